Context: an optimization exercise on an open-source flow, tuned for small area, a short achievable clock period and few clock cycles per item. The choices shown serve that exercise and are no tape-out recipe. RTL that was checked went through simulation tests only; none was proved equivalent to the original. Order is by start time. A run may have started before the one above it ended, and the first run may already hold edits. Not every run is shown, and edits may drop behaviour that the tests do not exercise. Function not checked in runs 3 to 5, 14, 15, 17, 19 and 25: the RTL went through the layout flow alone. Power and IR drop assume default switching activity.

--- flow/config.mk ---
export PLATFORM = sky130hd
export DESIGN_NAME = exact_sum
export DESIGN_NICKNAME = exact_sum
export VERILOG_FILES = /design/flow/design.v
export SDC_FILE = /design/flow/constraint.sdc
export NUM_CORES = 8
export LEC_CHECK = 0
export CAP_MARGIN = 20
export CORE_MARGIN = 2
export CORE_UTILIZATION = 40
export SLEW_MARGIN = 20
--- flow/constraint.sdc ---
create_clock -name core_clock -period 15.0 [get_ports {clk}]
set_input_delay 3.0000 -clock core_clock [delete_from_list [all_inputs] [get_ports {clk}]]
set_output_delay 3.0000 -clock core_clock [all_outputs]
set_load 0.01 [all_outputs]
--- flow/design.v ---
module exact_sum (
    input  wire        clk,
    input  wire        rst,
    input  wire        in_valid,
    output wire        in_ready,
    input  wire [31:0] in_data,
    input  wire [1:0]  in_dtype,
    input  wire        in_last,
    output wire        out_valid,
    input  wire        out_ready,
    output wire [31:0] out_data
);
    localparam ACC_W = 320;
    localparam [2:0] S_ACC  = 3'd0;   
    localparam [2:0] S_ABS  = 3'd1;   
    localparam [2:0] S_NORM = 3'd2;   
    localparam [2:0] S_RND  = 3'd3;   
    localparam [2:0] S_OUT  = 3'd4;   
    reg [2:0]        state;
    reg [ACC_W-1:0]  acc;
    reg              f_nan, f_pinf, f_ninf;
    reg              res_neg;
    reg [1:0]        set_dtype;
    reg [8:0]        rpos;
    reg              rzero;
    reg [31:0]       out_reg;
    assign in_ready  = (state == S_ACC);
    assign out_valid = (state == S_OUT);
    assign out_data  = out_reg;
    reg        e_sign;
    reg [7:0]  e_exp;
    reg [22:0] e_frac;
    reg        e_exp_max;
    reg [8:0]  e_shift;
    reg [23:0] e_mant;
    reg        e_is_nan, e_is_inf;
    always @(*) begin
        case (in_dtype)
            2'd1: begin  
                e_sign    = in_data[15];
                e_exp     = in_data[14:7];
                e_frac    = {in_data[6:0], 16'd0};
                e_exp_max = (in_data[14:7] == 8'hFF);
            end
            2'd2: begin  
                e_sign    = in_data[15];
                e_exp     = {3'd0, in_data[14:10]};
                e_frac    = {in_data[9:0], 13'd0};
                e_exp_max = (in_data[14:10] == 5'h1F);
            end
            default: begin  
                e_sign    = in_data[31];
                e_exp     = in_data[30:23];
                e_frac    = in_data[22:0];
                e_exp_max = (in_data[30:23] == 8'hFF);
            end
        endcase
        e_is_nan = e_exp_max && (e_frac != 23'd0);
        e_is_inf = e_exp_max && (e_frac == 23'd0);
        e_mant = {(e_exp != 8'd0), e_frac};
        case (in_dtype)
            2'd1:    e_shift = {1'b0, (e_exp == 8'd0) ? 8'd1 : e_exp} - 9'd1;
            2'd2:    e_shift = {1'b0, (e_exp == 8'd0) ? 8'd1 : e_exp} + 9'd111;
            default: e_shift = {1'b0, (e_exp == 8'd0) ? 8'd1 : e_exp} - 9'd1;
        endcase
    end
    wire [ACC_W-1:0] aligned = {{(ACC_W-24){1'b0}}, e_mant} << e_shift;
    wire [ACC_W-1:0] addend  = e_sign ? (~aligned + 1'b1) : aligned;
    reg [4:0] p_m;       
    reg [8:0] p_k0;      
    reg [7:0] p_emax;    
    always @(*) begin
        case (set_dtype)
            2'd1:    begin p_m = 5'd7;  p_k0 = 9'd16;  p_emax = 8'hFF; end
            2'd2:    begin p_m = 5'd10; p_k0 = 9'd125; p_emax = 8'h1F; end
            default: begin p_m = 5'd23; p_k0 = 9'd0;   p_emax = 8'hFF; end
        endcase
    end
    reg [8:0] lead;
    reg       mag_zero;
    integer   i;
    always @(*) begin
        lead     = 9'd0;
        mag_zero = 1'b1;
        for (i = 0; i < ACC_W; i = i + 1) begin
            if (acc[i]) begin
                lead     = i[8:0];
                mag_zero = 1'b0;
            end
        end
    end
    wire [9:0] lead_m = {1'b0, lead} - {5'd0, p_m};
    wire [8:0] rpos_n = (lead < ({4'd0, p_m} + p_k0)) ? p_k0 : lead_m[8:0];
    wire [ACC_W:0] ext     = {acc, 1'b0};
    wire [ACC_W:0] shifted = ext >> rpos;
    wire [ACC_W:0] lowmask = ~({(ACC_W+1){1'b1}} << rpos);
    wire [24:0]    kept    = shifted[25:1];
    wire           guard   = shifted[0];
    wire           sticky  = |(ext & lowmask);
    wire           rnd_up  = guard & (sticky | kept[0]);
    wire [25:0]    rounded = {1'b0, kept} + {25'd0, rnd_up};
    wire [9:0]  rexp    = {1'b0, rpos} - {1'b0, p_k0};
    wire [40:0] packed_v = ({31'd0, rexp} << p_m) + {15'd0, rounded};
    wire [40:0] inf_v    = {33'd0, p_emax} << p_m;
    wire        ovf      = (packed_v >= inf_v);
    reg [31:0] result;
    always @(*) begin
        case (set_dtype)
            2'd1: begin  
                if (f_nan || (f_pinf && f_ninf)) result = 32'h0000_7FC0;
                else if (f_pinf)                 result = 32'h0000_7F80;
                else if (f_ninf)                 result = 32'h0000_FF80;
                else if (rzero)                  result = 32'h0000_0000;
                else if (ovf)                    result = {16'd0, res_neg, 15'h7F80};
                else                             result = {16'd0, res_neg, packed_v[14:0]};
            end
            2'd2: begin  
                if (f_nan || (f_pinf && f_ninf)) result = 32'h0000_7E00;
                else if (f_pinf)                 result = 32'h0000_7C00;
                else if (f_ninf)                 result = 32'h0000_FC00;
                else if (rzero)                  result = 32'h0000_0000;
                else if (ovf)                    result = {16'd0, res_neg, 15'h7C00};
                else                             result = {16'd0, res_neg, packed_v[14:0]};
            end
            default: begin  
                if (f_nan || (f_pinf && f_ninf)) result = 32'h7FC0_0000;
                else if (f_pinf)                 result = 32'h7F80_0000;
                else if (f_ninf)                 result = 32'hFF80_0000;
                else if (rzero)                  result = 32'h0000_0000;
                else if (ovf)                    result = {res_neg, 31'h7F80_0000};
                else                             result = {res_neg, packed_v[30:0]};
            end
        endcase
    end
    always @(posedge clk) begin
        if (rst) begin
            state     <= S_ACC;
            acc       <= {ACC_W{1'b0}};
            f_nan     <= 1'b0;
            f_pinf    <= 1'b0;
            f_ninf    <= 1'b0;
            res_neg   <= 1'b0;
            set_dtype <= 2'd0;
            rpos      <= 9'd0;
            rzero     <= 1'b0;
            out_reg   <= 32'd0;
        end else begin
            case (state)
                S_ACC: begin
                    if (in_valid) begin
                        if (e_is_nan)
                            f_nan <= 1'b1;
                        else if (e_is_inf && e_sign)
                            f_ninf <= 1'b1;
                        else if (e_is_inf)
                            f_pinf <= 1'b1;
                        else
                            acc <= acc + addend;
                        set_dtype <= in_dtype;
                        if (in_last)
                            state <= S_ABS;
                    end
                end
                S_ABS: begin
                    res_neg <= acc[ACC_W-1];
                    if (acc[ACC_W-1])
                        acc <= ~acc + 1'b1;
                    state <= S_NORM;
                end
                S_NORM: begin
                    rpos  <= rpos_n;
                    rzero <= mag_zero;
                    state <= S_RND;
                end
                S_RND: begin
                    out_reg <= result;
                    state   <= S_OUT;
                end
                S_OUT: begin
                    if (out_ready) begin
                        acc    <= {ACC_W{1'b0}};
                        f_nan  <= 1'b0;
                        f_pinf <= 1'b0;
                        f_ninf <= 1'b0;
                        state  <= S_ACC;
                    end
                end
                default: state <= S_ACC;
            endcase
        end
    end
endmodule
--- flow/run.sh ---
#!/bin/bash
# synth_recipe.tcl (not shown) runs the flow's synth.tcl, then flattens the netlist and writes it again
# the make line also repeats each setting of config.mk as NAME=value (left out here)
make -C /OpenROAD-flow-scripts/flow DESIGN_CONFIG=/design/flow/config.mk WORK_HOME=/design/flow/orfs CLKGATE_MAP_FILE= SYNTH_SCRIPT=/design/flow/synth_recipe.tcl finish
==> flow_summary.ini, run 1 <==
[sta]
tightest_slew_ps = 1410
max-slew-margin-rel = 0.0523
rsz0062_at_grt = false
max_freq_mhz = 69.1
layout_min_cycle_time_ps = 14470
post-route-period-util = 0.964
worst_slack_ps = 535
final_max_slew_viol_count = 0
fin_tns_setup_ps = 0
finalSetupViolCount = 0
fin_skew_ps = 93.1
final_hold_viol_count = 0

[run]
maxCapViolCount = 0

[place]
post-place-ws_ps = -2260
dpl.cell_count = 18500
dp_hpwl_mm = 540
placed_area_um2 = 114000
portBuffers = 72
gp_congestion = 1.20

[die]
die_w_um = 477
die_y_um = 477
die_area_um2 = 227000
initial_core_util = 0.402
std_cell_rows = 173
ios = 73
fp.coreArea_um2 = 222000

[grt]
overflow = 0
grt_usage = 0.570
grt_max_degree = 151
grt_pass1_vias = 119000
antenna_found_initial = 95
grt_pass1_wl_mm = 931

[route]
drc_errors = 0
dr.pass1.iters = 14
vias_per_cell = 7.03
ant_nets = 0
wl_per_cell_um = 36.4
vias = 132000
routed_wl_mm = 682
drtIter0Drc = 24200

[setup_path]
crit_slowest_cell = o41ai_2
cp-end-kind = flip-flop
cp_slowest_stage_delay_ps = 450
worstSetupStartpoint = in_dtype[0]
critical_path_class = in -> reg
cp.arrival_ps = 15070
cp-start-kind = input pin
r2r_start = rpos[1]$_SDFFE_PP0N_
cp_max_fo = 8
worstPathRequired_ps = 15610
cp_common_cell = buf_4

[yosys]
synth_area_per_cell_um2 = 6.64
ys_seq_area_frac = 0.0831
synthFlopType = dfxtp_1
yosysMostFrequentCell = nand2_1
yosysTopAreaCell = mux4_2
synth_cell_type_count = 116
synth.top_cells.by_count = 1,911 x nand2_1, 1,535 x nor2_1, 1,415 x a21oi_1, 1,059 x o21ai_0, 948 x clkbuf_1
synthCells = 13500
ys_async_sr_fraction = 0
synth_edf_count = 0
netlist.area_leader.share = 0.106
ys_top_cells_by_area = mux4_2 11%, dfxtp_1 8.3%, nand2_1 8.0%, a21oi_1 7.9%, nor2_1 6.4%
synth-warning-count = 1
synthesis.area_um2 = 89400
ys_seq_elements = 371

[finish]
n_fill_cell = 22700
drive_above_1_share = 0.268
areaGrowthSynthToFinish_pct = 31.4
final_cells = 18700
final_nets = 16100
largest_reg_flops = 320
design_area_um2 = 117000

[cts]
insertion_delay_ps = 780
cts_buffers = 55
root_buffer = clkbuf_16
clk_pin_slew_ps = 70
clock_tree.buffer_depth = 3
hold_buffers = 0
cts.sinks = 371
cts_tree = built
htreeDepth = 2

[pwr]
design_power_total_mw = 28.2
p_leak_nw = 49.7
powerDensity_nw_per_um2 = 240
ir_drop_v = 0.000129

[outcome]
status = timing/DRC/antenna clean

[worst_hold_path]
hold_path_class = reg -> reg
hp-start = out_reg[22]$_SDFFE_PP0P_
==> cell usage in the layout, fill, tap and decap left out, drive strengths merged, types with 225 or more instances in the layout <==
cell type,instances
nor3,340
nand4,225
nand2,1916
buf,3190
o21ai,1080
dfxtp,371
a211oi,349
xnor2,377
nand3,400
inv,278
mux4,423
mux2i,369
nor2,1537
nor4,259
ha,410
a21oi,1415
==> critical path, delay by kind of cell <==
kind / cells / cell delay [ps]
compound gates: 22 / 4590
xor+xnor: 3 / 510
fa+ha+maj: 3 / 710
buf+inv: 21 / 3410
simple gates: 16 / 2750
==> power breakdown <==
part           leakage (nW)  switching (mW)  internal, mW
sequential             3.06           0.580          1.24
combinational          45.8            15.3          9.56
clock                 0.918           0.659         0.800
==> cells by family after synthesis <==
group | share of synthesized area
and+or+nand+nor | 0.274
AOI/OAI and AO/OA | 0.308
buffers and inverters | 0.0633
muxes | 0.158
xor gates and xnor gates | 0.0546
adders and majority gates | 0.0578
DFF | 0.0831
other | 0.0000840
==> path summary, 6_finish.rpt <==
| path | endpoint | slack [ps] | cells past startpoint |
|---|---|---|---|
| max reg2reg | out_reg[15]$_SDFFE_PP0P_ | 2790 | 42 |
| max | acc[301]$_SDFFE_PP0P_ | 530 | 65 |
| min reg2reg | out_reg[22]$_SDFFE_PP0P_ | 450 | 2 |
| min | out_reg[22]$_SDFFE_PP0P_ | 450 | 2 |
==> through the flow <==
stage,util,hold WS [ps]
after floorplan,-,450
after global placement,0.512,439
after detailed placement,0.512,443
after CTS,0.522,450
after global routing,0.528,464
final,0.529,450
==> area by class of cell <==
type	instances	area (µm²)	share of cell area
clock inverters	35	397	0.00338
diodes	93	233	0.00198
well taps	2975	3720	0.0317
clock buffers	67	1490	0.0127
inverters	276	1060	0.00899
repair buffers	3262	25300	0.215
multi-input cells	11700	77800	0.663
flip-flops and latches	371	7460	0.0635
==> routing by layer <==
| metal | routed length (µm) | track usage | vias up | part of all wire |
|---|---|---|---|---|
| li1 | - | - | 54500 | - |
| met1 | 232000 | 0.641 | 61500 | 0.34 |
| met2 | 255000 | 0.768 | 11900 | 0.37 |
| met3 | 114000 | 0.300 | 3680 | 0.17 |
| met4 | 79400 | 0.510 | 78 | 0.12 |
| met5 | 1550 | 0.0347 | - | 0.0023 |
==> timing repair <==
item / 4_1_cts / 5_1_grt
setup buffers: 6 / 28
pin swaps: 17 / 80
resized for setup: 74 / 174
endpoints found under the setup margin: 53 / 52
gates cloned: 0 / 1
Testbench counts, summed over its fixed seeds: cycles 40,678, items 32,678.
==> run 2: changes to the inputs <==
==> flow/design.v (replaced) <==
module exact_sum (
    input  wire        clk,
    input  wire        rst,
    input  wire        in_valid,
    output wire        in_ready,
    input  wire [31:0] in_data,
    input  wire [1:0]  in_dtype,
    input  wire        in_last,
    output wire        out_valid,
    input  wire        out_ready,
    output wire [31:0] out_data
);
    integer i;
    reg        rdy;
    reg        r0_v;
    reg [31:0] r0_d;
    reg [1:0]  r0_t;
    reg        r0_l;
    assign in_ready = rdy;
    wire take = in_valid & rdy;
    always @(posedge clk) begin
        if (rdy) begin
            r0_d <= in_data;
            r0_t <= in_dtype;
            r0_l <= in_last;
        end
    end
    wire        t16  = (r0_t == 2'd2);
    wire        tb16 = (r0_t == 2'd1);
    wire        t32  = !t16 && !tb16;
    wire        c_sgn = t32 ? r0_d[31] : r0_d[15];
    wire [7:0]  c_e   = t32 ? r0_d[30:23] : tb16 ? r0_d[14:7] : {3'd0, r0_d[14:10]};
    wire [22:0] c_f   = t32 ? r0_d[22:0] : tb16 ? {r0_d[6:0], 16'd0} : {r0_d[9:0], 13'd0};
    wire        c_emax = t16 ? (r0_d[14:10] == 5'h1f) : (c_e == 8'hff);
    wire        c_ez  = (c_e == 8'd0);
    wire        c_fz  = (c_f == 23'd0);
    wire        c_nan = c_emax & !c_fz;
    wire        c_inf = c_emax & c_fz;
    wire        c_skip = c_emax | (c_ez & c_fz);
    wire [23:0] c_m   = {!c_ez, c_f};
    wire [7:0]  c_s   = t16 ? (c_ez ? 8'd112 : c_e + 8'd111) : (c_ez ? 8'd0 : c_e - 8'd1);
    wire [4:0]  c_q   = c_s[7:3];
    wire [2:0]  c_r   = c_s[2:0];
    wire        c_neg = c_sgn & !c_skip;
    wire [24:0] c_v   = c_neg ? (~{1'b0, c_m} + 25'd1) : {1'b0, c_m};
    wire [31:0] c_E   = {{7{c_v[24]}}, c_v} << c_r;
    reg        f_open;       
    reg        f_wempty;     
    reg        f_slow;       
    reg [4:0]  f_base;       
    reg [5:0]  f_cnt;        
    wire       c_first  = !f_open;
    wire       c_wempty = c_first | f_wempty;
    wire [5:0] c_dq     = {1'b0, c_q} - {1'b0, f_base};
    wire       c_inrng  = !c_dq[5] && (c_dq[4:0] <= 5'd2) && (f_cnt != 6'd63);
    wire       c_spill  = !c_skip && !c_wempty && !c_inrng;
    wire       c_rebase = !c_skip && (c_wempty || !c_inrng);
    wire [4:0] c_qm1    = (c_q == 5'd0) ? 5'd0 : c_q - 5'd1;
    wire [4:0] c_base   = c_rebase ? c_qm1 : f_base;
    wire [1:0] c_o      = c_rebase ? {1'b0, (c_q != 5'd0)} : c_dq[1:0];
    wire [5:0] c_cnt    = c_rebase ? 6'd1 : c_first ? 6'd0 : (f_cnt + {5'd0, !c_skip});
    wire       c_slow   = (!c_first & f_slow) | c_spill;
    reg        a_v;
    reg [31:0] a_e;
    reg        a_skip;
    reg [1:0]  a_o;
    reg        a_clr, a_first, a_spill, a_last, a_slowlast;
    reg [4:0]  a_base;
    reg [1:0]  a_dt;
    reg        a_nan, a_pinf, a_ninf;
    localparam [2:0] RS_IDLE = 3'd0, RS_GCLR = 3'd1, RS_SPILL = 3'd2,
                     RS_FSPILL = 3'd3, RS_SCAN = 3'd4, RS_CAP = 3'd5;
    reg [2:0]   rs;
    reg         rs_act;
    reg [5:0]   pos;
    reg [303:0] ring;
    reg         rc;
    wire pos0  = (pos == 6'd0);
    wire pos37 = (pos == 6'd37);
    wire act   = (rs != RS_IDLE) && (rs_act || pos0);
    wire rdone = act && pos37;
    reg [55:0] W;
    reg [4:0]  W_base;
    reg [1:0]  set_dt;
    reg        s_nan, s_pinf, s_ninf;
    reg        cap_fast;
    wire acons = a_v && !a_spill &&
                 ((rs == RS_IDLE) || ((rs == RS_GCLR) && !a_slowlast));
    wire [55:0] a_es = {{24{a_e[31]}}, a_e};
    wire [55:0] plc  = (a_o == 2'd0) ? a_es :
                       (a_o == 2'd1) ? {a_es[47:0], 8'd0} : {a_es[39:0], 16'd0};
    wire [55:0] addend = (acons && !a_skip) ? plc : 56'd0;
    wire        wclr   = acons && a_clr;
    wire        cap_slow;
    wire [55:0] rwin;
    wire [55:0] W_nx   = cap_slow ? rwin : (wclr ? 56'd0 : W) + addend;
    reg  pending;                          
    reg  o_v;
    wire out_take = o_v & out_ready;
    wire a_free = !a_v || acons;
    wire adv0   = r0_v && a_free && !(r0_l && pending);
    wire commit = adv0 && r0_l;
    wire spill_done = (rs == RS_SPILL) && rdone;
    reg [2:0] rs_nx;
    always @(*) begin
        rs_nx = rs;
        case (rs)
            RS_GCLR:   if (rdone) rs_nx = RS_IDLE;
            RS_IDLE:   if (acons && a_last && a_slowlast) rs_nx = RS_FSPILL;
                       else if (a_v && a_spill) rs_nx = RS_SPILL;
            RS_SPILL:  if (rdone) rs_nx = RS_IDLE;
            RS_FSPILL: if (rdone) rs_nx = RS_SCAN;
            RS_SCAN:   if (rdone) rs_nx = RS_CAP;
            RS_CAP:    if (rdone) rs_nx = RS_IDLE;
            default:   rs_nx = RS_IDLE;
        endcase
    end
    wire r0v_nx      = take || (r0_v && !adv0);
    wire r0l_nx      = take ? in_last : r0_l;
    wire av_nx       = adv0 || (a_v && !acons);
    wire aspill_nx   = adv0 ? c_spill : (a_spill && !spill_done);
    wire aslowl_nx   = adv0 ? (r0_l && c_slow) : a_slowlast;
    wire pending_nx  = commit || (pending && !out_take);
    wire acons_pred  = !aspill_nx &&
                       ((rs_nx == RS_IDLE) || ((rs_nx == RS_GCLR) && !aslowl_nx));
    wire rdy_nx      = !r0v_nx ||
                       ((!av_nx || acons_pred) && !(r0l_nx && pending_nx));
    always @(posedge clk) begin
        if (rst) begin
            rdy      <= 1'b1;
            r0_v     <= 1'b0;
            pending  <= 1'b0;
        end else begin
            rdy      <= rdy_nx;
            r0_v     <= r0v_nx;
            pending  <= pending_nx;
        end
    end
    always @(posedge clk) begin
        if (rst) begin
            f_open   <= 1'b0;
            f_wempty <= 1'b1;
            f_slow   <= 1'b0;
            f_cnt    <= 6'd0;
            a_v      <= 1'b0;
        end else begin
            if (adv0) begin
                f_open   <= !r0_l;
                f_wempty <= c_wempty & c_skip;
                f_slow   <= c_slow;
                f_base   <= c_base;
                f_cnt    <= c_cnt;
            end
            a_v <= av_nx;
        end
        if (adv0) begin
            a_e        <= c_E;
            a_skip     <= c_skip;
            a_o        <= c_o;
            a_clr      <= c_first;
            a_first    <= c_first;
            a_spill    <= c_spill;
            a_last     <= r0_l;
            a_slowlast <= r0_l && c_slow;
            a_base     <= c_base;
            a_dt       <= r0_t;
            a_nan      <= c_nan;
            a_pinf     <= c_inf & !c_sgn;
            a_ninf     <= c_inf & c_sgn;
        end else if (spill_done) begin
            a_spill <= 1'b0;
            a_clr   <= 1'b1;
        end
    end
    reg        w_ovr;       
    reg        w_sg, w_bz;
    always @(posedge clk) begin
        W <= W_nx;
        if (cap_slow) begin
            W_base <= bwin[4:0];
            w_sg   <= ssign;
            w_bz   <= !pos0 && bzacc;
        end
        if (rst)           w_ovr <= 1'b0;
        else if (cap_slow) w_ovr <= 1'b1;
        else if (acons)    w_ovr <= 1'b0;
        if (acons) begin
            W_base <= a_base;
            set_dt <= a_dt;
            s_nan  <= (!a_first & s_nan)  | a_nan;
            s_pinf <= (!a_first & s_pinf) | a_pinf;
            s_ninf <= (!a_first & s_ninf) | a_ninf;
        end
        if (rst) cap_fast <= 1'b0;
        else     cap_fast <= (acons && a_last && !a_slowlast) || cap_slow;
    end
    wire [7:0] din   = ring[303:296];
    wire [5:0] rel   = pos - {1'b0, W_base};
    wire       below = (pos < {1'b0, W_base});
    reg  [7:0] wdig;
    always @(*) begin
        case (rel[2:0])
            3'd0:    wdig = W[7:0];
            3'd1:    wdig = W[15:8];
            3'd2:    wdig = W[23:16];
            3'd3:    wdig = W[31:24];
            3'd4:    wdig = W[39:32];
            3'd5:    wdig = W[47:40];
            3'd6:    wdig = W[55:48];
            default: wdig = {8{W[55]}};
        endcase
    end
    wire [7:0] addd     = below ? 8'd0 : (rel <= 6'd6) ? wdig : {8{W[55]}};
    wire       spilling = act && ((rs == RS_SPILL) || (rs == RS_FSPILL));
    wire [8:0] sum9     = {1'b0, din} + (spilling ? {1'b0, addd} : 9'd0)
                          + {8'd0, spilling && !pos0 && rc};
    wire       zero_wr  = act && ((rs == RS_GCLR) || (rs == RS_CAP));
    wire [7:0] rg0      = zero_wr ? 8'd0 : sum9[7:0];
    reg  [5:0] hz, ho, bwin;
    reg        ssign, bzacc;
    wire       scanning = act && (rs == RS_SCAN);
    wire       capping  = act && (rs == RS_CAP);
    wire       dnz = (din != 8'd0);
    wire       dno = (din != 8'hff);
    wire [5:0] hz_f = dnz ? pos : (pos0 ? 6'd0 : hz);
    wire [5:0] ho_f = dno ? pos : (pos0 ? 6'd0 : ho);
    wire [5:0] kk   = din[7] ? ho_f : hz_f;
    assign     cap_slow = capping && (pos == bwin);
    always @(posedge clk) begin
        ring <= {ring[295:0], rg0};
        rc   <= sum9[8];
        if (scanning) begin
            hz <= hz_f;
            ho <= ho_f;
            if (pos37) begin
                ssign <= din[7];
                bwin  <= (kk < 6'd6) ? 6'd0 : kk - 6'd6;
            end
        end
        if (capping)
            bzacc <= (pos0 ? 1'b0 : bzacc) | (dnz && (pos < bwin));
        if (rst) begin
            rs     <= RS_GCLR;
            rs_act <= 1'b0;
            pos    <= 6'd0;
        end else begin
            rs     <= rs_nx;
            rs_act <= act && !pos37 && (rs_nx == rs);
            pos    <= pos37 ? 6'd0 : pos + 6'd1;
        end
    end
    assign rwin = {ring[255:248], ring[263:256], ring[271:264], ring[279:272],
                   ring[287:280], ring[295:288], ring[303:296]};
    wire        sg  = w_ovr ? w_sg : W[55];
    wire        bz  = w_ovr & w_bz;
    wire [55:0] U   = W ^ {56{sg}};
    reg  [6:0] dnzv;
    reg  [2:0] dpos [0:6];
    reg  [2:0] ld;
    reg  [2:0] lb;
    reg  [7:0] dsel;
    always @(*) begin
        for (i = 0; i < 7; i = i + 1) begin
            dnzv[i] = (U[8*i +: 8] != 8'd0);
            dpos[i] = U[8*i+7] ? 3'd7 : U[8*i+6] ? 3'd6 : U[8*i+5] ? 3'd5 :
                      U[8*i+4] ? 3'd4 : U[8*i+3] ? 3'd3 : U[8*i+2] ? 3'd2 :
                      U[8*i+1] ? 3'd1 : 3'd0;
        end
        ld = dnzv[6] ? 3'd6 : dnzv[5] ? 3'd5 : dnzv[4] ? 3'd4 : dnzv[3] ? 3'd3 :
             dnzv[2] ? 3'd2 : dnzv[1] ? 3'd1 : 3'd0;
        lb = dpos[ld];
    end
    wire       uz = (dnzv == 7'd0);
    wire [5:0] lw = {ld, lb};
    reg [4:0] pm;    
    reg [6:0] k0;    
    reg [4:0] toff;  
    always @(*) begin
        case (set_dt)
            2'd1:    begin pm = 5'd7;  k0 = 7'd16;  toff = 5'd17; end
            2'd2:    begin pm = 5'd10; k0 = 7'd125; toff = 5'd14; end
            default: begin pm = 5'd23; k0 = 7'd0;   toff = 5'd1;  end
        endcase
    end
    wire signed [9:0] base8 = {2'd0, W_base, 3'd0};
    wire signed [9:0] lim   = {5'd0, pm} + {3'd0, k0} - base8;      
    wire signed [9:0] lwx   = uz ? -10'sd1 : {4'd0, lw};
    wire              sub   = (lwx < lim);
    wire signed [9:0] tsub  = {3'd0, k0} + 10'sd24 - base8;
    wire [6:0]        tnorm = uz ? {2'd0, 5'd23} - {2'd0, pm} : {1'b0, lw} + {2'd0, toff};
    wire [6:0]        tt    = !sub ? tnorm : (tsub > 10'sd81) ? 7'd81 : tsub[6:0];
    reg         p1_v;
    reg [55:0]  p1_w;
    reg         p1_sg, p1_bz, p1_rz, p1_sub;
    reg [6:0]   p1_t;
    reg [9:0]   p1_lx;
    reg [4:0]   p1_b;
    reg [1:0]   p1_dt;
    reg         p1_nan, p1_pinf, p1_ninf;
    always @(posedge clk) begin
        if (rst) p1_v <= 1'b0;
        else     p1_v <= cap_fast;
        p1_w    <= W;
        p1_sg   <= sg;
        p1_bz   <= bz;
        p1_rz   <= !sg && uz && !bz;
        p1_sub  <= sub;
        p1_t    <= tt;
        p1_lx   <= lwx;
        p1_b    <= W_base;
        p1_dt   <= set_dt;
        p1_nan  <= s_nan;
        p1_pinf <= s_pinf;
        p1_ninf <= s_ninf;
    end
    wire [80:0] x0 = {p1_w, 25'd0};
    wire [80:0] x1 = p1_t[6] ? {{64{p1_sg}}, x0[80:64]} : x0;
    wire        s1 = p1_t[6] & (x0[63:0] != 64'd0);
    wire [80:0] x2 = p1_t[5] ? {{32{p1_sg}}, x1[80:32]} : x1;
    wire        s2 = p1_t[5] & (x1[31:0] != 32'd0);
    wire [80:0] x3 = p1_t[4] ? {{16{p1_sg}}, x2[80:16]} : x2;
    wire        s3 = p1_t[4] & (x2[15:0] != 16'd0);
    wire [80:0] x4 = p1_t[3] ? {{8{p1_sg}}, x3[80:8]} : x3;
    wire        s4 = p1_t[3] & (x3[7:0] != 8'd0);
    wire [80:0] x5 = p1_t[2] ? {{4{p1_sg}}, x4[80:4]} : x4;
    wire        s5 = p1_t[2] & (x4[3:0] != 4'd0);
    wire [80:0] x6 = p1_t[1] ? {{2{p1_sg}}, x5[80:2]} : x5;
    wire        s6 = p1_t[1] & (x5[1:0] != 2'd0);
    wire [80:0] x7f = p1_t[0] ? {p1_sg, x6[80:1]} : x6;
    wire        s7 = p1_t[0] & x6[0];
    wire [24:0] x7 = x7f[24:0];
    wire [24:0] fu   = x7 ^ {25{p1_sg}};
    wire        g0   = fu[0];
    wire [23:0] kept = fu[24:1];
    wire        ls   = !p1_bz && !(s1 | s2 | s3 | s4 | s5 | s6 | s7);
    wire        lg   = ls && !x7[0];
    wire        rinc = p1_sg ? (lg || ((g0 ^ ls) && (!ls || kept[0])))
                             : (g0 && (!ls || kept[0]));
    reg [7:0] q_pk;    
    always @(*) begin
        case (p1_dt)
            2'd1:    q_pk = 8'd23;
            2'd2:    q_pk = 8'd135;
            default: q_pk = 8'd23;
        endcase
    end
    wire [9:0] rexp = p1_sub ? 10'd0 : {2'd0, p1_b, 3'd0} + p1_lx - {2'd0, q_pk};
    reg         p2_v;
    reg [23:0]  p2_k;
    reg         p2_inc, p2_sg, p2_rz;
    reg [8:0]   p2_rexp;
    reg [1:0]   p2_dt;
    reg         p2_nan, p2_pinf, p2_ninf;
    always @(posedge clk) begin
        if (rst) p2_v <= 1'b0;
        else     p2_v <= p1_v;
        p2_k    <= kept;
        p2_inc  <= rinc;
        p2_sg   <= p1_sg;
        p2_rz   <= p1_rz;
        p2_rexp <= rexp[8:0];
        p2_dt   <= p1_dt;
        p2_nan  <= p1_nan;
        p2_pinf <= p1_pinf;
        p2_ninf <= p1_ninf;
    end
    wire [24:0] m1 = {1'b0, p2_k} + {24'd0, p2_inc};
    reg  [1:0]  mhi;     
    always @(*) begin
        case (p2_dt)
            2'd1:    mhi = m1[8:7];
            2'd2:    mhi = m1[11:10];
            default: mhi = m1[24:23];
        endcase
    end
    wire [9:0] ef = {1'b0, p2_rexp} + {8'd0, mhi};
    wire ovf8 = (ef >= 10'd255);
    wire ovf5 = (ef >= 10'd31);
    reg [31:0] result;
    always @(*) begin
        case (p2_dt)
            2'd1: begin
                if (p2_nan || (p2_pinf && p2_ninf)) result = 32'h0000_7FC0;
                else if (p2_pinf)                  result = 32'h0000_7F80;
                else if (p2_ninf)                  result = 32'h0000_FF80;
                else if (p2_rz)                    result = 32'h0000_0000;
                else if (ovf8)                     result = {16'd0, p2_sg, 15'h7F80};
                else                               result = {16'd0, p2_sg, ef[7:0], m1[6:0]};
            end
            2'd2: begin
                if (p2_nan || (p2_pinf && p2_ninf)) result = 32'h0000_7E00;
                else if (p2_pinf)                  result = 32'h0000_7C00;
                else if (p2_ninf)                  result = 32'h0000_FC00;
                else if (p2_rz)                    result = 32'h0000_0000;
                else if (ovf5)                     result = {16'd0, p2_sg, 15'h7C00};
                else                               result = {16'd0, p2_sg, ef[4:0], m1[9:0]};
            end
            default: begin
                if (p2_nan || (p2_pinf && p2_ninf)) result = 32'h7FC0_0000;
                else if (p2_pinf)                  result = 32'h7F80_0000;
                else if (p2_ninf)                  result = 32'hFF80_0000;
                else if (p2_rz)                    result = 32'h0000_0000;
                else if (ovf8)                     result = {p2_sg, 31'h7F80_0000};
                else                               result = {p2_sg, ef[7:0], m1[22:0]};
            end
        endcase
    end
    reg [31:0] o_d;
    always @(posedge clk) begin
        if (rst)       o_v <= 1'b0;
        else if (p2_v) o_v <= 1'b1;
        else if (out_ready) o_v <= 1'b0;
        if (p2_v) o_d <= result;
    end
    assign out_valid = o_v;
    assign out_data  = o_d;
endmodule
==> run 2 against run 1 <==
Effect of this change:
- first-iteration DRC count fell by 91%
- largest power group is now registers
- clock power is 32% higher
- critical endpoint is now a_base[0]$_DFFE_PP_
- synthesized cell count down 75%
- worst setup slack better by 8600 ps
- design area fell by 69%
- global-route usage is 36 points lower
==> flow_summary.ini, run 2 <==
[route]
drtIter0Drc = 2182
dr.pass1.iters = 6
routed_wl_mm = 87.9
ant_nets = 0
vias = 24900
drc_errors = 0
vias_per_cell = 5.55
wl_per_cell_um = 19.6

[grt]
grt_usage = 0.209
overflow = 0
grt_pass1_wl_mm = 137
grt_pass1_vias = 23700
antenna_found_initial = 2
grt_max_degree = 91

[finish]
final_common_cell = dfxtp_1
final_cell_mix = 512 x dfxtp_1, 265 x nand2_1, 256 x nor2_1, 256 x a21oi_1, 176 x o21ai_0
design_area_um2 = 36800
regMostFlops = ring
drive_above_1_share = 0.0846
largest_reg_flops = 304
areaGrowthSynthToFinish_pct = 13.2
final_nets = 3558

[cts]
hold_buffers = 0
clock_tree.buffer_depth = 3
cts-resized-gates = 0
cts.sinks = 668
root_buffer = clkbuf_16
clk_pin_slew_ps = 60
cts_buffers = 72
post-cts-setup-buffers = 0
insertion_delay_ps = 630
htreeDepth = 3
cts_tree = built

[die]
ios = 73
fp.coreArea_um2 = 80400
die_area_um2 = 83400
die_y_um = 289
initial_core_util = 0.404
die_w_um = 289
std_cell_rows = 104

[place]
gp_congestion = 0.915
portBuffers = 72
dp_hpwl_mm = 65.3
placed_area_um2 = 34100

[setup_path]
r2r_start = r0_t[0]$_DFFE_PP_
ff2ff_setup_slack_ps = 9140
r2r-end = a_base[0]$_DFFE_PP_
cp.arrival_ps = 6220
critical_path_class = reg -> reg
ff2ff_path_depth = 17
cp-end-kind = flip-flop
cp_slowest_stage_delay_ps = 520
path_buf_inv = 4
path_cells = inv_1 -> ha_1 -> buf_4 -> inv_2 -> mux2i_1 -> nand4_1 -> or2_2 -> mux2_2 -> a22oi_1 -> inv_1 -> ha_1 -> o21a_1 -> or4_1 -> a2111oi_0 -> a221o_1 -> a21oi_1 -> a22o_1
crit_slowest_cell = a2111oi_0
cp-start-kind = flip-flop
cp_max_fo = 56
cp_top_family = compound AO/OA/AOI/OAI gates
worstPathRequired_ps = 15370

[yosys]
synthSimpleGateAreaFrac = 0.151
ys_seq_elements = 668
synthesis.area_um2 = 32500
synthXorXnorAreaFrac = 0.0397
synth_comb_area_leader = compound AO/OA/AOI/OAI gates
netlist.area_leader.share = 0.318
synth_edf_count = 153
synth_compound_area_frac = 0.170
ys_async_sr_fraction = 0
synth_mux_area_frac = 0.0833
ys_top_cells_by_area = dfxtp_1 32%, edfxtp_1 14%, ha_1 5.5%, mux2i_1 4.7%, a21oi_1 3.9%
synth-warning-count = 2
yosysTopAreaCell = dfxtp_1
synthCells = 3361
synth_cell_type_count = 93
synth.top_cells.by_count = 515 x dfxtp_1, 265 x nand2_1, 256 x a21oi_1, 256 x nor2_1, 176 x o21ai_0
synth_fa_ha_area_frac = 0.0612
synthFlopType = dfxtp_1
ys_seq_area_frac = 0.459
yosysMostFrequentCell = dfxtp_1
synth_area_per_cell_um2 = 9.66

[pwr]
cellInternalPower_mw = 4.27
clockPowerShare = 0.284
power.net_switching_mw = 2.49
powerDensity_nw_per_um2 = 184
p_comb_frac = 0.351
seq_power_share = 0.365
ir_drop_v = 0.0000915
p_leak_nw = 14.8
design_power_total_mw = 6.75
p_sw_frac = 0.368

[sta]
layout_min_cycle_time_ps = 5860
finalSetupViolCount = 0
final_max_slew_viol_count = 0
post-route-period-util = 0.390
rsz0062_at_grt = false
tightest_slew_ps = 1130
max_freq_mhz = 171
max-slew-margin-rel = 0.241
fin_tns_setup_ps = 0
fin_skew_ps = 59.4
final_hold_viol_count = 0

[worst_hold_path]
min_delay_path_depth = 0
hold_path_class = reg -> reg
hold_end = ring[206]$_DFF_P_
hp-start = ring[198]$_DFF_P_

[outcome]
status = timing/DRC/antenna clean

[run]
maxCapViolCount = 0
==> run 2: stage by stage <==
step                      std cells  hold WS, ps  setup slack (ps)  utilization
after CTS                      4487          320              9190        0.457
after detailed placement       4353          312              9240        0.424
after floorplan                3364          310              9860            -
final                          4488          319              9140        0.457
after global placement         4353          310              9380        0.424
after global routing           4487          322              8550        0.457
==> run 2: power by group through the flow <==
stage	Combinational [mW]	Clock, mW	Sequential [mW]
after detailed placement	2.33	0	2.49
after floorplan	1.85	0	2.28
after global routing	2.61	2.04	2.48
final	2.37	1.92	2.46
after global placement	2.33	0	2.49
after CTS	2.34	1.97	2.45
==> run 2: area by class of cell <==
cell class	count	area, µm²
diodes	1	2.50
clock inverters	37	554
repair buffers	101	938
clock buffers	97	2130
inverters	129	488
multi-input cells	2395	16400
flip-flops and latches	668	14900
well taps	1060	1330
fillers	7654	43700
==> run 2: kinds of logic (layout without fill, tap and decap cells) <==
logic type,Yosys count,after routing
AOI/OAI and AO/OA,851,851
xor gates and xnor gates,147,147
adders and majority gates,153,153
buffers and inverters,301,364
DFF,668,668
muxes,237,237
other,2,6
and+or+nand+nor,1002,1002
==> run 2: worst max-delay path by stage <==
stage	startpoint	endpoint	slack, ps	depth (start not counted)
finish	r0_t[0]$_DFFE_PP_	a_base[0]$_DFFE_PP_	9140	17
global route	r0_t[0]$_DFFE_PP_	f_cnt[3]$_SDFFE_PP0P_	8550	19
CTS	r0_t[0]$_DFFE_PP_	a_base[0]$_DFFE_PP_	9190	17
detailed placement	r0_t[0]$_DFFE_PP_	f_base[3]$_DFFE_PP_	9240	17
global placement	r0_t[0]$_DFFE_PP_	a_base[3]$_DFFE_PP_	9380	17
floorplan	r0_t[0]$_DFFE_PP_	rdy$_SDFF_PP1_	9860	21
==> run 2: layer usage <==
metal / routed length, µm / global-route usage
met5: 0 / 0
met4: 3190 / 0.0794
met3: 4790 / 0.0300
met2: 40800 / 0.344
met1: 39100 / 0.279
Testbench counts for the RTL of run 2, summed over its fixed seeds: cycles 33,671, items 32,678.
==> run 3: changes to the inputs <==
==> flow/design.v (replaced) <==
module exact_sum (
    input  wire        clk,
    input  wire        rst,
    input  wire        in_valid,
    output wire        in_ready,
    input  wire [31:0] in_data,
    input  wire [1:0]  in_dtype,
    input  wire        in_last,
    output wire        out_valid,
    input  wire        out_ready,
    output wire [31:0] out_data
);
    integer i;
    reg        rdy;
    reg        r0_v;
    reg        r0_s;        
    reg [4:0]  r0_q;        
    reg [2:0]  r0_r;        
    reg        r0_h;        
    reg [22:0] r0_f;        
    reg        r0_skip;     
    reg        r0_nan, r0_inf;
    reg [1:0]  r0_t;
    reg        r0_l;
    assign in_ready = rdy;
    wire take = in_valid & rdy;
    wire        i16  = (in_dtype == 2'd2);
    wire        ib16 = (in_dtype == 2'd1);
    wire [7:0]  ie32 = in_data[30:23];
    wire [7:0]  ie16b = in_data[14:7];
    wire [4:0]  ie16 = in_data[14:10];
    wire        iz32 = (ie32 == 8'd0), iz16b = (ie16b == 8'd0), iz16 = (ie16 == 5'd0);
    wire [7:0]  is32 = iz32 ? 8'd0 : ie32 - 8'd1;
    wire [7:0]  is16b = iz16b ? 8'd0 : ie16b - 8'd1;
    wire [4:0]  is16 = iz16 ? 5'd0 : ie16 - 5'd1;
    wire [22:0] i_f  = i16 ? {in_data[9:0], 13'd0} : ib16 ? {in_data[6:0], 16'd0} : in_data[22:0];
    wire        i_fz = (i_f == 23'd0);
    wire        i_ez = i16 ? iz16 : ib16 ? iz16b : iz32;
    wire        i_em = i16 ? (ie16 == 5'h1f) : ib16 ? (ie16b == 8'hff) : (ie32 == 8'hff);
    always @(posedge clk) begin
        if (rdy) begin
            r0_s    <= (i16 || ib16) ? in_data[15] : in_data[31];
            r0_q    <= i16 ? 5'd14 + {3'd0, is16[4:3]} : ib16 ? is16b[7:3] : is32[7:3];
            r0_r    <= i16 ? is16[2:0] : ib16 ? is16b[2:0] : is32[2:0];
            r0_h    <= !i_ez;
            r0_f    <= i_f;
            r0_skip <= i_em | (i_ez & i_fz);
            r0_nan  <= i_em & !i_fz;
            r0_inf  <= i_em & i_fz;
            r0_t    <= in_dtype;
            r0_l    <= in_last;
        end
    end
    wire        c_sgn  = r0_s;
    wire        c_nan  = r0_nan;
    wire        c_inf  = r0_inf;
    wire        c_skip = r0_skip;
    wire [23:0] c_m    = {r0_h, r0_f};
    wire [4:0]  c_q    = r0_q;
    wire [2:0]  c_r    = r0_r;
    wire        c_neg  = c_sgn & !c_skip;
    reg  [23:0] c_lo;
    always @(*) begin
        c_lo[0] = 1'b0;
        for (i = 1; i < 24; i = i + 1)
            c_lo[i] = c_lo[i-1] | c_m[i-1];
    end
    wire [24:0] c_v   = {c_neg, c_m ^ ({24{c_neg}} & c_lo)};
    wire [31:0] c_E   = {{7{c_v[24]}}, c_v} << c_r;
    reg        f_open;       
    reg        f_wempty;     
    reg        f_slow;       
    reg [4:0]  f_base;       
    reg [5:0]  f_cnt;        
    wire [5:0] c_df     = {1'b0, c_q} - {1'b0, f_base};
    wire       c_first  = !f_open;
    wire       c_wempty = c_first | f_wempty;
    wire       c_inrng  = !c_df[5] && (c_df[4:0] <= 5'd2) && (f_cnt != 6'd63);
    wire       c_spill  = !c_skip && !c_wempty && !c_inrng;
    wire       c_rebase = !c_skip && (c_wempty || !c_inrng);
    wire       c_q0     = (c_q == 5'd0);
    wire [4:0] c_qm1    = c_q0 ? 5'd0 : c_q - 5'd1;
    wire [4:0] c_base   = c_rebase ? c_qm1 : f_base;
    wire [1:0] c_o      = c_rebase ? {1'b0, !c_q0} : c_df[1:0];
    wire [5:0] c_cnt    = c_rebase ? 6'd1 : c_first ? 6'd0 : (f_cnt + {5'd0, !c_skip});
    wire       c_slow   = (!c_first & f_slow) | c_spill;
    reg        a_v;
    reg [31:0] a_e;
    reg        a_skip;
    reg [1:0]  a_o;
    reg        a_clr, a_first, a_spill, a_last, a_slowlast;
    reg [4:0]  a_base;
    reg [1:0]  a_dt;
    reg        a_nan, a_pinf, a_ninf;
    localparam [2:0] RS_IDLE = 3'd0, RS_GCLR = 3'd1, RS_SPILL = 3'd2,
                     RS_FSPILL = 3'd3, RS_SCAN = 3'd4, RS_CAP = 3'd5;
    reg [2:0]   rs;
    reg         rs_act;
    reg [5:0]   pos;
    reg [303:0] ring;
    reg         rc;
    reg         sfin_req;       
    wire pos0  = (pos == 6'd0);
    wire pos37 = (pos == 6'd37);
    wire act   = (rs != RS_IDLE) && (rs_act || pos0);
    wire rdone = act && pos37;
    reg [55:0] W;
    reg [4:0]  W_base;
    reg [1:0]  set_dt;
    reg        s_nan, s_pinf, s_ninf;
    reg        cap_fast;
    reg        acons;           
    wire [55:0] a_es = {{24{a_e[31]}}, a_e};
    reg  [2:0]  wsel;           
    reg         wclr;           
    wire [55:0] addend = ({56{wsel[0]}} & a_es) | ({56{wsel[1]}} & {a_es[47:0], 8'd0}) |
                         ({56{wsel[2]}} & {a_es[39:0], 16'd0});
    wire        cap_slow;
    wire [55:0] rwin;
    wire [55:0] wsum;
    sk_add #(.N(56)) u_wadd (.a(wclr ? 56'd0 : W), .b(addend), .s(wsum));
    wire [55:0] W_nx   = cap_slow ? rwin : wsum;
    reg  pending;                     
    reg  o_v;
    wire out_take = o_v & out_ready;
    wire adv0       = r0_v && (!a_v || acons);
    wire spill_done = (rs == RS_SPILL) && rdone;
    wire fin_start  = acons && a_last && a_slowlast;
    reg [2:0] rs_nx;
    always @(*) begin
        rs_nx = rs;
        case (rs)
            RS_GCLR:   if (rdone) rs_nx = RS_IDLE;
            RS_IDLE:   if (sfin_req) rs_nx = RS_FSPILL;
                       else if (a_v && a_spill) rs_nx = RS_SPILL;
            RS_SPILL:  if (rdone) rs_nx = RS_IDLE;
            RS_FSPILL: if (rdone) rs_nx = RS_SCAN;
            RS_SCAN:   if (rdone) rs_nx = RS_CAP;
            RS_CAP:    if (rdone) rs_nx = RS_IDLE;
            default:   rs_nx = RS_IDLE;
        endcase
    end
    wire r0v_nx     = take || (r0_v && !adv0);
    wire av_nx      = adv0 || (a_v && !acons);
    wire aspill_nx  = adv0 ? c_spill : (a_spill && !spill_done);
    wire aslowl_nx  = adv0 ? (r0_l && c_slow) : a_slowlast;
    wire alast_nx   = adv0 ? r0_l : a_last;
    wire pending_nx = (acons && a_last) || (pending && !out_take);
    wire acons_nx   = av_nx && !aspill_nx && !(alast_nx && pending_nx) &&
                      (((rs_nx == RS_IDLE) && !fin_start) ||
                       ((rs_nx == RS_GCLR) && !aslowl_nx));
    wire rdy_nx     = !r0v_nx || !av_nx || acons_nx;
    wire [1:0] ao_nx    = adv0 ? c_o : a_o;
    wire       askip_nx = adv0 ? c_skip : a_skip;
    wire       aclr_nx  = adv0 ? c_first : (spill_done || a_clr);
    always @(posedge clk) begin
        if (rst) begin
            rdy      <= 1'b1;
            r0_v     <= 1'b0;
            pending  <= 1'b0;
            acons    <= 1'b0;
            sfin_req <= 1'b0;
        end else begin
            rdy      <= rdy_nx;
            r0_v     <= r0v_nx;
            pending  <= pending_nx;
            acons    <= acons_nx;
            sfin_req <= fin_start;
        end
        wsel[0] <= !rst && acons_nx && !askip_nx && (ao_nx == 2'd0);
        wsel[1] <= !rst && acons_nx && !askip_nx && (ao_nx == 2'd1);
        wsel[2] <= !rst && acons_nx && !askip_nx && (ao_nx == 2'd2);
        wclr    <= !rst && acons_nx && aclr_nx;
    end
    always @(posedge clk) begin
        if (rst) begin
            f_open   <= 1'b0;
            f_wempty <= 1'b1;
            f_slow   <= 1'b0;
            f_cnt    <= 6'd0;
            a_v      <= 1'b0;
        end else begin
            if (adv0) begin
                f_open   <= !r0_l;
                f_wempty <= c_wempty & c_skip;
                f_slow   <= c_slow;
                f_base   <= c_base;
                f_cnt    <= c_cnt;
            end
            a_v <= av_nx;
        end
        if (adv0) begin
            a_e        <= c_E;
            a_skip     <= c_skip;
            a_o        <= c_o;
            a_clr      <= c_first;
            a_first    <= c_first;
            a_spill    <= c_spill;
            a_last     <= r0_l;
            a_slowlast <= r0_l && c_slow;
            a_base     <= c_base;
            a_dt       <= r0_t;
            a_nan      <= c_nan;
            a_pinf     <= c_inf & !c_sgn;
            a_ninf     <= c_inf & c_sgn;
        end else if (spill_done) begin
            a_spill <= 1'b0;
            a_clr   <= 1'b1;
        end
    end
    reg        w_ovr;       
    reg        w_bz;
    reg [5:0]  bwin;
    reg        ssign, bzacc;
    always @(posedge clk) begin
        W <= W_nx;
        if (cap_slow) begin
            W_base <= bwin[4:0];
            w_bz   <= !pos0 && bzacc;
        end
        if (rst)           w_ovr <= 1'b0;
        else if (cap_slow) w_ovr <= 1'b1;
        else if (acons)    w_ovr <= 1'b0;
        if (acons) begin
            W_base <= a_base;
            set_dt <= a_dt;
            s_nan  <= (!a_first & s_nan)  | a_nan;
            s_pinf <= (!a_first & s_pinf) | a_pinf;
            s_ninf <= (!a_first & s_ninf) | a_ninf;
        end
        if (rst) cap_fast <= 1'b0;
        else     cap_fast <= (acons && a_last && !a_slowlast) || cap_slow;
    end
    wire [5:0] pos_nx    = pos37 ? 6'd0 : pos + 6'd1;
    wire       rs_act_nx = act && !pos37;
    wire       act_nx    = (rs_nx != RS_IDLE) && (rs_act_nx || (pos_nx == 6'd0));
    reg  [6:0] rel;           
    wire       spilling = act && ((rs == RS_SPILL) || (rs == RS_FSPILL));
    reg  [7:0] nwdig;
    always @(*) begin
        case (rel[2:0])
            3'd0:    nwdig = W[7:0];
            3'd1:    nwdig = W[15:8];
            3'd2:    nwdig = W[23:16];
            3'd3:    nwdig = W[31:24];
            3'd4:    nwdig = W[39:32];
            3'd5:    nwdig = W[47:40];
            3'd6:    nwdig = W[55:48];
            default: nwdig = {8{W[55]}};
        endcase
    end
    wire [7:0] addd = (!spilling || rel[6]) ? 8'd0 : (rel <= 7'd6) ? nwdig : {8{W[55]}};
    wire [7:0] din      = ring[303:296];
    wire [8:0] sum9     = {1'b0, din} + {1'b0, addd} + {8'd0, spilling && !pos0 && rc};
    wire       zero_wr  = act && ((rs == RS_GCLR) || (rs == RS_CAP));
    wire [7:0] rg0      = zero_wr ? 8'd0 : sum9[7:0];
    reg  [5:0] hz, ho;
    wire       scanning = act && (rs == RS_SCAN);
    wire       capping  = act && (rs == RS_CAP);
    wire       dnz = (din != 8'd0);
    wire       dno = (din != 8'hff);
    wire [5:0] hz_f = dnz ? pos : (pos0 ? 6'd0 : hz);
    wire [5:0] ho_f = dno ? pos : (pos0 ? 6'd0 : ho);
    wire [5:0] kk   = din[7] ? ho_f : hz_f;
    assign     cap_slow = capping && (pos == bwin);
    always @(posedge clk) begin
        ring     <= {ring[295:0], rg0};
        rc       <= sum9[8];
        rel      <= {1'b0, pos_nx} - {2'b0, W_base};
        if (scanning) begin
            hz <= hz_f;
            ho <= ho_f;
            if (pos37) begin
                ssign <= din[7];
                bwin  <= (kk < 6'd5) ? 6'd0 : kk - 6'd5;
            end
        end
        if (capping)
            bzacc <= (pos0 ? 1'b0 : bzacc) | (dnz && (pos < bwin));
        if (rst) begin
            rs     <= RS_GCLR;
            rs_act <= 1'b0;
            pos    <= 6'd0;
        end else begin
            rs     <= rs_nx;
            rs_act <= rs_act_nx;
            pos    <= pos_nx;
        end
    end
    assign rwin = {{8{ssign}}, ring[263:256], ring[271:264], ring[279:272],
                   ring[287:280], ring[295:288], ring[303:296]};
    wire        sg  = W[55];
    wire        bz  = w_ovr & w_bz;
    wire [55:0] U   = W ^ {56{sg}};
    reg [4:0] pm;     
    reg [6:0] k0;     
    reg [7:0] kp;     
    reg [4:0] toff;   
    always @(*) begin
        case (set_dt)
            2'd1:    begin pm = 5'd7;  k0 = 7'd16;  kp = 8'd23;  toff = 5'd17; end
            2'd2:    begin pm = 5'd10; k0 = 7'd125; kp = 8'd135; toff = 5'd14; end
            default: begin pm = 5'd23; k0 = 7'd0;   kp = 8'd23;  toff = 5'd1;  end
        endcase
    end
    wire signed [9:0] base8 = {2'd0, W_base, 3'd0};
    wire signed [9:0] dlim  = {2'd0, kp} - base8;             
    reg  [6:0] dnzv;
    reg  [2:0] dpos [0:6];
    reg  [6:0] dsub;
    reg  [6:0] dt_n [0:6];
    always @(*) begin
        for (i = 0; i < 7; i = i + 1) begin
            dnzv[i] = (U[8*i +: 8] != 8'd0);
            dpos[i] = U[8*i+7] ? 3'd7 : U[8*i+6] ? 3'd6 : U[8*i+5] ? 3'd5 :
                      U[8*i+4] ? 3'd4 : U[8*i+3] ? 3'd3 : U[8*i+2] ? 3'd2 :
                      U[8*i+1] ? 3'd1 : 3'd0;
            dsub[i] = ($signed({4'd0, i[2:0], dpos[i]}) < dlim);
            dt_n[i] = {1'b0, i[2:0], dpos[i]} + {2'd0, toff};
        end
    end
    reg [2:0] ld;
    always @(*) begin
        ld = dnzv[6] ? 3'd6 : dnzv[5] ? 3'd5 : dnzv[4] ? 3'd4 : dnzv[3] ? 3'd3 :
             dnzv[2] ? 3'd2 : dnzv[1] ? 3'd1 : 3'd0;
    end
    wire              uz    = (dnzv == 7'd0);
    wire [5:0]        lw    = {ld, dpos[ld]};
    wire              sub   = uz ? !dlim[9] : dsub[ld];
    wire signed [9:0] tsub  = {3'd0, k0} + 10'sd24 - base8;
    wire [6:0]        tnorm = uz ? 7'd23 - {2'd0, pm} : dt_n[ld];
    wire [6:0]        tt    = !sub ? tnorm : (tsub > 10'sd81) ? 7'd81 : tsub[6:0];
    reg         p1_v;
    reg [55:0]  p1_w;
    reg         p1_sg, p1_bz, p1_rz, p1_sub;
    reg [6:0]   p1_t;
    reg [6:0]   p1_lx;
    reg [4:0]   p1_b;
    reg [1:0]   p1_dt;
    reg         p1_nan, p1_pinf, p1_ninf;
    always @(posedge clk) begin
        if (rst) p1_v <= 1'b0;
        else     p1_v <= cap_fast;
        p1_w    <= W;
        p1_sg   <= sg;
        p1_bz   <= bz;
        p1_rz   <= !sg && uz && !bz;
        p1_sub  <= sub;
        p1_t    <= tt;
        p1_lx   <= uz ? 7'h7f : {1'b0, lw};
        p1_b    <= W_base;
        p1_dt   <= set_dt;
        p1_nan  <= s_nan;
        p1_pinf <= s_pinf;
        p1_ninf <= s_ninf;
    end
    wire [80:0] x0  = {p1_w, 25'd0};
    wire [80:0] x1  = p1_t[6] ? {{64{p1_sg}}, x0[80:64]} : x0;
    wire        s1  = p1_t[6] & (x0[63:0] != 64'd0);
    wire [80:0] x2  = p1_t[5] ? {{32{p1_sg}}, x1[80:32]} : x1;
    wire        s2  = p1_t[5] & (x1[31:0] != 32'd0);
    wire [80:0] x3  = p1_t[4] ? {{16{p1_sg}}, x2[80:16]} : x2;
    wire        s3  = p1_t[4] & (x2[15:0] != 16'd0);
    wire [80:0] x4  = p1_t[3] ? {{8{p1_sg}}, x3[80:8]} : x3;
    wire        s4  = p1_t[3] & (x3[7:0] != 8'd0);
    wire [80:0] x5  = p1_t[2] ? {{4{p1_sg}}, x4[80:4]} : x4;
    wire        s5  = p1_t[2] & (x4[3:0] != 4'd0);
    wire [80:0] x6  = p1_t[1] ? {{2{p1_sg}}, x5[80:2]} : x5;
    wire        s6  = p1_t[1] & (x5[1:0] != 2'd0);
    wire [80:0] x7f = p1_t[0] ? {p1_sg, x6[80:1]} : x6;
    wire        s7  = p1_t[0] & x6[0];
    wire [24:0] x7  = x7f[24:0];
    wire [24:0] fu   = x7 ^ {25{p1_sg}};
    wire        g0   = fu[0];
    wire [23:0] kept = fu[24:1];
    wire        ls   = !p1_bz && !(s1 | s2 | s3 | s4 | s5 | s6 | s7);
    wire        lg   = ls && !x7[0];
    wire        rinc = p1_sg ? (lg || ((g0 ^ ls) && (!ls || kept[0])))
                             : (g0 && (!ls || kept[0]));
    reg [7:0] q_kp;
    reg [7:0] q_emax;
    always @(*) begin
        case (p1_dt)
            2'd2:    begin q_kp = 8'd135; q_emax = 8'd31;  end
            default: begin q_kp = 8'd23;  q_emax = 8'd255; end
        endcase
    end
    wire signed [10:0] rexp = p1_sub ? 11'sd0 :
                              {3'd0, p1_b, 3'd0} + {{4{p1_lx[6]}}, p1_lx} - {3'd0, q_kp};
    reg         p2_v;
    reg [23:0]  p2_k;
    reg         p2_inc, p2_sg, p2_rz;
    reg [7:0]   p2_e;
    reg         p2_ge0, p2_ge1, p2_ge2;
    reg [1:0]   p2_dt;
    reg         p2_nan, p2_pinf, p2_ninf;
    always @(posedge clk) begin
        if (rst) p2_v <= 1'b0;
        else     p2_v <= p1_v;
        p2_k    <= kept;
        p2_inc  <= rinc;
        p2_sg   <= p1_sg;
        p2_rz   <= p1_rz;
        p2_e    <= rexp[7:0];
        p2_ge0  <= (rexp >= $signed({3'd0, q_emax}));
        p2_ge1  <= (rexp >= $signed({3'd0, q_emax}) - 11'sd1);
        p2_ge2  <= (rexp >= $signed({3'd0, q_emax}) - 11'sd2);
        p2_dt   <= p1_dt;
        p2_nan  <= p1_nan;
        p2_pinf <= p1_pinf;
        p2_ninf <= p1_ninf;
    end
    wire [24:0] m1 = {1'b0, p2_k} + {24'd0, p2_inc};
    reg  [1:0]  mhi;     
    always @(*) begin
        case (p2_dt)
            2'd1:    mhi = m1[8:7];
            2'd2:    mhi = m1[11:10];
            default: mhi = m1[24:23];
        endcase
    end
    wire [7:0] ef  = (mhi == 2'd0) ? p2_e : (mhi == 2'd1) ? p2_e + 8'd1 : p2_e + 8'd2;
    wire       ovf = (mhi == 2'd0) ? p2_ge0 : (mhi == 2'd1) ? p2_ge1 : p2_ge2;
    reg [31:0] result;
    always @(*) begin
        case (p2_dt)
            2'd1: begin
                if (p2_nan || (p2_pinf && p2_ninf)) result = 32'h0000_7FC0;
                else if (p2_pinf)                  result = 32'h0000_7F80;
                else if (p2_ninf)                  result = 32'h0000_FF80;
                else if (p2_rz)                    result = 32'h0000_0000;
                else if (ovf)                      result = {16'd0, p2_sg, 15'h7F80};
                else                               result = {16'd0, p2_sg, ef[7:0], m1[6:0]};
            end
            2'd2: begin
                if (p2_nan || (p2_pinf && p2_ninf)) result = 32'h0000_7E00;
                else if (p2_pinf)                  result = 32'h0000_7C00;
                else if (p2_ninf)                  result = 32'h0000_FC00;
                else if (p2_rz)                    result = 32'h0000_0000;
                else if (ovf)                      result = {16'd0, p2_sg, 15'h7C00};
                else                               result = {16'd0, p2_sg, ef[4:0], m1[9:0]};
            end
            default: begin
                if (p2_nan || (p2_pinf && p2_ninf)) result = 32'h7FC0_0000;
                else if (p2_pinf)                  result = 32'h7F80_0000;
                else if (p2_ninf)                  result = 32'hFF80_0000;
                else if (p2_rz)                    result = 32'h0000_0000;
                else if (ovf)                      result = {p2_sg, 31'h7F80_0000};
                else                               result = {p2_sg, ef[7:0], m1[22:0]};
            end
        endcase
    end
    reg [31:0] o_d;
    always @(posedge clk) begin
        if (rst)            o_v <= 1'b0;
        else if (p2_v)      o_v <= 1'b1;
        else if (out_ready) o_v <= 1'b0;
        if (p2_v) o_d <= result;
    end
    assign out_valid = o_v;
    assign out_data  = o_d;
endmodule
module sk_add #(parameter N = 56) (
    input  wire [N-1:0] a,
    input  wire [N-1:0] b,
    output wire [N-1:0] s
);
    localparam L = $clog2(N);
    reg [N-1:0] g [0:L];
    reg [N-1:0] p [0:L];
    integer l, i, j;
    always @(*) begin
        g[0] = a & b;
        p[0] = a ^ b;
        for (l = 0; l < L; l = l + 1) begin
            for (i = 0; i < N; i = i + 1) begin
                if ((i >> l) & 1) begin
                    j = ((i >> l) << l) - 1;
                    g[l+1][i] = g[l][i] | (p[l][i] & g[l][j]);
                    p[l+1][i] = p[l][i] & p[l][j];
                end else begin
                    g[l+1][i] = g[l][i];
                    p[l+1][i] = p[l][i];
                end
            end
        end
    end
    assign s = p[0] ^ {g[L][N-2:0], 1'b0};
endmodule
==> run 3 against run 2 <==
Effect of this change:
- still clean on timing, DRC and antenna
- first-iteration DRC count down 17%
- clock-buffer cell count up 6
- design area down 1.7%
- cell count down 2.1%
- critical endpoint is now r0_nan$_DFFE_PP_
- largest cell class unchanged
- largest power group unchanged
==> flow_summary.ini, run 3 <==
[die]
ios = 73
initial_core_util = 0.404
die_w_um = 287
fp.coreArea_um2 = 79100
std_cell_rows = 103
die_y_um = 287
die_area_um2 = 82300

[cts]
clock_tree.buffer_depth = 3
clk_pin_slew_ps = 60
cts-resized-gates = 0
insertion_delay_ps = 630
cts.sinks = 685
post-cts-setup-buffers = 0
cts_buffers = 72
hold_buffers = 0
htreeDepth = 3
cts_tree = built
root_buffer = clkbuf_16

[place]
dp_hpwl_mm = 56.4
post-place-ws_ps = 8550
dpl.cell_count = 4259
portBuffers = 72
gp_congestion = 0.911

[grt]
grt_max_degree = 65
grt_pass1_vias = 22400
overflow = 0
antenna_found_initial = 0
grt_pass1_wl_mm = 122
grt_usage = 0.184

[sta]
finalSetupViolCount = 0
max_freq_mhz = 175
final_hold_viol_count = 0
fin_tns_setup_ps = 0
final_max_slew_viol_count = 0
fin_skew_ps = 39.2
rsz0062_at_grt = false
whs_ps = 299
layout_min_cycle_time_ps = 5710
max-slew-margin-rel = 0.271
tightest_slew_ps = 1090
worst_slack_ps = 9290
post-route-period-util = 0.381

[run]
maxCapViolCount = 0

[yosys]
synthesis.area_um2 = 32000
synth_area_per_cell_um2 = 9.78
ys_top_cells_by_area = dfxtp_1 33%, edfxtp_1 14%, ha_1 5.4%, nand2_1 3.6%, mux2i_1 3.4%
ys_async_sr_fraction = 0
synth.top_cells.by_count = 533 x dfxtp_1, 304 x nand2_1, 238 x nor2_1, 193 x a21oi_1, 172 x o21ai_0
yosysTopAreaCell = dfxtp_1
synth_edf_count = 152
netlist.area_leader.share = 0.333
yosysMostFrequentCell = dfxtp_1
synthFlopType = dfxtp_1
synth-warning-count = 6
synthCells = 3273
synth_cell_type_count = 87
ys_seq_elements = 685
ys_seq_area_frac = 0.476

[finish]
n_fill_cell = 7545
drive_above_1_share = 0.0838
final_cell_mix = 527 x dfxtp_1, 304 x nand2_1, 238 x nor2_1
multiInputGateArea_um2 = 15500
seqCellArea_um2 = 15200
final_cells = 4392
largest_reg_flops = 304
regMostFlops = ring
utilization = 0.456
areaGrowthSynthToFinish_pct = 12.9
final_common_cell = dfxtp_1
num_antenna_cells = 0
final_nets = 3475

[setup_path]
worstPathRequired_ps = 15360
r2r-end = p1_t[4]$_DFF_P_
worstSetupStartpoint = in_dtype[0]
cp.arrival_ps = 6070
r2r_start = W[55]$_DFF_P_
critical_path_class = in -> reg
cp_max_fo = 20
cp-endpoint = r0_nan$_DFFE_PP_
cp-start-kind = input pin
ff2ff_setup_slack_ps = 9910
cp-end-kind = flip-flop
ff2ff_path_depth = 19

[route]
routed_wl_mm = 77.0
drtIter0Drc = 1818
drc_errors = 0
dr.pass1.iters = 6
vias_per_cell = 5.38
ant_nets = 0
wl_per_cell_um = 17.5
vias = 23600

[pwr]
p_leak_nw = 14.4
ir_drop_v = 0.0000887
powerDensity_nw_per_um2 = 175

[outcome]
status = timing/DRC/antenna clean

[worst_hold_path]
hold_path_class = reg -> reg
## run 3: worst min path at each step
stage	depth (start not counted)	slack [ps]	startpoint	end
final	0	300	ring[136]$_DFF_P_	ring[144]$_DFF_P_
after global routing	0	310	ring[136]$_DFF_P_	ring[144]$_DFF_P_
after CTS	0	300	ring[136]$_DFF_P_	ring[144]$_DFF_P_
after detailed placement	0	310	ring[119]$_DFF_P_	ring[127]$_DFF_P_
after global placement	0	310	ring[213]$_DFF_P_	ring[221]$_DFF_P_
after floorplan	0	310	p1_nan$_DFF_P_	p2_nan$_DFF_P_
## run 3: metal layers
metal | GRT usage | vias up | wire [µm]
li1 | - | 11800 | -
met1 | 0.248 | 11100 | 35600
met2 | 0.303 | 604 | 35500
met3 | 0.0252 | 138 | 3390
met4 | 0.0654 | 0 | 2500
met5 | 0 | - | 0
## run 3: cell families after synthesis
group           count (synthesis)  synth area share
compound gates                771             0.159
xor+xnor                      133            0.0364
fa+ha+maj                     153            0.0634
buf+inv                       322            0.0382
flops                         685             0.476
mux                           198            0.0725
simple gates                 1011             0.154
## run 3: cell type report
class | count | share of cell area
clock inverter | 30 | 0.0102
tap | 1050 | 0.0364
multi-input combinational | 2266 | 0.431
inverter | 158 | 0.0164
timing repair buffer | 100 | 0.0258
clock buffer | 103 | 0.0586
sequential | 685 | 0.422
## run 3: where the power goes
part | internal [mW] | total (mW) | switching, mW
Clock | 1.07 | 1.82 | 0.754
Sequential | 2.15 | 2.51 | 0.362
Combinational | 0.907 | 2.01 | 1.10
## run 3: per-stage QoR
stage / total power, mW / cell area [µm²]
floorplan: 3.97 / 32000
global placement: 4.51 / 33600
detailed placement: 4.53 / 33600
CTS: 6.36 / 36100
global route: 6.71 / 36100
finish: 6.34 / 36100
## run 3: worst max-delay path, cell delays in order
cell and delay, ps:
clkdlybuf4s50_1 500, ha_1 720, nor2_1 300, and2_1 260, or3_1 340, or4_1 400, nor3_1 440, nor2b_1 100
==> run 4: changes to the inputs <==
--- a/flow/design.v
+++ b/flow/design.v
@@ -36,5 +36,8 @@
     wire [22:0] i_f  = i16 ? {in_data[9:0], 13'd0} : ib16 ? {in_data[6:0], 16'd0} : in_data[22:0];
-    wire        i_fz = (i_f == 23'd0);
+    wire        fz32 = (in_data[22:0] == 23'd0), fz16b = (in_data[6:0] == 7'd0), fz16 = (in_data[9:0] == 10'd0);
+    wire        em32 = (ie32 == 8'hff), em16b = (ie16b == 8'hff), em16 = (ie16 == 5'h1f);
+    wire        sk32 = em32 | (iz32 & fz32), sk16b = em16b | (iz16b & fz16b), sk16 = em16 | (iz16 & fz16);
+    wire        na32 = em32 & !fz32, na16b = em16b & !fz16b, na16 = em16 & !fz16;
+    wire        in32 = em32 & fz32, in16b = em16b & fz16b, in16 = em16 & fz16;
     wire        i_ez = i16 ? iz16 : ib16 ? iz16b : iz32;
-    wire        i_em = i16 ? (ie16 == 5'h1f) : ib16 ? (ie16b == 8'hff) : (ie32 == 8'hff);
     always @(posedge clk) begin
@@ -46,5 +49,5 @@
             r0_f    <= i_f;
-            r0_skip <= i_em | (i_ez & i_fz);
-            r0_nan  <= i_em & !i_fz;
-            r0_inf  <= i_em & i_fz;
+            r0_skip <= i16 ? sk16 : ib16 ? sk16b : sk32;
+            r0_nan  <= i16 ? na16 : ib16 ? na16b : na32;
+            r0_inf  <= i16 ? in16 : ib16 ? in16b : in32;
             r0_t    <= in_dtype;
@@ -293,3 +296,3 @@
     wire        bz  = w_ovr & w_bz;
-    wire [55:0] U   = W ^ {56{sg}};
+    wire [55:0] U   = W ^ {{24{W[55]}}, {16{W[54]}}, {16{W[53]}}};
     reg [4:0] pm;     
==> run 4 against run 3 <==
Effect of this change:
- register-to-register slack got worse by 200 ps
- power rose by 6.5%
- critical path depth rose by 10
- first-iteration DRC count rose by 3.8%
- clock skew fell by 5.1 ps
- maximum frequency rose by 8.0%
- routed wire length rose by 3.7%
- clock-buffer cell count fell by 2
- global-route usage rose by 0.62 points
- critical path type is now reg -> reg
- synthesized area rose by 0.60%
- still clean
==> flow_summary.ini, run 4 <==
[outcome]
status = timing/DRC/antenna clean

[yosys]
synth_edf_count = 152
synth_comb_area_leader = compound AO/OA/AOI/OAI gates
synth_area_per_cell_um2 = 9.76
synthSimpleGateAreaFrac = 0.153
ys_async_sr_fraction = 0
synthCells = 3297
synth_cell_type_count = 92
synth_mux_area_frac = 0.0732
synth.top_cells.by_count = 533 x dfxtp_1, 278 x nand2_1, 260 x nor2_1, 187 x o21ai_0, 178 x a21oi_1
netlist.area_leader.share = 0.332
synthFlopType = dfxtp_1
ys_seq_area_frac = 0.473
synthesis.area_um2 = 32200
synth-warning-count = 6
ys_top_cells_by_area = dfxtp_1 33%, edfxtp_1 14%, ha_1 5.5%, mux2i_1 4.5%, nand2_1 3.2%
yosysTopAreaCell = dfxtp_1
synthXorXnorAreaFrac = 0.0359
synth_fa_ha_area_frac = 0.0645
ys_seq_elements = 685
yosysMostFrequentCell = dfxtp_1
synth_compound_area_frac = 0.163

[pwr]
powerDensity_nw_per_um2 = 185
p_leak_nw = 14.8
ir_drop_v = 0.0000889

[sta]
finalSetupViolCount = 0
worst_slack_ps = 9710
final_hold_viol_count = 0
rsz0062_at_grt = false
final_max_slew_viol_count = 0
fin_tns_setup_ps = 0
layout_min_cycle_time_ps = 5290
max-slew-margin-rel = 0.253
max_freq_mhz = 189
tightest_slew_ps = 1090
post-route-period-util = 0.353
fin_skew_ps = 34.1

[worst_hold_path]
hold_path_class = reg -> reg
min_delay_path_depth = 0
hp-start = p1_rz$_DFF_P_
hold_end = p2_rz$_DFF_P_

[setup_path]
cp_slowest_stage_delay_ps = 640
critical_path_class = reg -> reg
cp_max_fo = 24
ff2ff_path_depth = 18
worstSetupStartpoint = W[55]$_DFF_P_
r2r_start = W[55]$_DFF_P_
path_depth = 18
worstPathRequired_ps = 15500
cp.arrival_ps = 5790
cp_top_family = simple AND/OR/NAND/NOR gates
ff2ff_setup_slack_ps = 9710
crit_slowest_cell = or4_1
path_buf_inv = 2
r2r-end = p1_t[4]$_DFF_P_
path_cells = or4_1 -> o22a_1 -> or4_1 -> nor2_2 -> o21ai_1 -> o32ai_1 -> nor2_1 -> mux2i_1 -> ha_1 -> inv_1 -> fa_1 -> inv_1 -> a21o_1 -> a21oi_1 -> xnor2_1 -> nand2_1 -> a31oi_1 -> mux2_2
cp-start-kind = flip-flop
cp-end-kind = flip-flop

[finish]
final_common_cell = dfxtp_1
final_nets = 3511
num_antenna_cells = 0
regMostFlops = ring
final_cell_mix = 530 x dfxtp_1, 277 x nand2_1, 259 x nor2_1
areaGrowthSynthToFinish_pct = 13.1
largest_reg_flops = 304
drive_above_1_share = 0.0768

[place]
post-place-ws_ps = 9420
gp_congestion = 0.920
dp_hpwl_mm = 59.0
portBuffers = 72

[route]
vias = 24100
drc_errors = 0
routed_wl_mm = 79.8
vias_per_cell = 5.45
wl_per_cell_um = 18.0
ant_nets = 0
drtIter0Drc = 1887
dr.pass1.iters = 9

[cts]
cts.sinks = 685
insertion_delay_ps = 630
post-cts-setup-buffers = 0
clock_tree.buffer_depth = 3
root_buffer = clkbuf_16
hold_buffers = 0
cts_tree = built
cts_buffers = 73
htreeDepth = 3
clk_pin_slew_ps = 60
cts-resized-gates = 0

[die]
std_cell_rows = 104
initial_core_util = 0.402
ios = 73
die_area_um2 = 82800
die_w_um = 288
die_y_um = 288
fp.coreArea_um2 = 80200

[grt]
grt_pass1_wl_mm = 126
overflow = 0
grt_max_degree = 73
top_usage_layer = met2
use_met3 = 0.0284
met2_usage = 0.320
grt_pass1_vias = 22900
antenna_found_initial = 3
grt_usage = 0.190
grt_util_met1 = 0.252

[run]
maxCapViolCount = 0
## run 4: logic make-up (layout without fill, tap and decap cells)
logic type / after synthesis / after routing
muxes: 209 / 209
xor gates and xnor gates: 132 / 132
buffers and inverters: 313 / 389
AOI/OAI and AO/OA: 792 / 792
adders and majority gates: 157 / 157
and+or+nand+nor: 1009 / 1009
DFF: 685 / 685
## run 4: through the flow
step	util	hold WS (ps)	instance area [µm²]	cells	total power, mW
detailed placement	0.422	312	33800	4299	4.91
global route	0.454	317	36400	4433	7.16
floorplan	-	310	32200	3297	4.25
finish	0.454	315	36400	4433	6.75
CTS	0.454	315	36400	4432	6.77
global placement	0.422	310	33800	4299	4.90
## run 4: layout make-up
cell class | instances | area, µm²
tap | 1060 | 1330
clock inverter | 32 | 335
fill | 7646 | 43800
multi-input combinational | 2299 | 15800
inverter | 156 | 586
clock buffer | 101 | 2210
sequential | 685 | 15200
timing repair buffer | 100 | 928
## run 4: per-layer routing
metal	share of wire	routed length, µm
met5	0.00015	12
met3	0.050	3970
met4	0.028	2270
met1	0.45	35900
met2	0.47	37700
## run 4: how the worst max path moves through the flow
stage | end | slack (ps)
final | p1_t[4]$_DFF_P_ | 9710
after global routing | p1_t[4]$_DFF_P_ | 9410
after floorplan | r0_inf$_DFFE_PP_ | 10330
after CTS | p1_t[4]$_DFF_P_ | 9430
after detailed placement | r0_r[2]$_DFFE_PP_ | 9420
after global placement | r0_inf$_DFFE_PP_ | 9460
## run 4: report_power, final
part           switching (mW)  internal, mW  total, mW
combinational            1.30          1.02       2.33
sequential              0.403          2.17       2.58
clock                   0.757          1.09       1.84
total                    2.46          4.28       6.75
==> run 5: changes to the inputs <==
==> flow/flow/run.sh (new file) <==
#!/bin/bash
# Standard synthesis, then the standard layout steps with repair_timing asked
# for a larger setup margin (the SDC, period and IO constraints are unchanged).
set -e
bash standard.sh synth > synth.log 2>&1
bash standard.sh SETUP_SLACK_MARGIN=11 finish > layout.log 2>&1
==> flow/standard.sh (new file) <==
#!/bin/bash
# synth_recipe.tcl (not shown) runs the flow's synth.tcl, then flattens the netlist and writes it again
# the make line also repeats each setting of config.mk as NAME=value (left out here)
make -C /OpenROAD-flow-scripts/flow DESIGN_CONFIG=/design/flow/config.mk WORK_HOME=/design/flow/orfs CLKGATE_MAP_FILE= SYNTH_SCRIPT=/design/flow/synth_recipe.tcl "${@:-finish}"
removed: flow/run.sh
==> run 5 against run 4 <==
Effect of this change:
- clock skew decreased by 13 ps
- largest power group unchanged
- maximum frequency is 26% higher
- critical endpoint is now in_ready
- global-route usage is 0.34 points higher
- non-clock buffer count increased by 48
- die area stayed put
- design area up 1.9%
- still clean
==> flow_summary.ini, run 5 <==
[outcome]
status = timing/DRC/antenna clean

[worst_hold_path]
hold_path_class = reg -> reg
min_delay_path_depth = 0
hold_end = ring[69]$_DFF_P_
hp-start = ring[61]$_DFF_P_

[finish]
final_cell_mix = 516 x dfxtp_1, 275 x nand2_1, 249 x nor2_1
final_cells = 4481
design_area_um2 = 37100
drive_above_1_share = 0.128
largest_reg_flops = 304
areaGrowthSynthToFinish_pct = 15.2
regMostFlops = ring
n_fill_cell = 7624
utilization = 0.463
final_common_cell = dfxtp_1
final_nets = 3558

[pwr]
ir_drop_v = 0.000107
powerDensity_nw_per_um2 = 184
p_leak_nw = 15.2
design_power_total_mw = 6.84

[sta]
post-route-period-util = 0.280
fin_tns_setup_ps = 0
rsz0062_at_grt = true
worst_slack_ps = 10790
finalSetupViolCount = 0
max-slew-margin-rel = 0.321
final_max_slew_viol_count = 0
tightest_slew_ps = 1010
fin_skew_ps = 20.9
final_hold_viol_count = 0
max_freq_mhz = 238
whs_ps = 316
layout_min_cycle_time_ps = 4210

[cts]
cts_tree = built
htreeDepth = 3
clock_tree.buffer_depth = 3
insertion_delay_ps = 620
cts_buffers = 72
clk_pin_slew_ps = 60
hold_buffers = 0
cts.sinks = 685
root_buffer = clkbuf_16

[die]
ios = 73
die_area_um2 = 82800
initial_core_util = 0.402
die_w_um = 288
die_y_um = 288
std_cell_rows = 104
fp.coreArea_um2 = 80200

[yosys]
synth_edf_count = 152
ys_top_cells_by_area = dfxtp_1 33%, edfxtp_1 14%, ha_1 5.5%, mux2i_1 4.5%, nand2_1 3.2%
synth_cell_type_count = 92
ys_async_sr_fraction = 0
yosysTopAreaCell = dfxtp_1
synth-warning-count = 6
synthCells = 3297
synthesis.area_um2 = 32200
ys_seq_elements = 685
synth.top_cells.by_count = 533 x dfxtp_1, 278 x nand2_1, 260 x nor2_1, 187 x o21ai_0, 178 x a21oi_1
synthFlopType = dfxtp_1
netlist.area_leader.share = 0.332
ys_seq_area_frac = 0.473
yosysMostFrequentCell = dfxtp_1
synth_area_per_cell_um2 = 9.76

[route]
wl_per_cell_um = 18.2
dr.pass1.iters = 6
ant_nets = 0
routed_wl_mm = 81.5
drc_errors = 0
drtIter0Drc = 1844
vias = 24500
vias_per_cell = 5.46

[setup_path]
cp_max_fo = 2
worstPathRequired_ps = 12000
r2r_start = W[54]$_DFF_P_
cp.arrival_ps = 1210
critical_path_class = reg -> out
ff2ff_path_depth = 20
cp-start-kind = flip-flop
ff2ff_setup_slack_ps = 10970
r2r-end = p1_t[4]$_DFF_P_
cp-end-kind = primary output

[grt]
grt_usage = 0.194
antenna_found_initial = 2
overflow = 0
grt_pass1_wl_mm = 128
grt_pass1_vias = 23000
grt_max_degree = 69

[place]
placed_area_um2 = 33900
dpl.cell_count = 4298
post-place-ws_ps = 9790
portBuffers = 72
gp_congestion = 0.922
dp_hpwl_mm = 58.7

[run]
maxCapViolCount = 0
run 5: cell counts after synthesis:
No cell type changed its count.
run 5: layer usage:
layer / GRT usage / vias up / part of all wire
met2: 0.321 / 719 / 0.47
li1: - / 12000 / -
met4: 0.0659 / 2 / 0.034
met5: 0 / - / 0.00017
met3: 0.0271 / 178 / 0.051
met1: 0.259 / 11500 / 0.45
run 5: cells by family (layout without fill, tap and decap cells):
group                    after synthesis  in the layout  share of synthesized area
AND/OR/NAND/NOR                     1009           1009                      0.153
AO/OA/AOI/OAI                        792            792                      0.163
flip-flops                           685            685                      0.473
buffers and inverters                313            436                     0.0371
multiplexers                         209            209                     0.0732
adder cells (fa/ha/maj)              157            157                     0.0645
XOR/XNOR                             132            132                     0.0359
other                                  0              1                          0
run 5: how the worst max path moves through the flow:
stage                        endpoint            from  depth (start not counted)  slack (ps)
floorplan           r0_q[0]$_DFFE_PP_     in_data[26]                          5       10480
CTS                          in_ready  rdy$_SDFF_PP1_                          2       10760
detailed placement  r0_r[2]$_DFFE_PP_     in_data[25]                          6        9790
global placement    r0_r[2]$_DFFE_PP_     in_data[25]                          6        9790
global route          p1_t[4]$_DFF_P_   W[54]$_DFF_P_                         20       10720
finish                       in_ready  rdy$_SDFF_PP1_                          2       10790
run 5: what timing repair did:
action,4_1_cts,5_1_grt
gates cloned,2,0
setup buffers,26,22
pin swaps,22,27
gates resized for setup,248,65
setup endpoints to repair,99,86
run 5: power breakdown:
part	internal, mW	total [mW]	leakage (nW)	switching, mW
Sequential	2.18	2.58	5.86	0.408
Combinational	1.07	2.40	8.10	1.33
Clock	1.10	1.86	1.26	0.758
Total	4.34	6.84	15.2	2.49
run 5: final cells by class:
type | count | area, µm² | area share
clock buffers | 98 | 2130 | 0.0574
flip-flops and latches | 685 | 15300 | 0.412
well taps | 1060 | 1330 | 0.0358
clock inverters | 34 | 429 | 0.0116
inverters | 156 | 599 | 0.0162
multi-input cells | 2299 | 16200 | 0.436
repair buffers | 148 | 1180 | 0.0318
diodes | 1 | 2.50 | 0.0000675
run 5: critical path, cell delays in order (launching register included):
cell,delay (ps)
dfxtp_4,350
buf_12,120
buf_6,110
==> run 6: changes to the inputs <==
--- a/flow/design.v
+++ b/flow/design.v
@@ -314,2 +314,3 @@
     reg  [6:0] dt_n [0:6];
+    reg  signed [9:0] dval;
     always @(*) begin
@@ -320,3 +321,4 @@
                       U[8*i+1] ? 3'd1 : 3'd0;
-            dsub[i] = ($signed({4'd0, i[2:0], dpos[i]}) < dlim);
+            dval    = {4'd0, i[2:0], dpos[i]};
+            dsub[i] = (dval < dlim);
             dt_n[i] = {1'b0, i[2:0], dpos[i]} + {2'd0, toff};
@@ -392,2 +394,3 @@
                               {3'd0, p1_b, 3'd0} + {{4{p1_lx[6]}}, p1_lx} - {3'd0, q_kp};
+    wire signed [10:0] emx = {3'd0, q_emax};
     reg         p2_v;
@@ -407,5 +410,5 @@
         p2_e    <= rexp[7:0];
-        p2_ge0  <= (rexp >= $signed({3'd0, q_emax}));
-        p2_ge1  <= (rexp >= $signed({3'd0, q_emax}) - 11'sd1);
-        p2_ge2  <= (rexp >= $signed({3'd0, q_emax}) - 11'sd2);
+        p2_ge0  <= (rexp >= emx);
+        p2_ge1  <= (rexp >= emx - 11'sd1);
+        p2_ge2  <= (rexp >= emx - 11'sd2);
         p2_dt   <= p1_dt;
@@ -470,3 +473,3 @@
 );
-    localparam L = $clog2(N);
+    localparam L = 6;    
     reg [N-1:0] g [0:L];
==> run 6 against run 5 <==
Effect of this change:
- still clean
- combinational power about the same
- non-clock buffer count unchanged
- routed wire length unchanged
- design area unchanged
- utilization unchanged
- die area unchanged
- critical path depth unchanged
- flip-flop and latch count unchanged
- largest cell class unchanged
- highest routed layer unchanged
==> flow_summary.ini, run 6 <==
[yosys]
synthXorXnorAreaFrac = 0.0359
ys_seq_elements = 685
yosysTopAreaCell = dfxtp_1
synthesis.area_um2 = 32200
synth_mux_area_frac = 0.0732
synth_edf_count = 152
ys_top_cells_by_area = dfxtp_1 33%, edfxtp_1 14%, ha_1 5.5%, mux2i_1 4.5%, nand2_1 3.2%
ys_seq_area_frac = 0.473
synth_area_per_cell_um2 = 9.76
synthFlopType = dfxtp_1
synth.top_cells.by_count = 533 x dfxtp_1, 278 x nand2_1, 260 x nor2_1, 187 x o21ai_0, 178 x a21oi_1
synth_cell_type_count = 92
netlist.area_leader.share = 0.332
synth_compound_area_frac = 0.163
synth-warning-count = 6
ys_async_sr_fraction = 0
synthSimpleGateAreaFrac = 0.153
yosysMostFrequentCell = dfxtp_1
synth_comb_area_leader = compound AO/OA/AOI/OAI gates
synth_fa_ha_area_frac = 0.0645
synthCells = 3297

[setup_path]
ff2ff_setup_slack_ps = 10970
r2r_start = W[54]$_DFF_P_
ff2ff_path_depth = 20
cp.arrival_ps = 1210
cp-end-kind = primary output
r2r-end = p1_t[4]$_DFF_P_
crit_slowest_cell = dfxtp_4
worstPathRequired_ps = 12000
path_cells = buf_12 -> buf_6
cp_max_fo = 2
cp-start-kind = flip-flop
cp_slowest_stage_delay_ps = 350
critical_path_class = reg -> out

[sta]
max_freq_mhz = 238
rsz0062_at_grt = true
post-route-period-util = 0.280
fin_skew_ps = 20.9
final_hold_viol_count = 0
worst_slack_ps = 10790
tightest_slew_ps = 1010
finalSetupViolCount = 0
final_max_slew_viol_count = 0
fin_tns_setup_ps = 0
layout_min_cycle_time_ps = 4210
whs_ps = 316
max-slew-margin-rel = 0.321

[route]
ant_nets = 0
vias = 24500
drc_errors = 0
dr.pass1.iters = 6
routed_wl_mm = 81.5
wl_per_cell_um = 18.2
drtIter0Drc = 1844
vias_per_cell = 5.46

[die]
initial_core_util = 0.402
fp.coreArea_um2 = 80200
die_area_um2 = 82800
die_w_um = 288
die_y_um = 288
ios = 73
std_cell_rows = 104

[grt]
grt_util_met1 = 0.259
use_met3 = 0.0271
met2_usage = 0.321
top_usage_layer = met2
overflow = 0
grt_pass1_vias = 23000
grt_usage = 0.194
antenna_found_initial = 2
grt_max_degree = 69
grt_pass1_wl_mm = 128

[place]
dpl.cell_count = 4298
portBuffers = 72
dp_hpwl_mm = 58.7
post-place-ws_ps = 9790
gp_congestion = 0.922
placed_area_um2 = 33900

[cts]
clock_tree.buffer_depth = 3
root_buffer = clkbuf_16
htreeDepth = 3
cts_buffers = 72
insertion_delay_ps = 620
hold_buffers = 0
cts_tree = built
cts.sinks = 685
clk_pin_slew_ps = 60

[finish]
utilization = 0.463
final_nets = 3558
final_cells = 4481
largest_reg_flops = 304
design_area_um2 = 37100
regMostFlops = ring
areaGrowthSynthToFinish_pct = 15.2
final_cell_mix = 516 x dfxtp_1, 275 x nand2_1, 249 x nor2_1
drive_above_1_share = 0.128
final_common_cell = dfxtp_1

[pwr]
design_power_total_mw = 6.84
ir_drop_v = 0.000107
powerDensity_nw_per_um2 = 184
p_leak_nw = 15.2

[worst_hold_path]
min_delay_path_depth = 0
hold_end = ring[69]$_DFF_P_
hp-start = ring[61]$_DFF_P_
hold_path_class = reg -> reg

[outcome]
status = timing/DRC/antenna clean

[run]
maxCapViolCount = 0
==> run 6: cell counts after synthesis <==
Identical to the previous run, type by type.
==> run 6: worst max-delay path by stage <==
stage / start / to / slack [ps] / cells after the start
after global placement: in_data[25] / r0_r[2]$_DFFE_PP_ / 9790 / 6
after floorplan: in_data[26] / r0_q[0]$_DFFE_PP_ / 10480 / 5
after CTS: rdy$_SDFF_PP1_ / in_ready / 10760 / 2
after detailed placement: in_data[25] / r0_r[2]$_DFFE_PP_ / 9790 / 6
after global routing: W[54]$_DFF_P_ / p1_t[4]$_DFF_P_ / 10720 / 20
final: rdy$_SDFF_PP1_ / in_ready / 10790 / 2
==> run 6: final cells by class <==
cell class	count	area, µm²
diodes	1	2.50
clock buffers	98	2130
clock inverters	34	429
fillers	7624	43100
inverters	156	599
multi-input cells	2299	16200
flip-flops and latches	685	15300
well taps	1060	1330
repair buffers	148	1180
==> run 6: critical path: cells and delay by family (launching register included) <==
family	cells	cell delay, ps
flip-flops	1	350
buffers and inverters	2	230
==> run 6: cell families (layout without fill, tap and decap cells) <==
group / after synthesis / in the layout
and+or+nand+nor: 1009 / 1009
AOI/OAI and AO/OA: 792 / 792
DFF: 685 / 685
buffers and inverters: 313 / 436
muxes: 209 / 209
adders and majority gates: 157 / 157
xor gates and xnor gates: 132 / 132
other: 0 / 1
==> run 6: power breakdown <==
| part | total [mW] | switching (mW) | internal, mW |
|---|---|---|---|
| Clock | 1.86 | 0.758 | 1.10 |
| Combinational | 2.40 | 1.33 | 1.07 |
| Sequential | 2.58 | 0.408 | 2.18 |
| Total | 6.84 | 2.49 | 4.34 |
==> run 6: routing by layer <==
layer | vias up | share of wire | wire length [µm]
li1 | 12000 | - | -
met1 | 11500 | 0.45 | 36700
met2 | 719 | 0.47 | 37900
met3 | 178 | 0.051 | 4140
met4 | 2 | 0.034 | 2740
met5 | - | 0.00017 | 14
==> run 6: what timing repair did <==
item / in CTS / in global routing
pin swaps: 22 / 27
setup endpoints to repair: 99 / 86
cloned: 2 / 0
gates resized for setup: 248 / 65
setup buffers: 26 / 22
Testbench counts for the RTL of run 6, summed over its fixed seeds: cycles 33,366, items 32,678.
==> run 7: changes to the inputs <==
--- a/flow/design.v
+++ b/flow/design.v
@@ -24,3 +24,3 @@
     reg        r0_l;
-    assign in_ready = rdy;
+    assign in_ready = rdy_o;
     wire take = in_valid & rdy;
@@ -125,4 +125,5 @@
     wire [55:0] W_nx   = cap_slow ? rwin : wsum;
-    reg  pending;                     
+    reg  [1:0] pcnt;                  
     reg  o_v;
+    reg  rdy_o, o_vo;                 
     wire out_take = o_v & out_ready;
@@ -150,7 +151,18 @@
     wire alast_nx   = adv0 ? r0_l : a_last;
-    wire pending_nx = (acons && a_last) || (pending && !out_take);
-    wire acons_nx   = av_nx && !aspill_nx && !(alast_nx && pending_nx) &&
+    wire [1:0] pcnt_nx = pcnt + {1'b0, acons && a_last} - {1'b0, out_take};
+    wire pinc       = acons && a_last;
+    wire full_nt    = pcnt[1] || (pcnt[0] && pinc);           
+    wire full_t     = pcnt[1] && pinc;                        
+    wire acons_b    = av_nx && !aspill_nx &&
                       (((rs_nx == RS_IDLE) && !fin_start) ||
                        ((rs_nx == RS_GCLR) && !aslowl_nx));
-    wire rdy_nx     = !r0v_nx || !av_nx || acons_nx;
+    wire acons_0    = acons_b && !(alast_nx && full_nt);
+    wire acons_1    = acons_b && !(alast_nx && full_t);
+    wire acons_nx   = out_take ? acons_1 : acons_0;
+    wire r0_hold    = r0_v && !adv0;
+    wire rdy_t0     = !av_nx || acons_0;                       
+    wire rdy_t1     = !av_nx || acons_1;
+    wire rdy_n0     = !r0_hold || rdy_t0;                      
+    wire rdy_n1     = !r0_hold || rdy_t1;
+    wire rdy_nx     = take ? (out_take ? rdy_t1 : rdy_t0) : (out_take ? rdy_n1 : rdy_n0);
     wire [1:0] ao_nx    = adv0 ? c_o : a_o;
@@ -162,3 +174,4 @@
             r0_v     <= 1'b0;
-            pending  <= 1'b0;
+            pcnt     <= 2'd0;
+            rdy_o    <= 1'b1;
             acons    <= 1'b0;
@@ -168,3 +181,4 @@
             r0_v     <= r0v_nx;
-            pending  <= pending_nx;
+            pcnt     <= pcnt_nx;
+            rdy_o    <= in_valid && rdy ? (out_take ? rdy_t1 : rdy_t0) : (out_take ? rdy_n1 : rdy_n0);
             acons    <= acons_nx;
@@ -402,5 +416,8 @@
     reg         p2_nan, p2_pinf, p2_ninf;
+    wire p2_blk = p2_v && o_v && !out_ready;
     always @(posedge clk) begin
-        if (rst) p2_v <= 1'b0;
-        else     p2_v <= p1_v;
+        if (rst)          p2_v <= 1'b0;
+        else if (!p2_blk) p2_v <= p1_v;
+    end
+    always @(posedge clk) if (!p2_blk) begin
         p2_k    <= kept;
@@ -460,8 +477,12 @@
     always @(posedge clk) begin
-        if (rst)            o_v <= 1'b0;
-        else if (p2_v)      o_v <= 1'b1;
-        else if (out_ready) o_v <= 1'b0;
-        if (p2_v) o_d <= result;
+        if (rst) begin
+            o_v  <= 1'b0;
+            o_vo <= 1'b0;
+        end else begin
+            o_v  <= p2_v || (o_v && !out_ready);
+            o_vo <= !(!p2_v && !(o_vo && !out_ready));
+        end
+        if (p2_v && (!o_v || out_ready)) o_d <= result;
     end
-    assign out_valid = o_v;
+    assign out_valid = o_vo;
     assign out_data  = o_d;
==> run 7 against run 6 <==
Effect of this change:
- critical path depth stayed put
- flip-flop and latch count is 2 higher
- design area is 0.48% higher
- worst setup slack worse by 17 ps
- still clean
==> flow_summary.ini, run 7 <==
[yosys]
yosysMostFrequentCell = dfxtp_1
synth_edf_count = 195
synthesis.area_um2 = 32500
synth.top_cells.by_count = 492 x dfxtp_1, 289 x nand2_1, 248 x nor2_1, 204 x a21oi_1, 195 x edfxtp_1
synth_cell_type_count = 103
ys_async_sr_fraction = 0
ys_seq_area_frac = 0.484
synthCells = 3269
synth_area_per_cell_um2 = 9.93
synthFlopType = dfxtp_1
yosysTopAreaCell = dfxtp_1
ys_seq_elements = 687
ys_top_cells_by_area = dfxtp_1 30%, edfxtp_1 18%, ha_1 5.6%, mux2i_1 3.7%, nand2_1 3.3%
synth-warning-count = 6
netlist.area_leader.share = 0.303

[die]
fp.coreArea_um2 = 80400
die_y_um = 289
std_cell_rows = 104
die_area_um2 = 83400
initial_core_util = 0.404
ios = 73
die_w_um = 289

[setup_path]
worstPathRequired_ps = 12000
cp_max_fo = 2
cp-start-kind = flip-flop
cp-end-kind = primary output
critical_path_class = reg -> out
cp.arrival_ps = 1220

[cts]
root_buffer = clkbuf_16
htreeDepth = 3
clk_pin_slew_ps = 60
cts.sinks = 687
insertion_delay_ps = 640
cts_tree = built
clock_tree.buffer_depth = 3
cts_buffers = 73

[place]
gp_congestion = 0.884
post-place-ws_ps = 9670
portBuffers = 72
dp_hpwl_mm = 57.3

[route]
drtIter0Drc = 2012
ant_nets = 0
dr.pass1.iters = 6
routed_wl_mm = 80.2
wl_per_cell_um = 18.1
vias = 24200
drc_errors = 0
vias_per_cell = 5.45

[sta]
max-slew-margin-rel = 0.398
finalSetupViolCount = 0
max_freq_mhz = 237
fin_tns_setup_ps = 0
final_max_slew_viol_count = 0
worst_slack_ps = 10780
tightest_slew_ps = 902
final_hold_viol_count = 0
rsz0062_at_grt = true
post-route-period-util = 0.282
fin_skew_ps = 55.4
layout_min_cycle_time_ps = 4220
whs_ps = 308

[run]
maxCapViolCount = 0

[grt]
grt_max_degree = 57
grt_usage = 0.188
antenna_found_initial = 1
grt_pass1_wl_mm = 125
grt_pass1_vias = 22600
overflow = 0

[finish]
final_nets = 3518
final_cell_mix = 475 x dfxtp_1, 283 x nand2_1, 246 x nor2_1
areaGrowthSynthToFinish_pct = 14.8
drive_above_1_share = 0.129
final_common_cell = dfxtp_1
num_antenna_cells = 0
regMostFlops = ring
largest_reg_flops = 304
n_fill_cell = 7651

[pwr]
ir_drop_v = 0.0000845
powerDensity_nw_per_um2 = 183
p_leak_nw = 15.3
design_power_total_mw = 6.82

[outcome]
status = timing/DRC/antenna clean

[worst_hold_path]
hold_path_class = reg -> reg
## run 7: changes by cell type after synthesis, moves of 17 or more
cell,delta
o21a_1,-20
dfxtp_1,-41
xnor2_1,-17
mux2i_1,-25
edfxtp_1,+43
xor2_1,+27
a21oi_1,+26
## run 7: power breakdown
part	internal, mW	total, mW	switching [mW]
sequential	2.23	2.62	0.391
clock	1.08	1.83	0.758
combinational	1.04	2.37	1.33
total	4.34	6.82	2.48
## run 7: worst max-delay path, cell delays in order (launching register included)
cell and delay, ps:
dfxtp_4 350, buf_12 130, buf_6 110
## run 7: cells by family after synthesis
family | share of synthesized area
xor+xnor | 0.0383
mux | 0.0673
buf+inv | 0.0374
simple gates | 0.147
compound gates | 0.161
flops | 0.484
fa+ha+maj | 0.0648
## run 7: through the flow
step | instance area [µm²] | instances | util
finish | 37300 | 4437 | 0.463
global route | 37300 | 4437 | 0.463
CTS | 36800 | 4412 | 0.458
detailed placement | 34200 | 4264 | 0.425
global placement | 34200 | 4264 | 0.425
floorplan | 32600 | 3269 | -
## run 7: final timing paths
| kind | startpoint | to | slack (ps) | cells after the start |
|---|---|---|---|---|
| max | rdy$_SDFF_PP1_ | in_ready | 10780 | 2 |
| min | ring[148]$_DFF_P_ | ring[156]$_DFF_P_ | 310 | 0 |
| max reg2reg | W[55]$_DFF_P_ | p1_t[4]$_DFF_P_ | 11110 | 19 |
| min reg2reg | ring[148]$_DFF_P_ | ring[156]$_DFF_P_ | 310 | 0 |
## run 7: per-layer routing
layer / global-route usage / routed length [µm]
met5: 0 / 0
met4: 0.0521 / 1770
met3: 0.0267 / 3950
met2: 0.309 / 37700
met1: 0.260 / 36700
## run 7: area by class of cell
cell class              count  area [µm²]  share of cell area
clock buffers              92        1980              0.0531
multi-input cells        2270       16000               0.429
repair buffers            141        1180              0.0316
inverters                 147         572              0.0153
well taps                1060        1330              0.0356
clock inverters            40         503              0.0135
flip-flops and latches    687       15700               0.422
## run 7: timing repair
| item | 4_1_cts | 5_1_grt |
|---|---|---|
| gates resized for setup | 215 | 80 |
| setup buffers | 14 | 24 |
| hold buffers | 0 | 0 |
| pin swaps | 15 | 29 |
| endpoints found under the setup margin | 116 | 82 |
| gates cloned | 2 | 1 |
Testbench counts for the RTL of run 7, summed over its fixed seeds: cycles 32,739, items 32,678.
==> run 8: changes to the inputs <==
==> flow/design.v: back to that of run 6 <==
--- a/flow/flow/run.sh
+++ b/flow/flow/run.sh
@@ -5,2 +5,2 @@
 bash standard.sh synth > synth.log 2>&1
-bash standard.sh SETUP_SLACK_MARGIN=11 finish > layout.log 2>&1
+bash standard.sh SETUP_SLACK_MARGIN=11 CORE_UTILIZATION=60 finish > layout.log 2>&1
==> run 8 against run 7 <==
Effect of this change:
- hold slack is essentially flat
- critical endpoint unchanged
- routed wire length grew 6.8%
- flip-flop and latch count shrank 2
- cell count shrank 7.6%
- utilization grew 23 points
- critical path type unchanged
- combinational power grew 3%
- clock skew shrank 19 ps
- design area shrank 1.9%
- still clean on timing, DRC and antenna
- synthesized area shrank 0.83%
- maximum frequency shrank 0.15%
- die area shrank 33%
==> flow_summary.ini, run 8 <==
[outcome]
status = timing/DRC/antenna clean

[finish]
final_nets = 3548
regMostFlops = ring
largest_reg_flops = 304
utilization = 0.693
n_fill_cell = 4010
final_common_cell = dfxtp_1
areaGrowthSynthToFinish_pct = 13.6
seqCellArea_um2 = 15300
drive_above_1_share = 0.122
final_cell_mix = 523 x dfxtp_1, 274 x nand2_1, 250 x nor2_1
multiInputGateArea_um2 = 16200
final_cells = 4098

[sta]
max_freq_mhz = 236
final_hold_viol_count = 0
post-route-period-util = 0.282
fin_skew_ps = 36.1
rsz0062_at_grt = true
fin_tns_setup_ps = 0
tightest_slew_ps = 1000
finalSetupViolCount = 0
layout_min_cycle_time_ps = 4230
max-slew-margin-rel = 0.329
final_max_slew_viol_count = 0

[setup_path]
cp-end-kind = primary output
cp_max_fo = 2
worstPathRequired_ps = 12000
cp-start-kind = flip-flop
critical_path_class = reg -> out
cp.arrival_ps = 1230

[pwr]
ir_drop_v = 0.000149
p_comb_frac = 0.355
seq_power_share = 0.375
clockPowerShare = 0.270
powerDensity_nw_per_um2 = 189
p_sw_frac = 0.373
p_leak_nw = 15.2
power.net_switching_mw = 2.57
cellInternalPower_mw = 4.33

[yosys]
synthFlopType = dfxtp_1
yosysMostFrequentCell = dfxtp_1
yosysTopAreaCell = dfxtp_1
synth_cell_type_count = 92
synthesis.area_um2 = 32200
ys_top_cells_by_area = dfxtp_1 33%, edfxtp_1 14%, ha_1 5.5%, mux2i_1 4.5%, nand2_1 3.2%
ys_seq_area_frac = 0.473
synth_edf_count = 152
ys_async_sr_fraction = 0
ys_seq_elements = 685
netlist.area_leader.share = 0.332
synth_area_per_cell_um2 = 9.76
synth-warning-count = 6
synthCells = 3297
synth.top_cells.by_count = 533 x dfxtp_1, 278 x nand2_1, 260 x nor2_1, 187 x o21ai_0, 178 x a21oi_1

[cts]
cts_tree = built
clock_tree.buffer_depth = 3
htreeDepth = 3
clk_pin_slew_ps = 60
insertion_delay_ps = 640
root_buffer = clkbuf_16
cts_buffers = 70
cts.sinks = 685

[route]
routed_wl_mm = 85.6
wl_per_cell_um = 20.9
drc_errors = 0
ant_nets = 0
dr.pass1.iters = 11
vias = 25500
vias_per_cell = 6.22
drtIter0Drc = 2297

[grt]
grt_max_degree = 57
grt_usage = 0.302
grt_pass1_vias = 24600
grt_pass1_wl_mm = 134
overflow = 0
antenna_found_initial = 2

[die]
die_y_um = 236
die_w_um = 236
ios = 73
fp.coreArea_um2 = 52800
initial_core_util = 0.610
die_area_um2 = 55500
std_cell_rows = 84

[place]
portBuffers = 72
gp_congestion = 0.965
dp_hpwl_mm = 60.1
dpl.cell_count = 3927

[worst_hold_path]
hold_path_class = reg -> reg

[run]
maxCapViolCount = 0
-- run 8: cell count changes after synthesis, moves of 17 or more --
cell,delta
mux2i_1,+25
xnor2_1,+17
dfxtp_1,+41
a21oi_1,-26
o21a_1,+20
edfxtp_1,-43
xor2_1,-27
-- run 8: cell families after synthesis --
group	Yosys count	synth area share
and+or+nand+nor	1009	0.153
AOI/OAI and AO/OA	792	0.163
DFF	685	0.473
buffers and inverters	313	0.0371
muxes	209	0.0732
adders and majority gates	157	0.0645
xor gates and xnor gates	132	0.0359
-- run 8: power groups by stage --
stage | Combinational, mW | Sequential [mW] | Clock [mW]
2_1_floorplan | 1.87 | 2.38 | 0
3_3_place_gp | 2.29 | 2.59 | 0
3_5_place_dp | 2.33 | 2.60 | 0
4_1_cts | 2.40 | 2.57 | 1.89
5_1_grt | 2.68 | 2.61 | 1.96
6_report | 2.45 | 2.59 | 1.87
-- run 8: through the flow --
| stage | power (mW) | hold slack (ps) | setup slack, ps | area [µm²] |
|---|---|---|---|---|
| global route | 7.25 | 312 | 10740 | 36600 |
| finish | 6.90 | 309 | 10770 | 36600 |
| detailed placement | 4.93 | 312 | 9740 | 33500 |
| CTS | 6.85 | 304 | 10750 | 36300 |
| global placement | 4.88 | 310 | 9730 | 33500 |
| floorplan | 4.25 | 310 | 10480 | 32300 |
-- run 8: repair_timing --
action | in CTS | in global routing
hold buffers | 0 | 0
endpoints found under the setup margin | 80 | 87
pin swaps | 24 | 33
hold endpoints to repair | 0 | 0
gates resized for setup | 266 | 53
cloned | 3 | 0
setup buffers | 27 | 11
-- run 8: final timing paths --
check,startpoint,to,slack [ps],depth (start not counted)
setup / recovery,rdy$_SDFF_PP1_,in_ready,10770,2
hold / removal,ring[57]$_DFF_P_,ring[65]$_DFF_P_,310,0
setup reg to reg,W[55]$_DFF_P_,p1_t[4]$_DFF_P_,10890,20
hold reg to reg,ring[57]$_DFF_P_,ring[65]$_DFF_P_,310,0
-- run 8: metal layers --
layer / wire length, µm / track usage / share of wire / vias to the layer above
met1: 35700 / 0.387 / 0.42 / 12200
met5: 0 / 0 / 0 / -
li1: - / - / - / 12000
met3: 5270 / 0.0435 / 0.062 / 208
met2: 41600 / 0.519 / 0.49 / 1051
met4: 3020 / 0.108 / 0.035 / 0
-- run 8: cell type report --
cell class | count | share of cell area
inverters | 156 | 0.0164
repair buffers | 140 | 0.0318
diodes | 1 | 0.0000684
well taps | 688 | 0.0235
clock buffers | 92 | 0.0529
multi-input cells | 2299 | 0.442
clock inverters | 37 | 0.0159
flip-flops and latches | 685 | 0.417
-- run 8: worst max-delay path, cell delays in order (launching register included) --
cell     delay (ps)
dfxtp_4         350
buf_12          130
buf_6           110
Testbench counts for the RTL of run 8, summed over its fixed seeds: cycles 33,366, items 32,678.
==> run 9: changes to the inputs <==
==> flow/design.v: back to that of run 7 <==
==> flow/flow/run.sh (replaced) <==
#!/bin/bash
# Standard synthesis, then the standard layout steps with repair_timing asked
# for a larger setup margin (the SDC, period and IO constraints are unchanged)
# and a smaller clock buffer for the clock tree.
set -e
bash standard.sh synth > synth.log 2>&1
bash standard.sh SETUP_SLACK_MARGIN=11 CTS_BUF_LIST=sky130_fd_sc_hd__clkbuf_8 finish > layout.log 2>&1
==> run 9 against run 8 <==
Effect of this change:
- still clean
- first-iteration DRC count decreased by 7.0%
- combinational power decreased by 4%
- clock skew increased by 45 ps
- power decreased by 0.20%
- register-to-register slack improved by 310 ps
- critical path depth unchanged
- sequential power about the same
- synthesized area increased by 0.84%
- design area increased by 2.6%
- critical endpoint unchanged
- largest cell class unchanged
- highest routed layer unchanged
==> flow_summary.ini, run 9 <==
[setup_path]
cp-endpoint = in_ready
ff2ff_setup_slack_ps = 11200
ff2ff_path_depth = 15
worstSetupStartpoint = rdy$_SDFF_PP1_
r2r_start = wsel[0]$_DFF_P_
critical_path_class = reg -> out
cp-end-kind = primary output
worstPathRequired_ps = 12000
cp_max_fo = 2
cp.arrival_ps = 1340
r2r-end = W[50]$_DFF_P_
cp-start-kind = flip-flop

[sta]
layout_min_cycle_time_ps = 4340
max_freq_mhz = 231
fin_tns_setup_ps = 0
post-route-period-util = 0.289
max-slew-margin-rel = 0.402
tightest_slew_ps = 896
fin_skew_ps = 80.9
worst_slack_ps = 10660
final_hold_viol_count = 0
finalSetupViolCount = 0
final_max_slew_viol_count = 0
rsz0062_at_grt = true

[die]
initial_core_util = 0.404
fp.coreArea_um2 = 80400
ios = 73
std_cell_rows = 104
die_y_um = 289
die_area_um2 = 83400
die_w_um = 289

[yosys]
synthCells = 3269
ys_seq_elements = 687
ys_seq_area_frac = 0.484
synth_edf_count = 195
synth_area_per_cell_um2 = 9.93
yosysMostFrequentCell = dfxtp_1
synthesis.area_um2 = 32500
synth.top_cells.by_count = 492 x dfxtp_1, 289 x nand2_1, 248 x nor2_1, 204 x a21oi_1, 195 x edfxtp_1
ys_async_sr_fraction = 0
netlist.area_leader.share = 0.303
ys_top_cells_by_area = dfxtp_1 30%, edfxtp_1 18%, ha_1 5.6%, mux2i_1 3.7%, nand2_1 3.3%
synthFlopType = dfxtp_1
yosysTopAreaCell = dfxtp_1
synth-warning-count = 6
synth_cell_type_count = 103

[cts]
cts_tree = built
cts.sinks = 687
htreeDepth = 3
clock_tree.buffer_depth = 3
cts_buffers = 110
hold_buffers = 0
clk_pin_slew_ps = 60
root_buffer = clkbuf_8
insertion_delay_ps = 780

[worst_hold_path]
hold_path_class = reg -> reg
hp-start = ring[169]$_DFF_P_

[route]
drtIter0Drc = 2136
wl_per_cell_um = 17.9
vias_per_cell = 5.39
drc_errors = 0
vias = 24300
ant_nets = 0
dr.pass1.iters = 6
routed_wl_mm = 80.6

[finish]
multiInputGateArea_um2 = 16000
regMostFlops = ring
final_cell_mix = 478 x dfxtp_1, 284 x nand2_1, 246 x nor2_1
final_nets = 3548
final_common_cell = dfxtp_1
largest_reg_flops = 304
areaGrowthSynthToFinish_pct = 15.6
n_fill_cell = 7668
seqCellArea_um2 = 15700
design_area_um2 = 37500
drive_above_1_share = 0.141

[pwr]
p_leak_nw = 15.6
p_comb_frac = 0.342
design_power_total_mw = 6.89
clockPowerShare = 0.278
powerDensity_nw_per_um2 = 184
cellInternalPower_mw = 4.39
power.net_switching_mw = 2.50
p_sw_frac = 0.363
ir_drop_v = 0.0000841
seq_power_share = 0.381

[place]
gp_congestion = 0.884
portBuffers = 72
placed_area_um2 = 34200
post-place-ws_ps = 9670
dp_hpwl_mm = 57.3

[grt]
grt_max_degree = 57
grt_usage = 0.189
overflow = 0
grt_pass1_wl_mm = 125
grt_pass1_vias = 23000
antenna_found_initial = 1

[run]
maxCapViolCount = 0

[outcome]
status = timing/DRC/antenna clean
[run 9: changes by cell type after synthesis, sizes merged, moves of 12 or more]
cell and delta:
a21oi +26, a221oi +12, dfxtp -41, edfxtp +43
mux2 +16, mux2i -25, nand2 +12, nand4 -12
o21a -20, o2bb2ai -12, xnor2 -17, xor2 +27
[run 9: worst min path at each step]
stage | cells past startpoint | end
detailed placement | 0 | ring[12]$_DFF_P_
CTS | 0 | ring[177]$_DFF_P_
floorplan | 0 | ring[100]$_DFF_P_
global placement | 0 | ring[178]$_DFF_P_
global route | 0 | ring[177]$_DFF_P_
finish | 0 | ring[177]$_DFF_P_
[run 9: cell families (layout without fill, tap and decap cells)]
group	after synthesis	after routing	synth area share
other	0	2	0
muxes	195	195	0.0673
DFF	687	687	0.484
AOI/OAI and AO/OA	795	795	0.161
xor gates and xnor gates	142	142	0.0383
adders and majority gates	159	159	0.0648
and+or+nand+nor	979	979	0.147
buffers and inverters	312	489	0.0374
[run 9: power by group through the flow]
stage / registers (mW) / logic, mW / clock network (mW)
floorplan: 2.43 / 1.86 / 0
global placement: 2.64 / 2.27 / 0
detailed placement: 2.64 / 2.28 / 0
CTS: 2.61 / 2.31 / 1.96
global route: 2.65 / 2.62 / 2.04
finish: 2.62 / 2.35 / 1.91
[run 9: cell type report]
class                   count  area share
inverters                 147      0.0152
clock buffers             138      0.0506
well taps                1060      0.0354
clock inverters            70      0.0225
flip-flops and latches    687       0.419
repair buffers            134      0.0307
diodes                      2    0.000133
multi-input cells        2270       0.426
[run 9: critical path, cell delays in order, from the launching register on]
cell and delay (ps):
dfxtp_4 360, buf_12 130, buf_6 110
[run 9: layer usage]
layer  vias up  track usage  part of all wire
li1      12000            -                 -
met1     11500        0.259              0.46
met2       666        0.308              0.47
met3       143       0.0277             0.053
met4         0       0.0611             0.026
met5         -            0                 0
[run 9: what timing repair did]
item                       in CTS  in global routing
gates resized for setup       203                 74
setup endpoints to repair      79                 74
pin swaps                      13                 28
setup buffers                  11                 20
cloned                          2                  1
[run 9: per-stage QoR]
step                hold WS [ps]  std cells  utilization
finish                       258       4508        0.466
detailed placement           312       4264        0.425
CTS                          245       4485        0.461
global route                 268       4506        0.466
floorplan                    310       3269            -
global placement             310       4264        0.425
Testbench counts for the RTL of run 9, summed over its fixed seeds: cycles 32,739, items 32,678.
==> run 10: changes to the inputs <==
--- a/flow/flow/run.sh
+++ b/flow/flow/run.sh
@@ -6,2 +6,2 @@
 bash standard.sh synth > synth.log 2>&1
-bash standard.sh SETUP_SLACK_MARGIN=11 CTS_BUF_LIST=sky130_fd_sc_hd__clkbuf_8 finish > layout.log 2>&1
+bash standard.sh SETUP_SLACK_MARGIN=11 CTS_BUF_LIST=sky130_fd_sc_hd__clkbuf_4 finish > layout.log 2>&1
==> run 10 against run 9 <==
Effect of this change:
- non-clock buffer count decreased by 12
- synthesized cell count unchanged
- still clean on timing, DRC and antenna
- largest power group unchanged
- register-to-register slack lost 30 ps
- maximum frequency down 5.7%
- clock-buffer cell count rose by 113
- design area fell by 1.7%
- critical path depth did not move
- combinational power about the same
- critical endpoint unchanged
==> flow_summary.ini, run 10 <==
[outcome]
status = timing/DRC/antenna clean

[pwr]
ir_drop_v = 0.0000785
seq_power_share = 0.399
p_sw_frac = 0.381
clockPowerShare = 0.243
powerDensity_nw_per_um2 = 178
power.net_switching_mw = 2.50
cellInternalPower_mw = 4.07
p_comb_frac = 0.358
p_leak_nw = 15.3

[worst_hold_path]
hold_path_class = reg -> reg

[setup_path]
cp_max_fo = 2
cp_slowest_stage_delay_ps = 360
critical_path_class = reg -> out
crit_slowest_cell = dfxtp_4
worstPathRequired_ps = 12000
cp-end-kind = primary output
cp-start-kind = flip-flop
cp.arrival_ps = 1600
path_cells = buf_12 -> buf_6

[sta]
max_freq_mhz = 217
fin_tns_setup_ps = 0
final_max_slew_viol_count = 0
max-slew-margin-rel = 0.406
tightest_slew_ps = 891
final_hold_viol_count = 0
post-route-period-util = 0.307
layout_min_cycle_time_ps = 4600
rsz0062_at_grt = true
fin_skew_ps = 105
finalSetupViolCount = 0

[finish]
final_common_cell = dfxtp_1
utilization = 0.459
largest_reg_flops = 304
final_nets = 3599
n_fill_cell = 7824
regMostFlops = ring
drive_above_1_share = 0.155
areaGrowthSynthToFinish_pct = 13.6
final_cell_mix = 476 x dfxtp_1, 285 x nand2_1, 251 x clkbuf_4

[route]
vias_per_cell = 5.35
wl_per_cell_um = 17.5
drtIter0Drc = 2034
vias = 24600
routed_wl_mm = 80.5
drc_errors = 0
dr.pass1.iters = 6
ant_nets = 0

[grt]
grt_usage = 0.191
antenna_found_initial = 3
grt_pass1_wl_mm = 126
grt_max_degree = 57
overflow = 0
grt_pass1_vias = 23400

[yosys]
yosysTopAreaCell = dfxtp_1
ys_seq_elements = 687
yosysMostFrequentCell = dfxtp_1
synthCells = 3269
synth.top_cells.by_count = 492 x dfxtp_1, 289 x nand2_1, 248 x nor2_1, 204 x a21oi_1, 195 x edfxtp_1
synth-warning-count = 6
synth_area_per_cell_um2 = 9.93
ys_async_sr_fraction = 0
synthFlopType = dfxtp_1
synth_cell_type_count = 103
synth_edf_count = 195
netlist.area_leader.share = 0.303
synthesis.area_um2 = 32500
ys_top_cells_by_area = dfxtp_1 30%, edfxtp_1 18%, ha_1 5.6%, mux2i_1 3.7%, nand2_1 3.3%
ys_seq_area_frac = 0.484

[place]
gp_congestion = 0.884
portBuffers = 72
dp_hpwl_mm = 57.3

[die]
die_y_um = 289
ios = 73
fp.coreArea_um2 = 80400
initial_core_util = 0.404
std_cell_rows = 104
die_w_um = 289
die_area_um2 = 83400

[cts]
insertion_delay_ps = 1050
cts_buffers = 173
root_buffer = clkbuf_4
htreeDepth = 4
clock_tree.buffer_depth = 3
clk_pin_slew_ps = 70
cts_tree = built
hold_buffers = 0
cts.sinks = 687

[run]
maxCapViolCount = 0
run 10: cell counts after synthesis:
Identical to the previous run, type by type.
run 10: critical path, delay by kind of cell, from the launching register on:
family / cells / cell delay (ps)
DFF: 1 / 360
buffers and inverters: 2 / 240
run 10: area by class of cell:
type	instances	area [µm²]	area share
multi-input cells	2270	15900	0.431
repair buffers	122	1040	0.0282
inverters	147	568	0.0154
well taps	1060	1330	0.0360
clock inverters	63	412	0.0112
diodes	6	15.0	0.000407
clock buffers	251	1880	0.0511
flip-flops and latches	687	15700	0.427
run 10: path summary, 6_finish.rpt:
kind | from | to | slack (ps) | cells after the start
max | rdy$_SDFF_PP1_ | in_ready | 10400 | 2
min | ring[147]$_DFF_P_ | ring[155]$_DFF_P_ | 270 | 0
max reg2reg | wsel[0]$_DFF_P_ | W[50]$_DFF_P_ | 11170 | 15
min reg2reg | ring[147]$_DFF_P_ | ring[155]$_DFF_P_ | 270 | 0
run 10: logic make-up after synthesis:
family,share of synthesized area
flops,0.484
compound gates,0.161
buf+inv,0.0374
simple gates,0.147
mux,0.0673
xor+xnor,0.0383
fa+ha+maj,0.0648
run 10: routing by layer:
metal	GRT usage	part of all wire	vias to the layer above
li1	-	-	12200
met1	0.258	0.46	11600
met2	0.307	0.47	688
met3	0.0348	0.050	142
met4	0.0647	0.024	0
met5	0	0	-
run 10: repair_timing:
action                                  4_1_cts  5_1_grt
gates resized for setup                     174       50
endpoints found under the setup margin       62       59
pin swaps                                     8       18
cloned                                        2        1
setup buffers                                 7       12
run 10: power groups by stage:
stage	registers (mW)	logic (mW)	clock network (mW)
after detailed placement	2.64	2.28	0
after global routing	2.65	2.61	1.75
final	2.62	2.35	1.60
after floorplan	2.43	1.86	0
after global placement	2.64	2.27	0
after CTS	2.60	2.31	1.65
run 10: stage by stage:
step	area [µm²]	setup WS [ps]	power [mW]	std cells	hold slack (ps)
after floorplan	32600	10400	4.28	3269	310
after global placement	34200	9700	4.92	4264	310
after detailed placement	34200	9670	4.93	4264	312
after CTS	36600	10290	6.57	4587	266
after global routing	36900	10300	7.01	4606	300
final	36900	10400	6.57	4606	274
==> run 11: changes to the inputs <==
==> flow/flow/run.sh (replaced) <==
#!/bin/bash
# Standard synthesis, then the standard layout steps with repair_timing asked
# for a larger setup margin (the SDC, period and IO constraints are unchanged)
# and larger clock sink clusters.
set -e
bash standard.sh synth > synth.log 2>&1
bash standard.sh SETUP_SLACK_MARGIN=11 CTS_CLUSTER_SIZE=30 CTS_CLUSTER_DIAMETER=80 finish > layout.log 2>&1
==> run 11 against run 10 <==
Effect of this change:
- highest routed layer unchanged
- die area unchanged
- cell count fell by 5.3%
- critical endpoint is now r0_nan$_DFFE_PP_
- still clean on timing, DRC and antenna
- critical path type is now in -> reg
- utilization decreased by 1.1 points
- largest power group unchanged
- routed wire length is 1.6% lower
- combinational power about the same
- via count fell by 3.3%
- global-route usage is 0.61 points lower
- sequential share of layout area increased by 1.1 points
==> flow_summary.ini, run 11 <==
[sta]
final_max_slew_viol_count = 0
tightest_slew_ps = 897
whs_ps = 327
max_freq_mhz = 236
max-slew-margin-rel = 0.401
layout_min_cycle_time_ps = 4230
final_hold_viol_count = 0
finalSetupViolCount = 0
post-route-period-util = 0.282
fin_tns_setup_ps = 0
rsz0062_at_grt = true
fin_skew_ps = 40.5

[setup_path]
r2r-end = W[50]$_DFF_P_
cp.arrival_ps = 4590
cp_slowest_stage_delay_ps = 540
path_depth = 8
cp-start-kind = input pin
cp-endpoint = r0_nan$_DFFE_PP_
worstSetupStartpoint = in_data[2]
r2r_start = wsel[0]$_DFF_P_
ff2ff_setup_slack_ps = 11180
cp_top_family = simple AND/OR/NAND/NOR gates
cp_max_fo = 3
critical_path_class = in -> reg
crit_slowest_cell = or4_4
ff2ff_path_depth = 15
path_cells = buf_8 -> or4_4 -> nor4_4 -> nand2_2 -> nor3_4 -> nand3_2 -> a21oi_2 -> o22ai_1
path_buf_inv = 1
cp-end-kind = flip-flop
worstPathRequired_ps = 15350

[pwr]
p_leak_nw = 14.7
powerDensity_nw_per_um2 = 169
design_power_total_mw = 6.10
ir_drop_v = 0.000104

[cts]
htreeDepth = 2
root_buffer = clkbuf_16
cts_tree = built
insertion_delay_ps = 610
clk_pin_slew_ps = 100
cts.sinks = 687
hold_buffers = 0
clock_tree.buffer_depth = 3
cts_buffers = 34

[yosys]
synth_area_per_cell_um2 = 9.93
synthCells = 3269
synth.top_cells.by_count = 492 x dfxtp_1, 289 x nand2_1, 248 x nor2_1, 204 x a21oi_1, 195 x edfxtp_1
ys_seq_elements = 687
synth-warning-count = 6
synth_edf_count = 195
synth_cell_type_count = 103
synthFlopType = dfxtp_1
ys_async_sr_fraction = 0
ys_seq_area_frac = 0.484
yosysMostFrequentCell = dfxtp_1
netlist.area_leader.share = 0.303
yosysTopAreaCell = dfxtp_1
ys_top_cells_by_area = dfxtp_1 30%, edfxtp_1 18%, ha_1 5.6%, mux2i_1 3.7%, nand2_1 3.3%
synthesis.area_um2 = 32500

[place]
dp_hpwl_mm = 57.3
portBuffers = 72
gp_congestion = 0.884

[route]
ant_nets = 0
wl_per_cell_um = 18.2
routed_wl_mm = 79.2
vias_per_cell = 5.47
drtIter0Drc = 2058
vias = 23800
drc_errors = 0
dr.pass1.iters = 6

[grt]
grt_pass1_vias = 22100
grt_max_degree = 57
antenna_found_initial = 1
grt_pass1_wl_mm = 123
overflow = 0
grt_usage = 0.185

[finish]
largest_reg_flops = 304
num_antenna_cells = 0
seqCellArea_um2 = 15700
regMostFlops = ring
final_common_cell = dfxtp_1
multiInputGateArea_um2 = 16000
final_nets = 3477
areaGrowthSynthToFinish_pct = 10.8
final_cell_mix = 474 x dfxtp_1, 282 x nand2_1, 246 x nor2_1
drive_above_1_share = 0.112
n_fill_cell = 7778

[die]
die_y_um = 289
die_area_um2 = 83400
std_cell_rows = 104
fp.coreArea_um2 = 80400
initial_core_util = 0.404
ios = 73
die_w_um = 289

[run]
maxCapViolCount = 0

[worst_hold_path]
hp-start = ring[162]$_DFF_P_
hold_path_class = reg -> reg

[outcome]
status = timing/DRC/antenna clean
==> run 11: area by class of cell <==
type                    instances  area share
multi-input cells            2271       0.445
clock inverters                20     0.00807
clock buffers                  37      0.0240
well taps                    1060      0.0369
flip-flops and latches        687       0.438
inverters                     147      0.0160
repair buffers                138      0.0322
==> run 11: logic make-up (layout without fill, tap and decap cells) <==
group           count (synthesis)  count (layout)  synth area share
fa+ha+maj                     159             159            0.0648
compound gates                795             795             0.161
simple gates                  979             980             0.147
mux                           195             195            0.0673
buf+inv                       312             342            0.0374
xor+xnor                      142             142            0.0383
flops                         687             687             0.484
==> run 11: worst register-to-register path, delay by kind of cell, from the launching register on <==
kind,cells,cell delay (ps)
AO/OA/AOI/OAI,8,1830
AND/OR/NAND/NOR,3,700
adder cells (fa/ha/maj),2,550
flip-flops,1,420
buffers and inverters,2,210
==> run 11: routing by layer <==
metal / vias up / track usage / share of wire
li1: 11800 / - / -
met1: 11500 / 0.261 / 0.47
met2: 529 / 0.306 / 0.47
met3: 99 / 0.0176 / 0.041
met4: 0 / 0.0425 / 0.021
met5: - / 0 / 0
==> run 11: metrics by stage <==
stage,setup slack [ps],std cells,util,area (µm²)
4_1_cts,10700,4338,0.442,35500
6_report,10770,4360,0.447,36000
2_1_floorplan,10400,3269,-,32600
3_5_place_dp,9670,4264,0.425,34200
5_1_grt,10730,4360,0.447,36000
3_3_place_gp,9700,4264,0.425,34200
==> run 11: worst min-delay path by stage <==
stage	endpoint	cells after the start
6_report	ring[170]$_DFF_P_	0
5_1_grt	ring[86]$_DFF_P_	0
4_1_cts	ring[246]$_DFF_P_	0
3_5_place_dp	ring[12]$_DFF_P_	0
3_3_place_gp	ring[178]$_DFF_P_	0
2_1_floorplan	ring[100]$_DFF_P_	0
==> run 11: repair_timing <==
action	CTS	global route
cloned	2	2
hold endpoints to repair	0	0
pin swaps	19	35
setup buffers	15	20
gates resized for setup	221	82
endpoints found under the setup margin	116	89
==> run 11: report_power, final <==
part	leakage, nW	internal, mW	switching, mW	total, mW
clock	0.556	0.470	0.642	1.11
combinational	8.15	1.04	1.33	2.37
sequential	5.96	2.23	0.388	2.61
total	14.7	3.73	2.36	6.10
==> run 12: changes to the inputs <==
==> flow/flow/run.sh (replaced) <==
#!/bin/bash
# Standard synthesis, then the standard layout steps with repair_timing asked
# for a larger setup margin (the SDC, period and IO constraints are unchanged)
# and clock tree synthesis without dummy loads.
set -e
bash standard.sh synth > synth.log 2>&1
bash standard.sh SETUP_SLACK_MARGIN=11 "CTS_ARGS=-sink_clustering_enable -repair_clock_nets -dont_use_dummy_load" finish > layout.log 2>&1
==> run 12 against run 11 <==
Effect of this change:
- worst setup slack improved by 24 ps
- still clean on timing, DRC and antenna
- critical endpoint unchanged
- combinational power barely moved
- register-to-register slack got worse by 110 ps
- hold slack got worse by 43 ps
- die area did not move
- clock power rose by 34%
- power rose by 6.4%
- via count rose by 0.44%
- synthesized area did not move
==> flow_summary.ini, run 12 <==
[outcome]
status = timing/DRC/antenna clean

[setup_path]
cp.arrival_ps = 4560
critical_path_class = in -> reg
worstPathRequired_ps = 15350
crit_slowest_cell = or4_4
path_buf_inv = 1
cp-end-kind = flip-flop
cp_top_family = simple AND/OR/NAND/NOR gates
cp_slowest_stage_delay_ps = 540
cp-start-kind = input pin
path_cells = buf_8 -> or4_4 -> nor4_4 -> nand2_2 -> nor3_4 -> nand3_2 -> a21oi_2 -> o22ai_1
cp_max_fo = 3

[finish]
areaGrowthSynthToFinish_pct = 12.9
final_cell_mix = 476 x dfxtp_1, 283 x nand2_1, 246 x nor2_1
final_common_cell = dfxtp_1
final_cells = 4379
drive_above_1_share = 0.117
regMostFlops = ring
utilization = 0.456
largest_reg_flops = 304
design_area_um2 = 36600
final_nets = 3518

[route]
ant_nets = 0
wl_per_cell_um = 18.3
routed_wl_mm = 80.2
dr.pass1.iters = 6
vias_per_cell = 5.47
vias = 24000
drtIter0Drc = 1950
drc_errors = 0

[grt]
grt_pass1_wl_mm = 125
grt_pass1_vias = 22600
antenna_found_initial = 1
grt_max_degree = 57
grt_usage = 0.188
overflow = 0

[yosys]
yosysTopAreaCell = dfxtp_1
synthFlopType = dfxtp_1
netlist.area_leader.share = 0.303
synth.top_cells.by_count = 492 x dfxtp_1, 289 x nand2_1, 248 x nor2_1, 204 x a21oi_1, 195 x edfxtp_1
synthesis.area_um2 = 32500
ys_seq_elements = 687
synth_cell_type_count = 103
synth_area_per_cell_um2 = 9.93
synthCells = 3269
ys_top_cells_by_area = dfxtp_1 30%, edfxtp_1 18%, ha_1 5.6%, mux2i_1 3.7%, nand2_1 3.3%
ys_async_sr_fraction = 0
synth-warning-count = 6
synth_edf_count = 195
ys_seq_area_frac = 0.484
yosysMostFrequentCell = dfxtp_1

[sta]
fin_tns_setup_ps = 0
post-route-period-util = 0.281
layout_min_cycle_time_ps = 4210
final_hold_viol_count = 0
max-slew-margin-rel = 0.399
fin_skew_ps = 84.0
worst_slack_ps = 10790
final_max_slew_viol_count = 0
max_freq_mhz = 237
rsz0062_at_grt = true
tightest_slew_ps = 900
whs_ps = 284
finalSetupViolCount = 0

[die]
std_cell_rows = 104
die_w_um = 289
die_area_um2 = 83400
ios = 73
initial_core_util = 0.404
die_y_um = 289
fp.coreArea_um2 = 80400

[cts]
clk_pin_slew_ps = 60
hold_buffers = 0
cts_tree = built
root_buffer = clkbuf_16
insertion_delay_ps = 610
htreeDepth = 3
cts.sinks = 687
clock_tree.buffer_depth = 3
cts_buffers = 73

[worst_hold_path]
hold_path_class = reg -> reg

[pwr]
design_power_total_mw = 6.48
ir_drop_v = 0.0000748
powerDensity_nw_per_um2 = 177
p_leak_nw = 15.0

[run]
maxCapViolCount = 0

[place]
dp_hpwl_mm = 57.3
post-place-ws_ps = 9670
dpl.cell_count = 4264
placed_area_um2 = 34200
portBuffers = 72
gp_congestion = 0.884
-- run 12: cell count changes in the layout (fill, tap and decap cells not counted), moves of 3 or more --
cell,before,now
inv_6,5,1
buf_4,57,60
clkbuf_1,3,0
inv_8,3,0
clkbuf_16,35,74
dfxtp_2,13,10
clkinv_8,4,0
-- run 12: layer usage --
layer,GRT usage,wire (µm),part of all wire
met1,0.259,37000,0.46
met2,0.310,37600,0.47
met3,0.0232,3590,0.045
met4,0.0568,1990,0.025
met5,0,0,0
-- run 12: kinds of logic after synthesis --
group | count (synthesis) | share of synthesized area
and+or+nand+nor | 979 | 0.147
AOI/OAI and AO/OA | 795 | 0.161
DFF | 687 | 0.484
buffers and inverters | 312 | 0.0374
muxes | 195 | 0.0673
adders and majority gates | 159 | 0.0648
xor gates and xnor gates | 142 | 0.0383
-- run 12: area by class of cell --
cell class,instances,area [µm²]
sequential,687,15700
clock buffer,73,1830
fill,7695,43800
timing repair buffer,141,1180
multi-input combinational,2270,16000
inverter,147,576
antenna,1,2.50
tap,1060,1330
-- run 12: what timing repair did --
item,4_1_cts,5_1_grt
endpoints found under the setup margin,117,84
pin swaps,19,28
setup buffers,16,22
cloned,2,1
endpoints found under the hold margin,0,0
resized for setup,221,77
-- run 12: report_power, final --
| part | internal (mW) | leakage, nW | switching (mW) |
|---|---|---|---|
| Combinational | 1.04 | 8.16 | 1.33 |
| Clock | 0.851 | 0.900 | 0.641 |
| Sequential | 2.23 | 5.96 | 0.392 |
-- run 12: path summary, 6_finish.rpt --
path	start	cells past startpoint	endpoint	slack, ps
max	in_data[2]	8	r0_nan$_DFFE_PP_	10790
min	ring[88]$_DFF_P_	0	ring[96]$_DFF_P_	280
max reg2reg	W[38]$_DFF_P_	19	p1_t[4]$_DFF_P_	11070
min reg2reg	ring[88]$_DFF_P_	0	ring[96]$_DFF_P_	280
==> run 13: changes to the inputs <==
==> flow/flow/run.sh (replaced) <==
#!/bin/bash
# Standard synthesis, then the standard layout steps with repair_timing asked
# for a larger setup margin (the SDC, period and IO constraints are unchanged),
# larger clock sink clusters and no dummy clock loads.
set -e
bash standard.sh synth > synth.log 2>&1
bash standard.sh SETUP_SLACK_MARGIN=11 "CTS_ARGS=-sink_clustering_enable -repair_clock_nets -dont_use_dummy_load -sink_clustering_size 30 -sink_clustering_max_diameter 80" finish > layout.log 2>&1
==> run 13 against run 12 <==
Effect of this change:
- critical path depth unchanged
- flip-flop and latch count unchanged
- utilization shrank 1.2 points
- power is 8.4% lower
- design area shrank 2.6%
- global-route usage down 0.39 points
- clock-buffer cell count decreased by 39
- via count fell by 0.92%
- synthesized cell count is the same
- largest cell class unchanged
==> flow_summary.ini, run 13 <==
[outcome]
status = timing/DRC/antenna clean

[cts]
insertion_delay_ps = 600
cts_buffers = 34
root_buffer = clkbuf_16
htreeDepth = 2
clk_pin_slew_ps = 100
cts.sinks = 687
clock_tree.buffer_depth = 3
hold_buffers = 0
cts_tree = built

[run]
maxCapViolCount = 0

[place]
dpl.cell_count = 4264
gp_congestion = 0.884
placed_area_um2 = 34200
portBuffers = 72
dp_hpwl_mm = 57.3

[pwr]
powerDensity_nw_per_um2 = 166
ir_drop_v = 0.0000956
p_sw_frac = 0.382
clockPowerShare = 0.161
seq_power_share = 0.441
cellInternalPower_mw = 3.67
p_leak_nw = 14.5
power.net_switching_mw = 2.27
design_power_total_mw = 5.94
p_comb_frac = 0.398

[yosys]
ys_seq_area_frac = 0.484
yosysTopAreaCell = dfxtp_1
ys_async_sr_fraction = 0
ys_seq_elements = 687
synth_cell_type_count = 103
yosysMostFrequentCell = dfxtp_1
synth.top_cells.by_count = 492 x dfxtp_1, 289 x nand2_1, 248 x nor2_1, 204 x a21oi_1, 195 x edfxtp_1
synthesis.area_um2 = 32500
synth_area_per_cell_um2 = 9.93
synthCells = 3269
synthFlopType = dfxtp_1
synth-warning-count = 6
synth_edf_count = 195
ys_top_cells_by_area = dfxtp_1 30%, edfxtp_1 18%, ha_1 5.6%, mux2i_1 3.7%, nand2_1 3.3%
netlist.area_leader.share = 0.303

[setup_path]
worstPathRequired_ps = 15310
r2r-end = p1_t[4]$_DFF_P_
ff2ff_path_depth = 16
cp_max_fo = 3
cp-end-kind = flip-flop
cp-endpoint = r0_nan$_DFFE_PP_
cp.arrival_ps = 4570
r2r_start = W[55]$_DFF_P_
cp-start-kind = input pin
worstSetupStartpoint = in_data[2]
ff2ff_setup_slack_ps = 11160
critical_path_class = in -> reg

[route]
wl_met1_mm = 37.1
routed.top_layer = met4
vias = 23700
routed_wl_mm = 79.0
vias_per_cell = 5.47
dr.pass1.iters = 7
drtIter0Drc = 1806
wl_met3_mm = 3.24
wl_met2_mm = 37.0
drc_errors = 0
ant_nets = 0
wl_per_cell_um = 18.2

[finish]
final_cells = 4340
utilization = 0.444
design_area_um2 = 35700
n_fill_cell = 7797
drive_above_1_share = 0.108
final_nets = 3478
areaGrowthSynthToFinish_pct = 9.92
regMostFlops = ring
final_common_cell = dfxtp_1
final_cell_mix = 474 x dfxtp_1, 283 x nand2_1, 246 x nor2_1
largest_reg_flops = 304

[sta]
fin_skew_ps = 105
rsz0062_at_grt = true
layout_min_cycle_time_ps = 4260
post-route-period-util = 0.284
final_hold_viol_count = 0
finalSetupViolCount = 0
max-slew-margin-rel = 0.403
tightest_slew_ps = 895
fin_tns_setup_ps = 0
final_max_slew_viol_count = 0
max_freq_mhz = 235

[die]
die_w_um = 289
ios = 73
die_y_um = 289
std_cell_rows = 104
fp.coreArea_um2 = 80400
initial_core_util = 0.404
die_area_um2 = 83400

[worst_hold_path]
hold_path_class = reg -> reg

[grt]
grt_max_degree = 57
grt_usage = 0.184
grt_pass1_wl_mm = 123
antenna_found_initial = 1
overflow = 0
grt_pass1_vias = 22100
==> run 13: cell counts after synthesis <==
No cell type changed its count.
==> run 13: repair_timing <==
action / in CTS / in global routing
pin swaps: 18 / 33
setup buffers: 16 / 21
resized for setup: 222 / 84
cloned: 2 / 1
setup endpoints to repair: 116 / 74
==> run 13: per-layer routing <==
metal | up-vias | global-route usage
met3 | 92 | 0.0162
li1 | 11700 | -
met4 | 0 | 0.0430
met2 | 523 | 0.307
met1 | 11400 | 0.260
met5 | - | 0
==> run 13: worst min path at each step <==
| stage | from | endpoint | cells past startpoint |
|---|---|---|---|
| after floorplan | ring[92]$_DFF_P_ | ring[100]$_DFF_P_ | 0 |
| after CTS | ring[238]$_DFF_P_ | ring[246]$_DFF_P_ | 0 |
| after global placement | ring[170]$_DFF_P_ | ring[178]$_DFF_P_ | 0 |
| after global routing | ring[238]$_DFF_P_ | ring[246]$_DFF_P_ | 0 |
| after detailed placement | ring[4]$_SDFF_PP0_ | ring[12]$_DFF_P_ | 0 |
| final | ring[238]$_DFF_P_ | ring[246]$_DFF_P_ | 0 |
==> run 13: power groups by stage <==
stage	combinational (mW)	clock [mW]	sequential (mW)
global placement	2.27	0	2.64
detailed placement	2.28	0	2.64
CTS	2.31	0.997	2.60
floorplan	1.86	0	2.43
finish	2.37	0.956	2.62
global route	2.63	1.05	2.64
==> run 13: metrics by stage <==
| step | hold WS [ps] | worst slack (ps) |
|---|---|---|
| final | 296 | 10740 |
| after floorplan | 310 | 10400 |
| after global routing | 298 | 10670 |
| after detailed placement | 312 | 9670 |
| after CTS | 289 | 10650 |
| after global placement | 310 | 9700 |
==> run 13: kinds of logic after synthesis <==
| logic type | count (synthesis) | synth area share |
|---|---|---|
| and+or+nand+nor | 979 | 0.147 |
| muxes | 195 | 0.0673 |
| DFF | 687 | 0.484 |
| xor gates and xnor gates | 142 | 0.0383 |
| buffers and inverters | 312 | 0.0374 |
| adders and majority gates | 159 | 0.0648 |
| AOI/OAI and AO/OA | 795 | 0.161 |
==> run 13: layout make-up <==
class	instances	area (µm²)	area share
multi-input combinational	2270	16000	0.449
sequential	687	15700	0.441
tap	1060	1330	0.0372
timing repair buffer	140	1180	0.0330
clock buffer	34	851	0.0238
inverter	147	572	0.0160
antenna	2	5.00	0.000140
==> run 13: worst max-delay path: stages <==
cell and delay [ps]:
buf_8 100, or4_4 540, nor4_4 250, nand2_2 130, nor3_4 170, nand3_2 150, a21oi_2 160, o22ai_1 80
==> run 14: changes to the inputs <==
--- a/flow/design.v
+++ b/flow/design.v
@@ -20,4 +20,4 @@
     reg [22:0] r0_f;        
-    reg        r0_skip;     
-    reg        r0_nan, r0_inf;
+    reg        r0_em;       
+    reg        r0_fz;       
     reg [1:0]  r0_t;
@@ -38,5 +38,2 @@
     wire        em32 = (ie32 == 8'hff), em16b = (ie16b == 8'hff), em16 = (ie16 == 5'h1f);
-    wire        sk32 = em32 | (iz32 & fz32), sk16b = em16b | (iz16b & fz16b), sk16 = em16 | (iz16 & fz16);
-    wire        na32 = em32 & !fz32, na16b = em16b & !fz16b, na16 = em16 & !fz16;
-    wire        in32 = em32 & fz32, in16b = em16b & fz16b, in16 = em16 & fz16;
     wire        i_ez = i16 ? iz16 : ib16 ? iz16b : iz32;
@@ -49,5 +46,4 @@
             r0_f    <= i_f;
-            r0_skip <= i16 ? sk16 : ib16 ? sk16b : sk32;
-            r0_nan  <= i16 ? na16 : ib16 ? na16b : na32;
-            r0_inf  <= i16 ? in16 : ib16 ? in16b : in32;
+            r0_em   <= i16 ? em16 : ib16 ? em16b : em32;
+            r0_fz   <= i16 ? fz16 : ib16 ? fz16b : fz32;
             r0_t    <= in_dtype;
@@ -57,5 +53,5 @@
     wire        c_sgn  = r0_s;
-    wire        c_nan  = r0_nan;
-    wire        c_inf  = r0_inf;
-    wire        c_skip = r0_skip;
+    wire        c_nan  = r0_em & !r0_fz;
+    wire        c_inf  = r0_em & r0_fz;
+    wire        c_skip = r0_em | (!r0_h & r0_fz);
     wire [23:0] c_m    = {r0_h, r0_f};
@@ -353,3 +349,4 @@
     reg [55:0]  p1_w;
-    reg         p1_sg, p1_bz, p1_rz, p1_sub;
+    wire        p1_sg = p1_w[55];
+    reg         p1_bz, p1_rz, p1_sub;
     reg [6:0]   p1_t;
@@ -363,3 +360,2 @@
         p1_w    <= W;
-        p1_sg   <= sg;
         p1_bz   <= bz;
@@ -435,3 +431,12 @@
     end
-    wire [24:0] m1 = {1'b0, p2_k} + {24'd0, p2_inc};
+    reg  [24:0] m1;
+    reg         mc;
+    always @(*) begin
+        mc = p2_inc;
+        for (i = 0; i < 24; i = i + 1) begin
+            m1[i] = p2_k[i] ^ mc;
+            mc    = mc & p2_k[i];
+        end
+        m1[24] = mc;
+    end
     reg  [1:0]  mhi;     
==> run 14 against run 13 <==
Effect of this change:
- register-to-register slack worse by 1900 ps
- via count is 4.2% lower
- die area is 2.1% lower
- largest power group unchanged
- worst setup slack worse by 1500 ps
- highest routed layer unchanged
- sequential power is 2% lower
- first-iteration DRC count is 1.8% higher
- power is 2.5% lower
==> flow_summary.ini, run 14 <==
[yosys]
ys_async_sr_fraction = 0
synthFlopType = dfxtp_1
synthesis.area_um2 = 31800
yosysMostFrequentCell = dfxtp_1
synth_area_per_cell_um2 = 10.2
synth-warning-count = 6
ys_seq_elements = 686
netlist.area_leader.share = 0.310
ys_top_cells_by_area = dfxtp_1 31%, edfxtp_1 18%, ha_1 6.4%, mux2i_1 4.7%, nand2_1 3.0%
synth.top_cells.by_count = 492 x dfxtp_1, 255 x nand2_1, 242 x nor2_1, 194 x edfxtp_1, 182 x o21ai_0
synthCells = 3128
ys_seq_area_frac = 0.493
synth_cell_type_count = 87
synth_edf_count = 194
yosysTopAreaCell = dfxtp_1

[grt]
grt_max_degree = 72
grt_pass1_vias = 21700
grt_pass1_wl_mm = 120
overflow = 0
antenna_found_initial = 1
grt_usage = 0.184

[cts]
cts.sinks = 686
clk_pin_slew_ps = 100
root_buffer = clkbuf_16
clock_tree.buffer_depth = 3
insertion_delay_ps = 600
cts_buffers = 37
cts_tree = built
hold_buffers = 0
htreeDepth = 2

[sta]
finalSetupViolCount = 0
layout_min_cycle_time_ps = 5740
post-route-period-util = 0.382
fin_tns_setup_ps = 0
whs_ps = 277
fin_skew_ps = 65.3
final_max_slew_viol_count = 0
max_freq_mhz = 174
final_hold_viol_count = 0
max-slew-margin-rel = 0.363
tightest_slew_ps = 951
rsz0062_at_grt = true

[pwr]
cellInternalPower_mw = 3.64
seq_power_share = 0.444
clockPowerShare = 0.173
ir_drop_v = 0.0000971
p_comb_frac = 0.383
powerDensity_nw_per_um2 = 162
p_sw_frac = 0.371
p_leak_nw = 14.7
power.net_switching_mw = 2.15

[setup_path]
cp-start-kind = flip-flop
critical_path_class = reg -> reg
crit_slowest_cell = edfxtp_1
cp_slowest_stage_delay_ps = 360
worstPathRequired_ps = 15440
cp.arrival_ps = 6180
cp_max_fo = 5
cp_common_cell = ha_4
cp-end-kind = flip-flop

[worst_hold_path]
hold_path_class = reg -> reg

[finish]
num_antenna_cells = 0
final_common_cell = dfxtp_1
drive_above_1_share = 0.127
final_cell_mix = 477 x dfxtp_1, 245 x nand2_1, 227 x nor2_1
final_nets = 3380
areaGrowthSynthToFinish_pct = 12.5
largest_reg_flops = 304
n_fill_cell = 7365
regMostFlops = ring

[die]
fp.coreArea_um2 = 78700
die_area_um2 = 81700
die_y_um = 286
ios = 73
die_w_um = 286
std_cell_rows = 103
initial_core_util = 0.403

[route]
drtIter0Drc = 1839
vias_per_cell = 5.40
dr.pass1.iters = 6
wl_per_cell_um = 18.2
vias = 22700
ant_nets = 0
drc_errors = 0
routed_wl_mm = 76.8

[place]
portBuffers = 72
gp_congestion = 0.881
dp_hpwl_mm = 55.2

[outcome]
status = timing/DRC/antenna clean

[run]
maxCapViolCount = 0
[run 14: cell count changes in the layout (fill, tap and decap cells not counted), moves of 11 or more]
cell / before / now
ha_4: 3 / 29
xor2_1: 74 / 55
a211oi_1: 32 / 19
nor2_1: 246 / 227
nand2_1: 283 / 245
a221oi_1: 16 / 4
a21oi_1: 198 / 169
a21o_1: 43 / 54
o22ai_1: 33 / 17
mux2i_1: 120 / 148
[run 14: layer usage]
metal / global-route usage / vias to the layer above / part of all wire
met5: 0 / - / 0
met2: 0.304 / 534 / 0.47
li1: - / 11300 / -
met1: 0.245 / 10800 / 0.45
met4: 0.0709 / 0 / 0.039
met3: 0.0222 / 154 / 0.043
[run 14: worst paths after layout]
| path | slack (ps) | cells after the start | end | start |
|---|---|---|---|---|
| worst min register to register | 280 | 0 | ring[114]$_DFF_P_ | ring[106]$_DFF_P_ |
| worst max register to register | 9260 | 33 | o_d[17]$_SDFFCE_PP0P_ | p2_k[0]$_DFFE_PN_ |
| worst min-delay path | 280 | 0 | ring[114]$_DFF_P_ | ring[106]$_DFF_P_ |
| worst max-delay path | 9260 | 33 | o_d[17]$_SDFFCE_PP0P_ | p2_k[0]$_DFFE_PN_ |
[run 14: through the flow]
stage               total power, mW  setup WS, ps  instances  utilization  area [µm²]
finish                         5.79          9260       4212        0.454       35800
global route                   6.16          9050       4212        0.454       35800
CTS                            5.77          9270       4189        0.448       35300
detailed placement             4.70          8550       4119        0.430       33800
global placement               4.69          8660       4119        0.430       33800
floorplan                      4.10          9240       3128            -       32200
[run 14: worst max-delay path, delay by kind of cell, from the launching register on]
family                   cells  cell delay (ps)
adder cells (fa/ha/maj)     24             3820
multiplexers                 1              290
flip-flops                   1              360
AND/OR/NAND/NOR              5              680
buffers and inverters        1              200
AO/OA/AOI/OAI                2              240
[run 14: cell type report]
cell class	instances	area (µm²)	share of cell area
sequential	686	15700	0.439
timing repair buffer	150	1320	0.0369
clock buffer	37	926	0.0259
multi-input combinational	2156	16000	0.447
inverter	133	528	0.0148
tap	1050	1310	0.0367
[run 14: kinds of logic after synthesis]
group	share of synthesized area
buffers and inverters	0.0343
and+or+nand+nor	0.137
muxes	0.0760
AOI/OAI and AO/OA	0.152
xor gates and xnor gates	0.0345
DFF	0.493
adders and majority gates	0.0733
[run 14: what timing repair did]
item / 4_1_cts / 5_1_grt
pin swaps: 30 / 39
endpoints found under the hold margin: 0 / 0
setup buffers: 30 / 22
setup endpoints to repair: 177 / 116
gates resized for setup: 248 / 89
gates cloned: 3 / 1
[run 14: power by group through the flow]
| stage | Clock [mW] | Combinational (mW) | Sequential, mW |
|---|---|---|---|
| floorplan | 0 | 1.70 | 2.40 |
| global placement | 0 | 2.09 | 2.60 |
| detailed placement | 0 | 2.10 | 2.60 |
| CTS | 1.04 | 2.17 | 2.56 |
| global route | 1.10 | 2.46 | 2.60 |
| finish | 0.999 | 2.22 | 2.57 |
==> run 15: changes to the inputs <==
--- a/flow/design.v
+++ b/flow/design.v
@@ -114,9 +114,13 @@
     reg         wclr;           
+    reg  [5:0]  csel;           
+    wire [7:0]  din;
+    wire        ssg;
+    wire [55:0] rdig   = {{8{csel[0] & ssg}}, {8{csel[5]}} & din, {8{csel[4]}} & din,
+                          {8{csel[3]}} & din, {8{csel[2]}} & din, {8{csel[1]}} & din,
+                          {8{csel[0]}} & din};
     wire [55:0] addend = ({56{wsel[0]}} & a_es) | ({56{wsel[1]}} & {a_es[47:0], 8'd0}) |
-                         ({56{wsel[2]}} & {a_es[39:0], 16'd0});
+                         ({56{wsel[2]}} & {a_es[39:0], 16'd0}) | rdig;
     wire        cap_slow;
-    wire [55:0] rwin;
-    wire [55:0] wsum;
-    sk_add #(.N(56)) u_wadd (.a(wclr ? 56'd0 : W), .b(addend), .s(wsum));
-    wire [55:0] W_nx   = cap_slow ? rwin : wsum;
+    wire [55:0] W_nx;
+    sk_add #(.N(56)) u_wadd (.a(wclr ? 56'd0 : W), .b(addend), .s(W_nx));
     reg  [1:0] pcnt;                  
@@ -185,3 +189,4 @@
         wsel[2] <= !rst && acons_nx && !askip_nx && (ao_nx == 2'd2);
-        wclr    <= !rst && acons_nx && aclr_nx;
+        wclr    <= !rst && ((acons_nx && aclr_nx) || csel_nx[0]);
+        csel    <= rst ? 6'd0 : csel_nx;
     end
@@ -244,3 +249,3 @@
         if (rst) cap_fast <= 1'b0;
-        else     cap_fast <= (acons && a_last && !a_slowlast) || cap_slow;
+        else     cap_fast <= (acons && a_last && !a_slowlast) || cap_last;
     end
@@ -249,2 +254,8 @@
     wire       act_nx    = (rs_nx != RS_IDLE) && (rs_act_nx || (pos_nx == 6'd0));
+    wire [5:0] bwin_nx;
+    wire [5:0] csel_nx;
+    genvar gj;
+    generate for (gj = 0; gj < 6; gj = gj + 1) begin : g_csel
+        assign csel_nx[gj] = act_nx && (rs_nx == RS_CAP) && (pos_nx == bwin_nx + gj);
+    end endgenerate
     reg  [6:0] rel;           
@@ -265,3 +276,3 @@
     wire [7:0] addd = (!spilling || rel[6]) ? 8'd0 : (rel <= 7'd6) ? nwdig : {8{W[55]}};
-    wire [7:0] din      = ring[303:296];
+    assign     din      = ring[303:296];
     wire [8:0] sum9     = {1'b0, din} + {1'b0, addd} + {8'd0, spilling && !pos0 && rc};
@@ -278,2 +289,5 @@
     assign     cap_slow = capping && (pos == bwin);
+    wire       cap_last = capping && (pos == bwin + 6'd5);
+    assign     bwin_nx  = (scanning && pos37) ? ((kk < 6'd5) ? 6'd0 : kk - 6'd5) : bwin;
+    assign     ssg      = ssign;
     always @(posedge clk) begin
@@ -302,4 +316,2 @@
     end
-    assign rwin = {{8{ssign}}, ring[263:256], ring[271:264], ring[279:272],
-                   ring[287:280], ring[295:288], ring[303:296]};
     wire        sg  = W[55];
@@ -431,12 +443,3 @@
     end
-    reg  [24:0] m1;
-    reg         mc;
-    always @(*) begin
-        mc = p2_inc;
-        for (i = 0; i < 24; i = i + 1) begin
-            m1[i] = p2_k[i] ^ mc;
-            mc    = mc & p2_k[i];
-        end
-        m1[24] = mc;
-    end
+    wire [24:0] m1 = {1'b0, p2_k} + {24'd0, p2_inc};
     reg  [1:0]  mhi;     
==> run 15 against run 14 <==
Effect of this change:
- critical endpoint is now out_data[5]
- first-iteration DRC count barely moved
- critical path type is now reg -> out
- clock-buffer cell count unchanged
- routed wire length grew 8.7%
- largest cell class unchanged
- combinational power rose by 2%
- synthesized area grew 4.1%
==> flow_summary.ini, run 15 <==
[outcome]
status = timing/DRC/antenna clean

[setup_path]
cp_top_family = flip-flops
worstPathRequired_ps = 12000
cp-end-kind = primary output
cp_slowest_stage_delay_ps = 380
ff2ff_path_depth = 17
cp.arrival_ps = 1120
crit_slowest_cell = edfxtp_1
cp_max_fo = 1
path_buf_inv = 1
path_depth = 1
critical_path_class = reg -> out
path_cells = buf_2
cp-start-kind = flip-flop

[finish]
final_cell_mix = 468 x dfxtp_1, 277 x nand2_1, 221 x nor2_1
regMostFlops = ring
final_common_cell = dfxtp_1
areaGrowthSynthToFinish_pct = 12.1
n_fill_cell = 7775
num_antenna_cells = 0
design_area_um2 = 37100
drive_above_1_share = 0.136
largest_reg_flops = 304
final_nets = 3563

[yosys]
synth_edf_count = 194
yosysMostFrequentCell = dfxtp_1
synth_area_per_cell_um2 = 10.0
netlist.area_leader.share = 0.301
synth_cell_type_count = 115
synthesis.area_um2 = 33100
ys_seq_elements = 692
ys_async_sr_fraction = 0
yosysTopAreaCell = dfxtp_1
synthCells = 3303
ys_seq_area_frac = 0.478
ys_top_cells_by_area = dfxtp_1 30%, edfxtp_1 18%, ha_1 5.6%, mux2i_1 4.1%, nand2_1 3.2%
synth-warning-count = 6
synth.top_cells.by_count = 498 x dfxtp_1, 285 x nand2_1, 229 x nor2_1, 199 x o21ai_0, 194 x edfxtp_1
synthFlopType = dfxtp_1

[cts]
clock_tree.buffer_depth = 3
hold_buffers = 0
cts_buffers = 37
cts.sinks = 692
clk_pin_slew_ps = 100
root_buffer = clkbuf_16
insertion_delay_ps = 600
htreeDepth = 2
cts_tree = built

[sta]
post-route-period-util = 0.275
finalSetupViolCount = 0
max-slew-margin-rel = 0.385
rsz0062_at_grt = true
max_freq_mhz = 243
final_max_slew_viol_count = 0
final_hold_viol_count = 0
fin_tns_setup_ps = 0
layout_min_cycle_time_ps = 4120
whs_ps = 286
fin_skew_ps = 74.1
tightest_slew_ps = 899

[die]
initial_core_util = 0.403
std_cell_rows = 105
die_w_um = 292
fp.coreArea_um2 = 82000
die_area_um2 = 85000
die_y_um = 292
ios = 73

[grt]
overflow = 0
grt_usage = 0.191
antenna_found_initial = 0
grt_pass1_wl_mm = 130
grt_max_degree = 66
grt_pass1_vias = 22900

[pwr]
design_power_total_mw = 5.88
powerDensity_nw_per_um2 = 159
p_leak_nw = 15.0
ir_drop_v = 0.0000878

[worst_hold_path]
hold_path_class = reg -> reg
min_delay_path_depth = 0

[place]
placed_area_um2 = 34800
portBuffers = 72
gp_congestion = 0.917
dp_hpwl_mm = 60.3

[route]
wl_met3_mm = 4.04
drtIter0Drc = 1840
routed_wl_mm = 83.5
vias_per_cell = 5.52
wl_met2_mm = 39.0
dr.pass1.iters = 5
routed.top_layer = met4
wl_per_cell_um = 18.8
ant_nets = 0
drc_errors = 0
vias = 24400
wl_met1_mm = 37.6

[run]
maxCapViolCount = 0
-- run 15: area by class of cell --
| cell class | instances | area (µm²) | share of cell area |
|---|---|---|---|
| multi-input cells | 2306 | 16800 | 0.455 |
| inverters | 146 | 568 | 0.0153 |
| clock buffers | 37 | 926 | 0.0250 |
| repair buffers | 178 | 1520 | 0.0410 |
| flip-flops and latches | 692 | 15900 | 0.428 |
| well taps | 1070 | 1340 | 0.0361 |
-- run 15: worst paths after layout --
kind	start	endpoint	slack (ps)
hold reg to reg	ring[123]$_DFF_P_	ring[131]$_DFF_P_	290
setup / recovery	o_d[5]$_DFFE_PP_	out_data[5]	10880
setup reg to reg	ring[298]$_DFF_P_	csel[2]$_SDFF_PP0_	10990
hold / removal	ring[123]$_DFF_P_	ring[131]$_DFF_P_	290
-- run 15: power by group --
part / internal, mW / total, mW / switching (mW)
clock: 0.441 / 1.00 / 0.559
combinational: 0.978 / 2.26 / 1.28
sequential: 2.23 / 2.62 / 0.384
total: 3.65 / 5.88 / 2.22
-- run 15: kinds of logic (layout without fill, tap and decap cells) --
logic type                 after synthesis  in the layout  share of synthesized area
buffers and inverters                  305            361                     0.0376
xor gates and xnor gates               153            153                     0.0405
muxes                                  205            205                     0.0691
DFF                                    692            692                      0.478
and+or+nand+nor                        992            992                      0.148
AOI/OAI and AO/OA                      793            793                      0.162
adders and majority gates              163            163                     0.0651
-- run 15: per-stage QoR --
| step | cells | setup slack [ps] | util |
|---|---|---|---|
| 6_report | 4429 | 10880 | 0.452 |
| 5_1_grt | 4429 | 10830 | 0.452 |
| 4_1_cts | 4394 | 10840 | 0.444 |
| 3_5_place_dp | 4311 | 9780 | 0.425 |
| 3_3_place_gp | 4311 | 9780 | 0.425 |
| 2_1_floorplan | 3303 | 10600 | - |
-- run 15: worst reg2reg max path, stage by stage (launching register included) --
cell	delay (ps)
dfxtp_4	460
nand4_1	200
or2_4	340
a22o_1	250
mux2_4	270
inv_2	70
ha_4	170
nor2b_1	60
o21ai_1	130
o311ai_4	160
or3b_4	440
a31oi_4	320
buf_12	160
ha_4	150
inv_1	60
nor3_2	140
o21ai_2	80
a2111oi_2	400
-- run 15: per-layer routing --
| metal | up-vias | global-route usage |
|---|---|---|
| li1 | 12100 | - |
| met1 | 11600 | 0.260 |
| met2 | 623 | 0.315 |
| met3 | 152 | 0.0239 |
| met4 | 0 | 0.0636 |
| met5 | - | 0 |
-- run 15: what timing repair did --
item / CTS / global route
resized for setup: 259 / 114
endpoints found under the setup margin: 167 / 106
pin swaps: 29 / 54
gates cloned: 2 / 0
setup buffers: 44 / 35
==> run 16: changes to the inputs <==
--- a/flow/design.v
+++ b/flow/design.v
@@ -114,13 +114,9 @@
     reg         wclr;           
-    reg  [5:0]  csel;           
-    wire [7:0]  din;
-    wire        ssg;
-    wire [55:0] rdig   = {{8{csel[0] & ssg}}, {8{csel[5]}} & din, {8{csel[4]}} & din,
-                          {8{csel[3]}} & din, {8{csel[2]}} & din, {8{csel[1]}} & din,
-                          {8{csel[0]}} & din};
     wire [55:0] addend = ({56{wsel[0]}} & a_es) | ({56{wsel[1]}} & {a_es[47:0], 8'd0}) |
-                         ({56{wsel[2]}} & {a_es[39:0], 16'd0}) | rdig;
+                         ({56{wsel[2]}} & {a_es[39:0], 16'd0});
     wire        cap_slow;
-    wire [55:0] W_nx;
-    sk_add #(.N(56)) u_wadd (.a(wclr ? 56'd0 : W), .b(addend), .s(W_nx));
+    wire [55:0] rwin;
+    wire [55:0] wsum;
+    sk_add #(.N(56)) u_wadd (.a(wclr ? 56'd0 : W), .b(addend), .s(wsum));
+    wire [55:0] W_nx   = cap_slow ? rwin : wsum;
     reg  [1:0] pcnt;                  
@@ -189,4 +185,3 @@
         wsel[2] <= !rst && acons_nx && !askip_nx && (ao_nx == 2'd2);
-        wclr    <= !rst && ((acons_nx && aclr_nx) || csel_nx[0]);
-        csel    <= rst ? 6'd0 : csel_nx;
+        wclr    <= !rst && acons_nx && aclr_nx;
     end
@@ -249,3 +244,3 @@
         if (rst) cap_fast <= 1'b0;
-        else     cap_fast <= (acons && a_last && !a_slowlast) || cap_last;
+        else     cap_fast <= (acons && a_last && !a_slowlast) || cap_slow;
     end
@@ -254,8 +249,2 @@
     wire       act_nx    = (rs_nx != RS_IDLE) && (rs_act_nx || (pos_nx == 6'd0));
-    wire [5:0] bwin_nx;
-    wire [5:0] csel_nx;
-    genvar gj;
-    generate for (gj = 0; gj < 6; gj = gj + 1) begin : g_csel
-        assign csel_nx[gj] = act_nx && (rs_nx == RS_CAP) && (pos_nx == bwin_nx + gj);
-    end endgenerate
     reg  [6:0] rel;           
@@ -276,3 +265,3 @@
     wire [7:0] addd = (!spilling || rel[6]) ? 8'd0 : (rel <= 7'd6) ? nwdig : {8{W[55]}};
-    assign     din      = ring[303:296];
+    wire [7:0] din      = ring[303:296];
     wire [8:0] sum9     = {1'b0, din} + {1'b0, addd} + {8'd0, spilling && !pos0 && rc};
@@ -289,5 +278,2 @@
     assign     cap_slow = capping && (pos == bwin);
-    wire       cap_last = capping && (pos == bwin + 6'd5);
-    assign     bwin_nx  = (scanning && pos37) ? ((kk < 6'd5) ? 6'd0 : kk - 6'd5) : bwin;
-    assign     ssg      = ssign;
     always @(posedge clk) begin
@@ -316,2 +302,4 @@
     end
+    assign rwin = {{8{ssign}}, ring[263:256], ring[271:264], ring[279:272],
+                   ring[287:280], ring[295:288], ring[303:296]};
     wire        sg  = W[55];
==> run 16 against run 15 <==
Effect of this change:
- critical path depth up 1
- design area down 4.7%
- maximum frequency down 1.9%
- clock skew up 7.7 ps
- global-route usage down 0.46 points
- sequential power about the same
- non-clock buffer count down 35
- register-to-register slack worse by 20 ps
- routed wire length down 6.1%
- hold slack worse by 13 ps
- clock-buffer cell count up 1
==> flow_summary.ini, run 16 <==
[outcome]
status = timing/DRC/antenna clean

[place]
gp_congestion = 0.910
dpl.cell_count = 4246
post-place-ws_ps = 9930
portBuffers = 72
dp_hpwl_mm = 57.4
placed_area_um2 = 33900

[sta]
finalSetupViolCount = 0
final_max_slew_viol_count = 0
tightest_slew_ps = 965
layout_min_cycle_time_ps = 4200
fin_tns_setup_ps = 0
max_freq_mhz = 238
worst_slack_ps = 10800
rsz0062_at_grt = true
fin_skew_ps = 81.8
max-slew-margin-rel = 0.351
final_hold_viol_count = 0
post-route-period-util = 0.280

[route]
wl_per_cell_um = 18.1
dr.pass1.iters = 7
ant_nets = 0
drc_errors = 0
routed_wl_mm = 78.4
vias = 23600
vias_per_cell = 5.46
drtIter0Drc = 1818

[die]
fp.coreArea_um2 = 79300
die_w_um = 287
die_y_um = 287
initial_core_util = 0.405
std_cell_rows = 103
die_area_um2 = 82600
ios = 73

[pwr]
p_leak_nw = 14.5
powerDensity_nw_per_um2 = 170
ir_drop_v = 0.0000797

[grt]
grt_usage = 0.187
overflow = 0
grt_max_degree = 68
grt_pass1_vias = 22100
antenna_found_initial = 0
grt_pass1_wl_mm = 123

[yosys]
ys_seq_elements = 686
synth.top_cells.by_count = 492 x dfxtp_1, 295 x nand2_1, 229 x nor2_1, 204 x a21oi_1, 194 x edfxtp_1
synthesis.area_um2 = 32100
synth_cell_type_count = 92
netlist.area_leader.share = 0.307
synthCells = 3243
synth-warning-count = 6
ys_top_cells_by_area = dfxtp_1 31%, edfxtp_1 18%, ha_1 5.5%, mux2i_1 4.2%, nand2_1 3.4%
synth_edf_count = 194
synth_area_per_cell_um2 = 9.91
yosysMostFrequentCell = dfxtp_1
ys_async_sr_fraction = 0
ys_seq_area_frac = 0.488
yosysTopAreaCell = dfxtp_1
synthFlopType = dfxtp_1

[finish]
n_fill_cell = 7558
final_common_cell = dfxtp_1
largest_reg_flops = 304
final_cell_mix = 480 x dfxtp_1, 293 x nand2_1, 224 x nor2_1
design_area_um2 = 35300
multiInputGateArea_um2 = 15600
seqCellArea_um2 = 15700
num_antenna_cells = 0
drive_above_1_share = 0.0978
final_cells = 4323
areaGrowthSynthToFinish_pct = 9.89
regMostFlops = ring
final_nets = 3469

[setup_path]
path_cells = buf_12 -> buf_6
crit_slowest_cell = dfxtp_4
worstPathRequired_ps = 12000
cp.arrival_ps = 1200
critical_path_class = reg -> out
ff2ff_setup_slack_ps = 10970
cp-start-kind = flip-flop
cp_max_fo = 2
cp_slowest_stage_delay_ps = 370
cp-end-kind = primary output

[cts]
cts_tree = built
clock_tree.buffer_depth = 3
clk_pin_slew_ps = 100
root_buffer = clkbuf_16
htreeDepth = 2
hold_buffers = 0
cts_buffers = 38
cts.sinks = 686
insertion_delay_ps = 600

[worst_hold_path]
hold_path_class = reg -> reg

[run]
maxCapViolCount = 0
[run 16: changes by cell type after synthesis, sizes merged, moves of 11 or more]
| cell | before | now |
|---|---|---|
| a21o | 35 | 55 |
| a22oi | 54 | 22 |
| a21oi | 166 | 207 |
| nand3 | 85 | 70 |
| mux2 | 57 | 37 |
| xor2 | 79 | 62 |
| and2 | 33 | 46 |
| and3 | 33 | 22 |
[run 16: cell type report]
type / count / area share
multi-input cells: 2251 / 0.442
well taps: 1050 / 0.0372
clock buffers: 38 / 0.0269
repair buffers: 143 / 0.0328
inverters: 155 / 0.0167
flip-flops and latches: 686 / 0.445
[run 16: cell families (layout without fill, tap and decap cells)]
group | Yosys count | count (layout) | share of synthesized area
buf+inv | 306 | 336 | 0.0373
xor+xnor | 141 | 141 | 0.0384
simple gates | 965 | 965 | 0.145
fa+ha+maj | 155 | 155 | 0.0639
mux | 185 | 185 | 0.0645
flops | 686 | 686 | 0.488
compound gates | 805 | 805 | 0.163
[run 16: worst paths after layout]
| check | startpoint | endpoint | depth (start not counted) |
|---|---|---|---|
| max | rdy$_SDFF_PP1_ | in_ready | 2 |
| min | ring[2]$_SDFF_PP0_ | ring[10]$_DFF_P_ | 0 |
| max reg2reg | W[54]$_DFF_P_ | p1_t[5]$_DFF_P_ | 16 |
| min reg2reg | ring[2]$_SDFF_PP0_ | ring[10]$_DFF_P_ | 0 |
[run 16: report_power, final]
part           switching [mW]  internal [mW]
clock network           0.557          0.452
registers               0.370           2.22
logic                    1.38           1.04
total                    2.31           3.71
[run 16: critical path, delay by kind of cell, from the launching register on]
kind | cells | cell delay [ps]
DFF | 1 | 370
buffers and inverters | 2 | 240
[run 16: through the flow]
step                utilization  hold slack, ps  power, mW
global route              0.445             282       6.41
CTS                       0.442             278       5.98
floorplan                     -             310       4.26
global placement          0.428             310       4.92
finish                    0.445             273       6.01
detailed placement        0.428             312       4.92
[run 16: timing repair]
action	CTS	global route
gates cloned	2	0
gates resized for setup	228	52
setup buffers	19	18
setup endpoints to repair	105	74
pin swaps	19	21
[run 16: per-layer routing]
layer,GRT usage,routed length [µm],vias up
met1,0.255,36100,11200
met2,0.316,37000,613
met5,0,0,-
met3,0.0187,3540,118
li1,-,-,11700
met4,0.0475,1740,0
Testbench counts for the RTL of run 16, summed over its fixed seeds: cycles 32,739, items 32,678.
==> run 17: changes to the inputs <==
--- a/flow/design.v
+++ b/flow/design.v
@@ -149,4 +149,4 @@
     wire pinc       = acons && a_last;
-    wire full_nt    = pcnt[1] || (pcnt[0] && pinc);           
-    wire full_t     = pcnt[1] && pinc;                        
+    wire full_nt    = pcnt[1] || pcnt[0] || pinc;              
+    wire full_t     = pcnt[1] || (pcnt[0] && pinc);           
     wire acons_b    = av_nx && !aspill_nx &&
@@ -405,28 +405,15 @@
     wire signed [10:0] emx = {3'd0, q_emax};
-    reg         p2_v;
-    reg [23:0]  p2_k;
-    reg         p2_inc, p2_sg, p2_rz;
-    reg [7:0]   p2_e;
-    reg         p2_ge0, p2_ge1, p2_ge2;
-    reg [1:0]   p2_dt;
-    reg         p2_nan, p2_pinf, p2_ninf;
-    wire p2_blk = p2_v && o_v && !out_ready;
-    always @(posedge clk) begin
-        if (rst)          p2_v <= 1'b0;
-        else if (!p2_blk) p2_v <= p1_v;
-    end
-    always @(posedge clk) if (!p2_blk) begin
-        p2_k    <= kept;
-        p2_inc  <= rinc;
-        p2_sg   <= p1_sg;
-        p2_rz   <= p1_rz;
-        p2_e    <= rexp[7:0];
-        p2_ge0  <= (rexp >= emx);
-        p2_ge1  <= (rexp >= emx - 11'sd1);
-        p2_ge2  <= (rexp >= emx - 11'sd2);
-        p2_dt   <= p1_dt;
-        p2_nan  <= p1_nan;
-        p2_pinf <= p1_pinf;
-        p2_ninf <= p1_ninf;
-    end
+    wire        p2_v    = p1_v;
+    wire [23:0] p2_k    = kept;
+    wire        p2_inc  = rinc;
+    wire        p2_sg   = p1_sg;
+    wire        p2_rz   = p1_rz;
+    wire [7:0]  p2_e    = rexp[7:0];
+    wire        p2_ge0  = (rexp >= emx);
+    wire        p2_ge1  = (rexp >= emx - 11'sd1);
+    wire        p2_ge2  = (rexp >= emx - 11'sd2);
+    wire [1:0]  p2_dt   = p1_dt;
+    wire        p2_nan  = p1_nan;
+    wire        p2_pinf = p1_pinf;
+    wire        p2_ninf = p1_ninf;
     wire [24:0] m1 = {1'b0, p2_k} + {24'd0, p2_inc};
==> run 17 against run 16 <==
Effect of this change:
- worst setup slack got worse by 1700 ps
- still clean
- critical endpoint is now o_d[11]$_DFFE_PP_
- first-iteration DRC count increased by 14%
- critical path type is now reg -> reg
- synthesized area increased by 1.9%
- routed wire length increased by 19%
- synthesized cell count increased by 7.1%
==> flow_summary.ini, run 17 <==
[route]
ant_nets = 0
drtIter0Drc = 2080
vias_per_cell = 5.81
drc_errors = 0
vias = 26700
routed_wl_mm = 93.0
dr.pass1.iters = 7
wl_per_cell_um = 20.3

[place]
portBuffers = 72
dp_hpwl_mm = 65.3
gp_congestion = 0.966
placed_area_um2 = 34500

[cts]
root_buffer = clkbuf_16
cts_tree = built
clock_tree.buffer_depth = 3
htreeDepth = 2
clk_pin_slew_ps = 100
cts_buffers = 37
insertion_delay_ps = 620
cts.sinks = 642

[setup_path]
path_cells = nor4_1 -> nand3_1 -> o21ai_0 -> a21oi_1 -> nor2_1 -> a21oi_1 -> nor3_1 -> o221ai_1 -> nor2_1 -> a21oi_2 -> xnor2_1 -> ha_2 -> and2_4 -> or4b_4 -> buf_6 -> a21oi_2 -> a2111o_1 -> nor4_4 -> buf_4 -> or3_4 -> a211o_4 -> o31a_1 -> a221o_1
cp_slowest_stage_delay_ps = 670
worstPathRequired_ps = 15300
cp.arrival_ps = 6160
crit_slowest_cell = nor4_1
cp-start-kind = flip-flop
cp_top_family = simple AND/OR/NAND/NOR gates
critical_path_class = reg -> reg
cp_max_fo = 7
path_buf_inv = 2
cp-end-kind = flip-flop

[finish]
num_antenna_cells = 0
utilization = 0.463
drive_above_1_share = 0.149
final_common_cell = dfxtp_1
design_area_um2 = 37400
regMostFlops = ring
multiInputGateArea_um2 = 18100
n_fill_cell = 7743
largest_reg_flops = 304
areaGrowthSynthToFinish_pct = 14.3
final_cell_mix = 477 x dfxtp_1, 291 x nand2_1, 276 x nor2_1
final_nets = 3732
seqCellArea_um2 = 14400

[pwr]
p_leak_nw = 15.1
ir_drop_v = 0.0000874
powerDensity_nw_per_um2 = 187

[yosys]
synth_area_per_cell_um2 = 9.43
synthesis.area_um2 = 32800
synth_comb_area_leader = compound AO/OA/AOI/OAI gates
synth.top_cells.by_count = 491 x dfxtp_1, 301 x nand2_1, 291 x nor2_1, 191 x a21oi_1, 176 x o21ai_0
synth_mux_area_frac = 0.0629
synth-warning-count = 6
synthSimpleGateAreaFrac = 0.165
synth_cell_type_count = 110
yosysMostFrequentCell = dfxtp_1
yosysTopAreaCell = dfxtp_1
synth_compound_area_frac = 0.194
ys_async_sr_fraction = 0
synthFlopType = dfxtp_1
netlist.area_leader.share = 0.300
synthXorXnorAreaFrac = 0.0310
synth_fa_ha_area_frac = 0.0641
ys_top_cells_by_area = dfxtp_1 30%, edfxtp_1 14%, ha_1 5.5%, nand2_1 3.4%, mux2i_1 3.4%
synthCells = 3474
ys_seq_area_frac = 0.439
synth_edf_count = 151
ys_seq_elements = 642

[grt]
antenna_found_initial = 0
overflow = 0
grt_pass1_vias = 24900
grt_pass1_wl_mm = 144
grt_max_degree = 67
grt_usage = 0.213

[sta]
tightest_slew_ps = 1030
layout_min_cycle_time_ps = 5860
finalSetupViolCount = 0
max-slew-margin-rel = 0.313
fin_skew_ps = 88.7
max_freq_mhz = 171
final_max_slew_viol_count = 0
rsz0062_at_grt = true
post-route-period-util = 0.391
final_hold_viol_count = 0
fin_tns_setup_ps = 0

[die]
die_y_um = 290
std_cell_rows = 104
die_w_um = 290
die_area_um2 = 84200
ios = 73
fp.coreArea_um2 = 80800
initial_core_util = 0.405

[worst_hold_path]
hold_path_class = reg -> reg

[run]
maxCapViolCount = 0

[outcome]
status = timing/DRC/antenna clean
## run 17: cell count changes in the layout (fill, tap and decap cells not counted), moves of 13 or more
cell	delta
buf_4	+32
mux2i_1	-28
nor3_1	+23
edfxtp_1	-43
nand3b_1	+14
o221ai_1	+16
a21oi_1	-26
o22ai_1	+20
xor2_1	-24
o31ai_1	+13
o21ai_0	-20
or3_1	+14
nor2_1	+52
## run 17: final timing paths
path / slack (ps) / depth (start not counted) / startpoint / end
max reg2reg: 9140 / 23 / p1_w[46]$_DFF_P_ / o_d[11]$_DFFE_PP_
min reg2reg: 260 / 0 / ring[139]$_DFF_P_ / ring[147]$_DFF_P_
min: 260 / 0 / ring[139]$_DFF_P_ / ring[147]$_DFF_P_
max: 9140 / 23 / p1_w[46]$_DFF_P_ / o_d[11]$_DFFE_PP_
## run 17: kinds of logic after synthesis
logic type / Yosys count
muxes: 178
adders and majority gates: 159
xor gates and xnor gates: 116
buffers and inverters: 351
DFF: 642
and+or+nand+nor: 1109
AOI/OAI and AO/OA: 919
## run 17: final cells by class
class                   count  area share
multi-input cells        2484       0.482
flip-flops and latches    642       0.385
clock buffers              37      0.0247
repair buffers            206      0.0553
inverters                 163      0.0176
well taps                1060      0.0354
repair inverters            1    0.000134
## run 17: power breakdown
part | leakage [nW] | switching, mW | internal, mW
Combinational | 9.21 | 2.17 | 1.54
Clock | 0.456 | 0.526 | 0.440
Sequential | 5.45 | 0.344 | 1.97
Total | 15.1 | 3.04 | 3.95
## run 17: what timing repair did
action                                  4_1_cts  5_1_grt
cloned                                       15        1
pin swaps                                    45       56
hold buffers                                  0        0
resized for setup                           345      107
setup buffers                                48       38
endpoints found under the setup margin      188      112
## run 17: stage by stage
stage | hold WS, ps | std cells | setup slack (ps) | power [mW]
after floorplan | 310 | 3474 | 9520 | 4.67
after global placement | 310 | 4453 | 7910 | 5.57
after detailed placement | 312 | 4453 | 7900 | 5.56
after CTS | 256 | 4553 | 9250 | 6.85
after global routing | 252 | 4593 | 8970 | 7.39
final | 257 | 4593 | 9140 | 6.99
## run 17: per-layer routing
layer	wire length [µm]	global-route usage	vias to the layer above
met5	0	0	-
met4	3320	0.0722	0
met3	5370	0.0241	180
met2	42500	0.347	890
met1	41800	0.294	12800
li1	-	-	12800
==> run 18: changes to the inputs <==
--- a/flow/design.v
+++ b/flow/design.v
@@ -149,4 +149,4 @@
     wire pinc       = acons && a_last;
-    wire full_nt    = pcnt[1] || pcnt[0] || pinc;              
-    wire full_t     = pcnt[1] || (pcnt[0] && pinc);           
+    wire full_nt    = pcnt[1] || (pcnt[0] && pinc);           
+    wire full_t     = pcnt[1] && pinc;                        
     wire acons_b    = av_nx && !aspill_nx &&
@@ -405,15 +405,28 @@
     wire signed [10:0] emx = {3'd0, q_emax};
-    wire        p2_v    = p1_v;
-    wire [23:0] p2_k    = kept;
-    wire        p2_inc  = rinc;
-    wire        p2_sg   = p1_sg;
-    wire        p2_rz   = p1_rz;
-    wire [7:0]  p2_e    = rexp[7:0];
-    wire        p2_ge0  = (rexp >= emx);
-    wire        p2_ge1  = (rexp >= emx - 11'sd1);
-    wire        p2_ge2  = (rexp >= emx - 11'sd2);
-    wire [1:0]  p2_dt   = p1_dt;
-    wire        p2_nan  = p1_nan;
-    wire        p2_pinf = p1_pinf;
-    wire        p2_ninf = p1_ninf;
+    reg         p2_v;
+    reg [23:0]  p2_k;
+    reg         p2_inc, p2_sg, p2_rz;
+    reg [7:0]   p2_e;
+    reg         p2_ge0, p2_ge1, p2_ge2;
+    reg [1:0]   p2_dt;
+    reg         p2_nan, p2_pinf, p2_ninf;
+    wire p2_blk = p2_v && o_v && !out_ready;
+    always @(posedge clk) begin
+        if (rst)          p2_v <= 1'b0;
+        else if (!p2_blk) p2_v <= p1_v;
+    end
+    always @(posedge clk) if (!p2_blk) begin
+        p2_k    <= kept;
+        p2_inc  <= rinc;
+        p2_sg   <= p1_sg;
+        p2_rz   <= p1_rz;
+        p2_e    <= rexp[7:0];
+        p2_ge0  <= (rexp >= emx);
+        p2_ge1  <= (rexp >= emx - 11'sd1);
+        p2_ge2  <= (rexp >= emx - 11'sd2);
+        p2_dt   <= p1_dt;
+        p2_nan  <= p1_nan;
+        p2_pinf <= p1_pinf;
+        p2_ninf <= p1_ninf;
+    end
     wire [24:0] m1 = {1'b0, p2_k} + {24'd0, p2_inc};
==> flow/flow/run.sh (replaced) <==
#!/bin/bash
# Standard synthesis, then the standard layout steps with repair_timing asked
# for a larger setup margin (the SDC, period and IO constraints are unchanged),
# larger clock sink clusters and no dummy clock loads.
set -e
bash standard.sh synth > synth.log 2>&1
bash standard.sh SETUP_SLACK_MARGIN=10.8 "CTS_ARGS=-sink_clustering_enable -repair_clock_nets -dont_use_dummy_load -sink_clustering_size 30 -sink_clustering_max_diameter 80" finish > layout.log 2>&1
==> run 18 against run 17 <==
Effect of this change:
- largest cell class is now flip-flops and latches
- power shrank 14%
- maximum frequency rose by 39%
- clock skew down 19 ps
- die area fell by 1.9%
- critical path depth is 21 lower
- routed wire length shrank 15%
- flip-flop and latch count rose by 44
- first-iteration DRC count down 6.5%
- largest power group is now registers
- critical endpoint is now in_ready
- hold slack better by 32 ps
- cell count fell by 6.4%
==> flow_summary.ini, run 18 <==
[outcome]
status = timing/DRC/antenna clean

[yosys]
synth_cell_type_count = 92
synth-warning-count = 6
ys_seq_area_frac = 0.488
yosysMostFrequentCell = dfxtp_1
yosysTopAreaCell = dfxtp_1
netlist.area_leader.share = 0.307
synth_edf_count = 194
ys_async_sr_fraction = 0
synth_area_per_cell_um2 = 9.91
synthCells = 3243
synth.top_cells.by_count = 492 x dfxtp_1, 295 x nand2_1, 229 x nor2_1, 204 x a21oi_1, 194 x edfxtp_1
ys_top_cells_by_area = dfxtp_1 31%, edfxtp_1 18%, ha_1 5.5%, mux2i_1 4.2%, nand2_1 3.4%
synthFlopType = dfxtp_1
ys_seq_elements = 686
synthesis.area_um2 = 32100

[cts]
hold_buffers = 0
clock_tree.buffer_depth = 3
root_buffer = clkbuf_16
htreeDepth = 2
cts_tree = built
insertion_delay_ps = 610
cts.sinks = 686
clk_pin_slew_ps = 100
cts_buffers = 37

[route]
routed_wl_mm = 78.8
wl_per_cell_um = 18.3
drc_errors = 0
dr.pass1.iters = 7
vias_per_cell = 5.47
ant_nets = 0
drtIter0Drc = 1944
vias = 23500

[sta]
rsz0062_at_grt = true
max_freq_mhz = 238
fin_tns_setup_ps = 0
tightest_slew_ps = 1010
fin_skew_ps = 69.9
worst_slack_ps = 10800
max-slew-margin-rel = 0.322
final_hold_viol_count = 0
layout_min_cycle_time_ps = 4200
final_max_slew_viol_count = 0
post-route-period-util = 0.280
whs_ps = 289
finalSetupViolCount = 0

[die]
die_y_um = 287
ios = 73
die_w_um = 287
initial_core_util = 0.405
die_area_um2 = 82600
std_cell_rows = 103
fp.coreArea_um2 = 79300

[setup_path]
cp-start-kind = flip-flop
cp_slowest_stage_delay_ps = 360
r2r_start = W[54]$_DFF_P_
cp-endpoint = in_ready
worstPathRequired_ps = 12000
crit_slowest_cell = dfxtp_4
cp.arrival_ps = 1200
worstSetupStartpoint = rdy$_SDFF_PP1_
cp_max_fo = 2
ff2ff_setup_slack_ps = 10830
ff2ff_path_depth = 16
critical_path_class = reg -> out
path_cells = buf_12 -> buf_6
cp-end-kind = primary output
r2r-end = p1_t[5]$_DFF_P_

[grt]
antenna_found_initial = 0
grt_pass1_wl_mm = 124
overflow = 0
grt_usage = 0.188
grt_max_degree = 68
grt_pass1_vias = 22200

[pwr]
clockPowerShare = 0.166
powerDensity_nw_per_um2 = 170
design_power_total_mw = 5.98
p_leak_nw = 14.4
ir_drop_v = 0.0000749
cellInternalPower_mw = 3.67
seq_power_share = 0.434
p_comb_frac = 0.400
power.net_switching_mw = 2.31
p_sw_frac = 0.386

[finish]
final_common_cell = dfxtp_1
largest_reg_flops = 304
num_antenna_cells = 0
design_area_um2 = 35100
seqCellArea_um2 = 15700
final_nets = 3447
multiInputGateArea_um2 = 15500
areaGrowthSynthToFinish_pct = 9.23
n_fill_cell = 7696
drive_above_1_share = 0.0827
final_cell_mix = 480 x dfxtp_1, 294 x nand2_1, 226 x nor2_1
regMostFlops = ring

[place]
dp_hpwl_mm = 57.9
placed_area_um2 = 33900
post-place-ws_ps = 9600
gp_congestion = 0.909
portBuffers = 72

[worst_hold_path]
hold_path_class = reg -> reg

[run]
maxCapViolCount = 0
==> run 18: cell types whose count changed after synthesis, sizes merged, moves of 22 or more <==
cell	change
o221ai	-22
nor3	-28
edfxtp	+43
nor2	-62
mux2i	+23
o21ai	+23
clkbuf	-28
xor2	+24
==> run 18: cell families after synthesis <==
group           share of synthesized area
compound gates                      0.163
xor+xnor                           0.0384
fa+ha+maj                          0.0639
buf+inv                            0.0373
flops                               0.488
mux                                0.0645
simple gates                        0.145
==> run 18: layout make-up <==
class	instances	area share
Tap cell	1050	0.0374
Multi-Input combinational cell	2251	0.443
Timing Repair Buffer	122	0.0296
Inverter	155	0.0166
Sequential cell	686	0.447
Clock buffer	37	0.0264
==> run 18: power by group through the flow <==
stage | clock, mW | sequential [mW] | combinational (mW)
5_1_grt | 1.09 | 2.62 | 2.66
6_report | 0.993 | 2.60 | 2.39
3_3_place_gp | 0 | 2.62 | 2.30
2_1_floorplan | 0 | 2.43 | 1.83
3_5_place_dp | 0 | 2.63 | 2.31
4_1_cts | 1.03 | 2.59 | 2.33
==> run 18: worst min path at each step <==
stage | from | endpoint | depth (start not counted)
after global placement | ring[242]$_DFF_P_ | ring[250]$_DFF_P_ | 0
after floorplan | ring[92]$_DFF_P_ | ring[100]$_DFF_P_ | 0
after global routing | ring[18]$_DFF_P_ | ring[26]$_DFF_P_ | 0
after detailed placement | ring[140]$_DFF_P_ | ring[148]$_DFF_P_ | 0
final | ring[18]$_DFF_P_ | ring[26]$_DFF_P_ | 0
after CTS | ring[18]$_DFF_P_ | ring[26]$_DFF_P_ | 0
==> run 18: through the flow <==
stage | instances | utilization
2_1_floorplan | 3243 | -
3_3_place_gp | 4245 | 0.427
3_5_place_dp | 4245 | 0.427
4_1_cts | 4291 | 0.440
5_1_grt | 4301 | 0.443
6_report | 4301 | 0.443
==> run 18: per-layer routing <==
layer | routed length, µm | up-vias | part of all wire | GRT usage
met1 | 36400 | 11200 | 0.46 | 0.261
met5 | 0 | - | 0 | 0
met4 | 2200 | 0 | 0.028 | 0.0564
met2 | 36900 | 626 | 0.47 | 0.311
met3 | 3270 | 130 | 0.041 | 0.0185
li1 | - | 11600 | - | -
==> run 18: worst max-delay path, delay by kind of cell (launching register included) <==
family | cells | cell delay [ps]
buffers and inverters | 2 | 240
flip-flops | 1 | 360
==> run 18: repair_timing <==
item,in CTS,in global routing
gates resized for setup,144,52
pin swaps,7,9
setup buffers,7,10
cloned,2,0
endpoints found under the setup margin,63,36
Testbench counts for the RTL of run 18, summed over its fixed seeds: cycles 32,739, items 32,678.
==> run 19: changes to the inputs <==
--- a/flow/design.v
+++ b/flow/design.v
@@ -40,3 +40,3 @@
     always @(posedge clk) begin
-        if (rdy) begin
+        if (rdy || !r0_v) begin
             r0_s    <= (i16 || ib16) ? in_data[15] : in_data[31];
==> flow/flow/run.sh (replaced) <==
#!/bin/bash
# Standard synthesis, then the standard layout steps with repair_timing asked
# for a larger setup margin (the SDC, period and IO constraints are unchanged),
# larger clock sink clusters and no dummy clock loads.
set -e
bash standard.sh synth > synth.log 2>&1
bash standard.sh SETUP_SLACK_MARGIN=11 "CTS_ARGS=-sink_clustering_enable -repair_clock_nets -dont_use_dummy_load -sink_clustering_size 30 -sink_clustering_max_diameter 80" finish > layout.log 2>&1
==> run 19 against run 18 <==
Effect of this change:
- routed wire length is 6.2% higher
- global-route usage is 0.28 points higher
- synthesized cell count is 2.3% higher
- maximum frequency is 2.5% higher
- still clean
- critical path depth is 1 lower
- register-to-register slack better by 130 ps
- non-clock buffer count is 34 higher
- clock power hardly changed
==> flow_summary.ini, run 19 <==
[sta]
max-slew-margin-rel = 0.298
rsz0062_at_grt = true
fin_skew_ps = 83.9
post-route-period-util = 0.273
layout_min_cycle_time_ps = 4100
final_hold_viol_count = 0
max_freq_mhz = 244
finalSetupViolCount = 0
fin_tns_setup_ps = 0
tightest_slew_ps = 1050
final_max_slew_viol_count = 0

[pwr]
design_power_total_mw = 6.00
p_leak_nw = 14.6
ir_drop_v = 0.0000996
powerDensity_nw_per_um2 = 165

[grt]
grt_util_met1 = 0.269
use_met3 = 0.0196
grt_pass1_vias = 23300
grt_usage = 0.191
grt_pass1_wl_mm = 131
antenna_found_initial = 1
overflow = 0
top_usage_layer = met2
grt_max_degree = 83
met2_usage = 0.311

[setup_path]
ff2ff_path_depth = 18
r2r_start = W[54]$_DFF_P_
path_depth = 1
crit_slowest_cell = edfxtp_1
cp-end-kind = primary output
cp-endpoint = out_data[5]
cp.arrival_ps = 1100
cp_top_family = flip-flops
cp_slowest_stage_delay_ps = 390
cp-start-kind = flip-flop
r2r-end = p1_t[4]$_DFF_P_
cp_max_fo = 1
critical_path_class = reg -> out
worstSetupStartpoint = o_d[5]$_DFFE_PP_
path_buf_inv = 1
path_cells = buf_2
ff2ff_setup_slack_ps = 10960
worstPathRequired_ps = 12000

[yosys]
yosysTopAreaCell = dfxtp_1
synth_area_per_cell_um2 = 9.95
synth_comb_area_leader = compound AO/OA/AOI/OAI gates
ys_seq_elements = 686
synthXorXnorAreaFrac = 0.0303
synth_cell_type_count = 96
synth.top_cells.by_count = 492 x dfxtp_1, 270 x nand2_1, 206 x nor2_1, 194 x edfxtp_1, 176 x a21oi_1
synthFlopType = dfxtp_1
synthCells = 3317
synthSimpleGateAreaFrac = 0.157
synth_fa_ha_area_frac = 0.0622
synth_compound_area_frac = 0.166
ys_async_sr_fraction = 0
synthesis.area_um2 = 33000
ys_top_cells_by_area = dfxtp_1 30%, edfxtp_1 18%, ha_1 5.3%, mux2i_1 4.4%, nand2_1 3.1%
ys_seq_area_frac = 0.475
yosysMostFrequentCell = dfxtp_1
synth-warning-count = 6
netlist.area_leader.share = 0.299
synth_mux_area_frac = 0.0728
synth_edf_count = 194

[finish]
areaGrowthSynthToFinish_pct = 10.5
drive_above_1_share = 0.114
multiInputGateArea_um2 = 16700
largest_reg_flops = 304
final_cell_mix = 474 x dfxtp_1, 266 x nand2_1, 202 x nor2_1
final_common_cell = dfxtp_1
regMostFlops = ring
n_fill_cell = 7847
seqCellArea_um2 = 15700
final_nets = 3551

[route]
vias_per_cell = 5.62
routed_wl_mm = 83.7
ant_nets = 0
drc_errors = 0
vias = 24900
drtIter0Drc = 2255
wl_per_cell_um = 18.9
dr.pass1.iters = 9

[die]
fp.coreArea_um2 = 81800
die_area_um2 = 84800
die_w_um = 291
ios = 73
die_y_um = 291
std_cell_rows = 105
initial_core_util = 0.403

[place]
gp_congestion = 0.905
dp_hpwl_mm = 61.3
portBuffers = 72

[cts]
hold_buffers = 0
root_buffer = clkbuf_16
cts_buffers = 38
clk_pin_slew_ps = 100
insertion_delay_ps = 600
htreeDepth = 2
clock_tree.buffer_depth = 3
cts_tree = built
cts.sinks = 686

[worst_hold_path]
hp-start = ring[61]$_DFF_P_
hold_path_class = reg -> reg

[outcome]
status = timing/DRC/antenna clean

[run]
maxCapViolCount = 0
## run 19: logic make-up after synthesis
logic type      Yosys count
compound gates          810
simple gates           1023
xor+xnor                114
buf+inv                 316
fa+ha+maj               155
flops                   686
mux                     213
## run 19: what timing repair did
action                     in CTS  in global routing
pin swaps                      19                 42
gates resized for setup       219                 84
cloned                          0                  2
setup endpoints to repair     127                 86
setup buffers                  33                 25
## run 19: how the worst min path moves through the flow
stage,depth (start not counted),to
3_3_place_gp,0,ring[261]$_DFF_P_
2_1_floorplan,0,ring[100]$_DFF_P_
4_1_cts,0,ring[296]$_DFF_P_
3_5_place_dp,0,ring[53]$_DFF_P_
6_report,0,ring[69]$_DFF_P_
5_1_grt,0,ring[69]$_DFF_P_
## run 19: final cells by class
cell class,count,area share
Multi-Input combinational cell,2316,0.457
Sequential cell,686,0.431
Tap cell,1070,0.0367
Clock buffer,38,0.0261
Inverter,159,0.0165
Timing Repair Buffer,156,0.0327
Antenna cell,1,0.0000687
## run 19: metal layers
metal,routed length [µm],up-vias
met5,0,-
met4,2110,0
met3,4620,130
met2,38300,778
met1,38700,11800
li1,-,12100
## run 19: report_power, final
group          internal [mW]  leakage [nW]  switching (mW)
logic                   1.07          8.19            1.31
registers               2.20          5.96           0.409
clock network          0.452         0.468           0.553
total                   3.72          14.6            2.27
## run 19: metrics by stage
step           std cells   util  instance area [µm²]  hold slack (ps)  setup WS, ps
2_1_floorplan       3317      -                33100              310         10760
3_3_place_gp        4327  0.425                34800              310          9790
3_5_place_dp        4327  0.425                34800              312          9820
4_1_cts             4398  0.440                36000              286         10850
5_1_grt             4425  0.445                36400              292         10790
6_report            4426  0.445                36400              287         10900
## run 19: worst register-to-register path, stage by stage, from the launching register on
cell and delay (ps):
dfxtp_4 440, or4_1 550, o22ai_1 210, and2_4 240, a311oi_4 130, or4_4 560
a31o_4 240, o21ai_2 60, ha_2 200, inv_2 40, fa_2 370, inv_2 50
a21o_1 110, a21oi_2 60, xor2_1 140, nand2_1 60, o21ai_1 80, a21oi_1 80
mux2_4 290
==> run 20: changes to the inputs <==
--- a/flow/design.v
+++ b/flow/design.v
@@ -105,3 +105,4 @@
     wire rdone = act && pos37;
-    reg [55:0] W;
+    reg [53:0] Wr;
+    wire [55:0] W = {Wr[53], Wr[53], Wr};
     reg [4:0]  W_base;
@@ -228,3 +229,3 @@
     always @(posedge clk) begin
-        W <= W_nx;
+        Wr <= W_nx[53:0];
         if (cap_slow) begin
@@ -348,3 +349,4 @@
     reg         p1_v;
-    reg [55:0]  p1_w;
+    reg [53:0]  p1_wr;
+    wire [55:0] p1_w = {p1_wr[53], p1_wr[53], p1_wr};
     wire        p1_sg = p1_w[55];
@@ -359,3 +361,3 @@
         else     p1_v <= cap_fast;
-        p1_w    <= W;
+        p1_wr   <= W[53:0];
         p1_bz   <= bz;
==> run 20 against run 19 <==
Effect of this change:
- critical path depth stayed put
- non-clock buffer count is 33 lower
- maximum frequency is 0.19% higher
- cell count is 2.7% lower
- largest cell class unchanged
- synthesized area is 2.3% lower
==> flow_summary.ini, run 20 <==
[grt]
grt_pass1_vias = 22100
grt_usage = 0.182
grt_pass1_wl_mm = 121
grt_max_degree = 71
antenna_found_initial = 0
overflow = 0

[route]
ant_nets = 0
routed_wl_mm = 76.2
dr.pass1.iters = 8
vias_per_cell = 5.42
drtIter0Drc = 1784
drc_errors = 0
vias = 23300
wl_per_cell_um = 17.7

[finish]
largest_reg_flops = 304
regMostFlops = ring
areaGrowthSynthToFinish_pct = 9.40
final_cell_mix = 478 x dfxtp_1, 276 x nand2_1, 218 x nor2_1
final_nets = 3439
final_common_cell = dfxtp_1
final_cells = 4305
design_area_um2 = 35300
num_antenna_cells = 0
drive_above_1_share = 0.0989
utilization = 0.440

[yosys]
synthXorXnorAreaFrac = 0.0372
synth_area_per_cell_um2 = 9.96
synthSimpleGateAreaFrac = 0.145
synth-warning-count = 6
synth_fa_ha_area_frac = 0.0629
ys_top_cells_by_area = dfxtp_1 30%, edfxtp_1 18%, ha_1 5.4%, mux2i_1 4.7%, nand2_1 3.3%
synth_cell_type_count = 101
synth_mux_area_frac = 0.0747
synth.top_cells.by_count = 488 x dfxtp_1, 280 x nand2_1, 223 x nor2_1, 194 x edfxtp_1, 193 x o21ai_0
synth_compound_area_frac = 0.159
ys_async_sr_fraction = 0
netlist.area_leader.share = 0.303
synthesis.area_um2 = 32200
ys_seq_elements = 682
ys_seq_area_frac = 0.484
synthCells = 3235
yosysMostFrequentCell = dfxtp_1
synthFlopType = dfxtp_1
yosysTopAreaCell = dfxtp_1
synth_edf_count = 194
synth_comb_area_leader = compound AO/OA/AOI/OAI gates

[cts]
insertion_delay_ps = 620
root_buffer = clkbuf_16
cts_tree = built
htreeDepth = 2
clock_tree.buffer_depth = 3
clk_pin_slew_ps = 110
cts.sinks = 682
cts_buffers = 39

[sta]
final_hold_viol_count = 0
rsz0062_at_grt = true
post-route-period-util = 0.273
finalSetupViolCount = 0
layout_min_cycle_time_ps = 4090
whs_ps = 288
tightest_slew_ps = 995
fin_skew_ps = 86.4
max-slew-margin-rel = 0.337
final_max_slew_viol_count = 0
fin_tns_setup_ps = 0
max_freq_mhz = 244

[pwr]
power.net_switching_mw = 2.01
clockPowerShare = 0.184
powerDensity_nw_per_um2 = 157
p_sw_frac = 0.363
ir_drop_v = 0.0000849
p_leak_nw = 14.2
cellInternalPower_mw = 3.53
seq_power_share = 0.452
p_comb_frac = 0.364

[run]
maxCapViolCount = 0

[outcome]
status = timing/DRC/antenna clean

[setup_path]
path_cells = buf_2
worstPathRequired_ps = 12000
cp.arrival_ps = 1090
cp_max_fo = 1
cp-end-kind = primary output
cp_top_family = flip-flops
ff2ff_setup_slack_ps = 11070
cp_slowest_stage_delay_ps = 380
cp-start-kind = flip-flop
critical_path_class = reg -> out
path_buf_inv = 1
crit_slowest_cell = edfxtp_1

[place]
dp_hpwl_mm = 56.6
dpl.cell_count = 4241
placed_area_um2 = 34000
gp_congestion = 0.893
portBuffers = 72

[die]
die_y_um = 288
die_area_um2 = 82900
ios = 73
initial_core_util = 0.402
std_cell_rows = 104
die_w_um = 288
fp.coreArea_um2 = 80200

[worst_hold_path]
hold_path_class = reg -> reg
-- run 20: final timing paths --
path / startpoint / end / depth (start not counted)
worst max-delay path: o_d[13]$_DFFE_PP_ / out_data[13] / 1
worst max register to register: Wr[53]$_DFF_P_ / p1_t[4]$_DFF_P_ / 19
worst min register to register: ring[264]$_DFF_P_ / ring[272]$_DFF_P_ / 0
worst min-delay path: ring[264]$_DFF_P_ / ring[272]$_DFF_P_ / 0
-- run 20: cells by family after synthesis --
kind of cell / after synthesis
simple gates: 960
compound gates: 774
flops: 682
buf+inv: 308
mux: 221
fa+ha+maj: 153
xor+xnor: 137
-- run 20: area by class of cell --
cell class	instances	area [µm²]
multi-input combinational	2245	15800
tap	1060	1330
clock buffer	39	976
sequential	682	15600
fill	7727	44900
timing repair buffer	123	916
inverter	156	593
-- run 20: power groups by stage --
stage          Combinational (mW)  Clock [mW]  Sequential [mW]
2_1_floorplan                1.61           0             2.36
3_3_place_gp                 1.98           0             2.53
3_5_place_dp                 1.98           0             2.53
4_1_cts                      2.00        1.06             2.49
5_1_grt                      2.24        1.12             2.53
6_report                     2.02        1.02             2.50
-- run 20: metrics by stage --
stage / power, mW / worst slack, ps
after global routing: 5.89 / 10850
after global placement: 4.51 / 9940
after detailed placement: 4.51 / 9920
after CTS: 5.55 / 10860
after floorplan: 3.96 / 10760
final: 5.53 / 10910
-- run 20: layer usage --
layer,up-vias,GRT usage,part of all wire
met5,-,0,0
met4,0,0.0674,0.033
met3,137,0.0188,0.042
met2,573,0.302,0.46
met1,11000,0.246,0.46
li1,11600,-,-
-- run 20: what timing repair did --
action | in CTS | in global routing
hold buffers | 0 | 0
resized for setup | 204 | 56
cloned | 0 | 0
setup endpoints to repair | 120 | 87
setup buffers | 13 | 12
pin swaps | 10 | 17
Testbench counts for the RTL of run 20, summed over its fixed seeds: cycles 32,739, items 32,678.
==> run 21: changes to the inputs <==
==> flow/flow/run.sh (replaced) <==
#!/bin/bash
# Standard synthesis, then the standard layout steps with repair_timing asked
# for a larger setup margin (the SDC, period and IO constraints are unchanged),
# larger clock sink clusters and no dummy clock loads.
set -e
bash standard.sh synth > synth.log 2>&1
bash standard.sh SETUP_SLACK_MARGIN=11 "CTS_ARGS=-sink_clustering_enable -repair_clock_nets -dont_use_dummy_load -sink_clustering_size 30 -sink_clustering_max_diameter 80 -sink_clustering_levels 1" finish > layout.log 2>&1
==> run 21 against run 20 <==
Effect of this change:
- sequential share of layout area is the same
- clock-buffer cell count did not move
- routed wire length unchanged
- synthesized area is the same
- via count did not move
- critical endpoint unchanged
- highest routed layer unchanged
==> flow_summary.ini, run 21 <==
[sta]
max_freq_mhz = 244
whs_ps = 288
final_max_slew_viol_count = 0
rsz0062_at_grt = true
fin_tns_setup_ps = 0
post-route-period-util = 0.273
final_hold_viol_count = 0
tightest_slew_ps = 995
fin_skew_ps = 86.4
layout_min_cycle_time_ps = 4090
finalSetupViolCount = 0
max-slew-margin-rel = 0.337

[die]
std_cell_rows = 104
ios = 73
die_y_um = 288
die_area_um2 = 82900
initial_core_util = 0.402
fp.coreArea_um2 = 80200
die_w_um = 288

[finish]
seqCellArea_um2 = 15600
final_common_cell = dfxtp_1
regMostFlops = ring
n_fill_cell = 7727
utilization = 0.440
final_nets = 3439
final_cell_mix = 478 x dfxtp_1, 276 x nand2_1, 218 x nor2_1
drive_above_1_share = 0.0989
multiInputGateArea_um2 = 15800
largest_reg_flops = 304
num_antenna_cells = 0
areaGrowthSynthToFinish_pct = 9.40

[cts]
cts_tree = built
hold_buffers = 0
clock_tree.buffer_depth = 3
clk_pin_slew_ps = 110
cts_buffers = 39
cts.sinks = 682
insertion_delay_ps = 620
htreeDepth = 2
root_buffer = clkbuf_16

[place]
gp_congestion = 0.893
dp_hpwl_mm = 56.6
portBuffers = 72

[setup_path]
cp.arrival_ps = 1090
crit_slowest_cell = edfxtp_1
cp_max_fo = 1
cp-start-kind = flip-flop
cp_top_family = flip-flops
path_cells = buf_2
cp_slowest_stage_delay_ps = 380
cp-end-kind = primary output
critical_path_class = reg -> out
worstPathRequired_ps = 12000
path_buf_inv = 1

[grt]
grt_pass1_wl_mm = 121
grt_pass1_vias = 22100
overflow = 0
antenna_found_initial = 0
grt_max_degree = 71
grt_usage = 0.182

[yosys]
synth.top_cells.by_count = 488 x dfxtp_1, 280 x nand2_1, 223 x nor2_1, 194 x edfxtp_1, 193 x o21ai_0
synth_cell_type_count = 101
yosysTopAreaCell = dfxtp_1
synthCells = 3235
ys_seq_area_frac = 0.484
yosysMostFrequentCell = dfxtp_1
synth-warning-count = 6
ys_async_sr_fraction = 0
ys_top_cells_by_area = dfxtp_1 30%, edfxtp_1 18%, ha_1 5.4%, mux2i_1 4.7%, nand2_1 3.3%
synthesis.area_um2 = 32200
synth_edf_count = 194
synth_area_per_cell_um2 = 9.96
netlist.area_leader.share = 0.303
synthFlopType = dfxtp_1
ys_seq_elements = 682

[route]
wl_met1_mm = 35.2
vias_per_cell = 5.42
drc_errors = 0
drtIter0Drc = 1784
ant_nets = 0
vias = 23300
wl_met3_mm = 3.20
wl_met2_mm = 35.4
routed_wl_mm = 76.2
wl_per_cell_um = 17.7
routed.top_layer = met4
dr.pass1.iters = 8

[worst_hold_path]
hold_path_class = reg -> reg

[pwr]
design_power_total_mw = 5.53
powerDensity_nw_per_um2 = 157
ir_drop_v = 0.0000849
p_leak_nw = 14.2

[outcome]
status = timing/DRC/antenna clean

[run]
maxCapViolCount = 0
run 21: cell type report:
cell class | count | area share
tap | 1060 | 0.0376
multi-input combinational | 2245 | 0.449
sequential | 682 | 0.443
clock buffer | 39 | 0.0277
timing repair buffer | 123 | 0.0260
inverter | 156 | 0.0168
run 21: where the power goes:
group          switching, mW  total, mW  internal [mW]
sequential             0.329       2.50           2.17
clock                  0.554       1.02          0.463
combinational           1.12       2.02          0.892
run 21: cell families (layout without fill, tap and decap cells):
| logic type | after synthesis | after routing | synth area share |
|---|---|---|---|
| compound gates | 774 | 774 | 0.159 |
| xor+xnor | 137 | 137 | 0.0372 |
| fa+ha+maj | 153 | 153 | 0.0629 |
| buf+inv | 308 | 318 | 0.0368 |
| flops | 682 | 682 | 0.484 |
| mux | 221 | 221 | 0.0747 |
| simple gates | 960 | 960 | 0.145 |
run 21: path summary, 6_finish.rpt:
| kind | startpoint | to | slack (ps) | cells after the start |
|---|---|---|---|---|
| worst min register to register | ring[264]$_DFF_P_ | ring[272]$_DFF_P_ | 290 | 0 |
| worst max register to register | Wr[53]$_DFF_P_ | p1_t[4]$_DFF_P_ | 11070 | 19 |
| worst min-delay path | ring[264]$_DFF_P_ | ring[272]$_DFF_P_ | 290 | 0 |
| worst max-delay path | o_d[13]$_DFFE_PP_ | out_data[13] | 10910 | 1 |
run 21: per-layer routing:
layer | vias up | track usage
li1 | 11600 | -
met1 | 11000 | 0.246
met2 | 573 | 0.302
met3 | 137 | 0.0188
met4 | 0 | 0.0674
met5 | - | 0
run 21: timing repair:
action / 4_1_cts / 5_1_grt
pin swaps: 10 / 17
setup buffers: 13 / 12
resized for setup: 204 / 56
endpoints found under the setup margin: 120 / 87
run 21: metrics by stage:
stage	setup slack [ps]	area (µm²)	std cells
finish	10910	35300	4305
global route	10850	35300	4305
CTS	10860	35100	4293
detailed placement	9920	34000	4241
global placement	9940	34000	4241
floorplan	10760	32400	3235
==> run 22: changes to the inputs <==
==> flow/flow/run.sh (replaced) <==
#!/bin/bash
# Standard synthesis, then the standard layout steps with repair_timing asked
# for a larger setup margin (the SDC, period and IO constraints are unchanged),
# larger clock sink clusters and no dummy clock loads.
set -e
bash standard.sh synth > synth.log 2>&1
bash standard.sh SETUP_SLACK_MARGIN=11 "CTS_ARGS=-sink_clustering_enable -repair_clock_nets -dont_use_dummy_load -sink_clustering_size 30 -sink_clustering_max_diameter 80 -clustering_exponent 2" finish > layout.log 2>&1
==> run 22 against run 21 <==
Effect of this change:
- still clean
- clock power about the same
- combinational power barely moved
- design area is the same
- clock skew unchanged
- critical endpoint unchanged
==> flow_summary.ini, run 22 <==
[place]
dp_hpwl_mm = 56.6
portBuffers = 72
gp_congestion = 0.893

[sta]
layout_min_cycle_time_ps = 4090
fin_tns_setup_ps = 0
rsz0062_at_grt = true
final_hold_viol_count = 0
finalSetupViolCount = 0
max_freq_mhz = 244
max-slew-margin-rel = 0.337
post-route-period-util = 0.273
tightest_slew_ps = 995
final_max_slew_viol_count = 0
fin_skew_ps = 86.4

[cts]
htreeDepth = 2
hold_buffers = 0
clock_tree.buffer_depth = 3
root_buffer = clkbuf_16
cts_buffers = 39
cts.sinks = 682
cts_tree = built
insertion_delay_ps = 620
clk_pin_slew_ps = 110

[route]
routed_wl_mm = 76.2
dr.pass1.iters = 8
vias = 23300
vias_per_cell = 5.42
drtIter0Drc = 1784
wl_per_cell_um = 17.7
drc_errors = 0
ant_nets = 0

[finish]
areaGrowthSynthToFinish_pct = 9.40
n_fill_cell = 7727
final_common_cell = dfxtp_1
final_cell_mix = 478 x dfxtp_1, 276 x nand2_1, 218 x nor2_1
multiInputGateArea_um2 = 15800
seqCellArea_um2 = 15600
num_antenna_cells = 0
regMostFlops = ring
final_nets = 3439
drive_above_1_share = 0.0989
largest_reg_flops = 304

[worst_hold_path]
hp-start = ring[264]$_DFF_P_
hold_path_class = reg -> reg
hold_end = ring[272]$_DFF_P_
min_delay_path_depth = 0

[setup_path]
critical_path_class = reg -> out
ff2ff_path_depth = 19
r2r_start = Wr[53]$_DFF_P_
path_cells = buf_2
worstPathRequired_ps = 12000
ff2ff_setup_slack_ps = 11070
crit_slowest_cell = edfxtp_1
path_buf_inv = 1
cp_slowest_stage_delay_ps = 380
cp_top_family = flip-flops
cp-end-kind = primary output
r2r-end = p1_t[4]$_DFF_P_
cp_max_fo = 1
cp-start-kind = flip-flop
cp.arrival_ps = 1090

[yosys]
synth_cell_type_count = 101
synth_edf_count = 194
ys_seq_area_frac = 0.484
synthCells = 3235
ys_async_sr_fraction = 0
ys_top_cells_by_area = dfxtp_1 30%, edfxtp_1 18%, ha_1 5.4%, mux2i_1 4.7%, nand2_1 3.3%
synth_area_per_cell_um2 = 9.96
yosysTopAreaCell = dfxtp_1
ys_seq_elements = 682
synthFlopType = dfxtp_1
synth.top_cells.by_count = 488 x dfxtp_1, 280 x nand2_1, 223 x nor2_1, 194 x edfxtp_1, 193 x o21ai_0
synth-warning-count = 6
synthesis.area_um2 = 32200
yosysMostFrequentCell = dfxtp_1
netlist.area_leader.share = 0.303

[grt]
grt_pass1_vias = 22100
met2_usage = 0.302
grt_max_degree = 71
grt_usage = 0.182
overflow = 0
use_met3 = 0.0188
antenna_found_initial = 0
grt_util_met1 = 0.246
top_usage_layer = met2
grt_pass1_wl_mm = 121

[die]
die_w_um = 288
ios = 73
std_cell_rows = 104
die_area_um2 = 82900
die_y_um = 288
initial_core_util = 0.402
fp.coreArea_um2 = 80200

[pwr]
ir_drop_v = 0.0000849
design_power_total_mw = 5.53
p_leak_nw = 14.2
powerDensity_nw_per_um2 = 157

[outcome]
status = timing/DRC/antenna clean

[run]
maxCapViolCount = 0
## run 22: routing by layer
layer	wire length, µm	part of all wire
met1	35200	0.46
met2	35400	0.46
met3	3200	0.042
met4	2490	0.033
met5	0	0
## run 22: how the worst max path moves through the flow
stage | startpoint | cells after the start | endpoint
global placement | in_dtype[0] | 5 | r0_q[4]$_DFFE_PP_
detailed placement | in_dtype[1] | 6 | r0_q[4]$_DFFE_PP_
floorplan | in_data[10] | 5 | r0_q[1]$_DFFE_PP_
CTS | o_d[14]$_DFFE_PP_ | 1 | out_data[14]
global route | o_d[29]$_SDFFCE_PN0P_ | 1 | out_data[29]
finish | o_d[13]$_DFFE_PP_ | 1 | out_data[13]
## run 22: cell type report
| type | count | share of cell area |
|---|---|---|
| clock buffers | 39 | 0.0277 |
| multi-input cells | 2245 | 0.449 |
| inverters | 156 | 0.0168 |
| repair buffers | 123 | 0.0260 |
| flip-flops and latches | 682 | 0.443 |
| well taps | 1060 | 0.0376 |
## run 22: power breakdown
part	internal [mW]	leakage, nW	switching [mW]
logic	0.892	7.84	1.12
registers	2.17	5.90	0.329
clock network	0.463	0.481	0.554
## run 22: what timing repair did
action	CTS	global route
setup buffers	13	12
setup endpoints to repair	120	87
resized for setup	204	56
pin swaps	10	17
## run 22: logic make-up (layout without fill, tap and decap cells)
group	after synthesis	in the layout	share of synthesized area
adder cells (fa/ha/maj)	153	153	0.0629
multiplexers	221	221	0.0747
XOR/XNOR	137	137	0.0372
flip-flops	682	682	0.484
AND/OR/NAND/NOR	960	960	0.145
AO/OA/AOI/OAI	774	774	0.159
buffers and inverters	308	318	0.0368
## run 22: through the flow
| step | util | hold slack [ps] | setup slack (ps) | area, µm² | std cells |
|---|---|---|---|---|---|
| global placement | 0.424 | 310 | 9940 | 34000 | 4241 |
| global route | 0.440 | 294 | 10850 | 35300 | 4305 |
| finish | 0.440 | 288 | 10910 | 35300 | 4305 |
| CTS | 0.437 | 292 | 10860 | 35100 | 4293 |
| detailed placement | 0.424 | 312 | 9920 | 34000 | 4241 |
| floorplan | - | 310 | 10760 | 32400 | 3235 |
## run 22: worst register-to-register path, delay by kind of cell (launching register included)
family	cells	cell delay [ps]
AOI/OAI and AO/OA	7	940
xor gates and xnor gates	1	130
adders and majority gates	2	570
buffers and inverters	3	300
DFF	1	330
muxes	2	430
and+or+nand+nor	4	1130
==> run 23: changes to the inputs <==
==> flow/flow/run.sh (replaced) <==
#!/bin/bash
# Standard synthesis, then the standard layout steps with repair_timing asked
# for a larger setup margin (the SDC, period and IO constraints are unchanged),
# larger clock sink clusters and no dummy clock loads.
set -e
bash standard.sh synth > synth.log 2>&1
bash standard.sh SETUP_SLACK_MARGIN=10.9 "CTS_ARGS=-sink_clustering_enable -repair_clock_nets -dont_use_dummy_load -sink_clustering_size 30 -sink_clustering_max_diameter 80" finish > layout.log 2>&1
==> run 23 against run 22 <==
Effect of this change:
- still clean on timing, DRC and antenna
- worst setup slack worse by 18 ps
- clock skew is 10 ps higher
- hold slack worse by 17 ps
- clock power hardly changed
- global-route usage hardly changed
- register-to-register slack got worse by 140 ps
- cell count down 0.21%
- flip-flop and latch count unchanged
- clock-buffer cell count is 1 lower
- sequential power about the same
- critical endpoint unchanged
==> flow_summary.ini, run 23 <==
[pwr]
ir_drop_v = 0.000110
seq_power_share = 0.452
p_leak_nw = 14.1
cellInternalPower_mw = 3.51
p_comb_frac = 0.365
powerDensity_nw_per_um2 = 157
clockPowerShare = 0.183
p_sw_frac = 0.363
power.net_switching_mw = 2.00

[setup_path]
path_cells = buf_2
cp_slowest_stage_delay_ps = 380
crit_slowest_cell = edfxtp_1
path_buf_inv = 1
cp-start-kind = flip-flop
critical_path_class = reg -> out
cp.arrival_ps = 1110
cp-end-kind = primary output
cp_top_family = flip-flops
worstPathRequired_ps = 12000
cp_max_fo = 1

[die]
die_area_um2 = 82900
fp.coreArea_um2 = 80200
ios = 73
initial_core_util = 0.402
die_w_um = 288
std_cell_rows = 104
die_y_um = 288

[finish]
n_fill_cell = 7758
final_nets = 3429
largest_reg_flops = 304
design_area_um2 = 35000
areaGrowthSynthToFinish_pct = 8.76
drive_above_1_share = 0.0915
final_cell_mix = 478 x dfxtp_1, 279 x nand2_1, 218 x nor2_1
regMostFlops = ring
final_common_cell = dfxtp_1

[route]
routed_wl_mm = 76.8
wl_per_cell_um = 17.9
vias_per_cell = 5.39
vias = 23200
drtIter0Drc = 1673
drc_errors = 0
ant_nets = 0
dr.pass1.iters = 6

[yosys]
ys_async_sr_fraction = 0
ys_seq_elements = 682
synth_area_per_cell_um2 = 9.96
synth-warning-count = 6
synthFlopType = dfxtp_1
ys_seq_area_frac = 0.484
synth.top_cells.by_count = 488 x dfxtp_1, 280 x nand2_1, 223 x nor2_1, 194 x edfxtp_1, 193 x o21ai_0
synthCells = 3235
ys_top_cells_by_area = dfxtp_1 30%, edfxtp_1 18%, ha_1 5.4%, mux2i_1 4.7%, nand2_1 3.3%
synth_cell_type_count = 101
synth_edf_count = 194
yosysMostFrequentCell = dfxtp_1
synthesis.area_um2 = 32200
netlist.area_leader.share = 0.303
yosysTopAreaCell = dfxtp_1

[grt]
grt_usage = 0.183
antenna_found_initial = 1
grt_pass1_wl_mm = 121
grt_max_degree = 71
grt_pass1_vias = 22000
overflow = 0

[place]
gp_congestion = 0.905
placed_area_um2 = 34000
portBuffers = 72
dp_hpwl_mm = 57.2

[sta]
rsz0062_at_grt = true
post-route-period-util = 0.274
fin_skew_ps = 96.9
tightest_slew_ps = 988
fin_tns_setup_ps = 0
layout_min_cycle_time_ps = 4110
final_max_slew_viol_count = 0
final_hold_viol_count = 0
finalSetupViolCount = 0
max_freq_mhz = 243
max-slew-margin-rel = 0.337
whs_ps = 271

[cts]
cts_tree = built
cts_buffers = 38
insertion_delay_ps = 610
clock_tree.buffer_depth = 3
htreeDepth = 2
cts.sinks = 682
clk_pin_slew_ps = 100
root_buffer = clkbuf_16

[outcome]
status = timing/DRC/antenna clean

[run]
maxCapViolCount = 0

[worst_hold_path]
hold_path_class = reg -> reg
[run 23: final cells by class]
cell class	count	area (µm²)	share of cell area
inverters	156	593	0.0169
well taps	1060	1330	0.0378
diodes	1	2.50	0.0000714
multi-input cells	2245	15700	0.449
repair buffers	114	840	0.0240
flip-flops and latches	682	15600	0.445
clock buffers	38	951	0.0271
[run 23: kinds of logic (layout without fill, tap and decap cells)]
kind of cell               after synthesis  count (layout)  share of synthesized area
xor gates and xnor gates               137             137                     0.0372
AOI/OAI and AO/OA                      774             774                      0.159
other                                    0               1                          0
DFF                                    682             682                      0.484
muxes                                  221             221                     0.0747
adders and majority gates              153             153                     0.0629
and+or+nand+nor                        960             960                      0.145
buffers and inverters                  308             308                     0.0368
[run 23: final timing paths]
kind,startpoint,endpoint,slack (ps),cells after the start
worst max-delay path,o_d[13]$_DFFE_PP_,out_data[13],10890,1
worst min-delay path,ring[51]$_DFF_P_,ring[59]$_DFF_P_,270,0
worst max register to register,Wr[53]$_DFF_P_,p1_t[4]$_DFF_P_,10930,19
worst min register to register,ring[51]$_DFF_P_,ring[59]$_DFF_P_,270,0
[run 23: through the flow]
step	setup WS (ps)	util	instances	total power [mW]
after floorplan	10760	-	3235	3.96
after CTS	10620	0.435	4283	5.53
after detailed placement	9920	0.424	4241	4.51
after global routing	10750	0.437	4295	5.86
final	10890	0.437	4296	5.51
after global placement	9940	0.424	4241	4.50
[run 23: what timing repair did]
item	in CTS	in global routing
pin swaps	8	17
endpoints found under the setup margin	153	94
hold buffers	0	0
gates resized for setup	178	58
setup buffers	4	12
[run 23: power by group through the flow]
stage | clock (mW) | sequential, mW | combinational [mW]
after floorplan | 0 | 2.36 | 1.61
after global placement | 0 | 2.52 | 1.98
after detailed placement | 0 | 2.52 | 1.99
after CTS | 1.04 | 2.48 | 2.00
after global routing | 1.10 | 2.52 | 2.24
final | 1.01 | 2.49 | 2.01
[run 23: worst register-to-register path: cells and delay by family (launching register included)]
family                     cells  cell delay [ps]
AOI/OAI and AO/OA              7             1030
muxes                          2              440
adders and majority gates      2              590
xor gates and xnor gates       1              130
DFF                            1              320
and+or+nand+nor                4             1170
buffers and inverters          3              320
[run 23: per-layer routing]
| metal | GRT usage | wire, µm | up-vias |
|---|---|---|---|
| met5 | 0 | 0 | - |
| met4 | 0.0522 | 2090 | 0 |
| met3 | 0.0181 | 3150 | 127 |
| met2 | 0.309 | 35900 | 547 |
| met1 | 0.247 | 35600 | 10900 |
| li1 | - | - | 11600 |
==> run 24: changes to the inputs <==
==> flow/flow/run.sh (replaced) <==
#!/bin/bash
# Standard synthesis, then the standard layout steps with repair_timing asked
# for a larger setup margin (the SDC, period and IO constraints are unchanged),
# larger clock sink clusters and no dummy clock loads.
set -e
bash standard.sh synth > synth.log 2>&1
bash standard.sh SETUP_SLACK_MARGIN=11.3 "CTS_ARGS=-sink_clustering_enable -repair_clock_nets -dont_use_dummy_load -sink_clustering_size 30 -sink_clustering_max_diameter 80" finish > layout.log 2>&1
==> run 24 against run 23 <==
Effect of this change:
- power increased by 0.76%
- register-to-register slack improved by 160 ps
- non-clock buffer count grew 24
- critical endpoint is now out_data[14]
==> flow_summary.ini, run 24 <==
[finish]
utilization = 0.447
seqCellArea_um2 = 15600
areaGrowthSynthToFinish_pct = 11.1
n_fill_cell = 7695
final_cell_mix = 475 x dfxtp_1, 276 x nand2_1, 213 x nor2_1
num_antenna_cells = 0
multiInputGateArea_um2 = 16100
regMostFlops = ring
design_area_um2 = 35800
final_nets = 3453
drive_above_1_share = 0.120
final_common_cell = dfxtp_1
largest_reg_flops = 304

[yosys]
netlist.area_leader.share = 0.303
synth_mux_area_frac = 0.0747
synthFlopType = dfxtp_1
synthesis.area_um2 = 32200
synth_cell_type_count = 101
synth_compound_area_frac = 0.159
synthXorXnorAreaFrac = 0.0372
yosysTopAreaCell = dfxtp_1
yosysMostFrequentCell = dfxtp_1
ys_seq_area_frac = 0.484
ys_seq_elements = 682
synthSimpleGateAreaFrac = 0.145
ys_async_sr_fraction = 0
synth.top_cells.by_count = 488 x dfxtp_1, 280 x nand2_1, 223 x nor2_1, 194 x edfxtp_1, 193 x o21ai_0
synthCells = 3235
synth_edf_count = 194
synth_area_per_cell_um2 = 9.96
synth_fa_ha_area_frac = 0.0629
synth_comb_area_leader = compound AO/OA/AOI/OAI gates
synth-warning-count = 6
ys_top_cells_by_area = dfxtp_1 30%, edfxtp_1 18%, ha_1 5.4%, mux2i_1 4.7%, nand2_1 3.3%

[sta]
layout_min_cycle_time_ps = 4100
final_hold_viol_count = 0
fin_tns_setup_ps = 0
max_freq_mhz = 244
final_max_slew_viol_count = 0
post-route-period-util = 0.273
finalSetupViolCount = 0
tightest_slew_ps = 1010
rsz0062_at_grt = true
max-slew-margin-rel = 0.328
fin_skew_ps = 112

[place]
gp_congestion = 0.884
portBuffers = 72
dp_hpwl_mm = 56.8
placed_area_um2 = 34100

[die]
std_cell_rows = 104
fp.coreArea_um2 = 80200
die_w_um = 288
initial_core_util = 0.402
ios = 73
die_area_um2 = 82900
die_y_um = 288

[setup_path]
ff2ff_path_depth = 19
path_cells = buf_2
cp-start-kind = flip-flop
cp_max_fo = 1
worstPathRequired_ps = 12000
critical_path_class = reg -> out
crit_slowest_cell = edfxtp_1
cp.arrival_ps = 1100
r2r_start = Wr[53]$_DFF_P_
cp-end-kind = primary output
r2r-end = p1_t[4]$_DFF_P_
cp_top_family = flip-flops
ff2ff_setup_slack_ps = 11090
cp_slowest_stage_delay_ps = 380
path_buf_inv = 1

[pwr]
p_comb_frac = 0.372
cellInternalPower_mw = 3.53
seq_power_share = 0.449
ir_drop_v = 0.0000979
power.net_switching_mw = 2.02
p_sw_frac = 0.364
design_power_total_mw = 5.56
clockPowerShare = 0.178
powerDensity_nw_per_um2 = 155
p_leak_nw = 14.4

[worst_hold_path]
hp-start = ring[123]$_DFF_P_
min_delay_path_depth = 0
hold_path_class = reg -> reg
hold_end = ring[131]$_DFF_P_

[route]
wl_met3_mm = 3.29
wl_met2_mm = 36.4
vias = 23400
vias_per_cell = 5.42
wl_per_cell_um = 18.0
ant_nets = 0
drc_errors = 0
routed_wl_mm = 77.7
wl_met1_mm = 35.6
dr.pass1.iters = 10
drtIter0Drc = 1634
routed.top_layer = met4

[cts]
htreeDepth = 2
cts.sinks = 682
insertion_delay_ps = 620
hold_buffers = 0
clk_pin_slew_ps = 100
root_buffer = clkbuf_16
clock_tree.buffer_depth = 3
cts_buffers = 37
cts_tree = built

[run]
maxCapViolCount = 0

[grt]
grt_pass1_wl_mm = 122
grt_usage = 0.184
overflow = 0
grt_max_degree = 71
antenna_found_initial = 1
grt_pass1_vias = 22200

[outcome]
status = timing/DRC/antenna clean
## run 24: cell counts after synthesis
No cell type changed its count.
## run 24: worst max-delay path by stage
| stage | startpoint | endpoint | slack (ps) | cells after the start |
|---|---|---|---|---|
| floorplan | in_data[10] | r0_q[2]$_DFFE_PP_ | 10780 | 5 |
| global placement | in_data[7] | r0_q[2]$_DFFE_PP_ | 9940 | 6 |
| detailed placement | in_data[12] | r0_q[3]$_DFFE_PP_ | 9940 | 6 |
| CTS | o_d[13]$_DFFE_PP_ | out_data[13] | 10860 | 1 |
| global route | o_d[14]$_DFFE_PP_ | out_data[14] | 10840 | 1 |
| finish | o_d[14]$_DFFE_PP_ | out_data[14] | 10900 | 1 |
## run 24: area by class of cell
| type | count | area share |
|---|---|---|
| sequential | 682 | 0.436 |
| multi-input combinational | 2246 | 0.451 |
| clock buffer | 37 | 0.0259 |
| inverter | 156 | 0.0175 |
| timing repair buffer | 138 | 0.0321 |
| tap | 1060 | 0.0371 |
## run 24: power by group through the flow
| stage | Combinational (mW) | Clock [mW] | Sequential (mW) |
|---|---|---|---|
| after CTS | 2.03 | 1.03 | 2.48 |
| final | 2.07 | 0.990 | 2.50 |
| after floorplan | 1.61 | 0 | 2.36 |
| after global routing | 2.29 | 1.08 | 2.52 |
| after global placement | 1.99 | 0 | 2.52 |
| after detailed placement | 1.99 | 0 | 2.53 |
## run 24: logic make-up (layout without fill, tap and decap cells)
kind of cell | after synthesis | after routing
and+or+nand+nor | 960 | 961
xor gates and xnor gates | 137 | 137
buffers and inverters | 308 | 331
muxes | 221 | 221
adders and majority gates | 153 | 153
AOI/OAI and AO/OA | 774 | 774
DFF | 682 | 682
## run 24: per-stage QoR
step / hold slack (ps) / setup WS (ps) / instances
after floorplan: 310 / 10780 / 3235
after global placement: 310 / 9940 / 4243
after detailed placement: 312 / 9940 / 4243
after CTS: 274 / 10860 / 4304
after global routing: 269 / 10840 / 4319
final: 277 / 10900 / 4319
## run 24: metal layers
| layer | vias up | GRT usage |
|---|---|---|
| li1 | 11700 | - |
| met1 | 11100 | 0.247 |
| met2 | 523 | 0.312 |
| met3 | 134 | 0.0194 |
| met4 | 0 | 0.0569 |
| met5 | - | 0 |
## run 24: what timing repair did
action,in CTS,in global routing
setup endpoints to repair,197,92
pin swaps,37,39
resized for setup,299,82
setup buffers,22,14
hold endpoints to repair,0,0
cloned,2,1
==> run 25: changes to the inputs <==
--- a/flow/design.v
+++ b/flow/design.v
@@ -124,3 +124,3 @@
     reg  o_v;
-    reg  rdy_o, o_vo;                 
+    reg  rdy_o;                       
     wire out_take = o_v & out_ready;
@@ -150,4 +150,4 @@
     wire pinc       = acons && a_last;
-    wire full_nt    = pcnt[1] || (pcnt[0] && pinc);           
-    wire full_t     = pcnt[1] && pinc;                        
+    wire full_nt    = pcnt[1] || pcnt[0] || pinc;              
+    wire full_t     = pcnt[1] || (pcnt[0] && pinc);           
     wire acons_b    = av_nx && !aspill_nx &&
@@ -414,3 +414,3 @@
     reg         p2_nan, p2_pinf, p2_ninf;
-    wire p2_blk = p2_v && o_v && !out_ready;
+    wire p2_blk = p2_v && !(o_v && out_ready);
     always @(posedge clk) begin
@@ -477,10 +477,8 @@
             o_v  <= 1'b0;
-            o_vo <= 1'b0;
         end else begin
-            o_v  <= p2_v || (o_v && !out_ready);
-            o_vo <= !(!p2_v && !(o_vo && !out_ready));
+            o_v  <= p2_blk;
         end
-        if (p2_v && (!o_v || out_ready)) o_d <= result;
+        o_d <= result;
     end
-    assign out_valid = o_vo;
+    assign out_valid = o_v;
     assign out_data  = o_d;
==> flow/flow/run.sh (replaced) <==
#!/bin/bash
# Standard synthesis, then the standard layout steps with repair_timing asked
# for a larger setup margin (the SDC, period and IO constraints are unchanged),
# larger clock sink clusters and no dummy clock loads.
set -e
bash standard.sh synth > synth.log 2>&1
bash standard.sh SETUP_SLACK_MARGIN=11 "CTS_ARGS=-sink_clustering_enable -repair_clock_nets -dont_use_dummy_load -sink_clustering_size 30 -sink_clustering_max_diameter 80" finish > layout.log 2>&1
==> run 25 against run 24 <==
Effect of this change:
- still clean on timing, DRC and antenna
- first-iteration DRC count up 6.5%
- power up 3.6%
- synthesized area down 2.2%
- largest cell class unchanged
- largest power group unchanged
==> flow_summary.ini, run 25 <==
[finish]
design_area_um2 = 34500
areaGrowthSynthToFinish_pct = 9.43
n_fill_cell = 7435
multiInputGateArea_um2 = 15500
final_cells = 4250
utilization = 0.444
regMostFlops = ring
drive_above_1_share = 0.0988
final_common_cell = dfxtp_1
seqCellArea_um2 = 15300
final_cell_mix = 494 x dfxtp_1, 273 x nand2_1, 260 x nor2_1
largest_reg_flops = 304
num_antenna_cells = 0
final_nets = 3404

[sta]
final_hold_viol_count = 0
post-route-period-util = 0.270
worst_slack_ps = 10950
final_max_slew_viol_count = 0
rsz0062_at_grt = true
fin_tns_setup_ps = 0
whs_ps = 292
tightest_slew_ps = 1040
fin_skew_ps = 76.4
layout_min_cycle_time_ps = 4050
finalSetupViolCount = 0
max-slew-margin-rel = 0.305
max_freq_mhz = 247

[place]
placed_area_um2 = 33100
dp_hpwl_mm = 55.6
post-place-ws_ps = 9840
gp_congestion = 0.890
portBuffers = 72
dpl.cell_count = 4194

[grt]
grt_max_degree = 72
overflow = 0
grt_pass1_wl_mm = 117
grt_usage = 0.180
grt_pass1_vias = 21200
antenna_found_initial = 0

[yosys]
synth-warning-count = 6
ys_async_sr_fraction = 0
synth_cell_type_count = 96
yosysMostFrequentCell = dfxtp_1
synth_edf_count = 162
synth.top_cells.by_count = 519 x dfxtp_1, 278 x nand2_1, 266 x nor2_1, 202 x a21oi_1, 192 x o21ai_0
ys_seq_elements = 681
synth_area_per_cell_um2 = 9.78
synthesis.area_um2 = 31500
ys_seq_area_frac = 0.484
synthCells = 3223
yosysTopAreaCell = dfxtp_1
netlist.area_leader.share = 0.330
ys_top_cells_by_area = dfxtp_1 33%, edfxtp_1 15%, ha_1 5.5%, mux2i_1 3.6%, nand2_1 3.3%
synthFlopType = dfxtp_1

[route]
wl_per_cell_um = 17.8
drc_errors = 0
routed_wl_mm = 75.4
ant_nets = 0
vias_per_cell = 5.41
vias = 23000
drtIter0Drc = 1741
dr.pass1.iters = 6

[worst_hold_path]
hold_path_class = reg -> reg

[cts]
clk_pin_slew_ps = 100
cts.sinks = 681
root_buffer = clkbuf_16
hold_buffers = 0
clock_tree.buffer_depth = 3
htreeDepth = 2
cts_buffers = 36
cts_tree = built
insertion_delay_ps = 600

[setup_path]
cp-start-kind = flip-flop
cp_top_family = flip-flops
crit_slowest_cell = dfxtp_4
cp_max_fo = 2
cp.arrival_ps = 1050
path_buf_inv = 1
path_cells = buf_6
cp-end-kind = primary output
worstPathRequired_ps = 12000
cp_slowest_stage_delay_ps = 350
critical_path_class = reg -> out

[die]
die_w_um = 285
std_cell_rows = 102
die_area_um2 = 81000
initial_core_util = 0.405
ios = 73
fp.coreArea_um2 = 77700
die_y_um = 285

[pwr]
p_sw_frac = 0.377
seq_power_share = 0.445
ir_drop_v = 0.0000890
cellInternalPower_mw = 3.58
p_leak_nw = 14.1
p_comb_frac = 0.385
clockPowerShare = 0.170
power.net_switching_mw = 2.17
design_power_total_mw = 5.75
powerDensity_nw_per_um2 = 167

[run]
maxCapViolCount = 0

[outcome]
status = timing/DRC/antenna clean
==> run 25: changes by cell type in the layout (fill, tap and decap cells not counted), moves of 11 or more <==
cell	delta
nor2_1	+47
a21oi_1	+40
mux2i_1	-39
edfxtp_1	-32
buf_4	-26
xnor2_1	-21
dfxtp_1	+19
nand3_1	-19
buf_2	-18
xor2_1	+18
o21ai_1	-17
a21o_1	-14
clkdlybuf4s50_1	+13
dfxtp_2	+11
==> run 25: final timing paths <==
| check | from | slack [ps] | to | depth (start not counted) |
|---|---|---|---|---|
| worst max-delay path | o_v$_SDFF_PP0_ | 10950 | out_valid | 1 |
| worst min-delay path | ring[218]$_DFF_P_ | 290 | ring[226]$_DFF_P_ | 0 |
| worst max register to register | Wr[53]$_DFF_P_ | 10970 | p1_t[4]$_DFF_P_ | 20 |
| worst min register to register | ring[218]$_DFF_P_ | 290 | ring[226]$_DFF_P_ | 0 |
==> run 25: kinds of logic (layout without fill, tap and decap cells) <==
family          Yosys count  after routing  share of synthesized area
fa+ha+maj               153            153                     0.0643
xor+xnor                134            134                     0.0372
compound gates          778            778                      0.161
buf+inv                 308            295                     0.0376
simple gates            990            990                      0.152
mux                     179            179                     0.0634
flops                   681            681                      0.484
==> run 25: final cells by class <==
class / count / area share
Timing Repair Buffer: 110 / 0.0271
Multi-Input combinational cell: 2234 / 0.449
Clock buffer: 36 / 0.0261
Tap cell: 1040 / 0.0377
Sequential cell: 681 / 0.443
Inverter: 149 / 0.0165
==> run 25: what timing repair did <==
item / CTS / global route
setup endpoints to repair: 143 / 95
pin swaps: 11 / 14
setup buffers: 10 / 9
gates cloned: 0 / 0
resized for setup: 227 / 79
==> run 25: power by group through the flow <==
| stage | combinational (mW) | sequential [mW] | clock [mW] |
|---|---|---|---|
| 3_3_place_gp | 2.15 | 2.59 | 0 |
| 6_report | 2.22 | 2.56 | 0.975 |
| 3_5_place_dp | 2.17 | 2.59 | 0 |
| 5_1_grt | 2.47 | 2.59 | 1.07 |
| 2_1_floorplan | 1.75 | 2.39 | 0 |
| 4_1_cts | 2.18 | 2.55 | 1.01 |
==> run 25: layer usage <==
layer,track usage,vias to the layer above,routed length (µm)
li1,-,11500,-
met1,0.245,10800,34500
met2,0.300,593,35400
met3,0.0222,109,3580
met4,0.0499,0,1980
met5,0,-,0

## re-timing with driven ports
How much do the figures lean on ideal ports? The routed layouts below were timed once more, with nothing changed but the port constraints.
Step 1 (the two cells are an assumption about what drives the block):
set clk [get_ports {clk}]
set_driving_cell -lib_cell sky130_fd_sc_hd__clkbuf_16 $clk
set_driving_cell -lib_cell sky130_fd_sc_hd__buf_2 [delete_from_list [all_inputs] $clk]
Step 2 times the ports against the registers' clock, not the clock port: input delays grow and output delays shrink by t, the midpoint of the rising clock arrivals with the driver on.
a / b / c = no drivers / after step 1 / after step 2; a / b = the first two.
| run | shift t [ns] | setup slack, ns | worst register clock-pin slew, ns |
|---|---|---|---|
| run 1 | 0.837 | 0.535 / 0.613 / -0.223 | 0.07 / 0.07 |
| run 2 | 0.666 | 9.144 / 9.144 / 9.144 | 0.07 / 0.07 |
| run 3 | 0.678 | 9.291 / 9.331 / 8.653 | 0.07 / 0.07 |
| run 4 | 0.679 | 9.712 / 9.712 / 9.471 | 0.07 / 0.07 |
| run 5 | 0.680 | 10.794 / 10.726 / 10.266 | 0.07 / 0.07 |
| run 6 | 0.680 | 10.794 / 10.726 / 10.266 | 0.07 / 0.07 |
| run 7 | 0.676 | 10.777 / 10.712 / 10.124 | 0.06 / 0.06 |
| run 8 | 0.685 | 10.771 / 10.706 / 10.241 | 0.07 / 0.07 |
| run 9 | 0.801 | 10.664 / 10.601 / 10.153 | 0.07 / 0.07 |
| run 10 | 1.053 | 10.401 / 10.345 / 10.020 | 0.08 / 0.08 |
| run 11 | 0.659 | 10.766 / 10.708 / 10.129 | 0.11 / 0.11 |
| run 12 | 0.643 | 10.789 / 10.755 / 10.170 | 0.06 / 0.06 |
| run 13 | 0.617 | 10.738 / 10.745 / 10.142 | 0.11 / 0.11 |
| run 14 | 0.632 | 9.263 / 9.263 / 9.263 | 0.11 / 0.11 |
| run 15 | 0.623 | 10.880 / 10.819 / 10.343 | 0.11 / 0.11 |
| run 16 | 0.627 | 10.801 / 10.738 / 10.479 | 0.11 / 0.11 |
| run 17 | 0.632 | 9.141 / 9.141 / 9.141 | 0.11 / 0.11 |
| run 18 | 0.631 | 10.799 / 10.734 / 10.307 | 0.11 / 0.11 |
| run 19 | 0.623 | 10.900 / 10.829 / 10.474 | 0.10 / 0.10 |
| run 20 | 0.639 | 10.908 / 10.842 / 10.461 | 0.11 / 0.11 |
| run 21 | 0.639 | 10.908 / 10.842 / 10.461 | 0.11 / 0.11 |
| run 22 | 0.639 | 10.908 / 10.842 / 10.461 | 0.11 / 0.11 |
| run 23 | 0.627 | 10.890 / 10.826 / 10.347 | 0.11 / 0.11 |
| run 24 | 0.631 | 10.901 / 10.836 / 10.475 | 0.11 / 0.11 |
| run 25 | 0.629 | 10.946 / 10.880 / 10.479 | 0.11 / 0.11 |
With both steps, setup timing fails in run 1, where it was met with ideal ports. The setup slack of run 1, which loses most, moves by +0.078 ns with the drivers and by -0.758 ns with both steps.
